This design comes from an exercise in tuning for small area on the open sky130 flow, not from production work.
The RTL was checked by simulation tests, not by an equivalence proof against the original design.
Order is by start time. A run may have started before the one above it ended, and the first run may already hold edits.
Some runs may be left out. An edit can pass the tests and still lose a function that they never use.
Power is estimated from default activity; no workload was simulated.

--- design/flow/run.sh ---
#!/bin/bash
# synth_recipe.tcl (not shown) runs the flow's synth.tcl, then flattens the netlist and writes it again
# the make line also repeats each setting of config.mk as NAME=value (left out here)
make -C /OpenROAD-flow-scripts/flow DESIGN_CONFIG=/design/flow/config.mk WORK_HOME=/design/flow/orfs CLKGATE_MAP_FILE= SYNTH_SCRIPT=/design/flow/synth_recipe.tcl finish
--- design/flow/config.mk ---
export PLATFORM = sky130hd
export DESIGN_NAME = enc_channel
export DESIGN_NICKNAME = enc_channel
export VERILOG_FILES = /design/flow/design.v
export SDC_FILE = /design/flow/constraint.sdc
export NUM_CORES = 4
export LEC_CHECK = 0
export CAP_MARGIN = 20
export CORE_MARGIN = 2
export CORE_UTILIZATION = 40
export SLEW_MARGIN = 20
--- design/flow/constraint.sdc ---
create_clock -name core_clock -period 13.0 [get_ports {clk}]
set_input_delay 2.6000 -clock core_clock [delete_from_list [all_inputs] [get_ports {clk}]]
set_output_delay 2.6000 -clock core_clock [all_outputs]
set_load 0.01 [all_outputs]
--- design/flow/design.v ---
module enc_filter (
    input  wire        clk,
    input  wire        rst,
    input  wire        line_in,    
    input  wire        hold,       
    input  wire [4:0]  filt,       
    input  wire [63:0] till,
    output reg         level,      
    output wire        edge_now,   
    output wire [63:0] stamp       
);
    reg        sync1, sync2;
    reg [4:0]  run_cnt;            
    reg [63:0] run_start;          
    wire [4:0] need = (filt == 5'd0) ? 5'd1 : filt;
    wire [5:0] run  = {1'b0, run_cnt} + 6'd1;
    assign edge_now = !hold && (sync2 != level) && (run >= {1'b0, need});
    assign stamp    = (run_cnt == 5'd0) ? till : run_start;
    always @(posedge clk) begin
        if (rst) begin
            sync1     <= 1'b0;
            sync2     <= 1'b0;
            level     <= 1'b0;
            run_cnt   <= 5'd0;
            run_start <= 64'd0;
        end else begin
            sync1 <= line_in;
            sync2 <= sync1;
            if (hold || sync2 == level) begin
                run_cnt <= 5'd0;
            end else if (edge_now) begin
                level   <= sync2;
                run_cnt <= 5'd0;
            end else begin
                run_cnt <= run[4:0];
                if (run_cnt == 5'd0)
                    run_start <= till;
            end
        end
    end
endmodule
module enc_line_det (
    input  wire clk,
    input  wire rst,
    input  wire run_en,      
    input  wire low_in,      
    output wire fault,       
    output wire fault_new    
);
    reg       sync1, sync2;
    reg [7:0] low_cnt;       
    reg       prev_fault;
    assign fault     = run_en && sync2 && (low_cnt == 8'd200);
    assign fault_new = fault && !prev_fault;
    always @(posedge clk) begin
        if (rst) begin
            sync1      <= 1'b0;
            sync2      <= 1'b0;
            low_cnt    <= 8'd0;
            prev_fault <= 1'b0;
        end else begin
            sync1      <= low_in;
            sync2      <= sync1;
            prev_fault <= fault;
            if (!run_en || !sync2)
                low_cnt <= 8'd0;
            else if (low_cnt != 8'd200)
                low_cnt <= low_cnt + 8'd1;
        end
    end
endmodule
module enc_channel (
    input  wire        clk,
    input  wire        rst,             
    input  wire        a_in,            
    input  wire        b_in,
    input  wire        z_in,
    input  wire        a_low,           
    input  wire        b_low,
    input  wire        z_low,
    input  wire        en,              
    input  wire [1:0]  cfg_decode,      
    input  wire        cfg_invert,
    input  wire        cfg_z_en,
    input  wire        cfg_z_pol,
    input  wire        cfg_idx_check,
    input  wire        cfg_line_det,
    input  wire [7:0]  cfg_idx_tol,
    input  wire [4:0]  filt_a,          
    input  wire [4:0]  filt_b,
    input  wire [4:0]  filt_z,
    input  wire [24:0] rev_count,       
    input  wire [23:0] idx_exp,         
    input  wire [5:0]  flt_clr,         
    input  wire        cnt_clr,         
    output reg  [23:0] pos,             
    output reg  [31:0] rev,             
    output reg  [31:0] raw,             
    output reg  [31:0] qerr,            
    output reg  [23:0] idx_cap,         
    output reg  [31:0] idx_cnt,         
    output reg  [63:0] edge_till,       
    output reg  [31:0] edge_dt,         
    output reg  [5:0]  flt,             
    output reg         untrusted,       
    output reg         dir,
    output reg         hyst,
    output reg         ev_qburst,       
    output reg  [1:0]  ev_index,        
    output reg  [2:0]  ev_line          
);
    localparam [63:0] WINDOW = 64'd200000;    
    reg [63:0] till;
    always @(posedge clk) begin
        if (rst) till <= 64'd0;
        else     till <= till + 64'd1;
    end
    reg en_q;
    always @(posedge clk) begin
        if (rst) en_q <= 1'b0;
        else     en_q <= en;
    end
    wire start  = en && !en_q;         
    wire active = en && en_q;          
    wire line_run = en && cfg_line_det;
    wire la_fault, lb_fault, lz_fault;
    wire la_new, lb_new, lz_new;
    enc_line_det u_lda (.clk(clk), .rst(rst), .run_en(line_run), .low_in(a_low),
                        .fault(la_fault), .fault_new(la_new));
    enc_line_det u_ldb (.clk(clk), .rst(rst), .run_en(line_run), .low_in(b_low),
                        .fault(lb_fault), .fault_new(lb_new));
    enc_line_det u_ldz (.clk(clk), .rst(rst), .run_en(line_run), .low_in(z_low),
                        .fault(lz_fault), .fault_new(lz_new));
    wire        lev_a, lev_b, lev_z;
    wire        e_a, e_b, e_z;
    wire [63:0] st_a, st_b, st_z;
    enc_filter u_fa (.clk(clk), .rst(rst), .line_in(a_in), .hold(la_fault), .filt(filt_a),
                     .till(till), .level(lev_a), .edge_now(e_a), .stamp(st_a));
    enc_filter u_fb (.clk(clk), .rst(rst), .line_in(b_in), .hold(lb_fault), .filt(filt_b),
                     .till(till), .level(lev_b), .edge_now(e_b), .stamp(st_b));
    enc_filter u_fz (.clk(clk), .rst(rst), .line_in(z_in), .hold(lz_fault), .filt(filt_z),
                     .till(till), .level(lev_z), .edge_now(e_z), .stamp(st_z));
    wire illegal = active && e_a && e_b;
    reg        cnt_edge;      
    reg        cnt_rev;       
    reg [63:0] cnt_stamp;
    always @(*) begin
        cnt_edge  = 1'b0;
        cnt_rev   = 1'b0;
        cnt_stamp = st_a;
        if (active && e_a && !e_b) begin
            case (cfg_decode)
                2'b00: begin
                    cnt_edge = !lev_b;
                    cnt_rev  = lev_a;            
                end
                2'b01, 2'b10: begin
                    cnt_edge = 1'b1;
                    cnt_rev  = (!lev_a) == lev_b;
                end
                default: cnt_edge = 1'b0;
            endcase
        end else if (active && e_b && !e_a) begin
            cnt_stamp = st_b;
            if (cfg_decode == 2'b10) begin
                cnt_edge = 1'b1;
                cnt_rev  = (!lev_b) != lev_a;
            end
        end
        cnt_rev = cnt_rev ^ cfg_invert;
    end
    reg dir_valid;            
    wire absorbed = cnt_edge && dir_valid && (cnt_rev != dir);
    wire counted  = cnt_edge && !absorbed;
    wire [24:0] rc_m1 = rev_count - 25'd1;
    reg  [23:0] pos_next;
    reg  [31:0] rev_next;
    always @(*) begin
        pos_next = pos;
        rev_next = rev;
        if (counted) begin
            if (!cnt_rev) begin
                if ({1'b0, pos} == rc_m1) begin
                    pos_next = 24'd0;
                    rev_next = rev + 32'd1;
                end else begin
                    pos_next = pos + 24'd1;
                end
            end else begin
                if (pos == 24'd0) begin
                    pos_next = rc_m1[23:0];
                    rev_next = rev - 32'd1;
                end else begin
                    pos_next = pos - 24'd1;
                end
            end
        end
    end
    wire [64:0] dt_full = {1'b0, cnt_stamp} - {1'b0, edge_till};
    wire [31:0] dt_sat  = dt_full[64] ? 32'd0 :
                          (dt_full[63:32] != 32'd0) ? 32'hFFFF_FFFF : dt_full[31:0];
    wire z_edge = active && e_z && cfg_z_en && (lev_z == cfg_z_pol);   
    reg idx_pend;
    wire [23:0] d_abs  = (idx_cap >= idx_exp) ? (idx_cap - idx_exp) : (idx_exp - idx_cap);
    wire [24:0] d_wrap = rev_count - {1'b0, d_abs};
    wire [24:0] d_circ = (d_wrap < {1'b0, d_abs}) ? d_wrap : {1'b0, d_abs};
    wire mismatch = idx_pend && cfg_idx_check && (d_circ > {17'd0, cfg_idx_tol});
    reg  signed [25:0] moved;
    wire [25:0] moved_abs = moved[25] ? -moved : moved;
    wire track_missing = cfg_z_en && cfg_idx_check;
    wire missing = active && track_missing &&
                   ({moved_abs, 2'b00} >= ({3'b000, rev_count} + {1'b0, rev_count, 2'b00}));
    wire signed [25:0] moved_step = !counted ? 26'sd0 : (cnt_rev ? -26'sd1 : 26'sd1);
    reg [63:0] ill_t0, ill_t1, ill_t2;    
    reg [1:0]  ill_n;                     
    wire burst = illegal && (ill_n == 2'd3) && ((till - ill_t2) < WINDOW);
    wire [63:0] ill_t0_next = illegal ? till : ill_t0;
    wire [1:0]  ill_n_next  = (illegal && ill_n != 2'd3) ? ill_n + 2'd1 : ill_n;
    wire [5:0] flt_set  = {missing, mismatch, lz_new, lb_new, la_new, burst};
    wire [5:0] flt_next = (flt & ~flt_clr) | flt_set;
    wire quiet = (ill_n_next == 2'd0) || ((till - ill_t0_next) >= WINDOW);
    wire untrusted_set = burst || la_new || lb_new;
    wire untrusted_clr = (flt_next[2:0] == 3'b000) && quiet;
    always @(posedge clk) begin
        if (rst) begin
            pos       <= 24'd0;
            rev       <= 32'd0;
            raw       <= 32'd0;
            qerr      <= 32'd0;
            idx_cap   <= 24'd0;
            idx_cnt   <= 32'd0;
            edge_till <= 64'd0;
            edge_dt   <= 32'hFFFF_FFFF;
            flt       <= 6'd0;
            untrusted <= 1'b0;
            dir       <= 1'b0;
            hyst      <= 1'b0;
            dir_valid <= 1'b0;
            moved     <= 26'sd0;
            idx_pend  <= 1'b0;
            ill_t0    <= 64'd0;
            ill_t1    <= 64'd0;
            ill_t2    <= 64'd0;
            ill_n     <= 2'd0;
            ev_qburst <= 1'b0;
            ev_index  <= 2'd0;
            ev_line   <= 3'd0;
        end else begin
            flt       <= flt_next;
            ev_qburst <= burst;
            ev_index  <= mismatch ? 2'd1 : (missing ? 2'd2 : 2'd0);
            ev_line   <= {lz_new, lb_new, la_new};
            if (z_edge)
                idx_cnt <= (cnt_clr || idx_cnt == 32'hFFFF_FFFF) ? (cnt_clr ? 32'd1 : idx_cnt)
                                                               : idx_cnt + 32'd1;
            else if (cnt_clr)
                idx_cnt <= 32'd0;
            if (start) begin
                pos       <= 24'd0;
                rev       <= 32'd0;
                raw       <= 32'd0;
                qerr      <= 32'd0;
                idx_cap   <= 24'd0;
                edge_till <= 64'd0;
                edge_dt   <= 32'hFFFF_FFFF;
                untrusted <= untrusted_set;
                dir       <= 1'b0;
                hyst      <= 1'b0;
                dir_valid <= 1'b0;
                moved     <= 26'sd0;
                idx_pend  <= 1'b0;
                ill_n     <= 2'd0;
            end else begin
                pos <= pos_next;
                rev <= rev_next;
                if (cnt_edge)
                    raw <= cnt_rev ? raw - 32'd1 : raw + 32'd1;
                if (illegal && qerr != 32'hFFFF_FFFF)
                    qerr <= qerr + 32'd1;
                if (absorbed) begin
                    dir  <= cnt_rev;
                    hyst <= 1'b1;
                end else if (counted) begin
                    dir       <= cnt_rev;
                    hyst      <= 1'b0;
                    dir_valid <= 1'b1;
                    edge_till <= cnt_stamp;
                    edge_dt   <= dir_valid ? dt_sat : 32'hFFFF_FFFF;
                end
                idx_pend <= z_edge;
                if (z_edge)
                    idx_cap <= pos_next;
                if (z_edge || missing)
                    moved <= 26'sd0;
                else if (track_missing)
                    moved <= moved + moved_step;
                if (illegal) begin
                    ill_t0 <= till;
                    ill_t1 <= ill_t0;
                    ill_t2 <= ill_t1;
                end
                ill_n <= ill_n_next;
                if (untrusted_set)
                    untrusted <= 1'b1;
                else if (untrusted && untrusted_clr)
                    untrusted <= 1'b0;
            end
        end
    end
endmodule
==> results of run 1 <==
==> report_power, final <==
part           switching (uW)  total (uW)  leakage [uW]  internal [uW]
logic                     581        1000        0.0163            421
registers                3.99        2330       0.00612           2330
clock network            1110        2670       0.00153           1560
total                    1700        6000        0.0240           4310
==> timing repair <==
action,CTS,global route
endpoints found under the setup margin,0,3
setup buffers,0,1
gates resized for setup,0,9
==> sequential cells by signal, indices dropped and copies added, names as in the netlist, 26 cells and up <==
register / flops
u_fb.run_start: 64
edge_till: 64
edge_dt: 32
qerr: 32
ill_t2: 64
till: 64
raw: 32
rev: 32
ill_t0: 64
u_fa.run_start: 64
idx_cnt: 32
ill_t1: 64
moved: 26
==> layout make-up <==
class                      instances  area [um^2]  share of cell area
sequential                       759        15190              0.2469
inverter                         397         1493             0.02426
tap                             1742         2180             0.03542
timing repair buffer             511         4870             0.07914
multi-input combinational       5544        34660              0.5633
antenna                            2        5.005          0.00008133
clock inverter                    38        510.5            0.008296
clock buffer                     129         2620             0.04258
==> worst max-delay path by stage <==
| stage | depth (start not counted) | slack, ns | from | end |
|---|---|---|---|---|
| finish | 53 | 0.74 | idx_exp[0] | flt[4]$_SDFF_PP0_ |
| global route | 53 | 0.04 | idx_exp[0] | ev_index[1]$_SDFF_PP0_ |
| CTS | 53 | 0.67 | idx_exp[0] | flt[4]$_SDFF_PP0_ |
| detailed placement | 53 | 0.07 | idx_exp[0] | flt[4]$_SDFF_PP0_ |
| global placement | 53 | -0.08 | idx_exp[0] | flt[4]$_SDFF_PP0_ |
| floorplan | 52 | 1.40 | idx_exp[6] | flt[4]$_SDFF_PP0_ |
==> per-stage QoR <==
step	total power, uW	worst slack [ns]	TNS, ns	utilization
floorplan	3044	1.399	0	-
global placement	3363	-0.07864	-0.1368	0.4495
detailed placement	3362	0.06618	0	0.4495
CTS	6051	0.6727	0	0.4736
global route	6262	0.03601	0	0.4740
finish	6003	0.7352	0	0.4740
==> worst max-delay path: cells and delay by family <==
kind	cells	cell delay, ns
compound gates	25	4.94
simple gates	15	2.35
fa+ha+maj	5	1.47
buf+inv	5	0.96
xor+xnor	3	0.50
==> placed cells by master (no fill, tap or decap), types with 20 or more instances in the layout <==
master	count
sky130_fd_sc_hd__nand3b_1	22
sky130_fd_sc_hd__nand3_1	167
sky130_fd_sc_hd__a31oi_1	47
sky130_fd_sc_hd__dfxtp_1	759
sky130_fd_sc_hd__or4_1	27
sky130_fd_sc_hd__clkbuf_16	91
sky130_fd_sc_hd__and4_1	27
sky130_fd_sc_hd__nor2_1	689
sky130_fd_sc_hd__xnor2_1	245
sky130_fd_sc_hd__nand2b_1	74
sky130_fd_sc_hd__nor3_1	131
sky130_fd_sc_hd__o21bai_1	54
sky130_fd_sc_hd__a22oi_1	24
sky130_fd_sc_hd__clkdlybuf4s50_1	380
sky130_fd_sc_hd__ha_1	458
sky130_fd_sc_hd__inv_1	395
sky130_fd_sc_hd__o22ai_1	82
sky130_fd_sc_hd__and2_1	42
sky130_fd_sc_hd__a21oi_1	759
sky130_fd_sc_hd__xor2_1	197
sky130_fd_sc_hd__or3_1	67
sky130_fd_sc_hd__o211ai_1	34
sky130_fd_sc_hd__a21o_1	119
sky130_fd_sc_hd__nor4_1	48
sky130_fd_sc_hd__clkbuf_8	20
sky130_fd_sc_hd__buf_4	124
sky130_fd_sc_hd__nand2_1	1043
sky130_fd_sc_hd__nor2b_1	85
sky130_fd_sc_hd__o31ai_1	41
sky130_fd_sc_hd__nor3b_1	22
sky130_fd_sc_hd__or2_2	34
sky130_fd_sc_hd__mux2i_1	93
sky130_fd_sc_hd__o21a_1	45
sky130_fd_sc_hd__and3_1	87
sky130_fd_sc_hd__o21ai_0	321
sky130_fd_sc_hd__nand4_1	84
sky130_fd_sc_hd__a211oi_1	73
==> routing by layer <==
layer | GRT usage | share of wire | vias up
met5 | 0 | 0.000077 | -
met4 | 0.07843 | 0.033 | 2
met3 | 0.03717 | 0.056 | 259
met2 | 0.3939 | 0.45 | 1243
met1 | 0.3271 | 0.46 | 23620
li1 | - | - | 25192
==> logic make-up after synthesis <==
group,share of synthesized area
and+or+nand+nor,0.2406
AOI/OAI and AO/OA,0.2101
DFF,0.2896
buffers and inverters,0.05275
adders and majority gates,0.1132
xor gates and xnor gates,0.07411
muxes,0.01965
==> summary.txt, run 1 <==
----------------------------------------------------
[Logic synthesis]
  Leading area contributor after synthesis ... sky130_fd_sc_hd__dfxtp_1
  Cell count after synthesis ... 7040
  Flops & latches, synth ... 759
  Share of synthesized flip-flops with an asynchronous set or reset ... 0
  Post-synth top flop ... sky130_fd_sc_hd__dfxtp_1
  Post-synth EDFFs ... 0
  Post-synthesis area per instance ... 7.453 um^2
  Leading cell types by count after synthesis ... sky130_fd_sc_hd__nand2_1, sky130_fd_sc_hd__a21oi_1, sky130_fd_sc_hd__dfxtp_1, sky130_fd_sc_hd__nor2_1, sky130_fd_sc_hd__ha_1
  Nets in the synthesized netlist ... 7602
  Synth top area share ... 0.2896
  Total number of yosys warnings ... 3
  Top-count cell post-synth ... sky130_fd_sc_hd__nand2_1
  Post-synth cell types ... 88
  Most area-consuming cells after synthesis ... sky130_fd_sc_hd__dfxtp_1, sky130_fd_sc_hd__ha_1, sky130_fd_sc_hd__nand2_1
  Netlist area before placement ... 52470 um^2
  Sequential fraction of the synthesis area ... 0.2896

[Timing]
  RSZ-0062 raised after global routing ... false
  Final period utilization ... 0.9434
  Number of failing setup endpoints in the final timing report ... 0
  Slew HR ... 0.1912
  Final-report max-slew violation count ... 0
  Hold Violations, Final ... 0
  Maximum operating frequency ... 0.08153 GHz
  Final clock skew ... 0.04631 ns
  Actual slew at the worst max-slew pin ... 1.213 ns
  Final Critical Period ... 12.26 ns
  Hold_ws ... 0.4249 ns

[Worst setup path]
  Setup CP Type ... in2reg
  Slowest cell on the critical path ... sky130_fd_sc_hd__clkdlybuf4s50_1
  Highest cell delay on the worst timing path ... 0.49 ns
  Number of cells on the worst reg-to-reg path ... 51
  R2r setup slk ... 2.70 ns
  CP endpoint kind ... flip-flop
  Critical Path AT ... 12.83 ns
  Worst-path fanout max ... 4
  Capture instance of the worst register-to-register path ... flt[4]$_SDFF_PP0_
  Data required time at the worst endpoint ... 13.57 ns
  R2r startpoint ... idx_cap[0]$_SDFFE_PP0P_
  Sort of element at the start of the critical path ... primary input

[CTS]
  Clock-pin slew reported for the worst setup and hold paths after clock tree synthesis ... 0.06 ns
  Insertion delay of the later-clocked pin in the worst-skew pair ... 0.72 ns
  TritonCTS clock tree ... built
  Count of hold buffers inserted by post-cts repair ... 0
  Number of buffers created by CTS ... 91
  Clock Tree Root ... sky130_fd_sc_hd__clkbuf_16
  H-tree levels ... 3
  Sink Count ... 759
  Buffers from clock root to sink, at most ... 3

[Finish]
  Area of all placed cells without fillers ... 61530 um^2
  Post-route non-filler standard cell count ... 9122
  Layout fillers ... 13074
  Fraction of layout cells with a size suffix above 1 ... 0.05232
  Area growth from synthesis to layout ... 17.27%
  Number of nets at the end of the flow ... 7866

[Placed design]
  Instance count after placement with tap cells included ... 8952
  Cell Area, Placed ... 58350 um^2
  Dpl hpwl ... 128.3 mm
  Placer Congestion ... 0.9874
  Number of input and output port buffers inserted ... 381

[Worst hold path]
  Hold Path Sink ... ev_line[0]$_SDFF_PP0_
  WHS Path Cells ... 1
  Tightest Hold Check Type ... reg2reg
  Worst min-delay path startpoint ... u_lda.prev_fault$_SDFF_PP0_

[Floorplanning]
  Die Span Y ... 366.2 um
  Die Footprint ... 134100 um^2
  Core Box Area ... 129800 um^2
  I/O pin cnt ... 382
  Std-Cell Rows ... 132
  Effective utilization at floorplan ... 0.4042
  Chip width ... 366.2 um

[Drt]
  Number of violations reported at the end of detailed-routing iteration 0 ... 3839
  Number of nets still failing antenna checks after routing ... 0
  Number of iterations in the first detailed-routing pass ... 5
  Routed length per instance ... 18.54 um
  Number of DRC violations after detailed routing ... 0
  Via density ... 5.516
  Vias ... 50316
  Final Routed Wirelength ... 169.1 mm

[Global route]
  Number of global-route vias before repair ... 46682
  Final global-route overflow total ... 0
  Total GRT Usage ... 0.2422
  Maximum number of pins on one net before global-route repair ... 184
  Global-route wire length before repair ... 264.0 mm
  Number of antenna violations at the first check in global routing ... 5

[Power and ir drop]
  Cell Pwr Density ... 97.55 nW/um^2
  P_leak ... 0.02399 uW
  Worst-case vdd ir drop ... 0.00009320 V

[Status]
  Status ... complete, no violations

[Flow run]
  Max-cap violations ... 0

----------------------------------------------------
==> run 2: changes to the inputs <==
==> design/flow/design.v (replaced) <==
module enc_filter (
    input  wire        clk,
    input  wire        rst,
    input  wire        line_in,    
    input  wire        hold,       
    input  wire [4:0]  filt,       
    output reg         level,      
    output wire        edge_now,   
    output reg  [4:0]  run_cnt     
);
    reg sync1, sync2;
    wire diff = sync2 ^ level;
    assign edge_now = !hold && diff && (({1'b0, run_cnt} + 6'd1) >= {1'b0, filt});
    always @(posedge clk) begin
        if (rst) begin
            sync1   <= 1'b0;
            sync2   <= 1'b0;
            level   <= 1'b0;
            run_cnt <= 5'd0;
        end else begin
            sync1 <= line_in;
            sync2 <= sync1;
            if (hold || !diff || edge_now)
                run_cnt <= 5'd0;
            else
                run_cnt <= run_cnt + 5'd1;
            if (edge_now)
                level <= sync2;
        end
    end
endmodule
module enc_line_det (
    input  wire clk,
    input  wire rst,
    input  wire run_en,      
    input  wire low_in,      
    output wire fault,       
    output wire fault_new,   
    output wire fault_ev     
);
    reg       sync1, sync2;
    reg [7:0] cnt;
    wire run = run_en && sync2;
    assign fault     = run && (cnt[7:3] == 5'd25);    
    assign fault_new = run && (cnt == 8'd200);
    assign fault_ev  = (cnt == 8'd201);
    always @(posedge clk) begin
        if (rst) begin
            sync1 <= 1'b0;
            sync2 <= 1'b0;
            cnt   <= 8'd0;
        end else begin
            sync1 <= low_in;
            sync2 <= sync1;
            if (!run)
                cnt <= 8'd0;
            else if (cnt != 8'd202)
                cnt <= cnt + 8'd1;
        end
    end
endmodule
module enc_channel (
    input  wire        clk,
    input  wire        rst,             
    input  wire        a_in,            
    input  wire        b_in,
    input  wire        z_in,
    input  wire        a_low,           
    input  wire        b_low,
    input  wire        z_low,
    input  wire        en,              
    input  wire [1:0]  cfg_decode,      
    input  wire        cfg_invert,
    input  wire        cfg_z_en,
    input  wire        cfg_z_pol,
    input  wire        cfg_idx_check,
    input  wire        cfg_line_det,
    input  wire [7:0]  cfg_idx_tol,
    input  wire [4:0]  filt_a,          
    input  wire [4:0]  filt_b,
    input  wire [4:0]  filt_z,
    input  wire [24:0] rev_count,       
    input  wire [23:0] idx_exp,         
    input  wire [5:0]  flt_clr,         
    input  wire        cnt_clr,         
    output reg  [23:0] pos,             
    output reg  [31:0] rev,             
    output reg  [31:0] raw,             
    output reg  [31:0] qerr,            
    output reg  [23:0] idx_cap,         
    output reg  [31:0] idx_cnt,         
    output reg  [63:0] edge_till,       
    output reg  [31:0] edge_dt,         
    output reg  [5:0]  flt,             
    output reg         untrusted,       
    output reg         dir,
    output reg         hyst,
    output reg         ev_qburst,       
    output reg  [1:0]  ev_index,        
    output wire [2:0]  ev_line          
);
    localparam [17:0] WINDOW_M1 = 18'd199999;    
    reg [63:0] till;
    always @(posedge clk) begin
        if (rst) till <= 64'd0;
        else     till <= till + 64'd1;
    end
    reg en_q;
    always @(posedge clk) begin
        if (rst) en_q <= 1'b0;
        else     en_q <= en;
    end
    wire start  = en && !en_q;         
    wire active = en && en_q;          
    wire line_run = en && cfg_line_det;
    wire la_fault, lb_fault, lz_fault;
    wire la_new, lb_new, lz_new;
    enc_line_det u_lda (.clk(clk), .rst(rst), .run_en(line_run), .low_in(a_low),
                        .fault(la_fault), .fault_new(la_new), .fault_ev(ev_line[0]));
    enc_line_det u_ldb (.clk(clk), .rst(rst), .run_en(line_run), .low_in(b_low),
                        .fault(lb_fault), .fault_new(lb_new), .fault_ev(ev_line[1]));
    enc_line_det u_ldz (.clk(clk), .rst(rst), .run_en(line_run), .low_in(z_low),
                        .fault(lz_fault), .fault_new(lz_new), .fault_ev(ev_line[2]));
    wire       lev_a, lev_b, lev_z;
    wire       e_a, e_b, e_z;
    wire [4:0] rc_a, rc_b, rc_z;
    enc_filter u_fa (.clk(clk), .rst(rst), .line_in(a_in), .hold(la_fault), .filt(filt_a),
                     .level(lev_a), .edge_now(e_a), .run_cnt(rc_a));
    enc_filter u_fb (.clk(clk), .rst(rst), .line_in(b_in), .hold(lb_fault), .filt(filt_b),
                     .level(lev_b), .edge_now(e_b), .run_cnt(rc_b));
    enc_filter u_fz (.clk(clk), .rst(rst), .line_in(z_in), .hold(lz_fault), .filt(filt_z),
                     .level(lev_z), .edge_now(e_z), .run_cnt(rc_z));
    wire illegal = active && e_a && e_b;
    reg cnt_edge;      
    reg cnt_rev;       
    always @(*) begin
        cnt_edge = 1'b0;
        cnt_rev  = 1'b0;
        if (active && e_a && !e_b) begin
            case (cfg_decode)
                2'b00: begin
                    cnt_edge = !lev_b;
                    cnt_rev  = lev_a;            
                end
                2'b01, 2'b10: begin
                    cnt_edge = 1'b1;
                    cnt_rev  = (!lev_a) == lev_b;
                end
                default: cnt_edge = 1'b0;
            endcase
        end else if (active && e_b && !e_a) begin
            if (cfg_decode == 2'b10) begin
                cnt_edge = 1'b1;
                cnt_rev  = (!lev_b) != lev_a;
            end
        end
        cnt_rev = cnt_rev ^ cfg_invert;
    end
    wire [4:0]  cnt_age   = e_a ? rc_a : rc_b;
    wire [63:0] cnt_stamp = till - {59'd0, cnt_age};
    reg dir_valid;            
    wire absorbed = cnt_edge && dir_valid && (cnt_rev != dir);
    wire counted  = cnt_edge && !absorbed;
    wire [24:0] rc_m1 = rev_count - 25'd1;
    wire pos_top  = ({1'b0, pos} == rc_m1);
    wire pos_zero = (pos == 24'd0);
    reg  [23:0] pos_next;
    always @(*) begin
        pos_next = pos;
        if (counted) begin
            if (!cnt_rev)
                pos_next = pos_top ? 24'd0 : pos + 24'd1;
            else
                pos_next = pos_zero ? rc_m1[23:0] : pos - 24'd1;
        end
    end
    wire rev_step = counted && (cnt_rev ? pos_zero : pos_top);
    wire [64:0] dt_full = {1'b0, cnt_stamp} - {1'b0, edge_till};
    wire [31:0] dt_sat  = dt_full[64] ? 32'd0 :
                          (dt_full[63:32] != 32'd0) ? 32'hFFFF_FFFF : dt_full[31:0];
    wire z_edge = active && e_z && cfg_z_en && (lev_z == cfg_z_pol);   
    reg idx_pend;
    wire [24:0] d_sgn = {1'b0, idx_cap} - {1'b0, idx_exp};
    wire [23:0] d_abs = d_sgn[24] ? (24'd0 - d_sgn[23:0]) : d_sgn[23:0];
    wire mismatch = idx_pend && cfg_idx_check &&
                    (d_abs > {16'd0, cfg_idx_tol}) &&
                    (({1'b0, d_abs} + {17'd0, cfg_idx_tol}) < rev_count);
    reg [24:0] mv_mag;
    reg        mv_neg;
    wire track_missing = cfg_z_en && cfg_idx_check;
    wire missing = active && track_missing &&
                   ({mv_mag, 2'b00} >= ({2'b00, rev_count} + {rev_count, 2'b00}));
    wire mv_zero = (mv_mag == 25'd0);
    reg [17:0] ill_r0, ill_r1, ill_r2;
    wire live0 = (ill_r0 != 18'd0);
    wire live2 = (ill_r2 != 18'd0);
    wire burst = illegal && live2;
    wire [17:0] r1_src = illegal ? ill_r0 : ill_r1;
    wire [17:0] r2_src = illegal ? ill_r1 : ill_r2;
    wire [17:0] r0_dec = live0 ? ill_r0 - 18'd1 : 18'd0;
    wire [17:0] r1_dec = (r1_src != 18'd0) ? r1_src - 18'd1 : 18'd0;
    wire [17:0] r2_dec = (r2_src != 18'd0) ? r2_src - 18'd1 : 18'd0;
    wire [5:0] flt_set  = {missing, mismatch, lz_new, lb_new, la_new, burst};
    wire [5:0] flt_next = (flt & ~flt_clr) | flt_set;
    wire quiet = !illegal && !live0;
    wire untrusted_set = burst || la_new || lb_new;
    wire untrusted_clr = (flt_next[2:0] == 3'b000) && quiet;
    always @(posedge clk) begin
        if (rst) begin
            pos       <= 24'd0;
            rev       <= 32'd0;
            raw       <= 32'd0;
            qerr      <= 32'd0;
            idx_cap   <= 24'd0;
            idx_cnt   <= 32'd0;
            edge_till <= 64'd0;
            edge_dt   <= 32'hFFFF_FFFF;
            flt       <= 6'd0;
            untrusted <= 1'b0;
            dir       <= 1'b0;
            hyst      <= 1'b0;
            dir_valid <= 1'b0;
            mv_mag    <= 25'd0;
            mv_neg    <= 1'b0;
            idx_pend  <= 1'b0;
            ill_r0    <= 18'd0;
            ill_r1    <= 18'd0;
            ill_r2    <= 18'd0;
            ev_qburst <= 1'b0;
            ev_index  <= 2'd0;
        end else begin
            flt       <= flt_next;
            ev_qburst <= burst;
            ev_index  <= {missing, mismatch};
            if (z_edge)
                idx_cnt <= (cnt_clr || idx_cnt == 32'hFFFF_FFFF) ? (cnt_clr ? 32'd1 : idx_cnt)
                                                               : idx_cnt + 32'd1;
            else if (cnt_clr)
                idx_cnt <= 32'd0;
            if (start) begin
                pos       <= 24'd0;
                rev       <= 32'd0;
                raw       <= 32'd0;
                qerr      <= 32'd0;
                idx_cap   <= 24'd0;
                edge_till <= 64'd0;
                edge_dt   <= 32'hFFFF_FFFF;
                untrusted <= untrusted_set;
                dir       <= 1'b0;
                hyst      <= 1'b0;
                dir_valid <= 1'b0;
                mv_mag    <= 25'd0;
                idx_pend  <= 1'b0;
                ill_r0    <= 18'd0;
                ill_r1    <= 18'd0;
                ill_r2    <= 18'd0;
            end else begin
                pos <= pos_next;
                if (rev_step)
                    rev <= cnt_rev ? rev - 32'd1 : rev + 32'd1;
                if (cnt_edge)
                    raw <= cnt_rev ? raw - 32'd1 : raw + 32'd1;
                if (illegal && qerr != 32'hFFFF_FFFF)
                    qerr <= qerr + 32'd1;
                if (absorbed) begin
                    dir  <= cnt_rev;
                    hyst <= 1'b1;
                end else if (counted) begin
                    dir       <= cnt_rev;
                    hyst      <= 1'b0;
                    dir_valid <= 1'b1;
                    edge_till <= cnt_stamp;
                    edge_dt   <= dir_valid ? dt_sat : 32'hFFFF_FFFF;
                end
                idx_pend <= z_edge;
                if (z_edge)
                    idx_cap <= pos_next;
                if (z_edge || missing) begin
                    mv_mag <= 25'd0;
                end else if (track_missing && counted) begin
                    if (mv_zero) begin
                        mv_mag <= 25'd1;
                        mv_neg <= cnt_rev;
                    end else if (mv_neg == cnt_rev) begin
                        mv_mag <= mv_mag + 25'd1;
                    end else begin
                        mv_mag <= mv_mag - 25'd1;
                    end
                end
                ill_r0 <= illegal ? WINDOW_M1 : r0_dec;
                ill_r1 <= r1_dec;
                ill_r2 <= r2_dec;
                if (untrusted_set)
                    untrusted <= 1'b1;
                else if (untrusted && untrusted_clr)
                    untrusted <= 1'b0;
            end
        end
    end
endmodule
==> run 2 against run 1 <==
Effect of this change:
- largest cell class unchanged
- critical path depth fell by 20
- sequential cell count fell by 274
- hold slack barely moved
- combinational power rose by about 80%
- critical path type unchanged
- highest routed layer is now met4
- clock-buffer cell count fell by 47
- wire length fell by 33%
- setup slack improved by 0.64 ns
- clock skew fell by 0.011 ns
- total power fell by 15%
- still clean
- non-clock buffer count fell by 105
==> summary.txt, run 2 <==
----------------------------------------------------
[Drt]
  Final Routed Wirelength ... 112.5 mm (-33%)
  Via density ... 5.483 (-0.60%)
  Vias ... 33819 (-33%)
  Number of violations reported at the end of detailed-routing iteration 0 ... 1991 (-48%)
  Number of iterations in the first detailed-routing pass ... 7 (+2)
  Number of nets still failing antenna checks after routing ... 0 (unchanged)
  Routed length per instance ... 18.24 um (-1.6%)
  Number of DRC violations after detailed routing ... 0 (unchanged)

[Logic synthesis]
  Share of synthesized flip-flops with an asynchronous set or reset ... 0 (unchanged)
  Nets in the synthesized netlist ... 5098 (-33%)
  Total number of yosys warnings ... 3 (unchanged)
  Post-synthesis area per instance ... 7.759 um^2 (+4.1%)
  Post-synth cell types ... 117 (+33%)
  Leading area contributor after synthesis ... sky130_fd_sc_hd__dfxtp_1
  Top-count cell post-synth ... sky130_fd_sc_hd__nor2_1
  Post-synth EDFFs ... 0 (unchanged)
  Post-synth top flop ... sky130_fd_sc_hd__dfxtp_1
  Cell count after synthesis ... 4685 (-33%)
  Netlist area before placement ... 36350 um^2 (-31%)
  Flops & latches, synth ... 485 (-36%)
  Sequential fraction of the synthesis area ... 0.2671 (-0.02247)
  Most area-consuming cells after synthesis ... sky130_fd_sc_hd__dfxtp_1, sky130_fd_sc_hd__ha_1, sky130_fd_sc_hd__xnor2_1
  Leading cell types by count after synthesis ... sky130_fd_sc_hd__nor2_1, sky130_fd_sc_hd__dfxtp_1, sky130_fd_sc_hd__nand2_1, sky130_fd_sc_hd__a21oi_1, sky130_fd_sc_hd__ha_1
  Synth top area share ... 0.2671 (-0.02247)

[Timing]
  Actual slew at the worst max-slew pin ... 1.061 ns (-0.1526 ns)
  Final-report max-slew violation count ... 0 (unchanged)
  Hold Violations, Final ... 0 (unchanged)
  RSZ-0062 raised after global routing ... false
  Number of failing setup endpoints in the final timing report ... 0 (unchanged)
  Total negative setup slack ... 0 ns (unchanged)
  Final Critical Period ... 11.62 ns (-0.6427 ns)
  Final period utilization ... 0.8940 (-0.04944)
  Slew HR ... 0.2866 (+0.09536)
  Final clock skew ... 0.03547 ns (-0.01084 ns)
  Maximum operating frequency ... 0.08604 GHz (+5.5%)

[CTS]
  TritonCTS clock tree ... built
  Count of hold buffers inserted by post-cts repair ... 0 (unchanged)
  Clock Tree Root ... sky130_fd_sc_hd__clkbuf_16
  Post-CTS Setup Inserts ... 0 (unchanged)
  Number of buffers created by CTS ... 58 (-36%)
  Sink Count ... 485 (-36%)
  Insertion delay of the later-clocked pin in the worst-skew pair ... 0.65 ns (-0.07 ns)
  Clock-pin slew reported for the worst setup and hold paths after clock tree synthesis ... 0.06 ns (about the same)
  Buffers from clock root to sink, at most ... 3 (unchanged)
  Count of instances resized after the clock tree is built ... 0 (unchanged)
  H-tree levels ... 2 (-1)

[Finish]
  Most common cell after layout, fill and taps aside ... sky130_fd_sc_hd__nor2_1
  Area growth from synthesis to layout ... 18.18%
  Commonest cells after routing, fill and taps aside ... sky130_fd_sc_hd__nor2_1, sky130_fd_sc_hd__dfxtp_1, sky130_fd_sc_hd__clkdlybuf4s50_1
  FF/Latch Area ... 9709 um^2 (-36%)
  Number of nets at the end of the flow ... 5358 (-32%)
  Regs by FF count ... edge_till: 64 flops, till: 64 flops
  Layout fillers ... 9004 (-31%)
  Fraction of layout cells with a size suffix above 1 ... 0.04647 (-0.005843)
  Final antenna diode count ... 0 (-2)
  Area taken by multi-input logic gates ... 24840 um^2 (-28%)

[Worst hold path]
  Tightest Hold Check Type ... reg2reg
  Worst min-delay path startpoint ... u_lda.sync1$_SDFF_PP0_
  WHS Path Cells ... 1 (unchanged)
  Hold Path Sink ... u_lda.sync2$_SDFF_PP0_

[Status]
  Status ... complete, no violations

[Flow run]
  Max-cap violations ... 0 (unchanged)

[Placed design]
  Dpl hpwl ... 86.17 mm (-33%)
  Placer Congestion ... 0.9059 (-8.3%)
  Number of input and output port buffers inserted ... 381 (unchanged)

[Worst setup path]
  Data required time at the worst endpoint ... 13.51 ns (-0.06 ns)
  Highest cell delay on the worst timing path ... 0.64 ns (+0.15 ns)
  Setup CP Type ... in2reg
  Worst-path fanout max ... 32 (+28)
  Sort of element at the start of the critical path ... primary input
  R2r setup slk ... 3.24 ns (+0.54 ns)
  Number of cells on the worst reg-to-reg path ... 32 (-37%)
  Critical Path AT ... 12.13 ns (-0.70 ns)
  Slowest cell on the critical path ... sky130_fd_sc_hd__o21ai_0
  CP endpoint kind ... flip-flop
  Capture instance of the worst register-to-register path ... edge_dt[26]$_SDFFE_PP1P_
  R2r startpoint ... u_fa.run_cnt[0]$_SDFF_PP0_

[Floorplanning]
  Die Footprint ... 93300 um^2 (-30%)
  I/O pin cnt ... 382 (unchanged)
  Core Box Area ... 90010 um^2 (-31%)
  Effective utilization at floorplan ... 0.4038 (about the same)
  Die Span Y ... 305.5 um (-17%)
  Std-Cell Rows ... 110 (-17%)
  Chip width ... 305.5 um (-17%)

[Global route]
  Number of global-route vias before repair ... 32283 (-31%)
  Global-route wire length before repair ... 177.5 mm (-33%)
  Number of antenna violations at the first check in global routing ... 0 (-5)
  Total GRT Usage ... 0.2326 (-0.009621)
  Final global-route overflow total ... 0 (unchanged)
  Maximum number of pins on one net before global-route repair ... 180 (-2.2%)

[Power and ir drop]
  Cell Pwr Density ... 119.2 nW/um^2 (+22%)
  P_leak ... 0.01734 uW (-28%)
  Worst-case vdd ir drop ... 0.00009856 V (+5.7%)
  Post-route total power ... 5123 uW (-15%)

----------------------------------------------------
run 2: worst max-delay path, delay by kind of cell:
family	cells	cell delay, ns
XOR/XNOR	1	0.12
AO/OA/AOI/OAI	9	2.40
buffers and inverters	4	1.09
multiplexers	1	0.41
adder cells (fa/ha/maj)	3	0.94
AND/OR/NAND/NOR	15	4.45
run 2: cell type report:
| class | instances | area share |
|---|---|---|
| Multi-Input combinational cell | 3737 | 0.5782 |
| Sequential cell | 485 | 0.2260 |
| Timing Repair Buffer | 406 | 0.09337 |
| Clock buffer | 82 | 0.03970 |
| Tap cell | 1176 | 0.03425 |
| Inverter | 257 | 0.02246 |
| Clock inverter | 25 | 0.006000 |
run 2: report_power, final:
group	switching (uW)	total, uW	internal (uW)
Combinational	1070	1800	724
Clock	688	1680	991
Sequential	85.1	1650	1560
run 2: how the worst max path moves through the flow:
stage                         start  slack [ns]  cells past startpoint                  endpoint
after CTS                 filt_a[0]        1.63                     33   edge_dt[5]$_SDFFE_PP1P_
after detailed placement  filt_a[0]        0.96                     33  edge_dt[11]$_SDFFE_PP1P_
final                     filt_a[0]        1.38                     33  edge_dt[26]$_SDFFE_PP1P_
after floorplan           filt_a[0]        2.92                     31  edge_dt[16]$_SDFFE_PP1P_
after global routing      filt_a[0]        0.76                     36  edge_dt[11]$_SDFFE_PP1P_
after global placement    filt_a[0]        1.08                     33  edge_dt[26]$_SDFFE_PP1P_
run 2: metal layers:
metal  part of all wire  vias to the layer above  wire length (um)  GRT usage
li1                   -                    17101                 -          -
met1               0.44                    15896             49470     0.2918
met2               0.49                      655             54790     0.4098
met3              0.043                      167              4866    0.03272
met4              0.030                        0              3389    0.07240
met5                  0                        -                 0          0
run 2: cells by family after synthesis:
logic type,count (synthesis),synth area share
muxes,55,0.01539
xor gates and xnor gates,499,0.1204
DFF,485,0.2671
and+or+nand+nor,1733,0.2318
buffers and inverters,463,0.05163
AOI/OAI and AO/OA,1132,0.2025
adders and majority gates,318,0.1111
run 2: stage by stage:
step	utilization	hold slack (ns)	setup WS, ns	instances	area [um^2]
2_1_floorplan	-	0.4138	2.921	4685	36350
3_3_place_gp	0.4554	0.4280	1.080	6061	40990
3_5_place_dp	0.4554	0.4220	0.9632	6061	40990
4_1_cts	0.4772	0.4308	1.634	6168	42960
5_1_grt	0.4773	0.4538	0.7586	6168	42960
6_report	0.4773	0.4252	1.378	6168	42960
==> run 3: changes to the inputs <==
==> design/flow/design.v (replaced) <==
module enc_filter (
    input  wire        clk,
    input  wire        rst,
    input  wire        line_in,    
    input  wire        hold,       
    input  wire [4:0]  filt,       
    output reg         level,      
    output wire        edge_now,   
    output reg  [4:0]  run_cnt     
);
    reg sync1, sync2;
    reg [5:0] run;
    reg [5:0] rc;
    reg [6:0] gc;                  
    integer i;
    always @(*) begin
        rc[0] = 1'b1;
        for (i = 0; i < 5; i = i + 1) begin
            run[i]  = run_cnt[i] ^ rc[i];
            rc[i+1] = run_cnt[i] & rc[i];
        end
        run[5] = rc[5];
        gc[0] = 1'b1;
        for (i = 0; i < 6; i = i + 1)
            gc[i+1] = (run[i] & ~(i < 5 ? filt[i] : 1'b0)) |
                      (gc[i] & (run[i] | ~(i < 5 ? filt[i] : 1'b0)));
    end
    wire diff = sync2 ^ level;
    assign edge_now = !hold && diff && gc[6];
    always @(posedge clk) begin
        if (rst) begin
            sync1   <= 1'b0;
            sync2   <= 1'b0;
            level   <= 1'b0;
            run_cnt <= 5'd0;
        end else begin
            sync1 <= line_in;
            sync2 <= sync1;
            if (hold || !diff || edge_now)
                run_cnt <= 5'd0;
            else
                run_cnt <= run[4:0];
            if (edge_now)
                level <= sync2;
        end
    end
endmodule
module enc_line_det (
    input  wire clk,
    input  wire rst,
    input  wire run_en,      
    input  wire low_in,      
    output wire fault,       
    output wire fault_new,   
    output wire fault_ev     
);
    reg       sync1, sync2;
    reg [7:0] cnt;
    wire run = run_en && sync2;
    assign fault     = run && (cnt[7:3] == 5'd25);    
    assign fault_new = run && (cnt == 8'd200);
    assign fault_ev  = (cnt == 8'd201);
    wire [7:0] cnt_inc;
    enc_incdec #(.W(8), .B(8)) u_inc (.a(cnt), .ci(cnt != 8'd202), .dn(1'b0),
                                      .s(cnt_inc), .co());
    always @(posedge clk) begin
        if (rst || !run)
            cnt <= 8'd0;
        else
            cnt <= cnt_inc;
        if (rst) begin
            sync1 <= 1'b0;
            sync2 <= 1'b0;
        end else begin
            sync1 <= low_in;
            sync2 <= sync1;
        end
    end
endmodule
module enc_incdec #(
    parameter W = 32,
    parameter B = 16
) (
    input  wire [W-1:0] a,
    input  wire         ci,
    input  wire         dn,
    output wire [W-1:0] s,
    output wire         co
);
    wire [W-1:0] t = a ^ {W{dn}};    
    wire [W:0]   c;
    assign c[0] = ci;
    genvar i;
    generate
        for (i = 0; i < W; i = i + 1) begin : g_bit
            if (i > 0 && i % B == 0) begin : g_la
                assign c[i] = ci & (&t[i-1:0]);
            end else if (i > 0) begin : g_rp
                assign c[i] = c[i-1] & t[i-1];
            end
            assign s[i] = a[i] ^ c[i];
        end
    endgenerate
    assign co = ci & (&t);
endmodule
module enc_sub #(
    parameter W = 25,
    parameter B = 6
) (
    input  wire [W-1:0] a,
    input  wire [W-1:0] b,
    output wire [W:0]   s
);
    wire [W-1:0] nb = ~b;
    wire [W-1:0] p  = a ^ nb;
    wire [W-1:0] g  = a & nb;
    wire [W:0]   c;
    assign c[0] = 1'b1;
    genvar i, k;
    generate
        for (i = 0; i < W; i = i + 1) begin : g_bit
            if (i > 0 && i % B == 0) begin : g_la
                wire [B:0] q;
                assign q[0] = 1'b0;
                for (k = 0; k < B; k = k + 1) begin : g_q
                    assign q[k+1] = g[i-B+k] | (p[i-B+k] & q[k]);
                end
                assign c[i] = q[B] | ((&p[i-1:i-B]) & c[i-B]);
            end else if (i > 0) begin : g_rp
                assign c[i] = g[i-1] | (p[i-1] & c[i-1]);
            end
            assign s[i] = p[i] ^ c[i];
        end
    endgenerate
    assign s[W] = ~(g[W-1] | (p[W-1] & c[W-1]));
endmodule
module enc_channel (
    input  wire        clk,
    input  wire        rst,             
    input  wire        a_in,            
    input  wire        b_in,
    input  wire        z_in,
    input  wire        a_low,           
    input  wire        b_low,
    input  wire        z_low,
    input  wire        en,              
    input  wire [1:0]  cfg_decode,      
    input  wire        cfg_invert,
    input  wire        cfg_z_en,
    input  wire        cfg_z_pol,
    input  wire        cfg_idx_check,
    input  wire        cfg_line_det,
    input  wire [7:0]  cfg_idx_tol,
    input  wire [4:0]  filt_a,          
    input  wire [4:0]  filt_b,
    input  wire [4:0]  filt_z,
    input  wire [24:0] rev_count,       
    input  wire [23:0] idx_exp,         
    input  wire [5:0]  flt_clr,         
    input  wire        cnt_clr,         
    output reg  [23:0] pos,             
    output reg  [31:0] rev,             
    output reg  [31:0] raw,             
    output reg  [31:0] qerr,            
    output reg  [23:0] idx_cap,         
    output reg  [31:0] idx_cnt,         
    output reg  [63:0] edge_till,       
    output reg  [31:0] edge_dt,         
    output reg  [5:0]  flt,             
    output reg         untrusted,       
    output reg         dir,
    output reg         hyst,
    output reg         ev_qburst,       
    output reg  [1:0]  ev_index,        
    output wire [2:0]  ev_line          
);
    localparam [17:0] WINDOW_M1 = 18'd199999;    
    integer i;
    reg  [63:0] till;
    wire [63:0] till_inc;
    enc_incdec #(.W(64), .B(16)) u_till (.a(till), .ci(1'b1), .dn(1'b0), .s(till_inc), .co());
    always @(posedge clk) begin
        if (rst) till <= 64'd0;
        else     till <= till_inc;
    end
    reg en_q;
    always @(posedge clk) begin
        if (rst) en_q <= 1'b0;
        else     en_q <= en;
    end
    wire start  = en && !en_q;         
    wire active = en && en_q;          
    wire clr    = rst || start;
    wire line_run = en && cfg_line_det;
    wire la_fault, lb_fault, lz_fault;
    wire la_new, lb_new, lz_new;
    enc_line_det u_lda (.clk(clk), .rst(rst), .run_en(line_run), .low_in(a_low),
                        .fault(la_fault), .fault_new(la_new), .fault_ev(ev_line[0]));
    enc_line_det u_ldb (.clk(clk), .rst(rst), .run_en(line_run), .low_in(b_low),
                        .fault(lb_fault), .fault_new(lb_new), .fault_ev(ev_line[1]));
    enc_line_det u_ldz (.clk(clk), .rst(rst), .run_en(line_run), .low_in(z_low),
                        .fault(lz_fault), .fault_new(lz_new), .fault_ev(ev_line[2]));
    wire       lev_a, lev_b, lev_z;
    wire       e_a, e_b, e_z;
    wire [4:0] rc_a, rc_b, rc_z;
    enc_filter u_fa (.clk(clk), .rst(rst), .line_in(a_in), .hold(la_fault), .filt(filt_a),
                     .level(lev_a), .edge_now(e_a), .run_cnt(rc_a));
    enc_filter u_fb (.clk(clk), .rst(rst), .line_in(b_in), .hold(lb_fault), .filt(filt_b),
                     .level(lev_b), .edge_now(e_b), .run_cnt(rc_b));
    enc_filter u_fz (.clk(clk), .rst(rst), .line_in(z_in), .hold(lz_fault), .filt(filt_z),
                     .level(lev_z), .edge_now(e_z), .run_cnt(rc_z));
    wire illegal = active && e_a && e_b;
    reg cnt_edge;      
    reg cnt_rev;       
    always @(*) begin
        cnt_edge = 1'b0;
        cnt_rev  = 1'b0;
        if (active && e_a && !e_b) begin
            case (cfg_decode)
                2'b00: begin
                    cnt_edge = !lev_b;
                    cnt_rev  = lev_a;            
                end
                2'b01, 2'b10: begin
                    cnt_edge = 1'b1;
                    cnt_rev  = (!lev_a) == lev_b;
                end
                default: cnt_edge = 1'b0;
            endcase
        end else if (active && e_b && !e_a) begin
            if (cfg_decode == 2'b10) begin
                cnt_edge = 1'b1;
                cnt_rev  = (!lev_b) != lev_a;
            end
        end
        cnt_rev = cnt_rev ^ cfg_invert;
    end
    wire [4:0] cnt_age = e_a ? rc_a : rc_b;
    reg  [4:0] st_lo;
    reg  [5:0] st_bw;
    always @(*) begin
        st_bw[0] = 1'b0;
        for (i = 0; i < 5; i = i + 1) begin
            st_lo[i]   = till[i] ^ cnt_age[i] ^ st_bw[i];
            st_bw[i+1] = (~till[i] & cnt_age[i]) | (st_bw[i] & ~(till[i] ^ cnt_age[i]));
        end
    end
    wire [58:0] st_hi;
    enc_incdec #(.W(59), .B(16)) u_sthi (.a(till[63:5]), .ci(st_bw[5]), .dn(1'b1),
                                         .s(st_hi), .co());
    wire [63:0] cnt_stamp = {st_hi, st_lo};
    reg dir_valid;            
    wire absorbed = cnt_edge && dir_valid && (cnt_rev != dir);
    wire counted  = cnt_edge && !absorbed;
    wire        pos_zero = (pos == 24'd0);
    wire        rev_wrap = counted && cnt_rev && pos_zero;
    wire [23:0] pos_op   = pos | ({24{rev_wrap}} & rev_count[23:0]);
    wire [23:0] pos_step;
    wire        pos_co;
    enc_incdec #(.W(24), .B(8)) u_pos (.a(pos_op), .ci(counted), .dn(cnt_rev),
                                       .s(pos_step), .co(pos_co));
    wire        fwd_wrap = counted && !cnt_rev && ({pos_co, pos_step} == rev_count);
    wire [23:0] pos_next = fwd_wrap ? 24'd0 : pos_step;
    wire        rev_step = fwd_wrap || rev_wrap;
    wire [31:0] rev_next, raw_next;
    enc_incdec #(.W(32), .B(16)) u_rev (.a(rev), .ci(rev_step), .dn(cnt_rev),
                                        .s(rev_next), .co());
    enc_incdec #(.W(32), .B(16)) u_raw (.a(raw), .ci(cnt_edge), .dn(cnt_rev),
                                        .s(raw_next), .co());
    wire [31:0] qerr_next;
    enc_incdec #(.W(32), .B(16)) u_qerr (.a(qerr), .ci(illegal && !(&qerr)), .dn(1'b0),
                                         .s(qerr_next), .co());
    reg  [32:0] dt_age;
    wire [32:0] dt_age_inc;
    enc_incdec #(.W(33), .B(11)) u_dta (.a(dt_age), .ci(!(dt_age[32] && dt_age[5])), .dn(1'b0),
                                        .s(dt_age_inc), .co());
    reg  [5:0] age_p1;
    reg  [5:0] ap_c;
    reg  [4:0] dt_lo;
    reg  [5:0] dt_bw;
    always @(*) begin
        ap_c[0] = 1'b1;
        for (i = 0; i < 5; i = i + 1) begin
            age_p1[i] = cnt_age[i] ^ ap_c[i];
            ap_c[i+1] = cnt_age[i] & ap_c[i];
        end
        age_p1[5] = ap_c[5];
        dt_bw[0] = 1'b0;
        for (i = 0; i < 5; i = i + 1) begin
            dt_lo[i]   = dt_age[i] ^ cnt_age[i] ^ dt_bw[i];
            dt_bw[i+1] = (~dt_age[i] & cnt_age[i]) | (dt_bw[i] & ~(dt_age[i] ^ cnt_age[i]));
        end
    end
    wire [27:0] dt_hi;
    wire        dt_neg;
    enc_incdec #(.W(28), .B(14)) u_dthi (.a(dt_age[32:5]), .ci(dt_bw[5]), .dn(1'b1),
                                         .s(dt_hi), .co(dt_neg));
    wire [31:0] dt_sat = dt_neg ? 32'd0 : dt_hi[27] ? 32'hFFFF_FFFF : {dt_hi[26:0], dt_lo};
    wire z_edge = active && e_z && cfg_z_en && (lev_z == cfg_z_pol);   
    wire [31:0] idx_inc;
    enc_incdec #(.W(32), .B(16)) u_icnt (.a(idx_cnt), .ci(z_edge && !(&idx_cnt)), .dn(1'b0),
                                         .s(idx_inc), .co());
    reg idx_pend;
    wire [24:0] d_sgn;
    enc_sub #(.W(24), .B(6)) u_dsub (.a(idx_cap), .b(idx_exp), .s(d_sgn));
    wire        d_s = d_sgn[24];
    wire [23:0] d_u = d_sgn[23:0] ^ {24{d_s}};
    reg [24:0] m1_c;          
    reg [25:0] m2_x, m2_y;    
    reg [26:0] m2_c;          
    always @(*) begin
        m1_c[0] = d_s;
        for (i = 0; i < 24; i = i + 1)
            m1_c[i+1] = (d_u[i] & ~(i < 8 ? cfg_idx_tol[i] : 1'b0)) |
                        (m1_c[i] & (d_u[i] | ~(i < 8 ? cfg_idx_tol[i] : 1'b0)));
        m2_y[0] = 1'b0;
        for (i = 0; i < 25; i = i + 1) begin
            m2_x[i]   = rev_count[i] ^ ~(i < 24 ? d_u[i] : 1'b0) ^ ~(i < 8 ? cfg_idx_tol[i] : 1'b0);
            m2_y[i+1] = (rev_count[i] & ~(i < 24 ? d_u[i] : 1'b0)) |
                        (rev_count[i] & ~(i < 8 ? cfg_idx_tol[i] : 1'b0)) |
                        (~(i < 24 ? d_u[i] : 1'b0) & ~(i < 8 ? cfg_idx_tol[i] : 1'b0));
        end
        m2_x[25] = 1'b0;
        m2_c[0] = ~d_s;
        for (i = 0; i < 26; i = i + 1)
            m2_c[i+1] = (m2_x[i] & m2_y[i]) | (m2_c[i] & (m2_x[i] | m2_y[i]));
    end
    wire mismatch = idx_pend && cfg_idx_check && m1_c[24] && m2_c[26];
    reg  [24:0] mv_mag;
    reg         mv_neg;
    wire track_missing = cfg_z_en && cfg_idx_check;
    wire mv_zero = (mv_mag == 25'd0);
    wire mv_ci   = track_missing && counted;
    wire [24:0] mv_step;
    enc_incdec #(.W(25), .B(13)) u_mv (.a(mv_mag), .ci(mv_ci), .dn(!mv_zero && (mv_neg != cnt_rev)),
                                       .s(mv_step), .co());
    reg [27:0] ms_x, ms_y;
    reg [28:0] ms_c;
    reg        ms_a, ms_b, ms_g;
    always @(*) begin
        ms_y[0] = 1'b1;
        for (i = 0; i < 27; i = i + 1) begin
            ms_a = (i >= 2) ? mv_mag[i-2] : 1'b0;
            ms_b = ~((i < 25) ? rev_count[i] : 1'b0);
            ms_g = ~((i >= 2 && i < 27) ? rev_count[i-2] : 1'b0);
            ms_x[i]   = ms_a ^ ms_b ^ ms_g;
            ms_y[i+1] = (ms_a & ms_b) | (ms_a & ms_g) | (ms_b & ms_g);
        end
        ms_x[27] = 1'b0;
        ms_c[0] = 1'b1;
        for (i = 0; i < 28; i = i + 1)
            ms_c[i+1] = (ms_x[i] & ms_y[i]) | (ms_c[i] & (ms_x[i] | ms_y[i]));
    end
    wire missing = active && track_missing && ms_c[28];
    reg [17:0] ill_r0, ill_r1, ill_r2;
    wire live0 = (ill_r0 != 18'd0);
    wire live2 = (ill_r2 != 18'd0);
    wire burst = illegal && live2;
    wire [17:0] r1_src = illegal ? ill_r0 : ill_r1;
    wire [17:0] r2_src = illegal ? ill_r1 : ill_r2;
    wire [17:0] r0_dec, r1_dec, r2_dec;
    enc_incdec #(.W(18), .B(9)) u_r0 (.a(ill_r0), .ci(live0), .dn(1'b1), .s(r0_dec), .co());
    enc_incdec #(.W(18), .B(9)) u_r1 (.a(r1_src), .ci(r1_src != 18'd0), .dn(1'b1), .s(r1_dec), .co());
    enc_incdec #(.W(18), .B(9)) u_r2 (.a(r2_src), .ci(r2_src != 18'd0), .dn(1'b1), .s(r2_dec), .co());
    wire [5:0] flt_set  = {missing, mismatch, lz_new, lb_new, la_new, burst};
    wire [5:0] flt_next = (flt & ~flt_clr) | flt_set;
    wire quiet = !illegal && !live0;
    wire untrusted_set = burst || la_new || lb_new;
    wire untrusted_clr = (flt_next[2:0] == 3'b000) && quiet;
    always @(posedge clk) begin
        dt_age <= counted ? {27'd0, age_p1} : dt_age_inc;
        if (rst) begin
            idx_cnt   <= 32'd0;
            flt       <= 6'd0;
            ev_qburst <= 1'b0;
            ev_index  <= 2'd0;
        end else begin
            flt       <= flt_next;
            ev_qburst <= burst;
            ev_index  <= {missing, mismatch};
            idx_cnt   <= cnt_clr ? {31'd0, z_edge} : idx_inc;
        end
        if (clr) begin
            pos       <= 24'd0;
            rev       <= 32'd0;
            raw       <= 32'd0;
            qerr      <= 32'd0;
            idx_cap   <= 24'd0;
            edge_till <= 64'd0;
            edge_dt   <= 32'hFFFF_FFFF;
            dir       <= 1'b0;
            hyst      <= 1'b0;
            dir_valid <= 1'b0;
            mv_mag    <= 25'd0;
            idx_pend  <= 1'b0;
            ill_r0    <= 18'd0;
            ill_r1    <= 18'd0;
            ill_r2    <= 18'd0;
        end else begin
            pos  <= pos_next;
            rev  <= rev_next;
            raw  <= raw_next;
            qerr <= qerr_next;
            if (cnt_edge) begin
                dir  <= cnt_rev;
                hyst <= absorbed;
            end
            if (counted) begin
                dir_valid <= 1'b1;
                edge_till <= cnt_stamp;
                edge_dt   <= dir_valid ? dt_sat : 32'hFFFF_FFFF;
            end
            idx_pend <= z_edge;
            if (z_edge)
                idx_cap <= pos_next;
            if (z_edge || missing)
                mv_mag <= 25'd0;
            else
                mv_mag <= mv_step;
            if (mv_ci && mv_zero)
                mv_neg <= cnt_rev;
            ill_r0 <= illegal ? WINDOW_M1 : r0_dec;
            ill_r1 <= r1_dec;
            ill_r2 <= r2_dec;
        end
        if (rst)
            untrusted <= 1'b0;
        else if (start || untrusted_set)
            untrusted <= untrusted_set;
        else if (untrusted_clr)
            untrusted <= 1'b0;
    end
endmodule
==> run 3 against run 2 <==
Effect of this change:
- wire length decreased by 31%
- total power decreased by 19%
- sequential cell count increased by 33
- via count decreased by 30%
- largest cell class unchanged
- largest power group is now registers
==> summary.txt, run 3 <==
----------------------------------------------------
[Status]
  Status ... complete, no violations

[Power and ir drop]
  Cell-internal power ... 3004 uW (-8.3%)
  Relative contribution of sequential cells to total power ... 0.416 (+0.095)
  Worst-case vdd ir drop ... 0.00009630 V (-2.3%)
  Switching pwr ... 1151 uW (-38%)
  Cell Pwr Density ... 116.3 nW/um^2 (-2.5%)
  Post-route total power ... 4156 uW (-19%)
  Combinational share of power ... 0.176 (-0.175)
  P_leak ... 0.01462 uW (-16%)
  Clock Power Share ... 0.408 (+0.080)
  Switching portion of total power ... 0.2771 (-0.08326)

[Timing]
  Final-report max-slew violation count ... 0 (unchanged)
  Total negative setup slack ... 0 ns (unchanged)
  Maximum operating frequency ... 0.09318 GHz (+8.3%)
  Final clock skew ... 0.03395 ns (-0.001516 ns)
  Final Critical Period ... 10.73 ns (-0.8902 ns)
  Number of failing setup endpoints in the final timing report ... 0 (unchanged)
  RSZ-0062 raised after global routing ... false
  Slew HR ... 0.2805 (-0.006062)
  Worst setup slack after layout ... 2.268 ns (+0.8902 ns)
  Actual slew at the worst max-slew pin ... 1.078 ns (+0.01745 ns)
  Final period utilization ... 0.8255 (-0.06848)
  Hold Violations, Final ... 0 (unchanged)

[Logic synthesis]
  Leading cell types by count after synthesis ... sky130_fd_sc_hd__dfxtp_1, sky130_fd_sc_hd__ha_1, sky130_fd_sc_hd__nor2_1, sky130_fd_sc_hd__inv_1, sky130_fd_sc_hd__a21oi_1
  Netlist area before placement ... 29140 um^2 (-20%)
  Leading area contributor after synthesis ... sky130_fd_sc_hd__dfxtp_1
  Post-synth cell types ... 82 (-30%)
  Nets in the synthesized netlist ... 3742 (-27%)
  Synth top area share ... 0.3552 (+0.08807)
  Sequential fraction of the synthesis area ... 0.3562 (+0.08910)
  Top-count cell post-synth ... sky130_fd_sc_hd__dfxtp_1
  Post-synth top flop ... sky130_fd_sc_hd__dfxtp_1
  Post-synthesis area per instance ... 9.019 um^2 (+16%)
  Most area-consuming cells after synthesis ... sky130_fd_sc_hd__dfxtp_1, sky130_fd_sc_hd__ha_1, sky130_fd_sc_hd__nor2_1
  Flops & latches, synth ... 518 (+6.8%)
  Post-synth EDFFs ... 1 (+1)
  Total number of yosys warnings ... 3 (unchanged)
  Share of synthesized flip-flops with an asynchronous set or reset ... 0 (unchanged)
  Cell count after synthesis ... 3231 (-31%)

[Worst setup path]
  CP endpoint kind ... flip-flop
  Data required time at the worst endpoint ... 13.50 ns (about the same)
  Setup CP Type ... in2reg
  Highest cell delay on the worst timing path ... 0.49 ns (-0.15 ns)
  Sort of element at the start of the critical path ... primary input
  Worst-path fanout max ... 28 (-13%)
  Critical Path AT ... 11.23 ns (-0.90 ns)
  Slowest cell on the critical path ... sky130_fd_sc_hd__fa_1
  Most repeated library cell on the critical path ... sky130_fd_sc_hd__fa_1

[Finish]
  Number of nets at the end of the flow ... 4046 (-24%)
  FF/Latch Area ... 10380 um^2 (+6.9%)
  Area growth from synthesis to layout ... 22.61%
  Most common cell after layout, fill and taps aside ... sky130_fd_sc_hd__dfxtp_1
  Regs by FF count ... edge_till: 64 flops, till: 64 flops, dt_age: 33 flops
  Layout fillers ... 6883 (-24%)
  Fraction of layout cells with a size suffix above 1 ... 0.04721 (+0.0007323)
  Area of all placed cells without fillers ... 35730 um^2 (-17%)
  Area taken by multi-input logic gates ... 17380 um^2 (-30%)
  Commonest cells after routing, fill and taps aside ... sky130_fd_sc_hd__dfxtp_1, sky130_fd_sc_hd__clkdlybuf4s50_1, sky130_fd_sc_hd__ha_1

[Floorplanning]
  Die Footprint ... 75030 um^2 (-20%)
  Std-Cell Rows ... 98 (-11%)
  I/O pin cnt ... 382 (unchanged)
  Die Span Y ... 273.9 um (-10%)
  Effective utilization at floorplan ... 0.4056 (+0.001715)
  Core Box Area ... 71850 um^2 (-20%)
  Chip width ... 273.9 um (-10%)

[Drt]
  Number of violations reported at the end of detailed-routing iteration 0 ... 1627 (-18%)
  Final Routed Wirelength ... 77.90 mm (-31%)
  Number of DRC violations after detailed routing ... 0 (unchanged)
  Number of nets still failing antenna checks after routing ... 0 (unchanged)
  Via density ... 5.223 (-4.7%)
  Routed length per instance ... 17.18 um (-5.8%)
  Number of iterations in the first detailed-routing pass ... 5 (-2)
  Vias ... 23678 (-30%)

[Global route]
  Met2 layer usage reported by global route ... 0.3303 (-0.07955)
  Met1 capacity usage during global routing ... 0.2774 (-0.01439)
  Final global-route overflow total ... 0 (unchanged)
  Number of global-route vias before repair ... 22622 (-30%)
  Met3 GRT Util ... 0.04475 (+0.01203)
  Layer with the highest usage after global routing ... met2
  Number of antenna violations at the first check in global routing ... 14 (+14)
  Global-route wire length before repair ... 124.5 mm (-30%)
  Total GRT Usage ... 0.2053 (-0.02727)
  Maximum number of pins on one net before global-route repair ... 104 (-42%)

[CTS]
  Sink Count ... 518 (+6.8%)
  Count of instances resized after the clock tree is built ... 0 (unchanged)
  Insertion delay of the later-clocked pin in the worst-skew pair ... 0.64 ns (about the same)
  Post-CTS Setup Inserts ... 0 (unchanged)
  Count of hold buffers inserted by post-cts repair ... 0 (unchanged)
  H-tree levels ... 2 (unchanged)
  Clock Tree Root ... sky130_fd_sc_hd__clkbuf_16
  Clock-pin slew reported for the worst setup and hold paths after clock tree synthesis ... 0.06 ns (about the same)
  TritonCTS clock tree ... built
  Number of buffers created by CTS ... 60 (+3.4%)
  Buffers from clock root to sink, at most ... 3 (unchanged)

[Worst hold path]
  Tightest Hold Check Type ... reg2reg

[Placed design]
  Worst-case setup slack after placement ... 1.646 ns (+0.6825 ns)
  Cell Area, Placed ... 33740 um^2 (-18%)
  Dpl hpwl ... 57.52 mm (-33%)
  Placer Congestion ... 0.9062 (about the same)
  Number of input and output port buffers inserted ... 381 (unchanged)

[Flow run]
  Max-cap violations ... 0 (unchanged)

----------------------------------------------------
[run 3: cells by family after synthesis]
family | count (synthesis) | synth area share
AOI/OAI and AO/OA | 548 | 0.1197
DFF | 518 | 0.3562
muxes | 70 | 0.02529
and+or+nand+nor | 1103 | 0.1937
xor gates and xnor gates | 185 | 0.05672
buffers and inverters | 378 | 0.04998
adders and majority gates | 429 | 0.1984
[run 3: power groups by stage]
stage	Clock (uW)	Combinational, uW	Sequential, uW
floorplan	0	546	1740
global placement	0	734	1760
global route	1820	872	1740
finish	1700	732	1730
CTS	1750	747	1730
detailed placement	0	742	1760
[run 3: layout make-up]
| cell class | count | area share |
|---|---|---|
| multi-input cells | 2335 | 0.4865 |
| well taps | 950 | 0.03327 |
| clock inverters | 20 | 0.006129 |
| repair buffers | 402 | 0.1111 |
| diodes | 3 | 0.0002101 |
| inverters | 218 | 0.02290 |
| flip-flops and latches | 518 | 0.2905 |
| clock buffers | 87 | 0.04938 |
[run 3: through the flow]
| step | utilization | std cells | hold slack, ns |
|---|---|---|---|
| 3_3_place_gp | 0.4695 | 4423 | 0.4186 |
| 3_5_place_dp | 0.4695 | 4423 | 0.4231 |
| 4_1_cts | 0.4971 | 4530 | 0.4374 |
| 6_report | 0.4972 | 4533 | 0.4322 |
| 2_1_floorplan | - | 3231 | 0.4019 |
| 5_1_grt | 0.4971 | 4530 | 0.4596 |
[run 3: worst paths after layout]
kind              slack, ns  depth (start not counted)                    end               startpoint
hold reg to reg        0.43                          1  u_fa.sync2$_SDFF_PP0_    u_fa.sync1$_SDFF_PP0_
setup / recovery       2.27                         37      flt[4]$_SDFF_PP0_               idx_exp[0]
hold / removal         0.43                          1  u_fa.sync2$_SDFF_PP0_    u_fa.sync1$_SDFF_PP0_
setup reg to reg       4.39                         35      flt[4]$_SDFF_PP0_  idx_cap[0]$_SDFFE_PP0P_
[run 3: worst max-delay path, delay by kind of cell]
kind            cells  cell delay [ns]
fa+ha+maj          13             4.49
compound gates     16             2.86
buf+inv             3             0.80
simple gates        4             0.25
xor+xnor            1             0.21
[run 3: routing by layer]
metal	vias to the layer above	wire, um
met3	136	5323
met1	10995	35780
met2	592	34770
li1	11933	-
met5	-	149
met4	22	1873
==> run 4: changes to the inputs <==
--- a/design/flow/config.mk
+++ b/design/flow/config.mk
@@ -8,4 +8,5 @@
 export CAP_MARGIN = 20
 export CORE_MARGIN = 2
-export CORE_UTILIZATION = 40
+export CORE_UTILIZATION = 65
+export CTS_BUF_LIST = sky130_fd_sc_hd__clkbuf_4
 export SLEW_MARGIN = 20
==> run 4 against run 3 <==
Effect of this change:
- first-iteration DRC count increased by 24%
- cell count shrank 5.2%
- global-route usage up 14 points
- setup slack gained 0.19 ns
- core utilization is 29 points higher
- sequential share of layout area grew 0.61 points
- wire length grew 1.5%
- critical path depth fell by 3
- critical endpoint unchanged
==> summary.txt, run 4 <==
----------------------------------------------------
[CTS]
  Insertion delay of the later-clocked pin in the worst-skew pair ... 0.98 ns (+0.34 ns)
  TritonCTS clock tree ... built
  Sink Count ... 518 (unchanged)
  Count of instances resized after the clock tree is built ... 0 (unchanged)
  Buffers from clock root to sink, at most ... 3 (unchanged)
  Clock Tree Root ... sky130_fd_sc_hd__clkbuf_4
  Count of hold buffers inserted by post-cts repair ... 0 (unchanged)
  H-tree levels ... 4 (+2)
  Number of buffers created by CTS ... 137 (+130%)
  Clock-pin slew reported for the worst setup and hold paths after clock tree synthesis ... 0.09 ns (+0.03 ns)
  Post-CTS Setup Inserts ... 0 (unchanged)

[Timing]
  Total negative setup slack ... 0 ns (unchanged)
  Final Critical Period ... 10.54 ns (-0.1912 ns)
  RSZ-0062 raised after global routing ... false
  Slew HR ... 0.2038 (-0.07672)
  Final clock skew ... 0.06507 ns (+0.03111 ns)
  Number of failing setup endpoints in the final timing report ... 0 (unchanged)
  Final period utilization ... 0.8108 (-0.01471)
  Worst setup slack after layout ... 2.459 ns (+0.1912 ns)
  Actual slew at the worst max-slew pin ... 1.164 ns (+0.08613 ns)
  Final-report max-slew violation count ... 0 (unchanged)
  Maximum operating frequency ... 0.09487 GHz (+1.8%)
  Hold Violations, Final ... 0 (unchanged)

[Power and ir drop]
  Switching portion of total power ... 0.2945 (+0.01744)
  Combinational share of power ... 0.197 (+0.021)
  Cell-internal power ... 2778 uW (-7.5%)
  P_leak ... 0.01465 uW (+0.27%)
  Relative contribution of sequential cells to total power ... 0.439 (+0.023)
  Switching pwr ... 1160 uW (+0.73%)
  Post-route total power ... 3938 uW (-5.2%)
  Clock Power Share ... 0.363 (-0.045)
  Cell Pwr Density ... 112.5 nW/um^2 (-3.2%)
  Worst-case vdd ir drop ... 0.0001039 V (+7.9%)

[Logic synthesis]
  Post-synth cell types ... 82 (unchanged)
  Most area-consuming cells after synthesis ... sky130_fd_sc_hd__dfxtp_1, sky130_fd_sc_hd__ha_1, sky130_fd_sc_hd__nor2_1
  Post-synth EDFFs ... 1 (unchanged)
  Cell count after synthesis ... 3231 (unchanged)
  Leading area contributor after synthesis ... sky130_fd_sc_hd__dfxtp_1
  Top-count cell post-synth ... sky130_fd_sc_hd__dfxtp_1
  Netlist area before placement ... 29140 um^2 (unchanged)
  Flops & latches, synth ... 518 (unchanged)
  Leading cell types by count after synthesis ... sky130_fd_sc_hd__dfxtp_1, sky130_fd_sc_hd__ha_1, sky130_fd_sc_hd__nor2_1, sky130_fd_sc_hd__inv_1, sky130_fd_sc_hd__a21oi_1
  Share of synthesized flip-flops with an asynchronous set or reset ... 0 (unchanged)
  Sequential fraction of the synthesis area ... 0.3562 (unchanged)
  Total number of yosys warnings ... 3 (unchanged)
  Nets in the synthesized netlist ... 3742 (unchanged)
  Synth top area share ... 0.3552 (unchanged)
  Post-synthesis area per instance ... 9.019 um^2 (unchanged)
  Post-synth top flop ... sky130_fd_sc_hd__dfxtp_1

[Floorplanning]
  Core Box Area ... 44220 um^2 (-38%)
  Effective utilization at floorplan ... 0.6590 (+0.2534)
  Die Span Y ... 215.7 um (-21%)
  Std-Cell Rows ... 77 (-21%)
  Die Footprint ... 46540 um^2 (-38%)
  I/O pin cnt ... 382 (unchanged)
  Chip width ... 215.7 um (-21%)

[Worst setup path]
  Most repeated library cell on the critical path ... sky130_fd_sc_hd__fa_1
  CP endpoint kind ... flip-flop
  Worst-path fanout max ... 22 (-21%)
  Data required time at the worst endpoint ... 13.93 ns (+0.43 ns)
  Critical Path AT ... 11.47 ns (+0.24 ns)
  Slowest cell on the critical path ... sky130_fd_sc_hd__fa_1
  Setup CP Type ... in2reg
  Highest cell delay on the worst timing path ... 0.53 ns (+0.04 ns)
  Sort of element at the start of the critical path ... primary input

[Drt]
  Number of nets still failing antenna checks after routing ... 0 (unchanged)
  Number of DRC violations after detailed routing ... 0 (unchanged)
  Vias ... 25275 (+6.7%)
  Number of iterations in the first detailed-routing pass ... 6 (+1)
  Number of violations reported at the end of detailed-routing iteration 0 ... 2013 (+24%)
  Routed length per instance ... 18.41 um (+7.1%)
  Via density ... 5.883 (+13%)
  Final Routed Wirelength ... 79.09 mm (+1.5%)

[Finish]
  Fraction of layout cells with a size suffix above 1 ... 0.07409 (+0.02689)
  Commonest cells after routing, fill and taps aside ... sky130_fd_sc_hd__dfxtp_1, sky130_fd_sc_hd__clkdlybuf4s50_1, sky130_fd_sc_hd__ha_1
  Area growth from synthesis to layout ... 20.07%
  Regs by FF count ... edge_till: 64 flops, till: 64 flops, dt_age: 33 flops
  Most common cell after layout, fill and taps aside ... sky130_fd_sc_hd__dfxtp_1
  Layout fillers ... 3011 (-56%)
  Post-route non-filler standard cell count ... 4296 (-5.2%)
  Number of nets at the end of the flow ... 4123 (+1.9%)

[Global route]
  Number of antenna violations at the first check in global routing ... 5 (-9)
  Global-route wire length before repair ... 128.7 mm (+3.4%)
  Total GRT Usage ... 0.3415 (+0.1362)
  Maximum number of pins on one net before global-route repair ... 108 (+3.8%)
  Final global-route overflow total ... 0 (unchanged)
  Number of global-route vias before repair ... 25395 (+12%)

[Placed design]
  Dpl hpwl ... 58.10 mm (+0.99%)
  Number of input and output port buffers inserted ... 381 (unchanged)
  Worst-case setup slack after placement ... 1.499 ns (-0.1462 ns)
  Placer Congestion ... 0.9671 (+6.7%)
  Instance count after placement with tap cells included ... 4064 (-8.1%)

[Flow run]
  Max-cap violations ... 0 (unchanged)

[Status]
  Status ... complete, no violations

[Worst hold path]
  Tightest Hold Check Type ... reg2reg

----------------------------------------------------
==> run 4: cell counts after synthesis <==
No cell type changed its count.
==> run 4: final timing paths <==
path	start	endpoint	slack, ns	depth (start not counted)
worst max register to register	idx_cap[0]$_SDFFE_PP0P_	flt[4]$_SDFF_PP0_	4.24	32
worst min register to register	u_lda.sync1$_SDFF_PP0_	u_lda.sync2$_SDFF_PP0_	0.44	1
worst max-delay path	idx_exp[0]	flt[4]$_SDFF_PP0_	2.46	34
worst min-delay path	u_lda.sync1$_SDFF_PP0_	u_lda.sync2$_SDFF_PP0_	0.44	1
==> run 4: kinds of logic after synthesis <==
family	Yosys count	synth area share
xor+xnor	185	0.05672
mux	70	0.02529
fa+ha+maj	429	0.1984
compound gates	548	0.1197
simple gates	1103	0.1937
flops	518	0.3562
buf+inv	378	0.04998
==> run 4: critical path, delay by kind of cell <==
family / cells / cell delay [ns]
buffers and inverters: 3 / 0.84
AO/OA/AOI/OAI: 15 / 3.05
adder cells (fa/ha/maj): 11 / 4.25
AND/OR/NAND/NOR: 3 / 0.22
XOR/XNOR: 2 / 0.50
==> run 4: layer usage <==
metal | share of wire | routed length (um) | track usage
met5 | 0 | 0 | 0
met4 | 0.036 | 2818 | 0.1598
met3 | 0.089 | 7072 | 0.09655
met2 | 0.47 | 37160 | 0.5583
met1 | 0.41 | 32030 | 0.4168
==> run 4: power by group through the flow <==
stage                     Clock [uW]  Sequential (uW)  Combinational [uW]
after floorplan                    0             1740                 546
after global placement             0             1760                 714
after detailed placement           0             1760                 764
after CTS                       1460             1730                 771
after global routing            1540             1740                 890
final                           1430             1730                 777
==> run 4: area by class of cell <==
class                           count  area (um^2)  area share
Tap cell                          592        740.7     0.02117
Clock inverter                     31        227.7    0.006508
Clock buffer                      194         1456     0.04162
Inverter                          218        818.3     0.02339
Multi-Input combinational cell   2335        17360      0.4962
Timing Repair Buffer              402         3989      0.1140
Sequential cell                   518        10380      0.2967
Antenna cell                        6        15.01   0.0004291
==> run 4: stage by stage <==
| stage | area (um^2) | hold WS [ns] | utilization |
|---|---|---|---|
| final | 34990 | 0.4411 | 0.7912 |
| after global routing | 34980 | 0.4599 | 0.7911 |
| after CTS | 34950 | 0.4456 | 0.7903 |
| after detailed placement | 33260 | 0.4321 | 0.7522 |
| after global placement | 33260 | 0.4163 | 0.7522 |
| after floorplan | 29140 | 0.4019 | - |
==> run 5: changes to the inputs <==
--- a/design/flow/design.v
+++ b/design/flow/design.v
@@ -110,4 +110,5 @@
     input  wire [W-1:0] a,
     input  wire [W-1:0] b,
+    input  wire         ci,
     output wire [W:0]   s
 );
@@ -116,5 +117,5 @@
     wire [W-1:0] g  = a & nb;
     wire [W:0]   c;
-    assign c[0] = 1'b1;
+    assign c[0] = ci;
     genvar i, k;
     generate
@@ -303,10 +304,11 @@
     reg idx_pend;
     wire [24:0] d_sgn;
-    enc_sub #(.W(24), .B(6)) u_dsub (.a(idx_cap), .b(idx_exp), .s(d_sgn));
+    enc_sub #(.W(24), .B(6)) u_dsub (.a(idx_cap), .b(idx_exp), .ci(1'b1), .s(d_sgn));
     wire        d_s = d_sgn[24];
     wire [23:0] d_u = d_sgn[23:0] ^ {24{d_s}};
+    wire [25:0] d_w;
+    enc_sub #(.W(25), .B(5)) u_dwrap (.a(rev_count), .b({1'b0, d_u}), .ci(!d_s), .s(d_w));
     reg [24:0] m1_c;          
-    reg [25:0] m2_x, m2_y;    
-    reg [26:0] m2_c;          
+    reg [8:0]  m2_c;          
     always @(*) begin
         m1_c[0] = d_s;
@@ -314,17 +316,9 @@
             m1_c[i+1] = (d_u[i] & ~(i < 8 ? cfg_idx_tol[i] : 1'b0)) |
                         (m1_c[i] & (d_u[i] | ~(i < 8 ? cfg_idx_tol[i] : 1'b0)));
-        m2_y[0] = 1'b0;
-        for (i = 0; i < 25; i = i + 1) begin
-            m2_x[i]   = rev_count[i] ^ ~(i < 24 ? d_u[i] : 1'b0) ^ ~(i < 8 ? cfg_idx_tol[i] : 1'b0);
-            m2_y[i+1] = (rev_count[i] & ~(i < 24 ? d_u[i] : 1'b0)) |
-                        (rev_count[i] & ~(i < 8 ? cfg_idx_tol[i] : 1'b0)) |
-                        (~(i < 24 ? d_u[i] : 1'b0) & ~(i < 8 ? cfg_idx_tol[i] : 1'b0));
-        end
-        m2_x[25] = 1'b0;
-        m2_c[0] = ~d_s;
-        for (i = 0; i < 26; i = i + 1)
-            m2_c[i+1] = (m2_x[i] & m2_y[i]) | (m2_c[i] & (m2_x[i] | m2_y[i]));
+        m2_c[0] = 1'b0;
+        for (i = 0; i < 8; i = i + 1)
+            m2_c[i+1] = (d_w[i] & ~cfg_idx_tol[i]) | (m2_c[i] & (d_w[i] | ~cfg_idx_tol[i]));
     end
-    wire mismatch = idx_pend && cfg_idx_check && m1_c[24] && m2_c[26];
+    wire mismatch = idx_pend && cfg_idx_check && m1_c[24] && (m2_c[8] || (d_w[24:8] != 17'd0));
     reg  [24:0] mv_mag;
     reg         mv_neg;
@@ -353,17 +347,22 @@
     end
     wire missing = active && track_missing && ms_c[28];
-    reg [17:0] ill_r0, ill_r1, ill_r2;
+    reg  [17:0] ill_r0, ill_r1, ill_r2;
+    reg  [1:0]  ill_p;
     wire live0 = (ill_r0 != 18'd0);
+    wire live1 = (ill_r1 != 18'd0);
     wire live2 = (ill_r2 != 18'd0);
-    wire burst = illegal && live2;
-    wire [17:0] r1_src = illegal ? ill_r0 : ill_r1;
-    wire [17:0] r2_src = illegal ? ill_r1 : ill_r2;
+    wire live_old = ill_p[1] ? live2 : ill_p[0] ? live1 : live0;
+    wire live_new = ill_p[1] ? live1 : ill_p[0] ? live0 : live2;
+    wire burst = illegal && live_old;
+    wire ld0 = illegal && (ill_p == 2'd0);
+    wire ld1 = illegal && (ill_p == 2'd1);
+    wire ld2 = illegal && ill_p[1];
     wire [17:0] r0_dec, r1_dec, r2_dec;
     enc_incdec #(.W(18), .B(9)) u_r0 (.a(ill_r0), .ci(live0), .dn(1'b1), .s(r0_dec), .co());
-    enc_incdec #(.W(18), .B(9)) u_r1 (.a(r1_src), .ci(r1_src != 18'd0), .dn(1'b1), .s(r1_dec), .co());
-    enc_incdec #(.W(18), .B(9)) u_r2 (.a(r2_src), .ci(r2_src != 18'd0), .dn(1'b1), .s(r2_dec), .co());
+    enc_incdec #(.W(18), .B(9)) u_r1 (.a(ill_r1), .ci(live1), .dn(1'b1), .s(r1_dec), .co());
+    enc_incdec #(.W(18), .B(9)) u_r2 (.a(ill_r2), .ci(live2), .dn(1'b1), .s(r2_dec), .co());
     wire [5:0] flt_set  = {missing, mismatch, lz_new, lb_new, la_new, burst};
     wire [5:0] flt_next = (flt & ~flt_clr) | flt_set;
-    wire quiet = !illegal && !live0;
+    wire quiet = !illegal && !live_new;
     wire untrusted_set = burst || la_new || lb_new;
     wire untrusted_clr = (flt_next[2:0] == 3'b000) && quiet;
@@ -397,4 +396,5 @@
             ill_r1    <= 18'd0;
             ill_r2    <= 18'd0;
+            ill_p     <= 2'd0;
         end else begin
             pos  <= pos_next;
@@ -420,7 +420,9 @@
             if (mv_ci && mv_zero)
                 mv_neg <= cnt_rev;
-            ill_r0 <= illegal ? WINDOW_M1 : r0_dec;
-            ill_r1 <= r1_dec;
-            ill_r2 <= r2_dec;
+            ill_r0 <= ld0 ? WINDOW_M1 : r0_dec;
+            ill_r1 <= ld1 ? WINDOW_M1 : r1_dec;
+            ill_r2 <= ld2 ? WINDOW_M1 : r2_dec;
+            if (illegal)
+                ill_p <= ill_p[1] ? 2'd0 : ill_p + 2'd1;
         end
         if (rst)
==> design/flow/flow/run.sh (new file) <==
#!/bin/bash
# The standard layout, with buf_1 port buffers. Each step's log is in
# orfs/logs/.
set -euo pipefail
export BUFFER_PORTS_ARGS="-buffer_cell sky130_fd_sc_hd__buf_1"
bash standard.sh > standard.log 2>&1
==> design/flow/standard.sh (new file) <==
#!/bin/bash
# synth_recipe.tcl (not shown) runs the flow's synth.tcl, then flattens the netlist and writes it again
# the make line also repeats each setting of config.mk as NAME=value (left out here)
make -C /OpenROAD-flow-scripts/flow DESIGN_CONFIG=/design/flow/config.mk WORK_HOME=/design/flow/orfs CLKGATE_MAP_FILE= SYNTH_SCRIPT=/design/flow/synth_recipe.tcl "${@:-finish}"
--- a/design/flow/config.mk
+++ b/design/flow/config.mk
@@ -8,5 +8,4 @@
 export CAP_MARGIN = 20
 export CORE_MARGIN = 2
-export CORE_UTILIZATION = 65
-export CTS_BUF_LIST = sky130_fd_sc_hd__clkbuf_4
+export CORE_UTILIZATION = 55
 export SLEW_MARGIN = 20
removed: design/flow/run.sh
==> run 5 against run 4 <==
Effect of this change:
- wire length shrank 3.5%
- largest cell class unchanged
- still clean on timing, DRC and antenna
- synthesized cell count up 0.19%
- combinational power increased by 1%
==> summary.txt, run 5 <==
----------------------------------------------------
[Worst setup path]
  Slowest cell on the critical path ... sky130_fd_sc_hd__fa_1
  Most repeated library cell on the critical path ... sky130_fd_sc_hd__fa_1
  CP endpoint kind ... flip-flop
  Data required time at the worst endpoint ... 13.51 ns (-0.42 ns)
  Critical Path AT ... 12.85 ns (+1.38 ns)
  Worst-path fanout max ... 3 (-86%)
  Highest cell delay on the worst timing path ... 0.43 ns (-0.10 ns)
  Setup CP Type ... in2reg
  Cell class contributing the biggest share of worst-path delay ... adder cells
  Sort of element at the start of the critical path ... primary input
  Buf+Inv Stages, Crit Path ... 2 (-1)

[Drt]
  Number of violations reported at the end of detailed-routing iteration 0 ... 1389 (-31%)
  Number of iterations in the first detailed-routing pass ... 5 (-1)
  Final Routed Wirelength ... 76.29 mm (-3.5%)
  Number of nets still failing antenna checks after routing ... 0 (unchanged)
  Via density ... 5.683 (-3.4%)
  Number of DRC violations after detailed routing ... 0 (unchanged)
  Routed length per instance ... 17.76 um (-3.5%)
  Vias ... 24409 (-3.4%)

[Finish]
  Commonest cells after routing, fill and taps aside ... sky130_fd_sc_hd__dfxtp_1, sky130_fd_sc_hd__buf_1, sky130_fd_sc_hd__ha_1
  Fraction of layout cells with a size suffix above 1 ... 0.05160 (-0.02250)
  Area growth from synthesis to layout ... 13.60%
  Regs by FF count ... edge_till: 64 flops, till: 64 flops, dt_age: 33 flops
  Most common cell after layout, fill and taps aside ... sky130_fd_sc_hd__dfxtp_1
  Number of nets at the end of the flow ... 4087 (-0.87%)
  Layout Utilization ... 0.6345 (-0.1568)
  Layout fillers ... 4553 (+51%)
  Area of all placed cells without fillers ... 33470 um^2 (-4.3%)

[Power and ir drop]
  Relative contribution of sequential cells to total power ... 0.413 (-0.026)
  P_leak ... 0.01366 uW (-6.8%)
  Switching portion of total power ... 0.2727 (-0.02184)
  Clock Power Share ... 0.399 (+0.036)
  Cell Pwr Density ... 125.8 nW/um^2 (+12%)
  Cell-internal power ... 3063 uW (+10%)
  Worst-case vdd ir drop ... 0.0001628 V (+57%)
  Switching pwr ... 1149 uW (-0.98%)
  Combinational share of power ... 0.187 (-0.010)
  Post-route total power ... 4212 uW (+7.0%)

[CTS]
  Count of hold buffers inserted by post-cts repair ... 0 (unchanged)
  Post-CTS Setup Inserts ... 0 (unchanged)
  Number of buffers created by CTS ... 55 (-60%)
  TritonCTS clock tree ... built
  Clock Tree Root ... sky130_fd_sc_hd__clkbuf_16
  Buffers from clock root to sink, at most ... 3 (unchanged)
  Count of instances resized after the clock tree is built ... 0 (unchanged)
  H-tree levels ... 2 (-2)
  Clock-pin slew reported for the worst setup and hold paths after clock tree synthesis ... 0.07 ns (-0.02 ns)
  Sink Count ... 520 (+0.39%)
  Insertion delay of the later-clocked pin in the worst-skew pair ... 0.63 ns (-0.35 ns)

[Logic synthesis]
  Synthesized-area fraction occupied by adder cells ... 0.2053 (+0.006973)
  Proportion of synthesized area in mux cells ... 0.006454 (-0.01884)
  Total number of yosys warnings ... 3 (unchanged)
  Post-synth cell types ... 101 (+23%)
  Xor/xnor share of the synthesized area ... 0.06229 (+0.005571)
  Nets in the synthesized netlist ... 3762 (+0.53%)
  Post-synthesis area per instance ... 9.103 um^2 (+0.93%)
  Share of synthesized flip-flops with an asynchronous set or reset ... 0 (unchanged)
  Synth top area share ... 0.3526 (-0.002577)
  Largest family of logic cells by synthesized area ... adder cells
  Post-synth top flop ... sky130_fd_sc_hd__dfxtp_1
  Synthesized-area fraction occupied by and/or/nand/nor cells ... 0.1921 (-0.001680)
  Cell count after synthesis ... 3237 (+0.19%)
  Flops & latches, synth ... 520 (+0.39%)
  Top-count cell post-synth ... sky130_fd_sc_hd__dfxtp_1
  Most area-consuming cells after synthesis ... sky130_fd_sc_hd__dfxtp_1, sky130_fd_sc_hd__ha_1, sky130_fd_sc_hd__fa_1
  Sequential fraction of the synthesis area ... 0.3536 (-0.002589)
  Fraction of the mapped netlist area in compound gates ... 0.1283 (+0.008609)
  Leading cell types by count after synthesis ... sky130_fd_sc_hd__dfxtp_1, sky130_fd_sc_hd__ha_1, sky130_fd_sc_hd__nor2_1, sky130_fd_sc_hd__inv_1, sky130_fd_sc_hd__a21oi_1
  Post-synth EDFFs ... 1 (unchanged)
  Leading area contributor after synthesis ... sky130_fd_sc_hd__dfxtp_1
  Netlist area before placement ... 29470 um^2 (+1.1%)

[Global route]
  Maximum number of pins on one net before global-route repair ... 100 (-7.4%)
  Final global-route overflow total ... 0 (unchanged)
  Total GRT Usage ... 0.2706 (-0.07094)
  Global-route wire length before repair ... 123.1 mm (-4.3%)
  Number of antenna violations at the first check in global routing ... 5 (unchanged)
  Number of global-route vias before repair ... 23537 (-7.3%)

[Floorplanning]
  Die Span Y ... 235.5 um (+9.1%)
  Die Footprint ... 55440 um^2 (+19%)
  I/O pin cnt ... 382 (unchanged)
  Core Box Area ... 52760 um^2 (+19%)
  Chip width ... 235.5 um (+9.1%)
  Std-Cell Rows ... 84 (+9.1%)
  Effective utilization at floorplan ... 0.5585 (-0.1005)

[Placed design]
  Dpl hpwl ... 57.61 mm (-0.84%)
  Placer Congestion ... 0.9309 (-3.7%)
  Cell Area, Placed ... 31480 um^2 (-5.4%)
  Number of input and output port buffers inserted ... 381 (unchanged)

[Timing]
  Slew HR ... 0.2536 (+0.04976)
  Final clock skew ... 0.03640 ns (-0.02867 ns)
  Hold_ws ... 0.4361 ns (-0.005052 ns)
  RSZ-0062 raised after global routing ... false
  Total negative setup slack ... 0 ns (unchanged)
  Maximum operating frequency ... 0.08101 GHz (-15%)
  Hold Violations, Final ... 0 (unchanged)
  Final-report max-slew violation count ... 0 (unchanged)
  Number of failing setup endpoints in the final timing report ... 0 (unchanged)
  Final Critical Period ... 12.34 ns (+1.804 ns)
  Final period utilization ... 0.9496 (+0.1388)
  Actual slew at the worst max-slew pin ... 1.120 ns (-0.04454 ns)

[Status]
  Status ... complete, no violations

[Worst hold path]
  Tightest Hold Check Type ... reg2reg

[Flow run]
  Max-cap violations ... 0 (unchanged)

----------------------------------------------------
## run 5: cell count changes in the layout (fill, tap and decap cells not counted), sizes merged, moves of 24 or more
cell,delta
inv,+30
clkbuf,-119
clkdlybuf4s50,-380
mux2i,-41
or3,+24
nor3,+37
buf,+389
nor2,-66
## run 5: cell type report
| cell class | instances | area, um^2 | area share |
|---|---|---|---|
| repair buffers | 412 | 1683 | 0.05027 |
| multi-input cells | 2320 | 17610 | 0.5260 |
| clock buffers | 74 | 1549 | 0.04627 |
| inverters | 253 | 949.7 | 0.02837 |
| clock inverters | 26 | 399.1 | 0.01192 |
| diodes | 2 | 5.005 | 0.0001495 |
| flip-flops and latches | 520 | 10420 | 0.3113 |
| well taps | 688 | 860.8 | 0.02572 |
## run 5: power groups by stage
stage,clock [uW],combinational [uW],sequential [uW]
after detailed placement,0,791,1780
after global placement,0,741,1770
final,1680,788,1740
after global routing,1780,934,1750
after floorplan,0,599,1760
after CTS,1720,799,1740
## run 5: cell families after synthesis
logic type      Yosys count
xor+xnor                197
compound gates          567
flops                   520
fa+ha+maj               445
buf+inv                 397
mux                      18
simple gates           1093
## run 5: path summary, 6_finish.rpt
check,start,cells after the start,end,slack (ns)
worst max-delay path,idx_exp[0],46,flt[4]$_SDFF_PP0_,0.66
worst max register to register,idx_cap[0]$_SDFFE_PP0P_,44,flt[4]$_SDFF_PP0_,2.47
worst min-delay path,u_fb.sync1$_SDFF_PP0_,1,u_fb.sync2$_SDFF_PP0_,0.44
worst min register to register,u_fb.sync1$_SDFF_PP0_,1,u_fb.sync2$_SDFF_PP0_,0.44
## run 5: per-layer routing
layer  share of wire  up-vias  track usage
li1                -    12019            -
met1            0.43    11694       0.3389
met2            0.49      550       0.4692
met3           0.057      140      0.05171
met4           0.030        6      0.08666
met5         0.00051        -            0
## run 5: metrics by stage
stage | setup slack, ns | instances
finish | 0.6555 | 4295
global route | 0.01842 | 4293
CTS | 0.4605 | 4292
detailed placement | -0.1871 | 4192
global placement | -0.02902 | 4192
floorplan | 0.03279 | 3237
==> run 6: changes to the inputs <==
==> design/flow/flow/run.sh (replaced) <==
#!/bin/bash
# The standard layout, with buf_1 port buffers and a clock tree of
# clkbuf_8 leaves without dummy loads. Each step's log is in orfs/logs/.
set -euo pipefail
export BUFFER_PORTS_ARGS="-buffer_cell sky130_fd_sc_hd__buf_1"
export CTS_ARGS="-sink_clustering_enable -repair_clock_nets -dont_use_dummy_load -buf_list sky130_fd_sc_hd__clkbuf_8 -sink_clustering_size 16 -sink_clustering_max_diameter 80"
bash standard.sh > standard.log 2>&1
==> run 6 against run 5 <==
Effect of this change:
- combinational power barely moved
- total power shrank 21%
- design area fell by 4.1%
- maximum frequency shrank 0.30%
- critical path depth did not move
- register-to-register slack got worse by 0.06 ns
- via count decreased by 1.4%
- sequential power hardly changed
- still clean on timing, DRC and antenna
- synthesized cell count stayed put
- non-clock buffer count is the same
- core utilization shrank 2.6 points
- largest cell class unchanged
- first-iteration DRC count shrank 1.2%
==> summary.txt, run 6 <==
----------------------------------------------------
[Timing]
  Hold Violations, Final ... 0 (unchanged)
  Number of failing setup endpoints in the final timing report ... 0 (unchanged)
  Maximum operating frequency ... 0.08076 GHz (-0.30%)
  Final-report max-slew violation count ... 0 (unchanged)
  Final period utilization ... 0.9525 (+0.002889)
  Final Critical Period ... 12.38 ns (+0.03756 ns)
  Worst setup slack after layout ... 0.6180 ns (-0.03756 ns)
  Actual slew at the worst max-slew pin ... 1.093 ns (-0.02700 ns)
  Final clock skew ... 0.1008 ns (+0.06443 ns)
  Slew HR ... 0.2716 (+0.01800)

[Logic synthesis]
  Share of synthesized flip-flops with an asynchronous set or reset ... 0 (unchanged)
  Flops & latches, synth ... 520 (unchanged)
  Total number of yosys warnings ... 3 (unchanged)
  Post-synth EDFFs ... 1 (unchanged)
  Leading area contributor after synthesis ... sky130_fd_sc_hd__dfxtp_1
  Netlist area before placement ... 29470 um^2 (unchanged)
  Nets in the synthesized netlist ... 3762 (unchanged)
  Synth top area share ... 0.3526 (unchanged)
  Cell count after synthesis ... 3237 (unchanged)
  Post-synthesis area per instance ... 9.103 um^2 (unchanged)
  Most area-consuming cells after synthesis ... sky130_fd_sc_hd__dfxtp_1, sky130_fd_sc_hd__ha_1, sky130_fd_sc_hd__fa_1
  Leading cell types by count after synthesis ... sky130_fd_sc_hd__dfxtp_1, sky130_fd_sc_hd__ha_1, sky130_fd_sc_hd__nor2_1, sky130_fd_sc_hd__inv_1, sky130_fd_sc_hd__a21oi_1
  Top-count cell post-synth ... sky130_fd_sc_hd__dfxtp_1
  Post-synth top flop ... sky130_fd_sc_hd__dfxtp_1
  Post-synth cell types ... 101 (unchanged)
  Sequential fraction of the synthesis area ... 0.3536 (unchanged)

[Floorplanning]
  Chip width ... 235.5 um (unchanged)
  Std-Cell Rows ... 84 (unchanged)
  Core Box Area ... 52760 um^2 (unchanged)
  I/O pin cnt ... 382 (unchanged)
  Effective utilization at floorplan ... 0.5585 (unchanged)
  Die Span Y ... 235.5 um (unchanged)
  Die Footprint ... 55440 um^2 (unchanged)

[CTS]
  Clock Tree Root ... sky130_fd_sc_hd__clkbuf_8
  Clock-pin slew reported for the worst setup and hold paths after clock tree synthesis ... 0.10 ns (+0.03 ns)
  Buffers from clock root to sink, at most ... 3 (unchanged)
  TritonCTS clock tree ... built
  Insertion delay of the later-clocked pin in the worst-skew pair ... 0.65 ns (+0.02 ns)
  Post-CTS Setup Inserts ... 0 (unchanged)
  H-tree levels ... 2 (unchanged)
  Number of buffers created by CTS ... 41 (-25%)
  Sink Count ... 520 (unchanged)

[Finish]
  Area growth from synthesis to layout ... 8.913%
  Number of nets at the end of the flow ... 4073 (-0.34%)
  Layout fillers ... 4736 (+4.0%)
  Post-route non-filler standard cell count ... 4237 (-1.4%)
  Area taken by multi-input logic gates ... 17610 um^2 (unchanged)
  FF/Latch Area ... 10420 um^2 (unchanged)
  Regs by FF count ... edge_till: 64 flops, till: 64 flops, dt_age: 33 flops
  Commonest cells after routing, fill and taps aside ... sky130_fd_sc_hd__dfxtp_1, sky130_fd_sc_hd__buf_1, sky130_fd_sc_hd__ha_1
  Most common cell after layout, fill and taps aside ... sky130_fd_sc_hd__dfxtp_1
  Fraction of layout cells with a size suffix above 1 ... 0.03864 (-0.01296)

[Placed design]
  Dpl hpwl ... 57.61 mm (unchanged)
  Instance count after placement with tap cells included ... 4192 (unchanged)
  Placer Congestion ... 0.9309 (unchanged)
  Number of input and output port buffers inserted ... 381 (unchanged)
  Worst-case setup slack after placement ... -0.1871 ns (unchanged)

[Worst setup path]
  Worst-path fanout max ... 3 (unchanged)
  Cell class contributing the biggest share of worst-path delay ... adder cells
  Sort of element at the start of the critical path ... primary input
  Slowest cell on the critical path ... sky130_fd_sc_hd__fa_1
  R2r setup slk ... 2.41 ns (-0.06 ns)
  Most repeated library cell on the critical path ... sky130_fd_sc_hd__fa_1
  Data required time at the worst endpoint ... 13.46 ns (-0.05 ns)
  CP endpoint kind ... flip-flop
  Highest cell delay on the worst timing path ... 0.43 ns (about the same)
  Setup CP Type ... in2reg
  Critical Path AT ... 12.84 ns (about the same)
  Buf+Inv Stages, Crit Path ... 2 (unchanged)

[Power and ir drop]
  P_leak ... 0.01300 uW (-4.8%)
  Worst-case vdd ir drop ... 0.00009014 V (-45%)
  Cell Pwr Density ... 103.5 nW/um^2 (-18%)

[Drt]
  Final Routed Wirelength ... 75.31 mm (-1.3%)
  Number of iterations in the first detailed-routing pass ... 5 (unchanged)
  Number of violations reported at the end of detailed-routing iteration 0 ... 1372 (-1.2%)
  Routed length per instance ... 17.77 um (about the same)
  Number of nets still failing antenna checks after routing ... 0 (unchanged)
  Vias ... 24066 (-1.4%)
  Number of DRC violations after detailed routing ... 0 (unchanged)
  Via density ... 5.680 (about the same)

[Global route]
  Number of global-route vias before repair ... 23155 (-1.6%)
  Maximum number of pins on one net before global-route repair ... 100 (unchanged)
  Total GRT Usage ... 0.2672 (-0.003359)
  Final global-route overflow total ... 0 (unchanged)
  Number of antenna violations at the first check in global routing ... 6 (+1)
  Global-route wire length before repair ... 121.7 mm (-1.2%)

[Worst hold path]
  Tightest Hold Check Type ... reg2reg

[Flow run]
  Max-cap violations ... 0 (unchanged)

[Status]
  Status ... complete, no violations

----------------------------------------------------
[run 6: cell counts after synthesis]
No cell type changed its count.
[run 6: layout make-up]
cell class                      count  area share
Tap cell                          688     0.02682
Timing Repair Buffer              412     0.05244
Multi-Input combinational cell   2320      0.5487
Antenna cell                        3   0.0002339
Sequential cell                   520      0.3247
Clock buffer                       41     0.01758
Inverter                          253     0.02959
[run 6: worst paths after layout]
path / depth (start not counted) / start / end
min: 2 / idx_pend$_SDFF_PP0_ / ev_index[0]$_SDFF_PP0_
max reg2reg: 44 / idx_cap[0]$_SDFFE_PP0P_ / flt[4]$_SDFF_PP0_
min reg2reg: 2 / idx_pend$_SDFF_PP0_ / ev_index[0]$_SDFF_PP0_
max: 46 / idx_exp[0] / flt[4]$_SDFF_PP0_
[run 6: kinds of logic after synthesis]
family                     after synthesis  synth area share
AOI/OAI and AO/OA                      567            0.1283
xor gates and xnor gates               197           0.06229
adders and majority gates              445            0.2053
buffers and inverters                  397           0.05193
DFF                                    520            0.3536
muxes                                   18          0.006454
and+or+nand+nor                       1093            0.1921
[run 6: worst reg2reg max path: cells and delay by family, from the launching register on]
kind,cells,cell delay [ns]
fa+ha+maj,13,4.91
compound gates,22,4.11
simple gates,7,0.75
flops,1,0.35
xor+xnor,2,0.31
[run 6: per-stage QoR]
stage	util	instance area (um^2)	setup TNS, ns	hold slack, ns	total power [uW]
after floorplan	-	29470	0	0.4138	2362
after global placement	0.5967	31480	-0.02902	0.4179	2514
after detailed placement	0.5967	31480	-0.2372	0.4251	2567
after CTS	0.6074	32050	0	0.4239	3373
after global routing	0.6081	32090	-0.01130	0.4497	3572
final	0.6083	32090	0	0.4128	3323
[run 6: repair_timing]
item                       in CTS  in global routing
setup endpoints to repair       0                  2
gates resized for setup         0                  7
hold buffers                    0                  0
[run 6: report_power, final]
group | leakage, uW | switching, uW | internal [uW]
sequential | 0.00420 | 51.4 | 1690
clock | 0.000295 | 516 | 283
combinational | 0.00851 | 426 | 359
total | 0.0130 | 993 | 2330
[run 6: metal layers]
metal  up-vias  share of wire  track usage
met5         -        0.00088            0
met4        10          0.030      0.07894
met3       140          0.057      0.05335
met2       537           0.48       0.4609
met1     11451           0.43       0.3378
li1      11928              -            -
==> run 7: changes to the inputs <==
--- a/design/flow/config.mk
+++ b/design/flow/config.mk
@@ -8,4 +8,4 @@
 export CAP_MARGIN = 20
 export CORE_MARGIN = 2
-export CORE_UTILIZATION = 55
+export CORE_UTILIZATION = 70
 export SLEW_MARGIN = 20
==> run 7 against run 6 <==
Effect of this change:
- combinational power up 2.5%
- global-route usage up 7.1 points
- sequential cell count is the same
- highest routed layer unchanged
- critical path depth is the same
- critical endpoint unchanged
- maximum frequency barely moved
- largest cell class unchanged
==> summary.txt, run 7 <==
----------------------------------------------------
[CTS]
  H-tree levels ... 2 (unchanged)
  Count of instances resized after the clock tree is built ... 0 (unchanged)
  Number of buffers created by CTS ... 39 (-4.9%)
  Buffers from clock root to sink, at most ... 3 (unchanged)
  Sink Count ... 520 (unchanged)
  Clock-pin slew reported for the worst setup and hold paths after clock tree synthesis ... 0.11 ns (about the same)
  Post-CTS Setup Inserts ... 0 (unchanged)
  Insertion delay of the later-clocked pin in the worst-skew pair ... 0.66 ns (about the same)
  Count of hold buffers inserted by post-cts repair ... 0 (unchanged)
  TritonCTS clock tree ... built
  Clock Tree Root ... sky130_fd_sc_hd__clkbuf_8

[Timing]
  RSZ-0062 raised after global routing ... false
  Hold Violations, Final ... 0 (unchanged)
  Maximum operating frequency ... 0.08069 GHz (about the same)
  Actual slew at the worst max-slew pin ... 1.072 ns (-0.02039 ns)
  Final clock skew ... 0.06648 ns (-0.03435 ns)
  Final-report max-slew violation count ... 0 (unchanged)
  Total negative setup slack ... 0 ns (unchanged)
  Final Critical Period ... 12.39 ns (+0.01072 ns)
  Slew HR ... 0.2852 (+0.01359)
  Number of failing setup endpoints in the final timing report ... 0 (unchanged)
  Final period utilization ... 0.9533 (about the same)

[Drt]
  Final Routed Wirelength ... 74.78 mm (-0.70%)
  Via density ... 6.039 (+6.3%)
  Number of nets still failing antenna checks after routing ... 0 (unchanged)
  Vias ... 24647 (+2.4%)
  Number of violations reported at the end of detailed-routing iteration 0 ... 1819 (+33%)
  Routed length per instance ... 18.32 um (+3.1%)
  Number of iterations in the first detailed-routing pass ... 7 (+2)
  Number of DRC violations after detailed routing ... 0 (unchanged)

[Worst hold path]
  WHS Path Cells ... 1 (-1)
  Worst min-delay path startpoint ... u_fz.sync1$_SDFF_PP0_
  Tightest Hold Check Type ... reg2reg
  Hold Path Sink ... u_fz.sync2$_SDFF_PP0_

[Finish]
  Most common cell after layout, fill and taps aside ... sky130_fd_sc_hd__dfxtp_1
  Regs by FF count ... edge_till: 64 flops, till: 64 flops, dt_age: 33 flops
  Layout fillers ... 3074 (-35%)
  Fraction of layout cells with a size suffix above 1 ... 0.03589 (-0.002749)
  Area growth from synthesis to layout ... 7.961%
  Number of nets at the end of the flow ... 4066 (-0.17%)
  Post-route non-filler standard cell count ... 4081 (-3.7%)
  Commonest cells after routing, fill and taps aside ... sky130_fd_sc_hd__dfxtp_1, sky130_fd_sc_hd__buf_1, sky130_fd_sc_hd__ha_1

[Worst setup path]
  Sort of element at the start of the critical path ... primary input
  Highest cell delay on the worst timing path ... 0.43 ns (about the same)
  Capture instance of the worst register-to-register path ... flt[4]$_SDFF_PP0_
  Slowest cell on the critical path ... sky130_fd_sc_hd__fa_1
  Setup CP Type ... in2reg
  Worst-path fanout max ... 3 (unchanged)
  Data required time at the worst endpoint ... 13.52 ns (+0.06 ns)
  R2r startpoint ... idx_cap[0]$_SDFFE_PP0P_
  R2r setup slk ... 2.38 ns (-0.03 ns)
  Critical Path AT ... 12.92 ns (+0.08 ns)
  Number of cells on the worst reg-to-reg path ... 44 (unchanged)
  CP endpoint kind ... flip-flop
  Most repeated library cell on the critical path ... sky130_fd_sc_hd__fa_1

[Logic synthesis]
  Cell count after synthesis ... 3237 (unchanged)
  Leading cell types by count after synthesis ... sky130_fd_sc_hd__dfxtp_1, sky130_fd_sc_hd__ha_1, sky130_fd_sc_hd__nor2_1, sky130_fd_sc_hd__inv_1, sky130_fd_sc_hd__a21oi_1
  Nets in the synthesized netlist ... 3762 (unchanged)
  Total number of yosys warnings ... 3 (unchanged)
  Sequential fraction of the synthesis area ... 0.3536 (unchanged)
  Most area-consuming cells after synthesis ... sky130_fd_sc_hd__dfxtp_1, sky130_fd_sc_hd__ha_1, sky130_fd_sc_hd__fa_1
  Post-synth top flop ... sky130_fd_sc_hd__dfxtp_1
  Netlist area before placement ... 29470 um^2 (unchanged)
  Synth top area share ... 0.3526 (unchanged)
  Share of synthesized flip-flops with an asynchronous set or reset ... 0 (unchanged)
  Post-synth cell types ... 101 (unchanged)
  Post-synthesis area per instance ... 9.103 um^2 (unchanged)
  Flops & latches, synth ... 520 (unchanged)
  Top-count cell post-synth ... sky130_fd_sc_hd__dfxtp_1
  Leading area contributor after synthesis ... sky130_fd_sc_hd__dfxtp_1
  Post-synth EDFFs ... 1 (unchanged)

[Power and ir drop]
  Switching portion of total power ... 0.3028 (+0.003911)
  Combinational share of power ... 0.242 (+0.006)
  Relative contribution of sequential cells to total power ... 0.524 (about the same)
  Worst-case vdd ir drop ... 0.00009572 V (+6.2%)
  Switching pwr ... 1008 uW (+1.5%)
  Cell-internal power ... 2322 uW (-0.34%)
  P_leak ... 0.01296 uW (-0.33%)
  Post-route total power ... 3330 uW (+0.22%)
  Clock Power Share ... 0.235 (-0.005)
  Cell Pwr Density ... 104.7 nW/um^2 (+1.1%)

[Placed design]
  Number of input and output port buffers inserted ... 381 (unchanged)
  Dpl hpwl ... 56.46 mm (-2.0%)
  Placer Congestion ... 0.9275 (-0.37%)
  Instance count after placement with tap cells included ... 4039 (-3.6%)

[Floorplanning]
  Effective utilization at floorplan ... 0.7056 (+0.1471)
  Die Span Y ... 209.2 um (-11%)
  I/O pin cnt ... 382 (unchanged)
  Core Box Area ... 41760 um^2 (-21%)
  Std-Cell Rows ... 75 (-11%)
  Chip width ... 209.2 um (-11%)
  Die Footprint ... 43750 um^2 (-21%)

[Global route]
  Final global-route overflow total ... 0 (unchanged)
  Global-route wire length before repair ... 121.8 mm (about the same)
  Maximum number of pins on one net before global-route repair ... 99 (-1.0%)
  Number of global-route vias before repair ... 24563 (+6.1%)
  Total GRT Usage ... 0.3384 (+0.07120)
  Number of antenna violations at the first check in global routing ... 4 (-2)

[Flow run]
  Max-cap violations ... 0 (unchanged)

[Status]
  Status ... complete, no violations

----------------------------------------------------
-- run 7: cell counts after synthesis --
No cell type changed its count.
-- run 7: kinds of logic (layout without fill, tap and decap cells) --
logic type / after synthesis / count (layout) / synth area share
buffers and inverters: 397 / 699 / 0.05193
other: 0 / 3 / 0
DFF: 520 / 520 / 0.3536
and+or+nand+nor: 1093 / 1093 / 0.1921
xor gates and xnor gates: 197 / 197 / 0.06229
AOI/OAI and AO/OA: 567 / 567 / 0.1283
muxes: 18 / 18 / 0.006454
adders and majority gates: 445 / 445 / 0.2053
-- run 7: critical path: cells and delay by family --
kind            cells  cell delay (ns)
fa+ha+maj          13             4.92
compound gates     22             4.22
simple gates        7             0.72
xor+xnor            2             0.28
buf+inv             2             0.15
-- run 7: final cells by class --
class                      instances  area, um^2  share of cell area
multi-input combinational       2320       17590              0.5530
tap                              539       674.4             0.02120
antenna                            3       7.507           0.0002360
inverter                         253       949.7             0.02985
timing repair buffer             407        1633             0.05133
clock buffer                      39       536.8             0.01687
sequential                       520       10420              0.3275
-- run 7: through the flow --
stage | hold slack [ns] | cell area, um^2 | setup slack (ns) | util
6_report | 0.4483 | 31810 | 0.6072 | 0.7618
5_1_grt | 0.4744 | 31810 | 0.03414 | 0.7618
4_1_cts | 0.4571 | 31800 | 0.3910 | 0.7614
3_5_place_dp | 0.4283 | 31260 | -0.2823 | 0.7486
3_3_place_gp | 0.4278 | 31260 | -0.02669 | 0.7486
2_1_floorplan | 0.4138 | 29470 | 0.03279 | -
-- run 7: routing by layer --
metal,vias up,routed length (um),global-route usage
met2,774,36470,0.5916
met5,-,14,0
met1,11755,30300,0.4080
met4,2,3278,0.1443
met3,212,4708,0.06357
li1,11904,-,-
-- run 7: worst max-delay path by stage --
stage	start	endpoint	slack (ns)	depth (start not counted)
after detailed placement	idx_exp[0]	flt[4]$_SDFF_PP0_	-0.28	47
after floorplan	idx_exp[0]	flt[4]$_SDFF_PP0_	0.03	48
after global placement	idx_exp[0]	flt[4]$_SDFF_PP0_	-0.03	47
final	idx_exp[0]	flt[4]$_SDFF_PP0_	0.61	46
after CTS	idx_exp[0]	flt[4]$_SDFF_PP0_	0.39	47
after global routing	idx_exp[0]	flt[4]$_SDFF_PP0_	0.03	46
-- run 7: power groups by stage --
stage	Clock (uW)	Sequential, uW	Combinational (uW)
global placement	0	1770	720
global route	845	1760	948
detailed placement	0	1780	801
finish	781	1740	805
floorplan	0	1760	599
CTS	796	1740	808
==> run 8: changes to the inputs <==
==> design/flow/flow/run.sh (replaced) <==
#!/bin/bash
# The standard layout, with buf_1 port buffers and a clock tree of
# clkbuf_16 leaves without dummy loads. Each step's log is in orfs/logs/.
set -euo pipefail
export BUFFER_PORTS_ARGS="-buffer_cell sky130_fd_sc_hd__buf_1"
export CTS_ARGS="-sink_clustering_enable -repair_clock_nets -dont_use_dummy_load -buf_list sky130_fd_sc_hd__clkbuf_16 -sink_clustering_size 30 -sink_clustering_max_diameter 100"
bash standard.sh > standard.log 2>&1
--- a/design/flow/config.mk
+++ b/design/flow/config.mk
@@ -6,4 +6,5 @@
 export NUM_CORES = 4
 export LEC_CHECK = 0
+export ABC_AREA = 1
 export CAP_MARGIN = 20
 export CORE_MARGIN = 2
==> run 8 against run 7 <==
Effect of this change:
- still clean on timing, DRC and antenna
- via count increased by 2.5%
- clock power increased by 2%
- clock-buffer cell count decreased by 17
- global-route usage decreased by 0.45 points
- maximum frequency increased by 8.0%
- sequential cell count unchanged
- cell count increased by 11%
- clock skew increased by 0.012 ns
- sequential share of layout area increased by 0.068 points
- synthesized cell count increased by 14%
- design area decreased by 0.21%
- critical path type unchanged
- largest power group unchanged
==> summary.txt, run 8 <==
----------------------------------------------------
[Status]
  Status ... complete, no violations

[Drt]
  Number of nets still failing antenna checks after routing ... 0 (unchanged)
  Number of iterations in the first detailed-routing pass ... 6 (-1)
  Routed length per instance ... 16.27 um (-11%)
  Via density ... 5.560 (-7.9%)
  Number of DRC violations after detailed routing ... 0 (unchanged)
  Final Routed Wirelength ... 73.94 mm (-1.1%)
  Vias ... 25270 (+2.5%)
  Number of violations reported at the end of detailed-routing iteration 0 ... 1642 (-9.7%)

[Global route]
  Number of antenna violations at the first check in global routing ... 12 (+8)
  Maximum number of pins on one net before global-route repair ... 89 (-10%)
  Number of global-route vias before repair ... 25030 (+1.9%)
  Total GRT Usage ... 0.3339 (-0.004526)
  Global-route wire length before repair ... 120.1 mm (-1.4%)
  Final global-route overflow total ... 0 (unchanged)

[CTS]
  Count of hold buffers inserted by post-cts repair ... 0 (unchanged)
  Buffers from clock root to sink, at most ... 3 (unchanged)
  TritonCTS clock tree ... built
  Number of buffers created by CTS ... 22 (-44%)
  Insertion delay of the later-clocked pin in the worst-skew pair ... 0.59 ns (-0.07 ns)
  Clock-pin slew reported for the worst setup and hold paths after clock tree synthesis ... 0.11 ns (about the same)
  Clock Tree Root ... sky130_fd_sc_hd__clkbuf_16
  H-tree levels ... 1 (-1)
  Count of instances resized after the clock tree is built ... 0 (unchanged)
  Sink Count ... 520 (unchanged)
  Post-CTS Setup Inserts ... 0 (unchanged)

[Logic synthesis]
  Share of synthesized flip-flops with an asynchronous set or reset ... 0 (unchanged)
  Synthesized-area fraction occupied by adder cells ... 0.2004 (-0.004985)
  Cell count after synthesis ... 3695 (+14%)
  Most area-consuming cells after synthesis ... sky130_fd_sc_hd__dfxtp_1, sky130_fd_sc_hd__ha_1, sky130_fd_sc_hd__inv_1
  Leading cell types by count after synthesis ... sky130_fd_sc_hd__inv_1, sky130_fd_sc_hd__dfxtp_1, sky130_fd_sc_hd__nand2_1, sky130_fd_sc_hd__nor2_1, sky130_fd_sc_hd__ha_1
  Nets in the synthesized netlist ... 4220 (+12%)
  Top-count cell post-synth ... sky130_fd_sc_hd__inv_1
  Proportion of synthesized area in mux cells ... 0 (-0.006454)
  Sequential fraction of the synthesis area ... 0.3540 (about the same)
  Netlist area before placement ... 29440 um^2 (about the same)
  Post-synth top flop ... sky130_fd_sc_hd__dfxtp_1
  Largest family of logic cells by synthesized area ... adder cells
  Post-synthesis area per instance ... 7.967 um^2 (-12%)
  Post-synth EDFFs ... 1 (unchanged)
  Total number of yosys warnings ... 3 (unchanged)
  Synth top area share ... 0.3529 (about the same)
  Leading area contributor after synthesis ... sky130_fd_sc_hd__dfxtp_1
  Flops & latches, synth ... 520 (unchanged)
  Post-synth cell types ... 72 (-29%)
  Xor/xnor share of the synthesized area ... 0.04297 (-0.01932)
  Fraction of the mapped netlist area in compound gates ... 0.1037 (-0.02465)
  Synthesized-area fraction occupied by and/or/nand/nor cells ... 0.1984 (+0.006308)

[Worst setup path]
  R2r setup slk ... 3.33 ns (+0.95 ns)
  R2r startpoint ... idx_cap[0]$_SDFFE_PP0P_
  Worst-path fanout max ... 23 (+20)
  Sort of element at the start of the critical path ... primary input
  Setup CP Type ... in2reg
  Critical Path AT ... 11.87 ns (-1.05 ns)
  Slowest cell on the critical path ... sky130_fd_sc_hd__fa_1
  Data required time at the worst endpoint ... 13.39 ns (-0.13 ns)
  WP depth ... 42 (-8.7%)
  Launch point of the critical path ... idx_exp[0]
  Highest cell delay on the worst timing path ... 0.43 ns (about the same)
  Cell class contributing the biggest share of worst-path delay ... adder cells
  Buf+Inv Stages, Crit Path ... 4 (+2)
  Most repeated library cell on the critical path ... sky130_fd_sc_hd__fa_1
  CP endpoint kind ... flip-flop
  Number of cells on the worst reg-to-reg path ... 40 (-9.1%)

[Placed design]
  Placer Congestion ... 0.9641 (+3.9%)
  Number of input and output port buffers inserted ... 381 (unchanged)
  Instance count after placement with tap cells included ... 4515 (+12%)
  Dpl hpwl ... 58.29 mm (+3.2%)

[Floorplanning]
  Die Footprint ... 43710 um^2 (about the same)
  Chip width ... 209.1 um (about the same)
  Die Span Y ... 209.1 um (about the same)
  Std-Cell Rows ... 75 (unchanged)
  I/O pin cnt ... 382 (unchanged)
  Core Box Area ... 41760 um^2 (unchanged)
  Effective utilization at floorplan ... 0.7050 (about the same)

[Finish]
  Number of nets at the end of the flow ... 4525 (+11%)
  Commonest cells after routing, fill and taps aside ... sky130_fd_sc_hd__inv_1, sky130_fd_sc_hd__dfxtp_1, sky130_fd_sc_hd__nand2_1
  Layout fillers ... 3232 (+5.1%)
  Regs by FF count ... edge_till: 64 flops, till: 64 flops, dt_age: 33 flops
  Post-route non-filler standard cell count ... 4545 (+11%)
  Most common cell after layout, fill and taps aside ... sky130_fd_sc_hd__inv_1
  Fraction of layout cells with a size suffix above 1 ... 0.03302 (-0.002869)
  Area growth from synthesis to layout ... 7.842%

[Timing]
  Actual slew at the worst max-slew pin ... 1.125 ns (+0.05311 ns)
  Final clock skew ... 0.07843 ns (+0.01195 ns)
  Total negative setup slack ... 0 ns (unchanged)
  Final-report max-slew violation count ... 0 (unchanged)
  RSZ-0062 raised after global routing ... false
  Final Critical Period ... 11.47 ns (-0.9188 ns)
  Maximum operating frequency ... 0.08715 GHz (+8.0%)
  Final period utilization ... 0.8826 (-0.07067)
  Slew HR ... 0.2451 (-0.04005)
  Number of failing setup endpoints in the final timing report ... 0 (unchanged)
  Hold Violations, Final ... 0 (unchanged)

[Worst hold path]
  Worst min-delay path startpoint ... u_ldz.sync1$_SDFF_PP0_
  Tightest Hold Check Type ... reg2reg
  WHS Path Cells ... 2 (+1)

[Flow run]
  Max-cap violations ... 0 (unchanged)

[Power and ir drop]
  Worst-case vdd ir drop ... 0.0001091 V (+14%)
  P_leak ... 0.01411 uW (+8.9%)
  Post-route total power ... 3458 uW (+3.9%)
  Cell Pwr Density ... 108.9 nW/um^2 (+4.1%)

----------------------------------------------------
==> run 8: changes by cell type after synthesis, moves of 59 or more <==
cell	change
sky130_fd_sc_hd__inv_1	+398
sky130_fd_sc_hd__nand3_1	+76
sky130_fd_sc_hd__nor2_1	+155
sky130_fd_sc_hd__a211oi_1	-72
sky130_fd_sc_hd__xnor2_1	-78
sky130_fd_sc_hd__a21oi_1	+90
sky130_fd_sc_hd__o21ai_0	+163
sky130_fd_sc_hd__nor2b_1	-86
sky130_fd_sc_hd__nor3_1	-59
sky130_fd_sc_hd__nand2_1	+275
sky130_fd_sc_hd__and2_1	-124
==> run 8: final timing paths <==
check                                               to
worst max register to register       flt[4]$_SDFF_PP0_
worst max-delay path                 flt[4]$_SDFF_PP0_
worst min-delay path            u_ldz.sync2$_SDFF_PP0_
worst min register to register  u_ldz.sync2$_SDFF_PP0_
==> run 8: area by class of cell <==
cell class	instances	area, um^2	share of cell area
Antenna cell	8	20.02	0.0006306
Sequential cell	520	10420	0.3282
Clock buffer	22	550.5	0.01734
Timing Repair Buffer	392	1520	0.04789
Tap cell	539	674.4	0.02124
Inverter	663	2492	0.07851
Multi-Input combinational cell	2401	16070	0.5062
==> run 8: logic make-up after synthesis <==
logic type	after synthesis
xor+xnor	138
simple gates	1264
fa+ha+maj	430
flops	520
buf+inv	774
compound gates	569
==> run 8: power by group <==
group / leakage [uW] / switching [uW] / total, uW / internal, uW
registers: 0.00421 / 64.5 / 1780 / 1710
clock network: 0.000271 / 487 / 793 / 306
logic: 0.00964 / 518 / 887 / 370
==> run 8: tightest hold or removal path: cells and delay by family, from the launching register on <==
kind | cells | cell delay, ns
simple gates | 1 | 0.03
flops | 1 | 0.31
buf+inv | 1 | 0.04
==> run 8: metrics by stage <==
stage	cell area, um^2	hold WS (ns)	util	worst slack [ns]
after CTS	31730	0.4151	0.7598	1.606
after detailed placement	31180	0.4014	0.7466	1.031
after floorplan	29440	0.3883	-	1.970
after global placement	31160	0.3919	0.7463	1.245
after global routing	31740	0.4230	0.7601	0.8644
final	31750	0.4031	0.7602	1.526
==> run 8: layer usage <==
metal  routed length [um]  global-route usage  vias up
li1                     -                   -    12497
met1                29930              0.3919    11800
met2                36540              0.6053      725
met3                 3342             0.03877      238
met4                 4068              0.1626       10
met5                   62                   0        -
==> run 9: changes to the inputs <==
==> design/flow/flow/run.sh (replaced) <==
#!/bin/bash
# The standard layout, with buf_1 port buffers and a clock tree of
# clkbuf_8 leaves without dummy loads. Each step's log is in orfs/logs/.
set -euo pipefail
export BUFFER_PORTS_ARGS="-buffer_cell sky130_fd_sc_hd__buf_1"
export CTS_ARGS="-sink_clustering_enable -repair_clock_nets -dont_use_dummy_load -buf_list sky130_fd_sc_hd__clkbuf_8 -sink_clustering_size 16 -sink_clustering_max_diameter 80"
bash standard.sh > standard.log 2>&1
==> run 9 against run 8 <==
Effect of this change:
- sequential power barely moved
- register-to-register slack gained 0.08 ns
- total power down 0.85%
- combinational power is essentially flat
- hold slack better by 0.014 ns
- wire length up 0.40%
- sequential share of layout area hardly changed
- maximum frequency rose by 0.55%
- first-iteration DRC count shrank 4.2%
- setup slack improved by 0.062 ns
- non-clock buffer count rose by 1
- critical endpoint unchanged
- highest routed layer unchanged
==> summary.txt, run 9 <==
----------------------------------------------------
[Timing]
  Final-report max-slew violation count ... 0 (unchanged)
  Number of failing setup endpoints in the final timing report ... 0 (unchanged)
  Maximum operating frequency ... 0.08763 GHz (+0.55%)
  Total negative setup slack ... 0 ns (unchanged)
  Final Critical Period ... 11.41 ns (-0.06228 ns)
  Final period utilization ... 0.8778 (-0.004791)
  Final clock skew ... 0.08664 ns (+0.008212 ns)
  Slew HR ... 0.3585 (+0.1134)
  Worst setup slack after layout ... 1.588 ns (+0.06228 ns)
  Hold Violations, Final ... 0 (unchanged)
  Actual slew at the worst max-slew pin ... 0.9612 ns (-0.1642 ns)
  RSZ-0062 raised after global routing ... false

[Placed design]
  Worst-case setup slack after placement ... 1.031 ns (unchanged)
  Dpl hpwl ... 58.29 mm (unchanged)
  Number of input and output port buffers inserted ... 381 (unchanged)
  Placer Congestion ... 0.9641 (unchanged)

[CTS]
  Post-CTS Setup Inserts ... 0 (unchanged)
  Count of instances resized after the clock tree is built ... 0 (unchanged)
  Sink Count ... 520 (unchanged)
  Buffers from clock root to sink, at most ... 3 (unchanged)
  H-tree levels ... 2 (+1)
  Clock-pin slew reported for the worst setup and hold paths after clock tree synthesis ... 0.10 ns (about the same)
  Count of hold buffers inserted by post-cts repair ... 0 (unchanged)
  TritonCTS clock tree ... built
  Number of buffers created by CTS ... 38 (+73%)
  Insertion delay of the later-clocked pin in the worst-skew pair ... 0.66 ns (+0.07 ns)
  Clock Tree Root ... sky130_fd_sc_hd__clkbuf_8

[Logic synthesis]
  Leading cell types by count after synthesis ... sky130_fd_sc_hd__inv_1, sky130_fd_sc_hd__dfxtp_1, sky130_fd_sc_hd__nand2_1, sky130_fd_sc_hd__nor2_1, sky130_fd_sc_hd__ha_1
  Sequential fraction of the synthesis area ... 0.3540 (unchanged)
  Share of synthesized flip-flops with an asynchronous set or reset ... 0 (unchanged)
  Post-synthesis area per instance ... 7.967 um^2 (unchanged)
  Nets in the synthesized netlist ... 4220 (unchanged)
  Post-synth EDFFs ... 1 (unchanged)
  Most area-consuming cells after synthesis ... sky130_fd_sc_hd__dfxtp_1, sky130_fd_sc_hd__ha_1, sky130_fd_sc_hd__inv_1
  Total number of yosys warnings ... 3 (unchanged)
  Leading area contributor after synthesis ... sky130_fd_sc_hd__dfxtp_1
  Post-synth top flop ... sky130_fd_sc_hd__dfxtp_1
  Cell count after synthesis ... 3695 (unchanged)
  Flops & latches, synth ... 520 (unchanged)
  Post-synth cell types ... 72 (unchanged)
  Netlist area before placement ... 29440 um^2 (unchanged)
  Synth top area share ... 0.3529 (unchanged)
  Top-count cell post-synth ... sky130_fd_sc_hd__inv_1

[Worst setup path]
  Highest cell delay on the worst timing path ... 0.43 ns (about the same)
  R2r startpoint ... idx_cap[0]$_SDFFE_PP0P_
  Data required time at the worst endpoint ... 13.46 ns (+0.07 ns)
  Most repeated library cell on the critical path ... sky130_fd_sc_hd__fa_1
  Launch point of the critical path ... idx_exp[0]
  Worst-path fanout max ... 23 (unchanged)
  Critical Path AT ... 11.87 ns (about the same)
  CP endpoint kind ... flip-flop
  Sort of element at the start of the critical path ... primary input
  Slowest cell on the critical path ... sky130_fd_sc_hd__fa_1
  Setup CP Type ... in2reg

[Global route]
  Total GRT Usage ... 0.3375 (+0.003624)
  Global-route wire length before repair ... 120.8 mm (+0.57%)
  Maximum number of pins on one net before global-route repair ... 89 (unchanged)
  Number of global-route vias before repair ... 25199 (+0.68%)
  Final global-route overflow total ... 0 (unchanged)
  Number of antenna violations at the first check in global routing ... 13 (+1)

[Floorplanning]
  I/O pin cnt ... 382 (unchanged)
  Core Box Area ... 41760 um^2 (unchanged)
  Die Span Y ... 209.1 um (unchanged)
  Die Footprint ... 43710 um^2 (unchanged)
  Effective utilization at floorplan ... 0.7050 (unchanged)
  Chip width ... 209.1 um (unchanged)
  Std-Cell Rows ... 75 (unchanged)

[Finish]
  Number of nets at the end of the flow ... 4542 (+0.38%)
  Fraction of layout cells with a size suffix above 1 ... 0.03711 (+0.004094)
  Layout fillers ... 3229 (-0.093%)
  Commonest cells after routing, fill and taps aside ... sky130_fd_sc_hd__inv_1, sky130_fd_sc_hd__dfxtp_1, sky130_fd_sc_hd__nand2_1
  Most common cell after layout, fill and taps aside ... sky130_fd_sc_hd__inv_1
  Area growth from synthesis to layout ... 7.833% (about the same)
  Layout Utilization ... 0.7602 (about the same)
  Regs by FF count ... edge_till: 64 flops, till: 64 flops, dt_age: 33 flops

[Power and ir drop]
  Clock Power Share ... 0.223 (-0.006)
  Worst-case vdd ir drop ... 0.00009625 V (-12%)
  Combinational share of power ... 0.259 (+0.002)
  Cell-internal power ... 2348 uW (-1.7%)
  Cell Pwr Density ... 108.0 nW/um^2 (-0.84%)
  P_leak ... 0.01413 uW (+0.10%)
  Switching pwr ... 1082 uW (+1.2%)
  Switching portion of total power ... 0.3154 (+0.006288)
  Relative contribution of sequential cells to total power ... 0.519 (+0.005)
  Post-route total power ... 3429 uW (-0.85%)

[Drt]
  Number of iterations in the first detailed-routing pass ... 6 (unchanged)
  Number of violations reported at the end of detailed-routing iteration 0 ... 1573 (-4.2%)
  Final Routed Wirelength ... 74.24 mm (+0.40%)
  Number of DRC violations after detailed routing ... 0 (unchanged)
  Via density ... 5.549 (-0.20%)
  Routed length per instance ... 16.28 um (about the same)
  Number of nets still failing antenna checks after routing ... 0 (unchanged)
  Vias ... 25308 (+0.15%)

[Worst hold path]
  Tightest Hold Check Type ... reg2reg
  Worst min-delay path startpoint ... u_fa.sync1$_SDFF_PP0_

[Flow run]
  Max-cap violations ... 0 (unchanged)

[Status]
  Status ... complete, no violations

----------------------------------------------------
-- run 9: cell counts after synthesis --
Identical to the previous run, type by type.
-- run 9: cell families (layout without fill, tap and decap cells) --
kind of cell,Yosys count,in the layout,synth area share
fa+ha+maj,430,430,0.2004
buf+inv,774,1094,0.1007
simple gates,1264,1264,0.1984
flops,520,520,0.3540
compound gates,569,569,0.1037
xor+xnor,138,138,0.04297
other cells,0,7,0
-- run 9: area by class of cell --
class / instances / area (um^2) / area share
Antenna cell: 7 / 17.52 / 0.0005518
Tap cell: 539 / 674.4 / 0.02124
Multi-Input combinational cell: 2401 / 16070 / 0.5062
Clock buffer: 38 / 523.0 / 0.01648
Timing Repair Buffer: 393 / 1548 / 0.04876
Inverter: 663 / 2492 / 0.07851
Sequential cell: 520 / 10420 / 0.3282
-- run 9: worst max-delay path: cells and delay by family --
kind / cells / cell delay, ns
adders and majority gates: 12 / 4.60
AOI/OAI and AO/OA: 18 / 3.02
and+or+nand+nor: 7 / 0.86
buffers and inverters: 4 / 0.65
xor gates and xnor gates: 1 / 0.13
-- run 9: metrics by stage --
step | hold slack (ns) | area [um^2] | instances
4_1_cts | 0.4175 | 31700 | 4553
3_3_place_gp | 0.3919 | 31160 | 4514
6_report | 0.4175 | 31740 | 4561
5_1_grt | 0.4372 | 31740 | 4560
2_1_floorplan | 0.3883 | 29440 | 3695
3_5_place_dp | 0.4014 | 31180 | 4515
-- run 9: power groups by stage --
stage	combinational (uW)	clock, uW	sequential [uW]
after floorplan	658	0	1800
final	887	764	1780
after global routing	1050	831	1790
after detailed placement	886	0	1810
after global placement	807	0	1810
after CTS	893	781	1780
-- run 9: path summary, 6_finish.rpt --
check | to | slack (ns) | cells after the start
min reg2reg | u_fa.sync2$_SDFF_PP0_ | 0.42 | 2
max | flt[4]$_SDFF_PP0_ | 1.59 | 42
min | u_fa.sync2$_SDFF_PP0_ | 0.42 | 2
max reg2reg | flt[4]$_SDFF_PP0_ | 3.41 | 40
-- run 9: layer usage --
| layer | wire length (um) | global-route usage | up-vias |
|---|---|---|---|
| met5 | 81 | 0 | - |
| met4 | 3961 | 0.1653 | 12 |
| met3 | 3532 | 0.04824 | 246 |
| met2 | 36880 | 0.6092 | 683 |
| met1 | 29780 | 0.3921 | 11845 |
| li1 | - | - | 12522 |
==> run 10: changes to the inputs <==
--- a/design/flow/config.mk
+++ b/design/flow/config.mk
@@ -9,4 +9,4 @@
 export CAP_MARGIN = 20
 export CORE_MARGIN = 2
-export CORE_UTILIZATION = 70
+export CORE_UTILIZATION = 80
 export SLEW_MARGIN = 20
==> run 10 against run 9 <==
Effect of this change:
- still clean on timing, DRC and antenna
- cell count is 1.5% lower
- clock power is 4.7% higher
- area after synthesis stayed put
- highest routed layer is now met4
- register-to-register slack better by 0.14 ns
- wire length is 21% higher
- critical path depth stayed put
- maximum frequency is 1.4% higher
- synthesized cell count stayed put
- critical path type unchanged
- clock-buffer cell count is 1 higher
- hold slack worse by 0.022 ns
==> summary.txt, run 10 <==
----------------------------------------------------
[Drt]
  Number of DRC violations after detailed routing ... 0 (unchanged)
  Number of violations reported at the end of detailed-routing iteration 0 ... 2547 (+62%)
  Number of iterations in the first detailed-routing pass ... 9 (+3)
  Routed length per instance ... 19.95 um (+23%)
  Via density ... 6.227 (+12%)
  Final Routed Wirelength ... 89.61 mm (+21%)
  Number of nets still failing antenna checks after routing ... 0 (unchanged)
  Vias ... 27965 (+10%)

[Power and ir drop]
  Relative contribution of sequential cells to total power ... 0.503 (-0.016)
  Post-route total power ... 3553 uW (+3.6%)
  Clock Power Share ... 0.225 (+0.002)
  Worst-case vdd ir drop ... 0.0001220 V (+27%)
  Cell-internal power ... 2371 uW (+1.0%)
  Combinational share of power ... 0.272 (+0.013)
  Switching portion of total power ... 0.3326 (+0.01718)
  Cell Pwr Density ... 112.3 nW/um^2 (+3.9%)
  P_leak ... 0.01413 uW (about the same)
  Switching pwr ... 1182 uW (+9.2%)

[CTS]
  Buffers from clock root to sink, at most ... 3 (unchanged)
  Sink Count ... 520 (unchanged)
  TritonCTS clock tree ... built
  H-tree levels ... 2 (unchanged)
  Clock Tree Root ... sky130_fd_sc_hd__clkbuf_8
  Insertion delay of the later-clocked pin in the worst-skew pair ... 0.66 ns (about the same)
  Number of buffers created by CTS ... 39 (+2.6%)
  Count of instances resized after the clock tree is built ... 0 (unchanged)
  Post-CTS Setup Inserts ... 0 (unchanged)
  Clock-pin slew reported for the worst setup and hold paths after clock tree synthesis ... 0.11 ns (about the same)
  Count of hold buffers inserted by post-cts repair ... 0 (unchanged)

[Timing]
  RSZ-0062 raised after global routing ... false
  Final period utilization ... 0.8656 (-0.01218)
  Number of failing setup endpoints in the final timing report ... 0 (unchanged)
  Slew HR ... 0.2598 (-0.09867)
  Actual slew at the worst max-slew pin ... 1.109 ns (+0.1478 ns)
  Hold Violations, Final ... 0 (unchanged)
  Maximum operating frequency ... 0.08886 GHz (+1.4%)
  Final clock skew ... 0.05013 ns (-0.03652 ns)
  Final-report max-slew violation count ... 0 (unchanged)
  Final Critical Period ... 11.25 ns (-0.1584 ns)
  Total negative setup slack ... 0 ns (unchanged)

[Finish]
  FF/Latch Area ... 10420 um^2 (unchanged)
  Area of all placed cells without fillers ... 31640 um^2 (-0.32%)
  Layout Utilization ... 0.8685 (+0.1083)
  Area taken by multi-input logic gates ... 16070 um^2 (unchanged)
  Area growth from synthesis to layout ... 7.493%
  Most common cell after layout, fill and taps aside ... sky130_fd_sc_hd__inv_1
  Fraction of layout cells with a size suffix above 1 ... 0.03711 (unchanged)
  Number of nets at the end of the flow ... 4542 (unchanged)
  Regs by FF count ... edge_till: 64 flops, till: 64 flops, dt_age: 33 flops
  Commonest cells after routing, fill and taps aside ... sky130_fd_sc_hd__inv_1, sky130_fd_sc_hd__dfxtp_1, sky130_fd_sc_hd__nand2_1
  Layout fillers ... 1845 (-43%)

[Global route]
  Total GRT Usage ... 0.4580 (+0.1205)
  Number of global-route vias before repair ... 28260 (+12%)
  Final global-route overflow total ... 0 (unchanged)
  Number of antenna violations at the first check in global routing ... 10 (-3)
  Maximum number of pins on one net before global-route repair ... 124 (+39%)
  Global-route wire length before repair ... 140.6 mm (+16%)

[Placed design]
  Dpl hpwl ... 60.94 mm (+4.5%)
  Cell Area, Placed ... 31080 um^2 (-0.30%)
  Placer Congestion ... 0.9746 (+1.1%)
  Number of input and output port buffers inserted ... 381 (unchanged)

[Status]
  Status ... complete, no violations

[Floorplanning]
  Std-Cell Rows ... 70 (-6.7%)
  Core Box Area ... 36430 um^2 (-13%)
  Die Span Y ... 195.8 um (-6.3%)
  I/O pin cnt ... 382 (unchanged)
  Effective utilization at floorplan ... 0.8080 (+0.1030)
  Die Footprint ... 38350 um^2 (-12%)
  Chip width ... 195.8 um (-6.3%)

[Logic synthesis]
  Cell count after synthesis ... 3695 (unchanged)
  Post-synth top flop ... sky130_fd_sc_hd__dfxtp_1
  Sequential fraction of the synthesis area ... 0.3540 (unchanged)
  Leading cell types by count after synthesis ... sky130_fd_sc_hd__inv_1, sky130_fd_sc_hd__dfxtp_1, sky130_fd_sc_hd__nand2_1, sky130_fd_sc_hd__nor2_1, sky130_fd_sc_hd__ha_1
  Leading area contributor after synthesis ... sky130_fd_sc_hd__dfxtp_1
  Most area-consuming cells after synthesis ... sky130_fd_sc_hd__dfxtp_1, sky130_fd_sc_hd__ha_1, sky130_fd_sc_hd__inv_1
  Post-synthesis area per instance ... 7.967 um^2 (unchanged)
  Flops & latches, synth ... 520 (unchanged)
  Netlist area before placement ... 29440 um^2 (unchanged)
  Synth top area share ... 0.3529 (unchanged)
  Total number of yosys warnings ... 3 (unchanged)
  Share of synthesized flip-flops with an asynchronous set or reset ... 0 (unchanged)
  Top-count cell post-synth ... sky130_fd_sc_hd__inv_1
  Post-synth cell types ... 72 (unchanged)
  Post-synth EDFFs ... 1 (unchanged)
  Nets in the synthesized netlist ... 4220 (unchanged)

[Worst setup path]
  Sort of element at the start of the critical path ... primary input
  Number of cells on the worst reg-to-reg path ... 40 (unchanged)
  Highest cell delay on the worst timing path ... 0.43 ns (about the same)
  Setup CP Type ... in2reg
  Critical Path AT ... 11.73 ns (-0.14 ns)
  CP endpoint kind ... flip-flop
  Data required time at the worst endpoint ... 13.48 ns (+0.02 ns)
  Slowest cell on the critical path ... sky130_fd_sc_hd__fa_1
  Most repeated library cell on the critical path ... sky130_fd_sc_hd__fa_1
  Worst-path fanout max ... 23 (unchanged)

[Worst hold path]
  Tightest Hold Check Type ... reg2reg
  WHS Path Cells ... 2 (unchanged)

[Flow run]
  Max-cap violations ... 0 (unchanged)

----------------------------------------------------
-- run 10: cell counts after synthesis --
Identical to the previous run, type by type.
-- run 10: area by class of cell --
class,instances,area share
Timing Repair Buffer,392,0.04804
Multi-Input combinational cell,2401,0.5078
Clock buffer,39,0.01696
Antenna cell,8,0.0006326
Tap cell,468,0.01850
Inverter,663,0.07876
Sequential cell,520,0.3293
-- run 10: kinds of logic (layout without fill, tap and decap cells) --
group | count (synthesis) | after routing | share of synthesized area
compound gates | 569 | 569 | 0.1037
xor+xnor | 138 | 138 | 0.04297
fa+ha+maj | 430 | 430 | 0.2004
buf+inv | 774 | 1094 | 0.1007
flops | 520 | 520 | 0.3540
other cells | 0 | 8 | 0
simple gates | 1264 | 1264 | 0.1984
-- run 10: metal layers --
layer	up-vias	GRT usage	wire, um
met1	12898	0.4996	30760
li1	12527	-	-
met5	-	0	0
met3	661	0.09403	8021
met2	1879	0.7852	42750
met4	0	0.3519	8078
-- run 10: power groups by stage --
stage	Sequential, uW	Clock, uW	Combinational (uW)
2_1_floorplan	1800	0	658
3_3_place_gp	1810	0	800
3_5_place_dp	1810	0	910
4_1_cts	1780	785	950
5_1_grt	1800	839	1100
6_report	1790	800	967
-- run 10: worst paths after layout --
check	from	slack [ns]	end
max	idx_exp[0]	1.75	flt[4]$_SDFF_PP0_
min	u_fb.sync1$_SDFF_PP0_	0.40	u_fb.sync2$_SDFF_PP0_
max reg2reg	idx_cap[0]$_SDFFE_PP0P_	3.55	flt[4]$_SDFF_PP0_
min reg2reg	u_fb.sync1$_SDFF_PP0_	0.40	u_fb.sync2$_SDFF_PP0_
-- run 10: per-stage QoR --
step                hold slack (ns)  cells  setup WS, ns
finish                       0.3953   4491         1.747
global route                 0.4263   4490         1.123
CTS                          0.4020   4483         1.753
detailed placement           0.3979   4444         1.031
global placement             0.3938   4444         1.394
floorplan                    0.3883   3695         1.970
-- run 10: worst max-delay path: cells and delay by family --
kind	cells	cell delay [ns]
fa+ha+maj	12	4.59
compound gates	18	2.93
simple gates	7	0.81
buf+inv	4	0.64
xor+xnor	1	0.13
==> run 11: changes to the inputs <==
--- a/design/flow/config.mk
+++ b/design/flow/config.mk
@@ -7,6 +7,6 @@
 export LEC_CHECK = 0
 export ABC_AREA = 1
-export CAP_MARGIN = 20
+export CAP_MARGIN = 0
 export CORE_MARGIN = 2
-export CORE_UTILIZATION = 80
-export SLEW_MARGIN = 20
+export CORE_UTILIZATION = 70
+export SLEW_MARGIN = 0
==> run 11 against run 10 <==
Effect of this change:
- still clean on timing, DRC and antenna
- clock power fell by 4.3%
- combinational power fell by 8.1%
- total power fell by 3.4%
- area after synthesis did not move
- via count fell by 9.4%
- clock-buffer cell count fell by 1
==> summary.txt, run 11 <==
----------------------------------------------------
[Finish]
  Commonest cells after routing, fill and taps aside ... sky130_fd_sc_hd__inv_1, sky130_fd_sc_hd__dfxtp_1, sky130_fd_sc_hd__nand2_1
  Regs by FF count ... edge_till: 64 flops, till: 64 flops, dt_age: 33 flops
  Most common cell after layout, fill and taps aside ... sky130_fd_sc_hd__inv_1
  Number of nets at the end of the flow ... 4540 (-0.044%)
  Layout fillers ... 3200 (+73%)
  Fraction of layout cells with a size suffix above 1 ... 0.03663 (-0.0004799)
  Layout Utilization ... 0.7594 (-0.1091)
  Area growth from synthesis to layout ... 7.718%

[Logic synthesis]
  Leading area contributor after synthesis ... sky130_fd_sc_hd__dfxtp_1
  Flops & latches, synth ... 520 (unchanged)
  Most area-consuming cells after synthesis ... sky130_fd_sc_hd__dfxtp_1, sky130_fd_sc_hd__ha_1, sky130_fd_sc_hd__inv_1
  Cell count after synthesis ... 3695 (unchanged)
  Total number of yosys warnings ... 3 (unchanged)
  Netlist area before placement ... 29440 um^2 (unchanged)
  Nets in the synthesized netlist ... 4220 (unchanged)
  Post-synthesis area per instance ... 7.967 um^2 (unchanged)
  Leading cell types by count after synthesis ... sky130_fd_sc_hd__inv_1, sky130_fd_sc_hd__dfxtp_1, sky130_fd_sc_hd__nand2_1, sky130_fd_sc_hd__nor2_1, sky130_fd_sc_hd__ha_1
  Share of synthesized flip-flops with an asynchronous set or reset ... 0 (unchanged)
  Synth top area share ... 0.3529 (unchanged)
  Top-count cell post-synth ... sky130_fd_sc_hd__inv_1
  Sequential fraction of the synthesis area ... 0.3540 (unchanged)
  Post-synth EDFFs ... 1 (unchanged)
  Post-synth top flop ... sky130_fd_sc_hd__dfxtp_1
  Post-synth cell types ... 72 (unchanged)

[Worst hold path]
  WHS Path Cells ... 2 (unchanged)
  Tightest Hold Check Type ... reg2reg
  Worst min-delay path startpoint ... u_ldz.sync1$_SDFF_PP0_
  Hold Path Sink ... u_ldz.sync2$_SDFF_PP0_

[CTS]
  TritonCTS clock tree ... built
  Number of buffers created by CTS ... 38 (-2.6%)
  Count of hold buffers inserted by post-cts repair ... 0 (unchanged)
  H-tree levels ... 2 (unchanged)
  Buffers from clock root to sink, at most ... 3 (unchanged)
  Sink Count ... 520 (unchanged)
  Clock-pin slew reported for the worst setup and hold paths after clock tree synthesis ... 0.10 ns (about the same)
  Count of instances resized after the clock tree is built ... 0 (unchanged)
  Post-CTS Setup Inserts ... 0 (unchanged)
  Clock Tree Root ... sky130_fd_sc_hd__clkbuf_8
  Insertion delay of the later-clocked pin in the worst-skew pair ... 0.65 ns (about the same)

[Worst setup path]
  Setup CP Type ... in2reg
  R2r startpoint ... idx_cap[0]$_SDFFE_PP0P_
  Sort of element at the start of the critical path ... primary input
  Most repeated library cell on the critical path ... sky130_fd_sc_hd__fa_1
  CP endpoint kind ... flip-flop
  Highest cell delay on the worst timing path ... 0.43 ns (about the same)
  Worst-path fanout max ... 23 (unchanged)
  Capture instance of the worst register-to-register path ... flt[4]$_SDFF_PP0_
  Slowest cell on the critical path ... sky130_fd_sc_hd__fa_1
  Critical Path AT ... 11.85 ns (+0.12 ns)
  Data required time at the worst endpoint ... 13.47 ns (about the same)
  Number of cells on the worst reg-to-reg path ... 40 (unchanged)
  R2r setup slk ... 3.36 ns (-0.19 ns)

[Power and ir drop]
  P_leak ... 0.01411 uW (-0.11%)
  Worst-case vdd ir drop ... 0.00008643 V (-29%)
  Cell Pwr Density ... 108.3 nW/um^2 (-3.6%)

[Drt]
  Vias ... 25338 (-9.4%)
  Via density ... 5.555 (-11%)
  Number of DRC violations after detailed routing ... 0 (unchanged)
  Number of violations reported at the end of detailed-routing iteration 0 ... 1719 (-33%)
  Final Routed Wirelength ... 74.48 mm (-17%)
  Routed length per instance ... 16.33 um (-18%)
  Number of iterations in the first detailed-routing pass ... 6 (-3)
  Number of nets still failing antenna checks after routing ... 0 (unchanged)

[Timing]
  Total negative setup slack ... 0 ns (unchanged)
  Slew HR ... 0.1727 (-0.08716)
  Maximum operating frequency ... 0.08791 GHz (-1.1%)
  Number of failing setup endpoints in the final timing report ... 0 (unchanged)
  Final clock skew ... 0.07372 ns (+0.02359 ns)
  Hold Violations, Final ... 0 (unchanged)
  Final Critical Period ... 11.38 ns (+0.1226 ns)
  Final period utilization ... 0.8751 (+0.009428)
  Final-report max-slew violation count ... 0 (unchanged)
  RSZ-0062 raised after global routing ... false
  Actual slew at the worst max-slew pin ... 1.237 ns (+0.1283 ns)

[Placed design]
  Placer Congestion ... 0.9641 (-1.1%)
  Dpl hpwl ... 58.23 mm (-4.4%)
  Number of input and output port buffers inserted ... 381 (unchanged)

[Floorplanning]
  Core Box Area ... 41760 um^2 (+15%)
  Die Span Y ... 209.1 um (+6.8%)
  Die Footprint ... 43710 um^2 (+14%)
  Std-Cell Rows ... 75 (+7.1%)
  Effective utilization at floorplan ... 0.7050 (-0.1030)
  I/O pin cnt ... 382 (unchanged)
  Chip width ... 209.1 um (+6.8%)

[Global route]
  Maximum number of pins on one net before global-route repair ... 89 (-28%)
  Final global-route overflow total ... 0 (unchanged)
  Number of antenna violations at the first check in global routing ... 15 (+5)
  Global-route wire length before repair ... 120.6 mm (-14%)
  Total GRT Usage ... 0.3372 (-0.1208)
  Number of global-route vias before repair ... 25308 (-10%)

[Flow run]
  Max-cap violations ... 0 (unchanged)

[Status]
  Status ... complete, no violations

----------------------------------------------------
run 11: metal layers:
metal  GRT usage  vias up  share of wire
met5           0        -         0.0011
met4      0.1663       12          0.049
met3     0.04193      219          0.044
met2      0.6175      678           0.50
met1      0.3878    11903           0.40
li1            -    12526              -
run 11: area by class of cell:
class / instances / area, um^2 / area share
Antenna cell: 9 / 22.52 / 0.0007102
Inverter: 663 / 2492 / 0.07860
Tap cell: 539 / 674.4 / 0.02127
Clock buffer: 38 / 523.0 / 0.01649
Timing Repair Buffer: 391 / 1509 / 0.04759
Sequential cell: 520 / 10420 / 0.3286
Multi-Input combinational cell: 2401 / 16070 / 0.5067
run 11: through the flow:
step                      setup slack (ns)  hold slack (ns)  instance area (um^2)  total power [uW]  std cells
after floorplan                      1.970           0.3883                 29440              2454       3695
after global placement               1.245           0.3919                 31160              2615       4514
after detailed placement             1.043           0.4014                 31160              2702       4514
after CTS                            1.697           0.4064                 31690              3450       4552
after global routing                0.9625           0.4203                 31710              3662       4560
final                                1.624           0.4024                 31710              3433       4561
run 11: kinds of logic after synthesis:
group,share of synthesized area
compound gates,0.1037
xor+xnor,0.04297
fa+ha+maj,0.2004
buf+inv,0.1007
flops,0.3540
simple gates,0.1984
run 11: critical path, delay by kind of cell:
family	cells	cell delay (ns)
adder cells (fa/ha/maj)	12	4.58
AO/OA/AOI/OAI	18	2.99
AND/OR/NAND/NOR	7	0.86
buffers and inverters	4	0.65
XOR/XNOR	1	0.13
run 11: how the worst max path moves through the flow:
stage / slack, ns / from / end
after floorplan: 1.97 / idx_exp[0] / flt[4]$_SDFF_PP0_
after global placement: 1.25 / idx_exp[0] / flt[4]$_SDFF_PP0_
after detailed placement: 1.04 / idx_exp[0] / flt[4]$_SDFF_PP0_
after CTS: 1.70 / idx_exp[0] / flt[4]$_SDFF_PP0_
after global routing: 0.96 / idx_exp[0] / flt[4]$_SDFF_PP0_
final: 1.62 / idx_exp[0] / flt[4]$_SDFF_PP0_
run 11: power breakdown:
group	total, uW	switching (uW)	leakage (uW)	internal [uW]
combinational	889	518	0.00963	371
sequential	1780	65.1	0.00421	1710
clock	766	502	0.000273	264

afterwards: timing with drivers on the ports:
Ports are ideal in the flow. The routed layouts listed here were re-timed in OpenROAD.
Step 1: set_driving_cell puts a clkbuf_16 on clk and a buf_2 on each other input, an assumption about the parent block.
Step 2 also shifts input and output timing later by t, the mid clock arrival at the registers, as if the neighbouring blocks saw the same clock.
a / b / c = ideal ports / drivers / drivers and shift; a / b = the first two.
| run | shift t [ns] | setup slack, ns | latest minus earliest clock arrival (ns) | worst register clock-pin slew, ns | worst slew at a driven data input, ns |
|---|---|---|---|---|---|
| run 1 | 0.787 | 0.735 / 0.775 / -0.012 | 0.072 / 0.071 | 0.08 / 0.08 | 0.10 |
| run 2 | 0.709 | 1.378 / 1.426 / 0.717 | 0.038 / 0.038 | 0.07 / 0.07 | 0.08 |
| run 3 | 0.680 | 2.268 / 2.285 / 1.605 | 0.034 / 0.034 | 0.07 / 0.07 | 0.12 |
| run 4 | 1.000 | 2.459 / 2.486 / 1.486 | 0.065 / 0.065 | 0.09 / 0.09 | 0.12 |
| run 5 | 0.673 | 0.656 / 0.692 / 0.019 | 0.036 / 0.037 | 0.07 / 0.07 | 0.12 |
| run 6 | 0.659 | 0.618 / 0.658 / -0.002 | 0.100 / 0.101 | 0.10 / 0.10 | 0.11 |
| run 7 | 0.683 | 0.607 / 0.636 / -0.048 | 0.066 / 0.067 | 0.11 / 0.11 | 0.12 |
| run 8 | 0.613 | 1.526 / 1.558 / 0.945 | 0.079 / 0.079 | 0.11 / 0.11 | 0.12 |
| run 9 | 0.671 | 1.588 / 1.620 / 0.948 | 0.089 / 0.089 | 0.10 / 0.10 | 0.11 |
| run 10 | 0.692 | 1.747 / 1.780 / 1.088 | 0.051 / 0.051 | 0.11 / 0.11 | 0.11 |
| run 11 | 0.676 | 1.624 / 1.656 / 0.980 | 0.075 / 0.075 | 0.11 / 0.11 | 0.11 |
With both steps, setup timing fails in run 1, run 6 and run 7, where it was met with ideal ports. For run 4, which loses most, drivers alone change the setup slack by +0.027 ns; drivers and shift together by -0.973 ns.
